Source: an optimization exercise on an open RTL-to-GDS flow (aim: small area, a short achievable clock period and few clock cycles per item). Production flows keep margins and buffers that such runs may drop. Where RTL was checked, it was by simulation tests only, not by an equivalence proof against the original. Runs are listed by start time; runs that overlapped did not see each other's results, and the first one shown may already differ from the original design. Not every run is shown, and edits may drop behaviour that the tests do not exercise. Function not checked in runs 3 to 6: the RTL went through the layout flow alone.

==> design/flow/run.sh <==
#!/bin/bash
# synth_recipe.tcl (not shown) runs the flow's synth.tcl, then flattens the netlist and writes it again
# the make line also repeats each setting of config.mk as NAME=value (left out here)
make -C /OpenROAD-flow-scripts/flow DESIGN_CONFIG=/design/flow/config.mk WORK_HOME=/design/flow/orfs CLKGATE_MAP_FILE= SYNTH_SCRIPT=/design/flow/synth_recipe.tcl finish
==> design/flow/config.mk <==
export PLATFORM = sky130hd
export DESIGN_NAME = rs544_dec
export DESIGN_NICKNAME = rs544_dec
export VERILOG_FILES = /design/flow/design.v
export SDC_FILE = /design/flow/constraint.sdc
export NUM_CORES = 8
export LEC_CHECK = 0
export CAP_MARGIN = 20
export CORE_MARGIN = 2
export CORE_UTILIZATION = 30
export SLEW_MARGIN = 20
==> design/flow/constraint.sdc <==
create_clock -name core_clock -period 16.0 [get_ports {clk}]
set_input_delay 3.2000 -clock core_clock [delete_from_list [all_inputs] [get_ports {clk}]]
set_output_delay 3.2000 -clock core_clock [all_outputs]
set_load 0.01 [all_outputs]
==> design/flow/design.v <==
module rs_gf_inv (
    input  wire [9:0] a,
    output wire [9:0] y
);
    localparam [99:0] ALPHA_2I = {10'h112, 10'h240, 10'h090, 10'h024, 10'h009,
        10'h100, 10'h040, 10'h010, 10'h004, 10'h001};
    function [9:0] gf_mul;
        input [9:0] a;
        input [9:0] b;
        reg   [9:0] p;
        reg   [9:0] s;
        integer     i;
        begin
            p = 10'd0;
            s = a;
            for (i = 0; i < 10; i = i + 1) begin
                if (b[i])
                    p = p ^ s;
                s = {s[8:0], 1'b0} ^ (s[9] ? 10'h009 : 10'h000);
            end
            gf_mul = p;
        end
    endfunction
    function [9:0] gf_sq;
        input [9:0] a;
        integer     i;
        begin
            gf_sq = 10'd0;
            for (i = 0; i < 10; i = i + 1)
                if (a[i])
                    gf_sq = gf_sq ^ ALPHA_2I[10*i +: 10];
        end
    endfunction
    function [9:0] gf_sqn;
        input [9:0]   a;
        input integer n;
        integer       i;
        begin
            gf_sqn = a;
            for (i = 0; i < n; i = i + 1)
                gf_sqn = gf_sq(gf_sqn);
        end
    endfunction
    wire [9:0] b1 = a;                               
    wire [9:0] b2 = gf_mul(gf_sqn(b1, 1), b1);       
    wire [9:0] b4 = gf_mul(gf_sqn(b2, 2), b2);       
    wire [9:0] b8 = gf_mul(gf_sqn(b4, 4), b4);       
    wire [9:0] b9 = gf_mul(gf_sqn(b8, 1), b1);       
    assign y = gf_sq(b9);
endmodule
module rs544_dec (
    input  wire         clk,
    input  wire         rst,
    input  wire         in_valid,
    output wire         in_ready,
    input  wire [9:0]   in_sym,
    output wire         out_valid,
    output wire         out_fail,
    output wire [3:0]   out_nerr,
    output wire [149:0] out_pos,
    output wire [149:0] out_val
);
    localparam integer NSYM = 544;
    localparam integer NSYN = 30;
    localparam integer T    = 15;
    localparam [299:0] ALPHA_J = {10'h320, 10'h190, 10'h0c8, 10'h064, 10'h032,
        10'h019, 10'h208, 10'h104, 10'h082, 10'h041, 10'h224, 10'h112, 10'h089,
        10'h240, 10'h120, 10'h090, 10'h048, 10'h024, 10'h012, 10'h009, 10'h200,
        10'h100, 10'h080, 10'h040, 10'h020, 10'h010, 10'h008, 10'h004, 10'h002,
        10'h001};
    localparam [159:0] CHIEN_INIT = {10'h216, 10'h2e9, 10'h056, 10'h1a1,
        10'h05a, 10'h171, 10'h386, 10'h218, 10'h1e6, 10'h0d7, 10'h05f, 10'h12d,
        10'h29f, 10'h070, 10'h04e, 10'h001};
    function [9:0] gf_mul;
        input [9:0] a;
        input [9:0] b;
        reg   [9:0] p;
        reg   [9:0] s;
        integer     i;
        begin
            p = 10'd0;
            s = a;
            for (i = 0; i < 10; i = i + 1) begin
                if (b[i])
                    p = p ^ s;
                s = {s[8:0], 1'b0} ^ (s[9] ? 10'h009 : 10'h000);
            end
            gf_mul = p;
        end
    endfunction
    localparam [2:0] ST_RECV  = 3'd0,
                     ST_BM_D  = 3'd1,    
                     ST_BM_U  = 3'd2,    
                     ST_OMEGA = 3'd3,    
                     ST_CINIT = 3'd4,
                     ST_CHIEN = 3'd5,
                     ST_DONE  = 3'd6;
    reg [2:0]  state;
    reg [9:0]  cnt;           
    reg [4:0]  r;             
    reg [10*NSYN-1:0] syn;   
    reg [10*(T+1)-1:0] lam;   
    reg [10*(T+1)-1:0] bpoly;   
    reg [10*T-1:0] omega;
    reg [4:0]  lfsr_len;      
    reg [9:0]  bdisc;         
    reg [9:0]  delta;
    reg [10*(T+1)-1:0] lam_c;   
    reg [10*T-1:0] om_c;
    reg [3:0]  nroots;
    reg [10*T-1:0] epos;
    reg [10*T-1:0] eval;
    integer i;
    reg [9:0] disc;
    always @(*) begin
        disc = 10'd0;
        for (i = 0; i <= T; i = i + 1)
            if (i <= r)
                disc = disc ^ gf_mul(lam[10*(i) +: 10], syn[10*(r - i) +: 10]);
    end
    wire [9:0] binv;
    rs_gf_inv u_binv (.a(bdisc), .y(binv));
    wire [9:0] coef = gf_mul(delta, binv);
    reg [9:0] lam_sum, odd_sum, om_sum;
    always @(*) begin
        lam_sum = 10'd0;
        odd_sum = 10'd0;
        om_sum  = 10'd0;
        for (i = 0; i <= T; i = i + 1) begin
            lam_sum = lam_sum ^ lam_c[10*(i) +: 10];
            if (i % 2 == 1)
                odd_sum = odd_sum ^ lam_c[10*(i) +: 10];
        end
        for (i = 0; i < T; i = i + 1)
            om_sum = om_sum ^ om_c[10*(i) +: 10];
    end
    wire [9:0] odd_inv;
    rs_gf_inv u_oinv (.a(odd_sum), .y(odd_inv));
    wire [9:0] err_val = gf_mul(om_sum, odd_inv);
    assign in_ready = (state == ST_RECV);
    wire   accept   = in_valid && in_ready;
    always @(posedge clk) begin
        if (rst) begin
            state <= ST_RECV;
            cnt   <= 10'd0;
            r     <= 5'd0;
        end else begin
            case (state)
                ST_RECV: begin
                    if (accept) begin
                        for (i = 0; i < NSYN; i = i + 1)
                            if (cnt == 10'd0)
                                syn[10*(i) +: 10] <= in_sym;
                            else
                                syn[10*(i) +: 10] <= gf_mul(syn[10*(i) +: 10], ALPHA_J[10*i +: 10]) ^ in_sym;
                        if (cnt == NSYM - 1) begin
                            cnt   <= 10'd0;
                            r     <= 5'd0;
                            state <= ST_BM_D;
                            for (i = 0; i <= T; i = i + 1) begin
                                lam[10*(i) +: 10]   <= (i == 0) ? 10'd1 : 10'd0;
                                bpoly[10*(i) +: 10] <= (i == 0) ? 10'd1 : 10'd0;
                            end
                            lfsr_len <= 5'd0;
                            bdisc    <= 10'd1;
                        end else begin
                            cnt <= cnt + 10'd1;
                        end
                    end
                end
                ST_BM_D: begin
                    delta <= disc;
                    state <= ST_BM_U;
                end
                ST_BM_U: begin
                    if (delta == 10'd0) begin
                        for (i = T; i > 0; i = i - 1)
                            bpoly[10*(i) +: 10] <= bpoly[10*(i-1) +: 10];
                        bpoly[9:0] <= 10'd0;
                    end else begin
                        for (i = 0; i <= T; i = i + 1)
                            lam[10*(i) +: 10] <= lam[10*(i) +: 10] ^ ((i == 0) ? 10'd0 : gf_mul(coef, bpoly[10*(i-1) +: 10]));
                        if ({lfsr_len, 1'b0} <= {1'b0, r}) begin
                            for (i = 0; i <= T; i = i + 1)
                                bpoly[10*(i) +: 10] <= lam[10*(i) +: 10];
                            lfsr_len <= r + 5'd1 - lfsr_len;
                            bdisc    <= delta;
                        end else begin
                            for (i = T; i > 0; i = i - 1)
                                bpoly[10*(i) +: 10] <= bpoly[10*(i-1) +: 10];
                            bpoly[9:0] <= 10'd0;
                        end
                    end
                    if (r == NSYN - 1) begin
                        r     <= 5'd0;
                        state <= ST_OMEGA;
                    end else begin
                        r     <= r + 5'd1;
                        state <= ST_BM_D;
                    end
                end
                ST_OMEGA: begin
                    omega[10*(r) +: 10] <= disc;
                    if (r == T - 1) begin
                        r     <= 5'd0;
                        state <= ST_CINIT;
                    end else begin
                        r <= r + 5'd1;
                    end
                end
                ST_CINIT: begin
                    for (i = 0; i <= T; i = i + 1)
                        lam_c[10*(i) +: 10] <= gf_mul(lam[10*(i) +: 10], CHIEN_INIT[10*i +: 10]);
                    for (i = 0; i < T; i = i + 1) begin
                        om_c[10*(i) +: 10] <= gf_mul(omega[10*(i) +: 10], CHIEN_INIT[10*i +: 10]);
                        epos[10*(i) +: 10] <= 10'd0;
                        eval[10*(i) +: 10] <= 10'd0;
                    end
                    nroots <= 4'd0;
                    cnt    <= 10'd0;
                    state  <= ST_CHIEN;
                end
                ST_CHIEN: begin
                    if (lam_sum == 10'd0) begin
                        epos[10*(nroots) +: 10] <= cnt;
                        eval[10*(nroots) +: 10] <= err_val;
                        nroots       <= nroots + 4'd1;
                    end
                    for (i = 0; i <= T; i = i + 1)
                        lam_c[10*(i) +: 10] <= gf_mul(lam_c[10*(i) +: 10], ALPHA_J[10*i +: 10]);
                    for (i = 0; i < T; i = i + 1)
                        om_c[10*(i) +: 10] <= gf_mul(om_c[10*(i) +: 10], ALPHA_J[10*i +: 10]);
                    if (cnt == NSYM - 1) begin
                        cnt   <= 10'd0;
                        state <= ST_DONE;
                    end else begin
                        cnt <= cnt + 10'd1;
                    end
                end
                ST_DONE: begin
                    state <= ST_RECV;
                end
                default: state <= ST_RECV;
            endcase
        end
    end
    wire fail = (lfsr_len > 5'd15) || ({1'b0, nroots} != lfsr_len);
    assign out_valid = (state == ST_DONE);
    assign out_fail  = fail;
    assign out_nerr  = fail ? 4'd0 : nroots;
    genvar g;
    generate
        for (g = 0; g < T; g = g + 1) begin : g_out
            assign out_pos[10*g +: 10] = fail ? 10'd0 : epos[10*(g) +: 10];
            assign out_val[10*g +: 10] = fail ? 10'd0 : eval[10*(g) +: 10];
        end
    endgenerate
endmodule
==> flow_metrics.env, run 1 <==
export IMPL_status="timing/DRC/antenna clean"
export IMPL_fin_util=0.332
export IMPL_cts_resized=0
export IMPL_portBuffers=319
export IMPL_stdcell_area_mm2=0.248
export IMPL_worstSetupEndpoint="eval[122]"
export IMPL_hold_viol_final=0
export IMPL_fin_crit_ps=13910
export IMPL_gp_congestion=1.07
export IMPL_cts_buffers=175
export IMPL_post_cts_setup_buffers=0
export IMPL_startpoint="lam_c[130]"
export IMPL_critical_path_cell_count=39
export IMPL_cp_num_buf_inv=2
export IMPL_max_clock_path_buffers=4
export IMPL_die_h_um=869
export IMPL_syn_num_nets=28800
export IMPL_synth_main_ff_cell="edfxtp_1"
export IMPL_vias=235000
export IMPL_worst_endpoint_arrival_ps=14720
export IMPL_fp_coreArea_mm2=0.746
export IMPL_die_x_um=869
export IMPL_drt_total_wl_um=1290000
export IMPL_final_nets=27800
export IMPL_clk_pin_slew_ps=60
export IMPL_drtAntennaViolNets=0
export IMPL_netlist_instances=28600
export IMPL_overflow=0
export IMPL_rsz0062_at_grt="false"
export IMPL_path_max_fanout=22
export IMPL_async_flop_share=0
export IMPL_slew_headroom=0.0731
export IMPL_reg2reg_depth=39
export IMPL_die_area_mm2=0.756
export IMPL_period_share=0.869
export IMPL_grt_pass1_vias=212000
export IMPL_grt_pass1_wl_um=1760000
export IMPL_avgViaCountPerCell=6.23
export IMPL_max_slew_worst_pin_slew_ps=1390
export IMPL_required_ps=16820
export IMPL_drt_initial_drc_count=38500
export IMPL_clock_sinks=1388
export IMPL_synthesis_area_mm2=0.225
export IMPL_maxSlewViolCount=0
export IMPL_worst_path_max_delay_cell="xnor3_1"
export IMPL_fp_row_count=317
export IMPL_pin_count=320
export IMPL_synth_ff_latch_count=1388
export IMPL_drc=0
export IMPL_place_area_mm2=0.242
export IMPL_dr_pass1_iters=9
export IMPL_synth_avg_cell_area_um2=7.86
export IMPL_r2r_start="lam_c[130]"
export IMPL_worst_slack_ps=2090
export IMPL_r2r_slack_ps=2090
export IMPL_yosysSeqAreaShare=0.185
export IMPL_track_usage=0.325
export IMPL_hold_class="reg -> reg"
export IMPL_start_util=0.301
export IMPL_pre_cts_slack_ps=2450
export IMPL_ys_warn_count=3
export IMPL_setup_worst_path_start_class="flop"
export IMPL_synth_edff_count=1370
export IMPL_drive_gt1_frac=0.126
export IMPL_cp_end_kind="flop"
export IMPL_max_cap_violations=0
export IMPL_cts_root_buf="clkbuf_16"
export IMPL_reg2reg_to="eval[122]"
export IMPL_grt_max_degree=303
export IMPL_crit_family="XOR/XNOR gates"
export IMPL_antenna_found_initial=109
export IMPL_clock_skew_ps=174
export IMPL_synth_distinct_cells=114
export IMPL_clock_latency_ps=1000
export IMPL_cts_tree="done"
export IMPL_hpwl_um=964000
export IMPL_cp_common_cell="xnor2_1"
export IMPL_cp_slowest_stage_delay_ps=820
export IMPL_htreeDepth=4
export IMPL_areaGrowthSynthToFinish_pct=10.4
export IMPL_path_class="reg -> reg"
export IMPL_wl_per_cell_um=34.3
export IMPL_clock_fmax_ghz=0.0719
export IMPL_postCtsHoldBufs=0
export IMPL_setup_viol=0
export IMPL_setup_tns_ps=0
-- routing by layer --
metal | GRT usage | routed length (µm) | vias to the layer above
li1 | - | - | 98500
met1 | 0.430 | 504000 | 116000
met2 | 0.459 | 519000 | 17200
met3 | 0.110 | 175000 | 3167
met4 | 0.184 | 91400 | 62
met5 | 0 | 435 | -
-- cells in the final DEF (no fill, tap or decap), drive strengths merged, types with 50 or more instances in the layout --
cell type	Yosys	layout
and2	408	408
nor2	2855	2855
a21o	86	86
o21ai	2264	2264
a32oi	56	56
clkinv	12	75
o31ai	66	66
edfxtp	1370	1370
o211ai	324	324
mux2	265	265
a21boi	90	90
diode	0	50
a22o	108	108
nand3	228	228
a31oi	150	150
buf	714	1372
a22oi	732	732
or3	96	96
nand2b	284	284
a21oi	1699	1699
nor3	302	302
and3	61	61
mux2i	919	919
clkdlybuf4s50	0	309
xnor2	4004	4004
or2	86	86
nand2	4635	4635
nor2b	169	169
o22ai	369	369
o21a	54	54
xnor3	137	137
a211oi	246	246
o32ai	61	61
nor4	56	56
mux4	1085	1085
ha	175	175
inv	276	284
clkbuf	2119	209
xor2	1306	1306
o221ai	63	63
-- worst min-delay path by stage --
stage	from	end	slack [ps]	cells past startpoint
4_1_cts	omega[3]	om_c[3]	420	0
2_1_floorplan	omega[6]	om_c[6]	420	0
6_report	omega[3]	om_c[3]	430	0
5_1_grt	omega[3]	om_c[3]	430	0
3_3_place_gp	omega[8]	om_c[8]	430	0
3_5_place_dp	omega[8]	om_c[8]	440	0
-- flip-flops by register name (all words and copies together) (netlist names), 141 cells and up --
signal	count
bpoly	141
epos	150
eval	150
lam	150
lam_c	150
om_c	150
omega	150
syn	300
-- cell usage after synthesis, types with 36 or more instances --
cell type / instances / area, µm²
a31oi_1: 149 / 932
a21oi_1: 1697 / 8490
o211ai_1: 324 / 2430
nor2_1: 2854 / 10700
and2_1: 403 / 2520
or3_1: 96 / 601
nand2b_1: 284 / 1780
a21o_1: 86 / 646
buf_2: 171 / 856
edfxtp_1: 1370 / 41100
a211oi_1: 243 / 1820
a222oi_1: 45 / 450
a21boi_0: 78 / 586
nor3_1: 301 / 1510
a22oi_1: 729 / 5470
ha_1: 175 / 2190
o221ai_1: 62 / 543
o22a_1: 36 / 315
mux4_2: 1085 / 24400
a211o_1: 46 / 403
a22o_1: 108 / 946
xnor2_1: 3940 / 34500
xor2_1: 1285 / 11300
or2_2: 75 / 469
mux2i_1: 918 / 9190
o21ai_1: 67 / 335
xnor2_2: 54 / 878
nor2b_1: 169 / 1060
o31ai_1: 63 / 473
nor4_1: 55 / 344
o32ai_1: 58 / 508
buf_1: 511 / 1920
nand3_1: 228 / 1140
mux2_2: 262 / 2950
o21a_1: 54 / 405
nand4_1: 41 / 257
nand2_1: 4632 / 17400
o21ai_0: 2197 / 11000
xnor3_1: 127 / 2860
clkbuf_1: 2114 / 7940
o22ai_1: 369 / 2310
inv_1: 265 / 995
a32oi_1: 56 / 490
and3_1: 61 / 382
o21bai_1: 43 / 323
-- cell families (layout without fill, tap and decap cells) --
family                   count (synthesis)  in the layout  share of synthesized area
flip-flops                            1388           1388                      0.185
multiplexers                          2269           2269                      0.163
other                                    0             50                          0
XOR/XNOR                              5476           5476                      0.227
adder cells (fa/ha/maj)                198            198                     0.0116
AO/OA/AOI/OAI                         6833           6833                      0.187
AND/OR/NAND/NOR                       9279           9279                      0.173
buffers and inverters                 3122           2271                     0.0539
-- area by class of cell --
class / count / area, µm²
fillers: 78300 / 498000
multi-input cells: 24100 / 173000
flip-flops and latches: 1388 / 41500
repair buffers: 1683 / 14100
well taps: 9889 / 12400
clock buffers: 207 / 4540
inverters: 288 / 1120
clock inverters: 93 / 1070
diodes: 50 / 125
-- metrics by stage --
stage	hold slack, ps	std cells
3_5_place_dp	437	37300
2_1_floorplan	420	28600
5_1_grt	429	37600
4_1_cts	422	37600
3_3_place_gp	426	37300
6_report	428	37700
Testbench counts, summed over its fixed seeds: cycles 223,680, items 192.
Power of run 1 is not shown: the default activity estimate is doubtful for this run.
==> inputs of run 2 (changes only) <==
==> design/flow/design.v (replaced) <==
module rs_gf_inv (
    input  wire [9:0] a,
    output wire [9:0] y
);
    localparam [99:0] ALPHA_2I = {10'h112, 10'h240, 10'h090, 10'h024, 10'h009,
        10'h100, 10'h040, 10'h010, 10'h004, 10'h001};
    function [9:0] gf_mul;
        input [9:0] a;
        input [9:0] b;
        reg   [9:0] p;
        reg   [9:0] s;
        integer     i;
        begin
            p = 10'd0;
            s = a;
            for (i = 0; i < 10; i = i + 1) begin
                if (b[i])
                    p = p ^ s;
                s = {s[8:0], 1'b0} ^ (s[9] ? 10'h009 : 10'h000);
            end
            gf_mul = p;
        end
    endfunction
    function [9:0] gf_sq;
        input [9:0] a;
        integer     i;
        begin
            gf_sq = 10'd0;
            for (i = 0; i < 10; i = i + 1)
                if (a[i])
                    gf_sq = gf_sq ^ ALPHA_2I[10*i +: 10];
        end
    endfunction
    function [9:0] gf_sqn;
        input [9:0]   a;
        input integer n;
        integer       i;
        begin
            gf_sqn = a;
            for (i = 0; i < n; i = i + 1)
                gf_sqn = gf_sq(gf_sqn);
        end
    endfunction
    wire [9:0] b1 = a;                               
    wire [9:0] b2 = gf_mul(gf_sqn(b1, 1), b1);       
    wire [9:0] b4 = gf_mul(gf_sqn(b2, 2), b2);       
    wire [9:0] b8 = gf_mul(gf_sqn(b4, 4), b4);       
    wire [9:0] b9 = gf_mul(gf_sqn(b8, 1), b1);       
    assign y = gf_sq(b9);
endmodule
module rs544_dec (
    input  wire         clk,
    input  wire         rst,
    input  wire         in_valid,
    output wire         in_ready,
    input  wire [9:0]   in_sym,
    output wire         out_valid,
    output wire         out_fail,
    output wire [3:0]   out_nerr,
    output wire [149:0] out_pos,
    output wire [149:0] out_val
);
    localparam [299:0] ALPHA_J = {10'h320, 10'h190, 10'h0c8, 10'h064, 10'h032,
        10'h019, 10'h208, 10'h104, 10'h082, 10'h041, 10'h224, 10'h112, 10'h089,
        10'h240, 10'h120, 10'h090, 10'h048, 10'h024, 10'h012, 10'h009, 10'h200,
        10'h100, 10'h080, 10'h040, 10'h020, 10'h010, 10'h008, 10'h004, 10'h002,
        10'h001};
    localparam [99:0] ALPHA_2I = {10'h112, 10'h240, 10'h090, 10'h024, 10'h009,
        10'h100, 10'h040, 10'h010, 10'h004, 10'h001};
    function [9:0] gf_mul;
        input [9:0] a;
        input [9:0] b;
        reg   [9:0] p;
        reg   [9:0] s;
        integer     i;
        begin
            p = 10'd0;
            s = a;
            for (i = 0; i < 10; i = i + 1) begin
                if (b[i])
                    p = p ^ s;
                s = {s[8:0], 1'b0} ^ (s[9] ? 10'h009 : 10'h000);
            end
            gf_mul = p;
        end
    endfunction
    function [9:0] gf_sq;
        input [9:0] a;
        integer     i;
        begin
            gf_sq = 10'd0;
            for (i = 0; i < 10; i = i + 1)
                if (a[i])
                    gf_sq = gf_sq ^ ALPHA_2I[10*i +: 10];
        end
    endfunction
    integer i;
    genvar  g;
    reg        rdy;           
    reg [9:0]  icnt;          
    reg        a_v;           
    reg        a_first;
    reg        a_last;
    reg [9:0]  a_sym;
    reg [299:0] syn;
    reg        s_pend;        
    reg [299:0] cpy;          
    reg        c_full;        
    reg        c_use;         
    wire xfer   = in_valid && rdy;
    wire c_load = s_pend && !c_full && !c_use;
    assign in_ready = rdy;
    always @(posedge clk) begin
        a_sym   <= in_sym;
        a_first <= (icnt == 10'd0);
        a_last  <= (icnt == 10'd543);
        if (a_v)
            for (i = 0; i < 30; i = i + 1)
                syn[10*i +: 10] <= (a_first ? 10'd0 : gf_mul(syn[10*i +: 10], ALPHA_J[10*i +: 10])) ^ a_sym;
        if (c_load)
            cpy <= syn;
    end
    reg [4:0]  ph;            
    reg [169:0] lr;           
    reg [169:0] br;           
    reg [1:0]  bm_st;         
    reg [4:0]  r;             
    reg [9:0]  gam;
    reg [9:0]  dcur;          
    reg [9:0]  dacc;          
    reg [5:0]  kk;            
    reg [4:0]  ll;            
    reg [4:0]  mm;            
    reg [9:0]  btap;          
    reg [9:0]  srd;           
    reg [9:0]  kval;          
    localparam BM_IDLE = 2'd0, BM_RUN = 2'd1, BM_DONE = 2'd2;
    wire bm_run = (bm_st == BM_RUN);
    wire r0     = (r == 5'd0);
    wire [3:0] ci = 4'd15 - ph[3:0];      
    wire dummy  = (ph == 5'd16);
    wire dec = (dcur != 10'd0) && !kk[5];
    wire [4:0] m_next = dec ? 5'd1 : ((mm == 5'd31) ? 5'd31 : mm + 5'd1);
    wire [9:0] g_next = dec ? dcur : gam;
    wire [9:0] lam_old = r0 ? ((ph == 5'd15) ? 10'd1 : 10'd0) : lr[9:0];
    wire [9:0] bu_old  = r0 ? ((ph == 5'd15) ? 10'd1 : 10'd0) : br[9:0];
    wire       bmask   = !dummy && ({1'b0, ci} >= mm);
    wire [9:0] bm_v    = r0 ? ((ph == 5'd14) ? 10'd1 : 10'd0) : (bmask ? btap : 10'd0);
    wire [9:0] lam_new = gf_mul(gam, lam_old) ^ gf_mul(dcur, bm_v);
    wire [9:0] l_wb = !bm_run ? lr[9:0] : (dummy ? 10'd0 : lam_new);
    wire [9:0] b_wb = !bm_run ? br[9:0] : (dummy ? 10'd0 : (dec ? lam_old : bu_old));
    wire [9:0] prod = gf_mul(lr[169:160], srd);
    wire [4:0] tm   = dummy ? m_next : mm;
    wire [4:0] tidx = tm + 5'd1;
    reg  [9:0] tval;
    always @(*) begin
        tval = 10'd0;
        for (i = 1; i < 17; i = i + 1)
            if (tidx == i)
                tval = br[10*i +: 10];
    end
    wire [4:0] sidx = r + ph[4:0] + 5'd18;
    reg  [9:0] sval;
    always @(*) begin
        sval = 10'd0;
        for (i = 0; i < 30; i = i + 1)
            if (sidx == i)
                sval = cpy[10*i +: 10];
    end
    reg [159:0] lc;           
    reg [159:0] bc;           
    reg [9:0]  xr;            
    reg [9:0]  pc;            
    reg        c_run;
    reg [4:0]  nroots;
    reg        ctag;          
    reg        cbig;          
    reg [4:0]  cl0, cl1;      
    reg [4:0]  cm0, cm1;      
    reg [9:0]  ck0, ck1;      
    reg [9:0] ev_sum, od_sum, bs_sum;
    always @(*) begin
        ev_sum = 10'd0;
        od_sum = 10'd0;
        bs_sum = 10'd0;
        for (i = 0; i < 16; i = i + 1) begin
            if (i % 2 == 1)
                od_sum = od_sum ^ lc[10*i +: 10];
            else
                ev_sum = ev_sum ^ lc[10*i +: 10];
            bs_sum = bs_sum ^ bc[10*i +: 10];
        end
    end
    wire root   = c_run && ((ev_sum ^ od_sum) == 10'd0);
    wire c_last = c_run && (pc == 10'd0);
    wire push   = root && !cbig;
    reg        qv;
    reg        qtag;
    reg [9:0]  qp, qx, qb, qo;
    reg        dbusy;
    reg [3:0]  dstep;
    reg        dtag;
    reg [9:0]  dp, dx, da, dxx, dy;
    reg [3:0]  jcnt;          
    reg        eow_pend;
    reg        eow_tag;
    reg        eow_fail;
    wire d_done  = dbusy && (dstep == 4'd14);
    wire d_free  = !dbusy || d_done;
    wire eow_go  = eow_pend && !dbusy && !(qv && (qtag == eow_tag));
    wire d_pop   = qv && d_free && !(eow_pend && (qtag != eow_tag));
    wire q_ok    = !qv || d_pop;
    wire c_stall = (push && !q_ok) || (c_last && eow_pend);
    wire c_step  = c_run && !c_stall;
    wire c_free  = !c_run || (c_last && !c_stall);
    wire handoff = (bm_st == BM_DONE) && (ph == 5'd0) && c_free;
    function [9:0] sq5;
        input [9:0] a;
        begin
            sq5 = gf_sq(gf_sq(gf_sq(gf_sq(gf_sq(a)))));
        end
    endfunction
    wire [4:0] d_m = dtag ? cm1 : cm0;
    wire [4:0] d_l = dtag ? cl1 : cl0;
    wire [9:0] sq_in  = (dstep <= 4'd5) ? dy : dxx;
    wire [9:0] sq_out = gf_sq(sq_in);
    reg  [9:0] mb;
    always @(*) begin
        if (dstep <= 4'd5)
            mb = d_m[5 - dstep] ? dx : 10'd1;
        else if (dstep <= 4'd13)
            mb = da;
        else
            mb = dy;
    end
    wire [9:0] dmul  = gf_mul(sq_out, mb);
    wire [9:0] d_ab  = gf_mul(qb, qo);
    reg [149:0] spos, sval_r;
    reg         ov, of;
    reg [3:0]   on;
    assign out_valid = ov;
    assign out_fail  = of;
    assign out_nerr  = on;
    assign out_pos   = spos;
    assign out_val   = sval_r;
    wire [3:0] widx = d_l[3:0] - 4'd1 - jcnt;
    always @(posedge clk) begin
        lr <= {l_wb, lr[169:10]};
        br <= {b_wb, br[169:10]};
        btap <= tval;
        if (rst) begin
            rdy      <= 1'b0;
            icnt     <= 10'd0;
            a_v      <= 1'b0;
            s_pend   <= 1'b0;
            c_full   <= 1'b0;
            c_use    <= 1'b0;
            ph       <= 5'd0;
            bm_st    <= BM_IDLE;
            c_run    <= 1'b0;
            ctag     <= 1'b0;
            qv       <= 1'b0;
            dbusy    <= 1'b0;
            jcnt     <= 4'd0;
            eow_pend <= 1'b0;
            ov       <= 1'b0;
        end else begin
            a_v <= xfer;
            if (xfer)
                icnt <= (icnt == 10'd543) ? 10'd0 : icnt + 10'd1;
            if (a_v && a_last)
                s_pend <= 1'b1;
            else if (c_load)
                s_pend <= 1'b0;
            if (c_load)
                c_full <= 1'b1;
            rdy <= !((c_full || c_use || c_load) &&
                     (s_pend && !c_load || a_v && a_last || xfer && icnt == 10'd543));
            ph <= (ph == 5'd16) ? 5'd0 : ph + 5'd1;
            case (bm_st)
                BM_IDLE: begin
                    if (c_full && ph == 5'd16) begin
                        bm_st  <= BM_RUN;
                        c_full <= 1'b0;
                        c_use  <= 1'b1;
                        r      <= 5'd0;
                        gam    <= 10'd1;
                        kk     <= 6'd0;
                        ll     <= 5'd0;
                        mm     <= 5'd1;
                        dcur   <= cpy[9:0];
                    end
                end
                BM_RUN: begin
                    if (ph == 5'd0)
                        dacc <= 10'd0;
                    else if (!dummy)
                        dacc <= dacc ^ prod;
                    if (ph == 5'd15)
                        srd <= (r == 5'd29) ? g_next : sval;
                    else
                        srd <= sval;
                    if (dummy) begin
                        dcur <= dacc ^ prod;
                        if (dec) begin
                            gam <= dcur;
                            kk  <= -kk - 6'd1;
                            ll  <= r + 5'd1 - ll;
                        end else begin
                            kk  <= kk + 6'd1;
                        end
                        mm <= m_next;
                        if (r == 5'd28)
                            c_use <= 1'b0;
                        if (r == 5'd29) begin
                            kval  <= prod;
                            bm_st <= BM_DONE;
                        end
                        r <= r + 5'd1;
                    end
                end
                default: begin
                    if (handoff)
                        bm_st <= BM_IDLE;
                end
            endcase
            if (handoff) begin
                c_run  <= 1'b1;
                ctag   <= !ctag;
                nroots <= 5'd0;
                cbig   <= (ll > 5'd15);
                if (ctag) begin
                    cl0 <= ll; cm0 <= mm; ck0 <= sq5(kval);
                end else begin
                    cl1 <= ll; cm1 <= mm; ck1 <= sq5(kval);
                end
            end else if (c_step) begin
                if (root)
                    nroots <= nroots + 5'd1;
                if (c_last)
                    c_run <= 1'b0;
            end
            if (c_step && c_last) begin
                eow_pend <= 1'b1;
                eow_tag  <= ctag;
                eow_fail <= cbig || ((nroots + (root ? 5'd1 : 5'd0)) != (ctag ? cl1 : cl0));
            end else if (eow_go) begin
                eow_pend <= 1'b0;
            end
            if (c_step && push)
                qv <= 1'b1;
            else if (d_pop)
                qv <= 1'b0;
            if (d_pop) begin
                dbusy <= 1'b1;
                dstep <= 4'd1;
            end else if (d_done) begin
                dbusy <= 1'b0;
            end else if (dbusy) begin
                dstep <= dstep + 4'd1;
            end
            if (d_done)
                jcnt <= jcnt + 4'd1;
            else if (eow_go)
                jcnt <= 4'd0;
            ov <= eow_go;
        end
        if (handoff) begin
            for (i = 0; i < 16; i = i + 1) begin
                lc[10*i +: 10] <= lr[10*(15-i) +: 10];
                bc[10*i +: 10] <= br[10*(15-i) +: 10];
            end
            xr <= 10'd1;
            pc <= 10'd543;
        end else if (c_step) begin
            for (i = 0; i < 16; i = i + 1) begin
                lc[10*i +: 10] <= gf_mul(lc[10*i +: 10], ALPHA_J[10*(15-i) +: 10]);
                bc[10*i +: 10] <= gf_mul(bc[10*i +: 10], ALPHA_J[10*(15-i) +: 10]);
            end
            xr <= gf_mul(xr, 10'h002);
            pc <= pc - 10'd1;
        end
        if (c_step && push) begin
            qtag <= ctag;
            qp   <= pc;
            qx   <= xr;
            qb   <= bs_sum;
            qo   <= od_sum;
        end
        if (d_pop) begin
            dtag <= qtag;
            dp   <= qp;
            dx   <= qx;
            da   <= d_ab;
            dxx  <= d_ab;
            dy   <= qtag ? ck1 : ck0;
        end else if (dbusy) begin
            if (dstep <= 4'd5)
                dy <= dmul;
            else if (dstep <= 4'd13)
                dxx <= dmul;
        end
        if (eow_go) begin
            of <= eow_fail;
            on <= eow_fail ? 4'd0 : jcnt;
        end
        for (i = 0; i < 15; i = i + 1) begin
            if (d_done && widx == i) begin
                spos[10*i +: 10]   <= dp;
                sval_r[10*i +: 10] <= dmul;
            end else if (eow_go && (eow_fail || jcnt <= i)) begin
                spos[10*i +: 10]   <= 10'd0;
                sval_r[10*i +: 10] <= 10'd0;
            end
        end
    end
endmodule
==> flow_metrics.env, run 2 <==
export IMPL_status="timing/DRC/antenna clean"
export IMPL_synth_main_ff_cell="edfxtp_1"
export IMPL_track_usage=0.161
export IMPL_synthDominantCellAreaShare=0.498
export IMPL_start_util=0.302
export IMPL_cts_root_buf="clkbuf_16"
export IMPL_areaGrowthSynthToFinish_pct=15.9
export IMPL_required_ps=16470
export IMPL_path_max_fanout=248
export IMPL_cp_common_cell="buf_4"
export IMPL_whs_endpoint="lr[37]"
export IMPL_cp_end_kind="flop"
export IMPL_clock_latency_ps=890
export IMPL_synth_fa_ha_area_frac=0.00717
export IMPL_synth_most_common_cell="edfxtp_1"
export IMPL_reg2reg_depth=12
export IMPL_cp_slowest_stage_delay_ps=850
export IMPL_overflow=0
export IMPL_period_share=0.384
export IMPL_fillers=28100
export IMPL_cp_num_buf_inv=6
export IMPL_final_nets=7715
export IMPL_drt_total_wl_um=244000
export IMPL_yosysSeqAreaShare=0.593
export IMPL_pin_count=320
export IMPL_maxSlewViolCount=0
export IMPL_synth_xor_area_frac=0.180
export IMPL_postCtsHoldBufs=0
export IMPL_path_class="reg -> reg"
export IMPL_hold_viol_final=0
export IMPL_grt_pass1_vias=55800
export IMPL_min_path_cells=0
export IMPL_dr_pass1_iters=6
export IMPL_die_h_um=542
export IMPL_drive_gt1_frac=0.0686
export IMPL_synthTopCellsByCount="edfxtp_1 (1,440), xnor2_1 (1,162), nand2_1 (1,049)"
export IMPL_cts_buffers=201
export IMPL_r2r_start="ph[0]"
export IMPL_netlist_instances=7475
export IMPL_gp_congestion=0.912
export IMPL_setup_tns_ps=0
export IMPL_grt_pass1_wl_um=364000
export IMPL_fp_row_count=197
export IMPL_synth_avg_cell_area_um2=11.6
export IMPL_synth_largest_area_cell="edfxtp_1"
export IMPL_synth_compound_area_frac=0.0647
export IMPL_pre_cts_slack_ps=10150
export IMPL_hpwl_um=166000
export IMPL_crit_family="buffers and inverters"
export IMPL_worst_path_max_delay_cell="nor4b_2"
export IMPL_layout_commonest_cell="edfxtp_1"
export IMPL_hold_class="reg -> reg"
export IMPL_cts_tree="done"
export IMPL_avgViaCountPerCell=4.88
export IMPL_synth_comb_area_leader="XOR/XNOR gates"
export IMPL_rsz0062_at_grt="false"
export IMPL_ys_top_cells_by_area="edfxtp_1 (50%), xnor2_1 (12%), dfxtp_1 (9.5%)"
export IMPL_synth_simple_area_share=0.113
export IMPL_fp_coreArea_mm2=0.288
export IMPL_clock_skew_ps=136
export IMPL_fin_hold_ws_ps=275
export IMPL_max_slew_worst_pin_slew_ps=1230
export IMPL_layout_common_cells="edfxtp_1 (1,440), xnor2_1 (1,162), nand2_1 (1,046)"
export IMPL_max_clock_path_buffers=4
export IMPL_clock_fmax_ghz=0.163
export IMPL_async_flop_share=0
export IMPL_slew_headroom=0.177
export IMPL_stdcell_area_mm2=0.101
export IMPL_fin_crit_ps=6140
export IMPL_grt_max_degree=249
export IMPL_worst_endpoint_arrival_ps=6610
export IMPL_htreeDepth=4
export IMPL_synth_ff_latch_count=1854
export IMPL_worst_slack_ps=9860
export IMPL_hp_start="lr[47]"
export IMPL_die_area_mm2=0.294
export IMPL_r2r_slack_ps=9860
export IMPL_drtAntennaViolNets=0
export IMPL_post_cts_setup_buffers=0
export IMPL_cp_cell_sequence="inv_1 > ha_1 > nor4b_2 > and3b_1 > nor2b_1 > a41oi_4 > buf_4 > inv_8 > buf_4 > buf_4 > buf_12 > o21ai_0"
export IMPL_drc=0
export IMPL_setup_worst_path_start_class="flop"
export IMPL_max_cap_violations=0
export IMPL_place_area_mm2=0.0940
export IMPL_synth_distinct_cells=96
export IMPL_reg2reg_to="bc[36]"
export IMPL_portBuffers=319
export IMPL_drt_initial_drc_count=5402
export IMPL_die_x_um=542
export IMPL_critical_path_cell_count=12
export IMPL_synthesis_area_mm2=0.0869
export IMPL_muxShareOfSynthArea=0.0182
export IMPL_synth_edff_count=1440
export IMPL_antenna_found_initial=2
export IMPL_clk_pin_slew_ps=60
export IMPL_setup_viol=0
export IMPL_vias=56600
export IMPL_ys_warn_count=1
export IMPL_syn_num_nets=7536
export IMPL_cts_resized=0
export IMPL_top_regs="cpy: 300 flops, syn: 300 flops"
export IMPL_clock_sinks=1854
export IMPL_wl_per_cell_um=21.1
==> run 2: cell types whose count changed after synthesis, sizes merged, moves of 396 or more <==
cell / previous run / this run
xor2: 1306 / 536
o21ai: 2264 / 367
buf: 714 / 82
dfxtp: 18 / 414
nand2: 4635 / 1049
mux4: 1085 / 21
clkbuf: 2119 / 351
xnor2: 4004 / 1168
a21oi: 1699 / 181
nor2: 2855 / 737
a22oi: 732 / 31
mux2i: 919 / 85
==> run 2: worst max path at each step <==
stage | from | to | slack [ps]
after global routing | ph[0] | bc[37] | 9430
after detailed placement | ph[0] | bc[36] | 10150
final | ph[0] | bc[36] | 9860
after floorplan | lc[13] | bc[0] | 6410
after global placement | ph[0] | bc[38] | 10280
after CTS | ph[0] | bc[36] | 10030
==> run 2: per-stage QoR <==
stage,utilization,std cells
3_3_place_gp,0.326,11200
6_report,0.350,11600
2_1_floorplan,-,7475
4_1_cts,0.349,11600
3_5_place_dp,0.326,11200
5_1_grt,0.349,11600
==> run 2: layer usage <==
metal	vias up	global-route usage	part of all wire	wire length, µm
met2	2231	0.262	0.47	115000
met4	0	0.0534	0.034	8340
met5	-	0	0	0
met1	27900	0.218	0.43	105000
li1	26100	-	-	-
met3	426	0.0234	0.065	16000
==> run 2: kinds of logic after synthesis <==
group	after synthesis
buf+inv	516
simple gates	2292
fa+ha+maj	48
mux	129
flops	1854
xor+xnor	1734
compound gates	902
==> run 2: cell type report <==
class	count	area (µm²)	area share
tap	3781	4730	0.0470
clock buffer	273	5710	0.0567
multi-input combinational	5105	33600	0.333
sequential	1854	51600	0.512
clock inverter	93	902	0.00896
timing repair buffer	409	3910	0.0388
inverter	83	327	0.00324
antenna	3	7.51	0.0000745
Testbench counts for the RTL of run 2, summed over its fixed seeds: cycles 113,440, items 192.
Power of run 2 is not shown: the default activity estimate is doubtful for this run.
==> inputs of run 3 (changes only) <==
--- a/design/flow/design.v
+++ b/design/flow/design.v
@@ -95,6 +95,11 @@
         end
     endfunction
+    function [9:0] sq5;
+        input [9:0] a;
+        begin
+            sq5 = gf_sq(gf_sq(gf_sq(gf_sq(gf_sq(a)))));
+        end
+    endfunction
     integer i;
-    genvar  g;
     reg        rdy;           
     reg [9:0]  icnt;          
@@ -105,9 +110,10 @@
     reg [299:0] syn;
     reg        s_pend;        
-    reg [299:0] cpy;          
-    reg        c_full;        
+    reg [319:0] cr;           
     reg        c_use;         
+    localparam BM_IDLE = 2'd0, BM_RUN = 2'd1, BM_DONE = 2'd2;
+    reg [1:0]  bm_st;
     wire xfer   = in_valid && rdy;
-    wire c_load = s_pend && !c_full && !c_use;
+    wire c_load = s_pend && !c_use && (bm_st == BM_IDLE);
     assign in_ready = rdy;
     always @(posedge clk) begin
@@ -118,11 +124,13 @@
             for (i = 0; i < 30; i = i + 1)
                 syn[10*i +: 10] <= (a_first ? 10'd0 : gf_mul(syn[10*i +: 10], ALPHA_J[10*i +: 10])) ^ a_sym;
-        if (c_load)
-            cpy <= syn;
+        for (i = 0; i < 32; i = i + 1)
+            if (c_load && i < 30)
+                cr[10*i +: 10] <= syn[10*i +: 10];
+            else
+                cr[10*i +: 10] <= cr[10*((i+1)%32) +: 10];
     end
     reg [4:0]  ph;            
     reg [169:0] lr;           
     reg [169:0] br;           
-    reg [1:0]  bm_st;         
     reg [4:0]  r;             
     reg [9:0]  gam;
@@ -135,5 +143,4 @@
     reg [9:0]  srd;           
     reg [9:0]  kval;          
-    localparam BM_IDLE = 2'd0, BM_RUN = 2'd1, BM_DONE = 2'd2;
     wire bm_run = (bm_st == BM_RUN);
     wire r0     = (r == 5'd0);
@@ -160,12 +167,5 @@
                 tval = br[10*i +: 10];
     end
-    wire [4:0] sidx = r + ph[4:0] + 5'd18;
-    reg  [9:0] sval;
-    always @(*) begin
-        sval = 10'd0;
-        for (i = 0; i < 30; i = i + 1)
-            if (sidx == i)
-                sval = cpy[10*i +: 10];
-    end
+    wire [9:0] sval = r[0] ? cr[29:20] : cr[189:180];
     reg [159:0] lc;           
     reg [159:0] bc;           
@@ -192,7 +192,11 @@
         end
     end
-    wire root   = c_run && ((ev_sum ^ od_sum) == 10'd0);
+    wire root_c = ((ev_sum ^ od_sum) == 10'd0);
     wire c_last = c_run && (pc == 10'd0);
-    wire push   = root && !cbig;
+    reg        sk_v, sk_root, sk_last, sk_tag;
+    reg [9:0]  sk_bs, sk_od;
+    wire [9:0] sk_x = sk_last ? 10'h3eb : gf_mul(xr, 10'h204);
+    wire [9:0] sk_p = sk_last ? 10'd0 : pc + 10'd1;
+    reg        ph0;           
     reg        qv;
     reg        qtag;
@@ -206,46 +210,64 @@
     reg        eow_tag;
     reg        eow_fail;
-    wire d_done  = dbusy && (dstep == 4'd14);
-    wire d_free  = !dbusy || d_done;
-    wire eow_go  = eow_pend && !dbusy && !(qv && (qtag == eow_tag));
-    wire d_pop   = qv && d_free && !(eow_pend && (qtag != eow_tag));
-    wire q_ok    = !qv || d_pop;
-    wire c_stall = (push && !q_ok) || (c_last && eow_pend);
-    wire c_step  = c_run && !c_stall;
-    wire c_free  = !c_run || (c_last && !c_stall);
-    wire handoff = (bm_st == BM_DONE) && (ph == 5'd0) && c_free;
-    function [9:0] sq5;
-        input [9:0] a;
-        begin
-            sq5 = gf_sq(gf_sq(gf_sq(gf_sq(gf_sq(a)))));
-        end
-    endfunction
+    reg        rb_v;
+    reg [3:0]  rb_slot;
+    reg [19:0] rb_d;
+    reg [299:0] sr;           
+    reg [3:0]  sph;           
+    reg [3:0]  clr;           
+    reg        pp;            
+    reg        pf;
+    reg [3:0]  pn;
+    reg        ov, of;
+    reg [3:0]  on;
     wire [4:0] d_m = dtag ? cm1 : cm0;
     wire [4:0] d_l = dtag ? cl1 : cl0;
-    wire [9:0] sq_in  = (dstep <= 4'd5) ? dy : dxx;
-    wire [9:0] sq_out = gf_sq(sq_in);
-    reg  [9:0] mb;
+    wire [3:0] widx = d_l[3:0] - 4'd1 - jcnt;
+    wire rb_drain = rb_v && !pp && (rb_slot == sph);
+    wire d_last   = dbusy && (dstep == 4'd14);
+    wire d_fin    = d_last && (!rb_v || rb_drain);
+    wire eow_go   = eow_pend && !dbusy && !(qv && (qtag == eow_tag)) && !rb_v && !pp;
+    wire d_pop    = qv && !dbusy && !(eow_pend && (qtag != eow_tag));
+    wire q_ok     = !qv || d_pop;
+    wire c_stall  = sk_v && ((sk_root && !q_ok) || (sk_last && eow_pend));
+    wire sk_go    = sk_v && !c_stall;
+    wire c_step   = c_run && !c_stall;
+    wire c_free   = !c_run || (c_last && !c_stall);
+    wire handoff  = (bm_st == BM_DONE) && ph0 && c_free;
+    wire [4:0] sk_l = sk_tag ? cl1 : cl0;
+    wire present  = pp && (clr == 4'd0) && (sph == 4'd14);
+    wire [9:0] sq_out = gf_sq((dstep <= 4'd5) ? dy : dxx);
+    reg  [9:0] ma, mb;
     always @(*) begin
-        if (dstep <= 4'd5)
+        if (!dbusy) begin
+            ma = qb;
+            mb = qo;
+        end else if (dstep <= 4'd5) begin
+            ma = sq_out;
             mb = d_m[5 - dstep] ? dx : 10'd1;
-        else if (dstep <= 4'd13)
+        end else if (dstep <= 4'd13) begin
+            ma = sq_out;
             mb = da;
-        else
+        end else begin
+            ma = sq_out;
             mb = dy;
+        end
     end
-    wire [9:0] dmul  = gf_mul(sq_out, mb);
-    wire [9:0] d_ab  = gf_mul(qb, qo);
-    reg [149:0] spos, sval_r;
-    reg         ov, of;
-    reg [3:0]   on;
+    wire [9:0] dmul = gf_mul(ma, mb);
     assign out_valid = ov;
     assign out_fail  = of;
     assign out_nerr  = on;
-    assign out_pos   = spos;
-    assign out_val   = sval_r;
-    wire [3:0] widx = d_l[3:0] - 4'd1 - jcnt;
+    genvar g;
+    generate
+        for (g = 0; g < 15; g = g + 1) begin : g_out
+            assign out_pos[10*g +: 10] = sr[20*g+10 +: 10];
+            assign out_val[10*g +: 10] = sr[20*g +: 10];
+        end
+    endgenerate
+    wire [19:0] s_wb = rb_drain ? rb_d : ((clr != 4'd0) ? 20'd0 : sr[19:0]);
     always @(posedge clk) begin
         lr <= {l_wb, lr[169:10]};
         br <= {b_wb, br[169:10]};
+        sr <= {s_wb, sr[299:20]};
         btap <= tval;
         if (rst) begin
@@ -254,7 +276,9 @@
             a_v      <= 1'b0;
             s_pend   <= 1'b0;
-            c_full   <= 1'b0;
             c_use    <= 1'b0;
             ph       <= 5'd0;
+            ph0      <= 1'b1;
+            sk_v     <= 1'b0;
+            nroots   <= 5'd0;
             bm_st    <= BM_IDLE;
             c_run    <= 1'b0;
@@ -264,4 +288,8 @@
             jcnt     <= 4'd0;
             eow_pend <= 1'b0;
+            rb_v     <= 1'b0;
+            sph      <= 4'd0;
+            clr      <= 4'd15;
+            pp       <= 1'b0;
             ov       <= 1'b0;
         end else begin
@@ -273,14 +301,12 @@
             else if (c_load)
                 s_pend <= 1'b0;
-            if (c_load)
-                c_full <= 1'b1;
-            rdy <= !((c_full || c_use || c_load) &&
+            rdy <= !((c_use || (bm_st != BM_IDLE) || c_load) &&
                      (s_pend && !c_load || a_v && a_last || xfer && icnt == 10'd543));
-            ph <= (ph == 5'd16) ? 5'd0 : ph + 5'd1;
+            ph  <= (ph == 5'd16 || c_load) ? 5'd0 : ph + 5'd1;
+            ph0 <= (ph == 5'd16 || c_load);
             case (bm_st)
                 BM_IDLE: begin
-                    if (c_full && ph == 5'd16) begin
+                    if (c_load) begin
                         bm_st  <= BM_RUN;
-                        c_full <= 1'b0;
                         c_use  <= 1'b1;
                         r      <= 5'd0;
@@ -289,5 +315,5 @@
                         ll     <= 5'd0;
                         mm     <= 5'd1;
-                        dcur   <= cpy[9:0];
+                        dcur   <= syn[9:0];
                     end
                 end
@@ -297,6 +323,6 @@
                     else if (!dummy)
                         dacc <= dacc ^ prod;
-                    if (ph == 5'd15)
-                        srd <= (r == 5'd29) ? g_next : sval;
+                    if (ph == 5'd15 && r == 5'd29)
+                        srd <= g_next;
                     else
                         srd <= sval;
@@ -328,5 +354,4 @@
                 c_run  <= 1'b1;
                 ctag   <= !ctag;
-                nroots <= 5'd0;
                 cbig   <= (ll > 5'd15);
                 if (ctag) begin
@@ -335,18 +360,27 @@
                     cl1 <= ll; cm1 <= mm; ck1 <= sq5(kval);
                 end
-            end else if (c_step) begin
-                if (root)
+            end else if (c_step && c_last) begin
+                c_run <= 1'b0;
+            end
+            if (!c_stall) begin
+                sk_v    <= c_run;
+                sk_root <= c_run && root_c && !cbig;
+                sk_last <= c_last;
+                sk_tag  <= ctag;
+            end
+            if (sk_go) begin
+                if (sk_last)
+                    nroots <= 5'd0;
+                else if (sk_root)
                     nroots <= nroots + 5'd1;
-                if (c_last)
-                    c_run <= 1'b0;
             end
-            if (c_step && c_last) begin
+            if (sk_go && sk_last) begin
                 eow_pend <= 1'b1;
-                eow_tag  <= ctag;
-                eow_fail <= cbig || ((nroots + (root ? 5'd1 : 5'd0)) != (ctag ? cl1 : cl0));
+                eow_tag  <= sk_tag;
+                eow_fail <= (sk_l > 5'd15) || ((nroots + (sk_root ? 5'd1 : 5'd0)) != sk_l);
             end else if (eow_go) begin
                 eow_pend <= 1'b0;
             end
-            if (c_step && push)
+            if (sk_go && sk_root)
                 qv <= 1'b1;
             else if (d_pop)
@@ -355,14 +389,27 @@
                 dbusy <= 1'b1;
                 dstep <= 4'd1;
-            end else if (d_done) begin
+            end else if (d_fin) begin
                 dbusy <= 1'b0;
-            end else if (dbusy) begin
+            end else if (dbusy && !d_last) begin
                 dstep <= dstep + 4'd1;
             end
-            if (d_done)
+            if (d_fin)
                 jcnt <= jcnt + 4'd1;
             else if (eow_go)
                 jcnt <= 4'd0;
-            ov <= eow_go;
+            if (d_fin)
+                rb_v <= 1'b1;
+            else if (rb_drain)
+                rb_v <= 1'b0;
+            sph <= (sph == 4'd14) ? 4'd0 : sph + 4'd1;
+            if (present || (eow_go && eow_fail))
+                clr <= 4'd15;
+            else if (clr != 4'd0)
+                clr <= clr - 4'd1;
+            if (eow_go)
+                pp <= 1'b1;
+            else if (present)
+                pp <= 1'b0;
+            ov <= present;
         end
         if (handoff) begin
@@ -381,10 +428,14 @@
             pc <= pc - 10'd1;
         end
-        if (c_step && push) begin
-            qtag <= ctag;
-            qp   <= pc;
-            qx   <= xr;
-            qb   <= bs_sum;
-            qo   <= od_sum;
+        if (!c_stall) begin
+            sk_bs <= bs_sum;
+            sk_od <= od_sum;
+        end
+        if (sk_go && sk_root) begin
+            qtag <= sk_tag;
+            qp   <= sk_p;
+            qx   <= sk_x;
+            qb   <= sk_bs;
+            qo   <= sk_od;
         end
         if (d_pop) begin
@@ -392,6 +443,6 @@
             dp   <= qp;
             dx   <= qx;
-            da   <= d_ab;
-            dxx  <= d_ab;
+            da   <= dmul;
+            dxx  <= dmul;
             dy   <= qtag ? ck1 : ck0;
         end else if (dbusy) begin
@@ -401,16 +452,15 @@
                 dxx <= dmul;
         end
+        if (d_fin) begin
+            rb_slot <= widx;
+            rb_d    <= {dp, dmul};
+        end
         if (eow_go) begin
-            of <= eow_fail;
-            on <= eow_fail ? 4'd0 : jcnt;
+            pf <= eow_fail;
+            pn <= jcnt;
         end
-        for (i = 0; i < 15; i = i + 1) begin
-            if (d_done && widx == i) begin
-                spos[10*i +: 10]   <= dp;
-                sval_r[10*i +: 10] <= dmul;
-            end else if (eow_go && (eow_fail || jcnt <= i)) begin
-                spos[10*i +: 10]   <= 10'd0;
-                sval_r[10*i +: 10] <= 10'd0;
-            end
+        if (present) begin
+            of <= pf;
+            on <= pf ? 4'd0 : pn;
         end
     end
--- a/design/flow/config.mk
+++ b/design/flow/config.mk
@@ -8,4 +8,4 @@
 export CAP_MARGIN = 20
 export CORE_MARGIN = 2
-export CORE_UTILIZATION = 30
+export CORE_UTILIZATION = 55
 export SLEW_MARGIN = 20
==> flow_metrics.env, run 3 <==
export IMPL_status="timing/DRC/antenna clean"
export IMPL_synth_main_ff_cell="dfxtp_1"
export IMPL_clock_latency_ps=820
export IMPL_period_share=0.438
export IMPL_clk_pin_slew_ps=60
export IMPL_portBuffers=319
export IMPL_synth_avg_cell_area_um2=10.8
export IMPL_worst_endpoint_arrival_ps=7420
export IMPL_cts_root_buf="clkbuf_16"
export IMPL_synth_xor_area_frac=0.183
export IMPL_synthTopCellsByCount="nand2_1 (1,762), xnor2_1 (1,119), dfxtp_1 (1,050)"
export IMPL_required_ps=16410
export IMPL_async_flop_share=0
export IMPL_cts_buffers=197
export IMPL_drt_total_wl_um=206000
export IMPL_setup_viol=0
export IMPL_ys_warn_count=3
export IMPL_cts_resized=0
export IMPL_synth_simple_area_share=0.127
export IMPL_synthDominantCellAreaShare=0.332
export IMPL_overflow=0
export IMPL_clock_fmax_ghz=0.143
export IMPL_synth_ff_latch_count=1937
export IMPL_synth_fa_ha_area_frac=0.00674
export IMPL_fin_hold_ws_ps=325
export IMPL_top_regs="cr: 320 flops, sr: 300 flops, syn: 300 flops"
export IMPL_synth_edff_count=887
export IMPL_ff_latch_area_mm2=0.0477
export IMPL_grt_pass1_vias=49600
export IMPL_fin_crit_ps=7010
export IMPL_dr_pass1_iters=7
export IMPL_post_cts_setup_buffers=0
export IMPL_largest_register="cr"
export IMPL_areaGrowthSynthToFinish_pct=14.7
export IMPL_start_util=0.552
export IMPL_wl_met1_um=94900
export IMPL_antenna_found_initial=3
export IMPL_postCtsHoldBufs=0
export IMPL_die_x_um=386
export IMPL_drt_initial_drc_count=4326
export IMPL_layout_common_cells="nand2_1 (1,760), xnor2_1 (1,118), dfxtp_1 (1,038)"
export IMPL_rsz0062_at_grt="false"
export IMPL_fp_row_count=140
export IMPL_synthesis_area_mm2=0.0802
export IMPL_cp_end_kind="flop"
export IMPL_maxSlewViolCount=0
export IMPL_die_area_mm2=0.149
export IMPL_wl_met3_um=13600
export IMPL_pin_count=320
export IMPL_max_cap_violations=0
export IMPL_syn_num_nets=7459
export IMPL_final_nets=7661
export IMPL_gp_congestion=0.868
export IMPL_clock_skew_ps=38.8
export IMPL_cts_tree="done"
export IMPL_drc=0
export IMPL_drive_gt1_frac=0.0649
export IMPL_dp_cells=9322
export IMPL_ys_top_cells_by_area="edfxtp_1 (33%), dfxtp_1 (26%), xnor2_1 (12%)"
export IMPL_setup_worst_path_start_class="flop"
export IMPL_synth_comb_area_leader="XOR/XNOR gates"
export IMPL_muxShareOfSynthArea=0.0142
export IMPL_grt_max_degree=184
export IMPL_wl_per_cell_um=21.3
export IMPL_synth_compound_area_frac=0.0504
export IMPL_hold_class="reg -> reg"
export IMPL_clock_sinks=1937
export IMPL_max_slew_worst_pin_slew_ps=1120
export IMPL_setup_tns_ps=0
export IMPL_grt_pass1_wl_um=309000
export IMPL_layout_commonest_cell="nand2_1"
export IMPL_multi_input_comb_area_mm2=0.0307
export IMPL_track_usage=0.274
export IMPL_synth_most_common_cell="nand2_1"
export IMPL_path_max_fanout=80
export IMPL_htreeDepth=4
export IMPL_max_clock_path_buffers=3
export IMPL_synth_largest_area_cell="edfxtp_1"
export IMPL_netlist_instances=7404
export IMPL_wl_met2_um=93000
export IMPL_yosysSeqAreaShare=0.595
export IMPL_top_layer="met4"
export IMPL_vias=51800
export IMPL_largest_reg_flops=320
export IMPL_final_cells=9700
export IMPL_slew_headroom=0.253
export IMPL_hold_viol_final=0
export IMPL_die_h_um=386
export IMPL_synth_distinct_cells=86
export IMPL_avgViaCountPerCell=5.34
export IMPL_drtAntennaViolNets=0
export IMPL_path_class="reg -> reg"
export IMPL_fp_coreArea_mm2=0.145
export IMPL_fillers=11600
export IMPL_hpwl_um=140000
==> run 3: cell families after synthesis <==
| logic type | Yosys count |
|---|---|
| AND/OR/NAND/NOR | 2530 |
| XOR/XNOR | 1658 |
| multiplexers | 106 |
| buffers and inverters | 477 |
| adder cells (fa/ha/maj) | 42 |
| flip-flops | 1937 |
| AO/OA/AOI/OAI | 654 |
==> run 3: cell type report <==
cell class,count,share of cell area
clock inverter,73,0.00959
antenna,3,0.0000816
timing repair buffer,389,0.0406
multi-input combinational,4990,0.334
inverter,91,0.00380
tap,1917,0.0261
sequential,1937,0.518
clock buffer,300,0.0674
==> run 3: metrics by stage <==
stage | cell area [µm²] | util | setup slack (ps)
after floorplan | 80200 | - | 6710
after global placement | 84800 | 0.584 | 8820
after detailed placement | 84800 | 0.584 | 8710
after CTS | 91900 | 0.633 | 8710
after global routing | 92000 | 0.633 | 8520
final | 92000 | 0.633 | 8990
==> run 3: final timing paths <==
check             startpoint      end  slack [ps]  cells after the start
setup / recovery        qtag   bc[65]        8990                     11
hold / removal         cr[2]  cr[312]         330                      0
setup reg to reg        qtag   bc[65]        8990                     11
hold reg to reg        cr[2]  cr[312]         330                      0
==> run 3: per-layer routing <==
layer | track usage | vias to the layer above
li1 | - | 24700
met1 | 0.400 | 25100
met2 | 0.423 | 1727
met3 | 0.0452 | 258
met4 | 0.0715 | 0
met5 | 0 | -
==> run 3: worst max-delay path: stages, from the launching register on <==
cell and delay (ps):
edfxtp_1 750, xor2_1 200, a21oi_1 240, nand2_1 200
nand3_1 200, a21boi_1 170, inv_1 610, nand2_1 540
nand2_8 620, buf_4 860, buf_4 890, buf_4 950
Power of run 3 is not shown: the default activity estimate is doubtful for this run.
==> inputs of run 4 (changes only) <==
--- a/design/flow/config.mk
+++ b/design/flow/config.mk
@@ -8,4 +8,4 @@
 export CAP_MARGIN = 20
 export CORE_MARGIN = 2
-export CORE_UTILIZATION = 55
+export CORE_UTILIZATION = 30
 export SLEW_MARGIN = 20
==> flow_metrics.env, run 4 <==
export IMPL_die_area_mm2=0.271
export IMPL_yosysSeqAreaShare=0.595
export IMPL_portBuffers=319
export IMPL_fp_row_count=189
export IMPL_netlist_instances=7404
export IMPL_cts_tree="done"
export IMPL_layout_commonest_cell="nand2_1"
export IMPL_gp_congestion=0.860
export IMPL_setup_worst_path_start_class="flop"
export IMPL_r2r_start="qtag"
export IMPL_max_slew_worst_pin_slew_ps=1130
export IMPL_cts_resized=0
export IMPL_drt_initial_drc_count=4248
export IMPL_hold_viol_final=0
export IMPL_cts_buffers=192
export IMPL_synthDominantCellAreaShare=0.332
export IMPL_synth_avg_cell_area_um2=10.8
export IMPL_clock_sinks=1937
export IMPL_fp_coreArea_mm2=0.266
export IMPL_synth_largest_area_cell="edfxtp_1"
export IMPL_hold_class="reg -> reg"
export IMPL_ys_warn_count=3
export IMPL_drt_total_wl_um=205000
export IMPL_path_class="reg -> reg"
export IMPL_hp_start="cr[310]"
export IMPL_grt_pass1_wl_um=313000
export IMPL_synthTopCellsByCount="nand2_1 (1,762), xnor2_1 (1,119), dfxtp_1 (1,050)"
export IMPL_min_path_cells=0
export IMPL_fillers=26200
export IMPL_dr_pass1_iters=6
export IMPL_htreeDepth=4
export IMPL_synth_ff_latch_count=1937
export IMPL_synth_distinct_cells=86
export IMPL_maxSlewViolCount=0
export IMPL_worst_endpoint_arrival_ps=6620
export IMPL_clock_skew_ps=65.0
export IMPL_synth_most_common_cell="nand2_1"
export IMPL_overflow=0
export IMPL_syn_num_nets=7459
export IMPL_antenna_found_initial=4
export IMPL_top_regs="cr: 320 flops, sr: 300 flops, syn: 300 flops"
export IMPL_track_usage=0.147
export IMPL_max_clock_path_buffers=3
export IMPL_drtAntennaViolNets=0
export IMPL_synth_edff_count=887
export IMPL_wl_per_cell_um=18.2
export IMPL_fin_crit_ps=6070
export IMPL_ys_top_cells_by_area="edfxtp_1 (33%), dfxtp_1 (26%), xnor2_1 (12%)"
export IMPL_vias=51400
export IMPL_drc=0
export IMPL_start_util=0.302
export IMPL_synthesis_area_mm2=0.0802
export IMPL_grt_max_degree=217
export IMPL_final_nets=7642
export IMPL_status="timing/DRC/antenna clean"
export IMPL_largest_reg_flops=320
export IMPL_avgViaCountPerCell=4.55
export IMPL_cts_root_buf="clkbuf_16"
export IMPL_reg2reg_to="bc[56]"
export IMPL_die_x_um=521
export IMPL_required_ps=16550
export IMPL_async_flop_share=0
export IMPL_grt_pass1_vias=50600
export IMPL_clock_fmax_ghz=0.165
export IMPL_largest_register="cr"
export IMPL_r2r_slack_ps=9930
export IMPL_drive_gt1_frac=0.0608
export IMPL_areaGrowthSynthToFinish_pct=16.6
export IMPL_pin_count=320
export IMPL_hpwl_um=138000
export IMPL_path_max_fanout=146
export IMPL_clock_latency_ps=860
export IMPL_cp_end_kind="flop"
export IMPL_die_h_um=521
export IMPL_postCtsHoldBufs=0
export IMPL_synth_main_ff_cell="dfxtp_1"
export IMPL_rsz0062_at_grt="false"
export IMPL_post_cts_setup_buffers=0
export IMPL_whs_endpoint="cr[300]"
export IMPL_setup_tns_ps=0
export IMPL_max_cap_violations=0
export IMPL_layout_common_cells="nand2_1 (1,760), xnor2_1 (1,119), dfxtp_1 (1,038)"
export IMPL_clk_pin_slew_ps=60
export IMPL_reg2reg_depth=12
export IMPL_setup_viol=0
export IMPL_slew_headroom=0.244
export IMPL_period_share=0.380
[run 4: cell families (layout without fill, tap and decap cells)]
kind of cell,Yosys count,after routing,share of synthesized area
AOI/OAI and AO/OA,654,654,0.0504
muxes,106,106,0.0142
other,0,2,0
buffers and inverters,477,830,0.0235
xor gates and xnor gates,1658,1658,0.183
adders and majority gates,42,42,0.00674
DFF,1937,1937,0.595
and+or+nand+nor,2530,2530,0.127
[run 4: layout make-up]
type | instances | area (µm²) | area share
sequential | 1937 | 47700 | 0.510
timing repair buffer | 375 | 3640 | 0.0389
clock buffer | 261 | 5440 | 0.0582
clock inverter | 103 | 1230 | 0.0131
multi-input combinational | 4990 | 30700 | 0.328
antenna | 2 | 5.00 | 0.0000536
inverter | 91 | 349 | 0.00374
tap | 3533 | 4420 | 0.0473
[run 4: worst max path at each step]
stage,slack [ps],from,to
CTS,9570,qtag,bc[56]
finish,9930,qtag,bc[56]
global placement,9780,qtag,bc[65]
global route,9290,qtag,bc[77]
floorplan,6710,qtag,bc[0]
detailed placement,9620,qtag,bc[83]
[run 4: per-layer routing]
| metal | track usage | share of wire | vias to the layer above |
|---|---|---|---|
| li1 | - | - | 24600 |
| met1 | 0.199 | 0.45 | 24900 |
| met2 | 0.243 | 0.47 | 1580 |
| met3 | 0.0223 | 0.059 | 249 |
| met4 | 0.0439 | 0.023 | 0 |
| met5 | 0 | 0 | - |
[run 4: metrics by stage]
step / setup slack [ps] / hold WS, ps / area [µm²] / utilization / instances
finish: 9930 / 294 / 93500 / 0.352 / 11300
global route: 9290 / 311 / 93500 / 0.352 / 11300
CTS: 9570 / 290 / 93400 / 0.352 / 11300
detailed placement: 9620 / 312 / 86800 / 0.327 / 10900
global placement: 9780 / 311 / 86700 / 0.327 / 10900
floorplan: 6710 / 310 / 80200 / - / 7404
[run 4: worst max-delay path, cell delays in order (launching register included)]
cell and delay, ps:
edfxtp_1 750, xor2_1 180, a21oi_1 230, nand2_1 190, nand3_1 200, a21boi_1 160, o41ai_1 670, nand2b_4 140
inv_8 530, buf_4 800, buf_4 800, buf_6 730, o21ai_0 220
Power of run 4 is not shown: the default activity estimate is doubtful for this run.
==> inputs of run 5 (changes only) <==
==> design/flow/design.v (replaced) <==
module rs_gf_inv (
    input  wire [9:0] a,
    output wire [9:0] y
);
    localparam [99:0] ALPHA_2I = {10'h112, 10'h240, 10'h090, 10'h024, 10'h009,
        10'h100, 10'h040, 10'h010, 10'h004, 10'h001};
    function [9:0] gf_mul;
        input [9:0] a;
        input [9:0] b;
        reg   [9:0] p;
        reg   [9:0] s;
        integer     i;
        begin
            p = 10'd0;
            s = a;
            for (i = 0; i < 10; i = i + 1) begin
                if (b[i])
                    p = p ^ s;
                s = {s[8:0], 1'b0} ^ (s[9] ? 10'h009 : 10'h000);
            end
            gf_mul = p;
        end
    endfunction
    function [9:0] gf_sq;
        input [9:0] a;
        integer     i;
        begin
            gf_sq = 10'd0;
            for (i = 0; i < 10; i = i + 1)
                if (a[i])
                    gf_sq = gf_sq ^ ALPHA_2I[10*i +: 10];
        end
    endfunction
    function [9:0] gf_sqn;
        input [9:0]   a;
        input integer n;
        integer       i;
        begin
            gf_sqn = a;
            for (i = 0; i < n; i = i + 1)
                gf_sqn = gf_sq(gf_sqn);
        end
    endfunction
    wire [9:0] b1 = a;                               
    wire [9:0] b2 = gf_mul(gf_sqn(b1, 1), b1);       
    wire [9:0] b4 = gf_mul(gf_sqn(b2, 2), b2);       
    wire [9:0] b8 = gf_mul(gf_sqn(b4, 4), b4);       
    wire [9:0] b9 = gf_mul(gf_sqn(b8, 1), b1);       
    assign y = gf_sq(b9);
endmodule
module rs544_dec (
    input  wire         clk,
    input  wire         rst,
    input  wire         in_valid,
    output wire         in_ready,
    input  wire [9:0]   in_sym,
    output wire         out_valid,
    output wire         out_fail,
    output wire [3:0]   out_nerr,
    output wire [149:0] out_pos,
    output wire [149:0] out_val
);
    localparam [299:0] ALPHA_J = {10'h320, 10'h190, 10'h0c8, 10'h064, 10'h032,
        10'h019, 10'h208, 10'h104, 10'h082, 10'h041, 10'h224, 10'h112, 10'h089,
        10'h240, 10'h120, 10'h090, 10'h048, 10'h024, 10'h012, 10'h009, 10'h200,
        10'h100, 10'h080, 10'h040, 10'h020, 10'h010, 10'h008, 10'h004, 10'h002,
        10'h001};
    localparam [99:0] ALPHA_2I = {10'h112, 10'h240, 10'h090, 10'h024, 10'h009,
        10'h100, 10'h040, 10'h010, 10'h004, 10'h001};
    localparam [9:0] ALPHA_543 = 10'h3eb;
    localparam [9:0] ALPHA_M1  = 10'h204;    
    function [9:0] gf_mul;
        input [9:0] a;
        input [9:0] b;
        reg   [9:0] p;
        reg   [9:0] s;
        integer     i;
        begin
            p = 10'd0;
            s = a;
            for (i = 0; i < 10; i = i + 1) begin
                if (b[i])
                    p = p ^ s;
                s = {s[8:0], 1'b0} ^ (s[9] ? 10'h009 : 10'h000);
            end
            gf_mul = p;
        end
    endfunction
    function [9:0] gf_sq;
        input [9:0] a;
        integer     i;
        begin
            gf_sq = 10'd0;
            for (i = 0; i < 10; i = i + 1)
                if (a[i])
                    gf_sq = gf_sq ^ ALPHA_2I[10*i +: 10];
        end
    endfunction
    integer i;
    localparam BM_IDLE = 2'd0, BM_RUN = 2'd1, BM_DONE = 2'd2;
    reg        rdy;           
    reg [9:0]  icnt;          
    reg        a_v;           
    reg        a_first;
    reg        a_last;
    reg [9:0]  a_sym;
    reg [299:0] syn;
    reg        s_pend;        
    reg [319:0] cr;           
    reg        c_use;         
    reg        c_load;        
    reg [1:0]  bm_st;
    reg [4:0]  ph;            
    reg        ph0;           
    reg [169:0] lr;           
    reg [169:0] br;           
    reg [4:0]  r;             
    reg [9:0]  gam;
    reg [9:0]  dcur;          
    reg [9:0]  dacc;          
    reg [5:0]  kk;            
    reg [4:0]  ll;            
    reg [4:0]  mm;            
    reg [9:0]  btap;          
    reg [9:0]  srd;           
    reg [9:0]  kval;          
    reg [159:0] lc;           
    reg [159:0] bc;           
    reg [9:0]  xr;            
    reg [9:0]  pc;            
    reg        c_run;
    reg        ctag;          
    reg        cbig;          
    reg [4:0]  cl0, cl1;      
    reg [4:0]  cm0, cm1;      
    reg [9:0]  ck0, ck1;      
    reg        hand;          
    reg        stall;         
    reg        sk_v, sk_root, sk_last, sk_tag;
    reg        sk_end;        
    reg [9:0]  sk_bs, sk_od;
    reg [4:0]  nroots;
    reg        qv;
    reg        qtag;
    reg [9:0]  qp, qx, qb, qo;
    reg        dbusy;
    reg [3:0]  dstep;
    reg        dtag;
    reg [9:0]  dp, dx, da, dxx, dy;
    reg [3:0]  jcnt;          
    reg        eow_pend;
    reg        eow_tag;
    reg        eow_fail;
    reg        rb_v;
    reg [3:0]  rb_slot;
    reg [19:0] rb_d;
    reg [299:0] sr;           
    reg [3:0]  sph;           
    reg [3:0]  clr;           
    reg        pp;            
    reg        pf;
    reg [3:0]  pn;
    reg        ov, of;
    reg [3:0]  on;
    wire xfer = in_valid && rdy;
    assign in_ready = rdy;
    always @(posedge clk) begin
        a_sym   <= in_sym;
        a_first <= (icnt == 10'd0);
        a_last  <= (icnt == 10'd543);
        if (a_v)
            for (i = 0; i < 30; i = i + 1)
                syn[10*i +: 10] <= (a_first ? 10'd0 : gf_mul(syn[10*i +: 10], ALPHA_J[10*i +: 10])) ^ a_sym;
        for (i = 0; i < 32; i = i + 1)
            if (c_load && i < 30)
                cr[10*i +: 10] <= syn[10*i +: 10];
            else
                cr[10*i +: 10] <= cr[10*((i+1)%32) +: 10];
    end
    wire bm_run = (bm_st == BM_RUN);
    wire r0     = (r == 5'd0);
    wire [3:0] ci = 4'd15 - ph[3:0];      
    wire dummy  = (ph == 5'd16);
    wire dec = (dcur != 10'd0) && !kk[5];
    wire [4:0] m_next = dec ? 5'd1 : ((mm == 5'd31) ? 5'd31 : mm + 5'd1);
    wire [9:0] g_next = dec ? dcur : gam;
    wire [9:0] lam_old = r0 ? ((ph == 5'd15) ? 10'd1 : 10'd0) : lr[9:0];
    wire [9:0] bu_old  = r0 ? ((ph == 5'd15) ? 10'd1 : 10'd0) : br[9:0];
    wire       bmask   = !dummy && ({1'b0, ci} >= mm);
    wire [9:0] bm_v    = r0 ? ((ph == 5'd14) ? 10'd1 : 10'd0) : (bmask ? btap : 10'd0);
    wire [9:0] lam_new = gf_mul(gam, lam_old) ^ gf_mul(dcur, bm_v);
    wire [9:0] l_wb = !bm_run ? lr[9:0] : (dummy ? 10'd0 : lam_new);
    wire [9:0] b_wb = !bm_run ? br[9:0] : (dummy ? 10'd0 : (dec ? lam_old : bu_old));
    wire [9:0] prod = gf_mul(lr[169:160], srd);
    wire [4:0] tm   = dummy ? m_next : mm;
    wire [4:0] tidx = tm + 5'd1;
    reg  [9:0] tval;
    always @(*) begin
        tval = 10'd0;
        for (i = 1; i < 17; i = i + 1)
            if (tidx == i)
                tval = br[10*i +: 10];
    end
    wire [9:0] sval = r[0] ? cr[29:20] : cr[189:180];
    reg [9:0] ev_sum, od_sum, bs_sum;
    always @(*) begin
        ev_sum = 10'd0;
        od_sum = 10'd0;
        bs_sum = 10'd0;
        for (i = 0; i < 16; i = i + 1) begin
            if (i % 2 == 1)
                od_sum = od_sum ^ lc[10*i +: 10];
            else
                ev_sum = ev_sum ^ lc[10*i +: 10];
            bs_sum = bs_sum ^ bc[10*i +: 10];
        end
    end
    wire root_c = ((ev_sum ^ od_sum) == 10'd0);
    wire clast  = (pc == 10'd0);
    wire c_last = c_run && clast;
    wire [9:0] sk_x = sk_last ? ALPHA_543 : gf_mul(xr, ALPHA_M1);
    wire [9:0] sk_p = sk_last ? 10'd0 : pc + 10'd1;
    wire [4:0] sk_l = sk_tag ? cl1 : cl0;
    wire [4:0] d_m = dtag ? cm1 : cm0;
    wire [4:0] d_l = dtag ? cl1 : cl0;
    wire [3:0] widx = d_l[3:0] - 4'd1 - jcnt;
    wire [9:0] sq_in = (dstep <= 4'd5) ? dy : dxx;
    wire [9:0] sq1 = gf_sq(sq_in);
    wire [9:0] sq2 = gf_sq(sq1);
    wire [9:0] sq4 = gf_sq(gf_sq(sq2));
    reg  [9:0] ma, mb;
    always @(*) begin
        if (!dbusy) begin
            ma = qb;
            mb = qo;
        end else if (dstep <= 4'd5) begin
            ma = sq1;
            mb = d_m[5 - dstep] ? dx : 10'd1;
        end else if (dstep == 4'd6 || dstep == 4'd9) begin
            ma = sq1;
            mb = da;
        end else if (dstep == 4'd7) begin
            ma = sq2;
            mb = dxx;
        end else if (dstep == 4'd8) begin
            ma = sq4;
            mb = dxx;
        end else begin
            ma = sq1;
            mb = dy;
        end
    end
    wire [9:0] dmul = gf_mul(ma, mb);
    wire c_step   = c_run && !stall;
    wire sk_go    = sk_v && !stall;
    wire d_pop    = qv && !dbusy && !(eow_pend && (qtag != eow_tag));
    wire rb_drain = rb_v && !pp && (rb_slot == sph);
    wire d_last   = dbusy && (dstep == 4'd10);
    wire d_fin    = d_last && (!rb_v || rb_drain);
    wire eow_go   = eow_pend && !dbusy && !(qv && (qtag == eow_tag)) && !rb_v && !pp;
    wire present  = pp && (clr == 4'd0) && (sph == 4'd14);
    wire bm_end   = bm_run && dummy && (r == 5'd29);
    wire [1:0] bm_st_n = c_load ? BM_RUN :
                         (bm_st == BM_RUN)  ? (bm_end ? BM_DONE : BM_RUN) :
                         (bm_st == BM_DONE) ? (hand ? BM_IDLE : BM_DONE) : BM_IDLE;
    wire ph0_n    = (ph == 5'd16) || c_load;
    wire c_use_n  = c_load || (c_use && !(bm_run && dummy && r == 5'd28));
    wire s_pend_n = (a_v && a_last) || (s_pend && !c_load);
    wire stop_c   = sk_go && sk_end && !sk_last && (sk_tag == ctag);
    wire c_run_n  = hand || (c_run && !(c_step && clast) && !stop_c);
    wire [4:0] nroots_n = (sk_go && sk_end) ? 5'd0 : nroots + ((sk_go && sk_root) ? 5'd1 : 5'd0);
    wire [4:0] c_l = ctag ? cl1 : cl0;
    wire c_skip = (ll == 5'd0) || (ll > 5'd15);
    wire [9:0] pc_n = hand ? (c_skip ? 10'd0 : 10'd543) : (c_step ? pc - 10'd1 : pc);
    wire sk_v_n    = stall ? sk_v    : (c_run && !stop_c);
    wire sk_end_n  = stall ? sk_end  : (c_last || (c_run && root_c && !cbig && (nroots_n + 5'd1 == c_l)));
    wire sk_root_n = stall ? sk_root : (c_run && root_c && !cbig);
    wire sk_last_n = stall ? sk_last : c_last;
    wire sk_tag_n  = stall ? sk_tag  : ctag;
    wire qv_n      = (sk_go && sk_root) || (qv && !d_pop);
    wire qtag_n    = (sk_go && sk_root) ? sk_tag : qtag;
    wire dbusy_n   = d_pop || (dbusy && !d_fin);
    wire eow_pend_n = (sk_go && sk_end) || (eow_pend && !eow_go);
    wire eow_tag_n  = (sk_go && sk_end) ? sk_tag : eow_tag;
    wire d_pop_n   = qv_n && !dbusy_n && !(eow_pend_n && (qtag_n != eow_tag_n));
    wire stall_n   = sk_v_n && ((sk_root_n && qv_n && !d_pop_n) || (sk_end_n && eow_pend_n));
    wire hand_n    = (bm_st_n == BM_DONE) && ph0_n &&
                     (!c_run_n || ((pc_n == 10'd0) && !stall_n));
    wire c_load_n  = s_pend_n && !c_use_n && ((bm_st_n == BM_IDLE) || hand_n);
    assign out_valid = ov;
    assign out_fail  = of;
    assign out_nerr  = on;
    genvar g;
    generate
        for (g = 0; g < 15; g = g + 1) begin : g_out
            assign out_pos[10*g +: 10] = sr[20*g+10 +: 10];
            assign out_val[10*g +: 10] = sr[20*g +: 10];
        end
    endgenerate
    wire [19:0] s_wb = rb_drain ? rb_d : ((clr != 4'd0) ? 20'd0 : sr[19:0]);
    always @(posedge clk) begin
        lr <= {l_wb, lr[169:10]};
        br <= {b_wb, br[169:10]};
        sr <= {s_wb, sr[299:20]};
        btap <= tval;
        if (rst) begin
            rdy      <= 1'b0;
            icnt     <= 10'd0;
            a_v      <= 1'b0;
            s_pend   <= 1'b0;
            c_use    <= 1'b0;
            c_load   <= 1'b0;
            ph       <= 5'd0;
            ph0      <= 1'b1;
            bm_st    <= BM_IDLE;
            c_run    <= 1'b0;
            ctag     <= 1'b0;
            hand     <= 1'b0;
            stall    <= 1'b0;
            sk_v     <= 1'b0;
            nroots   <= 5'd0;
            qv       <= 1'b0;
            dbusy    <= 1'b0;
            jcnt     <= 4'd0;
            eow_pend <= 1'b0;
            rb_v     <= 1'b0;
            sph      <= 4'd0;
            clr      <= 4'd15;
            pp       <= 1'b0;
            ov       <= 1'b0;
        end else begin
            a_v <= xfer;
            if (xfer)
                icnt <= (icnt == 10'd543) ? 10'd0 : icnt + 10'd1;
            s_pend <= s_pend_n;
            c_use  <= c_use_n;
            c_load <= c_load_n;
            rdy <= !((c_use || (bm_st != BM_IDLE) || c_load) &&
                     (s_pend && !c_load || a_v && a_last || xfer && icnt == 10'd543));
            bm_st <= bm_st_n;
            ph    <= (ph == 5'd16 || c_load) ? 5'd0 : ph + 5'd1;
            ph0   <= ph0_n;
            if (c_load) begin
                r    <= 5'd0;
                gam  <= 10'd1;
                kk   <= 6'd0;
                ll   <= 5'd0;
                mm   <= 5'd1;
                dcur <= syn[9:0];
            end else if (bm_run && dummy) begin
                dcur <= dacc ^ prod;
                if (dec) begin
                    gam <= dcur;
                    kk  <= -kk - 6'd1;
                    ll  <= r + 5'd1 - ll;
                end else begin
                    kk  <= kk + 6'd1;
                end
                mm <= m_next;
                r  <= r + 5'd1;
            end
            c_run <= c_run_n;
            hand  <= hand_n;
            stall <= stall_n;
            if (hand) begin
                ctag <= !ctag;
                cbig <= (ll > 5'd15);
                if (ctag) begin
                    cl0 <= ll; cm0 <= mm; ck0 <= kval;
                end else begin
                    cl1 <= ll; cm1 <= mm; ck1 <= kval;
                end
            end
            sk_v    <= sk_v_n;
            sk_root <= sk_root_n;
            sk_last <= sk_last_n;
            sk_tag  <= sk_tag_n;
            nroots  <= nroots_n;
            sk_end  <= sk_end_n;
            eow_pend <= eow_pend_n;
            eow_tag  <= eow_tag_n;
            if (sk_go && sk_end)
                eow_fail <= (sk_l > 5'd15) || ((nroots + (sk_root ? 5'd1 : 5'd0)) != sk_l);
            qv    <= qv_n;
            qtag  <= qtag_n;
            dbusy <= dbusy_n;
            if (d_pop)
                dstep <= 4'd1;
            else if (dbusy && !d_last)
                dstep <= dstep + 4'd1;
            if (d_fin)
                jcnt <= jcnt + 4'd1;
            else if (eow_go)
                jcnt <= 4'd0;
            if (d_fin)
                rb_v <= 1'b1;
            else if (rb_drain)
                rb_v <= 1'b0;
            sph <= (sph == 4'd14) ? 4'd0 : sph + 4'd1;
            if (present || (eow_go && eow_fail))
                clr <= 4'd15;
            else if (clr != 4'd0)
                clr <= clr - 4'd1;
            if (eow_go)
                pp <= 1'b1;
            else if (present)
                pp <= 1'b0;
            ov <= present;
        end
        if (bm_run) begin
            if (ph == 5'd0)
                dacc <= 10'd0;
            else if (!dummy)
                dacc <= dacc ^ prod;
            if (ph == 5'd15 && r == 5'd29)
                srd <= g_next;
            else
                srd <= sval;
            if (bm_end)
                kval <= gf_sq(gf_sq(gf_sq(gf_sq(gf_sq(prod)))));    
        end
        if (hand) begin
            for (i = 0; i < 16; i = i + 1) begin
                lc[10*i +: 10] <= lr[10*(15-i) +: 10];
                bc[10*i +: 10] <= br[10*(15-i) +: 10];
            end
            xr <= 10'd1;
        end else if (c_step) begin
            for (i = 0; i < 16; i = i + 1) begin
                lc[10*i +: 10] <= gf_mul(lc[10*i +: 10], ALPHA_J[10*(15-i) +: 10]);
                bc[10*i +: 10] <= gf_mul(bc[10*i +: 10], ALPHA_J[10*(15-i) +: 10]);
            end
            xr <= gf_mul(xr, 10'h002);
        end
        pc <= pc_n;
        if (!stall) begin
            sk_bs <= bs_sum;
            sk_od <= od_sum;
        end
        if (sk_go && sk_root) begin
            qp <= sk_p;
            qx <= sk_x;
            qb <= sk_bs;
            qo <= sk_od;
        end
        if (d_pop) begin
            dtag <= qtag;
            dp   <= qp;
            dx   <= qx;
            da   <= dmul;
            dxx  <= dmul;
            dy   <= qtag ? ck1 : ck0;
        end else if (dbusy) begin
            if (dstep <= 4'd5)
                dy <= dmul;
            else if (dstep <= 4'd9)
                dxx <= dmul;
        end
        if (d_fin) begin
            rb_slot <= widx;
            rb_d    <= {dp, dmul};
        end
        if (eow_go) begin
            pf <= eow_fail;
            pn <= jcnt;
        end
        if (present) begin
            of <= pf;
            on <= pf ? 4'd0 : pn;
        end
    end
endmodule
==> flow_metrics.env, run 5 <==
export IMPL_r2r_slack_ps=10480
export IMPL_avgViaCountPerCell=4.60
export IMPL_reg2reg_to="dy[8]"
export IMPL_grt_pass1_wl_um=323000
export IMPL_worstSetupEndpoint="dy[8]"
export IMPL_slew_headroom=0.233
export IMPL_wl_met2_um=99700
export IMPL_cts_tree="done"
export IMPL_portBuffers=319
export IMPL_grt_pass1_vias=50500
export IMPL_clk_pin_slew_ps=70
export IMPL_synthTopCellsByCount="xnor2_1 (1,122), dfxtp_1 (1,052), edfxtp_1 (888)"
export IMPL_layout_commonest_cell="xnor2_1"
export IMPL_wl_met1_um=96600
export IMPL_cts_resized=0
export IMPL_synth_most_common_cell="xnor2_1"
export IMPL_hold_viol_final=0
export IMPL_die_h_um=527
export IMPL_grt_max_degree=155
export IMPL_async_flop_share=0
export IMPL_hold_class="reg -> reg"
export IMPL_maxSlewViolCount=0
export IMPL_drtAntennaViolNets=0
export IMPL_status="timing/DRC/antenna clean"
export IMPL_max_cap_violations=0
export IMPL_r2r_start="dstep[2]"
export IMPL_cts_buffers=197
export IMPL_start_util=0.301
export IMPL_largest_reg_flops=320
export IMPL_ys_warn_count=3
export IMPL_htreeDepth=4
export IMPL_fp_row_count=192
export IMPL_path_class="reg -> reg"
export IMPL_postCtsHoldBufs=0
export IMPL_path_max_fanout=36
export IMPL_drive_gt1_frac=0.121
export IMPL_ys_top_cells_by_area="edfxtp_1 (32%), dfxtp_1 (26%), xnor2_1 (12%)"
export IMPL_max_clock_path_buffers=4
export IMPL_netlist_instances=6946
export IMPL_largest_register="cr"
export IMPL_overflow=0
export IMPL_startpoint="dstep[2]"
export IMPL_clock_skew_ps=87.6
export IMPL_drt_initial_drc_count=4092
export IMPL_pin_count=320
export IMPL_drt_total_wl_um=215000
export IMPL_rsz0062_at_grt="false"
export IMPL_synth_edff_count=888
export IMPL_synth_largest_area_cell="edfxtp_1"
export IMPL_dr_pass1_iters=6
export IMPL_setup_viol=0
export IMPL_synthDominantCellAreaShare=0.325
export IMPL_gp_congestion=0.929
export IMPL_syn_num_nets=7004
export IMPL_synth_main_ff_cell="dfxtp_1"
export IMPL_setup_worst_path_start_class="flop"
export IMPL_track_usage=0.150
export IMPL_die_area_mm2=0.278
export IMPL_synth_distinct_cells=97
export IMPL_die_x_um=527
export IMPL_clock_sinks=1940
export IMPL_yosysSeqAreaShare=0.581
export IMPL_final_nets=7219
export IMPL_post_cts_setup_buffers=0
export IMPL_cts_root_buf="clkbuf_16"
export IMPL_top_layer="met4"
export IMPL_wl_per_cell_um=19.7
export IMPL_synth_ff_latch_count=1940
export IMPL_reg2reg_depth=13
export IMPL_hp_start="br[44]"
export IMPL_setup_tns_ps=0
export IMPL_synth_avg_cell_area_um2=11.8
export IMPL_max_slew_worst_pin_slew_ps=1150
export IMPL_required_ps=16590
export IMPL_fp_coreArea_mm2=0.273
export IMPL_cp_end_kind="flop"
export IMPL_areaGrowthSynthToFinish_pct=16.6
export IMPL_layout_common_cells="xnor2_1 (1,120), dfxtp_1 (1,037), edfxtp_1 (888)"
export IMPL_vias=50200
export IMPL_antenna_found_initial=3
export IMPL_worst_endpoint_arrival_ps=6110
export IMPL_top_regs="cr: 320 flops, sr: 300 flops, syn: 300 flops"
export IMPL_clock_latency_ps=890
export IMPL_wl_met3_um=12200
export IMPL_synthesis_area_mm2=0.0821
export IMPL_hpwl_um=149000
export IMPL_clock_fmax_ghz=0.181
export IMPL_drc=0
export IMPL_period_share=0.345
export IMPL_fin_crit_ps=5520
[run 5: cell count changes after synthesis, moves of 13 or more]
cell      previous run  this run
nor2_1             460       498
nand2_1           1762       639
nand2b_1            87       100
o21ai_0            284       345
o22ai_1             23        37
a211oi_1            10        33
a221o_1             20         4
and3_1              10        29
a21o_1               6        23
buf_2               45        30
inv_1               88       101
mux2_2              40       435
[run 5: kinds of logic (layout without fill, tap and decap cells)]
family                     count (synthesis)  count (layout)  share of synthesized area
buffers and inverters                    467             841                     0.0220
DFF                                     1940            1940                      0.581
and+or+nand+nor                         1542            1542                     0.0828
muxes                                    492             492                     0.0666
other                                      0               2                          0
xor gates and xnor gates                1674            1674                      0.181
AOI/OAI and AO/OA                        786             786                     0.0594
adders and majority gates                 45              45                    0.00704
[run 5: worst min-delay path by stage]
stage	end	cells after the start
after floorplan	cr[300]	0
after global placement	cr[313]	0
after detailed placement	cr[302]	0
after CTS	cr[310]	0
after global routing	cr[310]	0
final	br[34]	0
[run 5: routing by layer]
metal | vias up | track usage
li1 | 24000 | -
met1 | 24400 | 0.201
met3 | 354 | 0.0248
met5 | - | 0
met2 | 1431 | 0.245
met4 | 0 | 0.0472
[run 5: cell type report]
class / count / area, µm²
Antenna cell: 2 / 5.00
Clock buffer: 284 / 5950
Clock inverter: 74 / 779
Fill cell: 26600 / 177000
Inverter: 102 / 383
Multi-Input combinational cell: 4539 / 32700
Sequential cell: 1940 / 47800
Tap cell: 3589 / 4490
Timing Repair Buffer: 381 / 3710
[run 5: metrics by stage]
stage | cell area, µm² | hold WS [ps] | utilization | worst slack, ps | instances
5_1_grt | 95800 | 321 | 0.351 | 10000 | 10900
4_1_cts | 95700 | 307 | 0.351 | 10510 | 10900
3_3_place_gp | 89000 | 314 | 0.326 | 10660 | 10500
6_report | 95800 | 306 | 0.351 | 10480 | 10900
3_5_place_dp | 89000 | 313 | 0.326 | 10600 | 10500
2_1_floorplan | 82100 | 310 | - | 6420 | 6946
[run 5: critical path, stage by stage, from the launching register on]
cell	delay, ps
edfxtp_1	1020
ha_1	300
inv_1	50
ha_1	340
nor2_1	800
mux2i_1	450
a21oi_2	220
xnor2_1	610
nand2_1	150
xnor2_1	240
xnor2_1	150
xnor3_1	460
xnor2_1	210
o21a_1	210
Power of run 5 is not shown: the default activity estimate is doubtful for this run.
==> inputs of run 6 (changes only) <==
==> design/flow/flow/run.sh (new file) <==
#!/bin/bash
# Layout flow: the standard flow (standard.sh, unchanged synthesis), with two settings:
#  - timing repair aims for 11.5 ns of setup slack at the design's 16 ns clock, so that the
#    repair steps work on every path longer than 4.5 ns instead of none;
#  - port buffers are buf_4 cells instead of the resizer's default pick (a delay cell).
set -euo pipefail
export SETUP_SLACK_MARGIN=11.5
export BUFFER_PORTS_ARGS="-buffer_cell sky130_fd_sc_hd__buf_4"
bash standard.sh > standard.log 2>&1
==> design/flow/standard.sh (new file) <==
#!/bin/bash
# synth_recipe.tcl (not shown) runs the flow's synth.tcl, then flattens the netlist and writes it again
# the make line also repeats each setting of config.mk as NAME=value (left out here)
make -C /OpenROAD-flow-scripts/flow DESIGN_CONFIG=/design/flow/config.mk WORK_HOME=/design/flow/orfs CLKGATE_MAP_FILE= SYNTH_SCRIPT=/design/flow/synth_recipe.tcl "${@:-finish}"
removed: design/flow/run.sh
==> flow_metrics.env, run 6 <==
export IMPL_die_area_mm2=0.278
export IMPL_setup_viol=0
export IMPL_clock_latency_ps=870
export IMPL_synthDominantCellAreaShare=0.325
export IMPL_clock_fmax_ghz=0.216
export IMPL_track_usage=0.151
export IMPL_layout_common_cells="xnor2_1 (1,118), edfxtp_1 (888), dfxtp_1 (776)"
export IMPL_worst_endpoint_arrival_ps=1440
export IMPL_period_share=0.290
export IMPL_rsz0062_at_grt="true"
export IMPL_dr_pass1_iters=6
export IMPL_cp_num_buf_inv=1
export IMPL_pin_count=320
export IMPL_grt_pass1_wl_um=327000
export IMPL_hpwl_um=146000
export IMPL_vias=50900
export IMPL_pre_cts_slack_ps=10690
export IMPL_max_clock_path_buffers=4
export IMPL_cts_tree="done"
export IMPL_antenna_found_initial=2
export IMPL_cp_slowest_stage_delay_ps=450
export IMPL_gp_congestion=0.890
export IMPL_fin_hold_ws_ps=310
export IMPL_status="timing/DRC/antenna clean"
export IMPL_drt_total_wl_um=217000
export IMPL_slew_headroom=0.229
export IMPL_htreeDepth=4
export IMPL_synth_distinct_cells=97
export IMPL_largest_register="cr"
export IMPL_fillers=26500
export IMPL_overflow=0
export IMPL_grt_max_degree=256
export IMPL_largest_reg_flops=320
export IMPL_ys_warn_count=3
export IMPL_path_max_fanout=1
export IMPL_synth_avg_cell_area_um2=11.8
export IMPL_wl_per_cell_um=19.7
export IMPL_synth_ff_latch_count=1940
export IMPL_final_nets=7321
export IMPL_syn_num_nets=7004
export IMPL_hold_viol_final=0
export IMPL_drtAntennaViolNets=0
export IMPL_clk_pin_slew_ps=60
export IMPL_worst_path_max_delay_cell="edfxtp_1"
export IMPL_clock_sinks=1940
export IMPL_die_x_um=527
export IMPL_start_util=0.301
export IMPL_areaGrowthSynthToFinish_pct=18.3
export IMPL_path_class="reg -> out"
export IMPL_setup_tns_ps=0
export IMPL_synthesis_area_mm2=0.0821
export IMPL_top_regs="cr: 320 flops, sr: 300 flops, syn: 300 flops"
export IMPL_max_slew_worst_pin_slew_ps=1160
export IMPL_synth_most_common_cell="xnor2_1"
export IMPL_drc=0
export IMPL_clock_skew_ps=81.4
export IMPL_crit_family="flip-flops"
export IMPL_drive_gt1_frac=0.215
export IMPL_required_ps=12800
export IMPL_grt_pass1_vias=51200
export IMPL_layout_commonest_cell="xnor2_1"
export IMPL_cp_cell_sequence="buf_6"
export IMPL_avgViaCountPerCell=4.62
export IMPL_synth_largest_area_cell="edfxtp_1"
export IMPL_cp_end_kind="primary output"
export IMPL_portBuffers=319
export IMPL_synthTopCellsByCount="xnor2_1 (1,122), dfxtp_1 (1,052), edfxtp_1 (888)"
export IMPL_fp_row_count=192
export IMPL_async_flop_share=0
export IMPL_cts_buffers=197
export IMPL_synth_edff_count=888
export IMPL_max_cap_violations=0
export IMPL_maxSlewViolCount=0
export IMPL_postCtsHoldBufs=0
export IMPL_hold_class="reg -> reg"
export IMPL_drt_initial_drc_count=4276
export IMPL_yosysSeqAreaShare=0.581
export IMPL_worst_slack_ps=11360
export IMPL_fp_coreArea_mm2=0.273
export IMPL_netlist_instances=6946
export IMPL_ys_top_cells_by_area="edfxtp_1 (32%), dfxtp_1 (26%), xnor2_1 (12%)"
export IMPL_place_area_mm2=0.0882
export IMPL_cts_root_buf="clkbuf_16"
export IMPL_synth_main_ff_cell="dfxtp_1"
export IMPL_fin_crit_ps=4640
export IMPL_stdcell_area_mm2=0.0972
export IMPL_setup_worst_path_start_class="flop"
export IMPL_die_h_um=527
## run 6: cell counts after synthesis
Identical to the previous run, type by type.
## run 6: logic make-up after synthesis
group / count (synthesis) / share of synthesized area
DFF: 1940 / 0.581
xor gates and xnor gates: 1674 / 0.181
and+or+nand+nor: 1542 / 0.0828
AOI/OAI and AO/OA: 786 / 0.0594
muxes: 492 / 0.0666
buffers and inverters: 467 / 0.0220
adders and majority gates: 45 / 0.00704
## run 6: path summary, 6_finish.rpt
| check | startpoint | end | slack (ps) | cells after the start |
|---|---|---|---|---|
| worst min-delay path | cr[2] | cr[312] | 310 | 0 |
| worst max-delay path | of | out_fail | 11360 | 1 |
| worst min register to register | cr[2] | cr[312] | 310 | 0 |
| worst max register to register | dstep[1] | dy[9] | 11640 | 15 |
## run 6: what timing repair did
item / 4_1_cts / 5_1_grt
endpoints found under the hold margin: 0 / 0
pin swaps: 2 / 2
setup buffers: 79 / 23
setup endpoints to repair: 283 / 231
cloned: 0 / 0
resized for setup: 507 / 48
## run 6: routing by layer
layer	global-route usage	share of wire
met5	0	0
met4	0.0435	0.027
met3	0.0215	0.050
met2	0.247	0.47
met1	0.206	0.46
## run 6: metrics by stage
stage               utilization  std cells
floorplan                     -       6946
global placement          0.323      10500
detailed placement        0.323      10500
CTS                       0.355      11000
global route              0.356      11000
finish                    0.356      11000
## run 6: cell type report
type / count / area, µm² / area share
clock inverter: 78 / 767 / 0.00789
multi-input combinational: 4539 / 32900 / 0.338
antenna: 2 / 5.00 / 0.0000515
sequential: 1940 / 48200 / 0.496
timing repair buffer: 483 / 4510 / 0.0464
clock buffer: 276 / 5950 / 0.0613
tap: 3589 / 4490 / 0.0462
inverter: 102 / 385 / 0.00397
Power of run 6 is not shown: the default activity estimate is doubtful for this run.
==> inputs of run 7 (changes only) <==
--- a/design/flow/design.v
+++ b/design/flow/design.v
@@ -145,5 +145,6 @@
     reg [9:0]  qp, qx, qb, qo;
     reg        dbusy;
-    reg [3:0]  dstep;
+    reg [10:1] ds;            
+    reg [4:0]  dmsh;          
     reg        dtag;
     reg [9:0]  dp, dx, da, dxx, dy;
@@ -222,8 +223,8 @@
     wire [9:0] sk_p = sk_last ? 10'd0 : pc + 10'd1;
     wire [4:0] sk_l = sk_tag ? cl1 : cl0;
-    wire [4:0] d_m = dtag ? cm1 : cm0;
     wire [4:0] d_l = dtag ? cl1 : cl0;
     wire [3:0] widx = d_l[3:0] - 4'd1 - jcnt;
-    wire [9:0] sq_in = (dstep <= 4'd5) ? dy : dxx;
+    wire ystep = |ds[5:1];
+    wire [9:0] sq_in = ystep ? dy : dxx;
     wire [9:0] sq1 = gf_sq(sq_in);
     wire [9:0] sq2 = gf_sq(sq1);
@@ -234,14 +235,14 @@
             ma = qb;
             mb = qo;
-        end else if (dstep <= 4'd5) begin
+        end else if (ystep) begin
             ma = sq1;
-            mb = d_m[5 - dstep] ? dx : 10'd1;
-        end else if (dstep == 4'd6 || dstep == 4'd9) begin
+            mb = dmsh[4] ? dx : 10'd1;
+        end else if (ds[6] || ds[9]) begin
             ma = sq1;
             mb = da;
-        end else if (dstep == 4'd7) begin
+        end else if (ds[7]) begin
             ma = sq2;
             mb = dxx;
-        end else if (dstep == 4'd8) begin
+        end else if (ds[8]) begin
             ma = sq4;
             mb = dxx;
@@ -256,5 +257,5 @@
     wire d_pop    = qv && !dbusy && !(eow_pend && (qtag != eow_tag));
     wire rb_drain = rb_v && !pp && (rb_slot == sph);
-    wire d_last   = dbusy && (dstep == 4'd10);
+    wire d_last   = ds[10];
     wire d_fin    = d_last && (!rb_v || rb_drain);
     wire eow_go   = eow_pend && !dbusy && !(qv && (qtag == eow_tag)) && !rb_v && !pp;
@@ -322,4 +323,5 @@
             qv       <= 1'b0;
             dbusy    <= 1'b0;
+            ds       <= 10'd0;
             jcnt     <= 4'd0;
             eow_pend <= 1'b0;
@@ -386,7 +388,9 @@
             dbusy <= dbusy_n;
             if (d_pop)
-                dstep <= 4'd1;
-            else if (dbusy && !d_last)
-                dstep <= dstep + 4'd1;
+                ds <= 10'd1;
+            else if (d_fin)
+                ds <= 10'd0;
+            else if (!d_last)
+                ds <= {ds[9:1], 1'b0};
             if (d_fin)
                 jcnt <= jcnt + 4'd1;
@@ -451,8 +455,11 @@
             dxx  <= dmul;
             dy   <= qtag ? ck1 : ck0;
-        end else if (dbusy) begin
-            if (dstep <= 4'd5)
-                dy <= dmul;
-            else if (dstep <= 4'd9)
+            dmsh <= qtag ? cm1 : cm0;
+        end else begin
+            if (ystep) begin
+                dy   <= dmul;
+                dmsh <= {dmsh[3:0], 1'b0};
+            end
+            if (|ds[9:6])
                 dxx <= dmul;
         end
@@ -465,8 +472,6 @@
             pn <= jcnt;
         end
-        if (present) begin
-            of <= pf;
-            on <= pf ? 4'd0 : pn;
-        end
+        of <= pf;
+        on <= pf ? 4'd0 : pn;
     end
 endmodule
--- a/design/flow/config.mk
+++ b/design/flow/config.mk
@@ -9,3 +9,5 @@
 export CORE_MARGIN = 2
 export CORE_UTILIZATION = 30
+export CTS_CLUSTER_DIAMETER = 80
+export CTS_CLUSTER_SIZE = 25
 export SLEW_MARGIN = 20
==> flow_metrics.env, run 7 <==
export IMPL_max_slew_worst_pin_slew_ps=1130
export IMPL_top_regs="cr: 320 flops, sr: 300 flops, syn: 300 flops"
export IMPL_synth_most_common_cell="xnor2_1"
export IMPL_ys_warn_count=3
export IMPL_async_flop_share=0
export IMPL_cp_slowest_stage_delay_ps=430
export IMPL_synthTopCellsByCount="xnor2_1 (1,114), dfxtp_1 (1,067), edfxtp_1 (884)"
export IMPL_largest_reg_flops=320
export IMPL_path_class="reg -> out"
export IMPL_drtAntennaViolNets=0
export IMPL_diodes=0
export IMPL_fin_crit_ps=4500
export IMPL_setup_tns_ps=0
export IMPL_portBuffers=319
export IMPL_clk_pin_slew_ps=90
export IMPL_synth_largest_area_cell="edfxtp_1"
export IMPL_cts_root_buf="clkbuf_16"
export IMPL_yosysSeqAreaShare=0.587
export IMPL_synth_fa_ha_area_frac=0.00586
export IMPL_status="timing/DRC/antenna clean"
export IMPL_cp_cell_sequence="buf_6"
export IMPL_wl_per_cell_um=19.1
export IMPL_clock_fmax_ghz=0.222
export IMPL_largest_register="cr"
export IMPL_final_nets=7034
export IMPL_drc=0
export IMPL_synth_distinct_cells=102
export IMPL_grt_pass1_vias=48800
export IMPL_muxShareOfSynthArea=0.0681
export IMPL_vias=48600
export IMPL_hold_viol_final=0
export IMPL_crit_family="flip-flops"
export IMPL_netlist_instances=6831
export IMPL_start_util=0.301
export IMPL_max_cap_violations=0
export IMPL_synth_avg_cell_area_um2=11.9
export IMPL_synth_main_ff_cell="dfxtp_1"
export IMPL_rsz0062_at_grt="true"
export IMPL_clock_latency_ps=760
export IMPL_worst_endpoint_arrival_ps=1300
export IMPL_synth_compound_area_frac=0.0509
export IMPL_worst_slack_ps=11500
export IMPL_worst_path_max_delay_cell="dfxtp_4"
export IMPL_areaGrowthSynthToFinish_pct=12.4
export IMPL_cts_tree="done"
export IMPL_die_area_mm2=0.276
export IMPL_dr_pass1_iters=6
export IMPL_overflow=0
export IMPL_hold_class="reg -> reg"
export IMPL_fillers=26600
export IMPL_gp_congestion=0.886
export IMPL_synthDominantCellAreaShare=0.325
export IMPL_drt_total_wl_um=203000
export IMPL_pre_cts_slack_ps=10930
export IMPL_track_usage=0.142
export IMPL_required_ps=12800
export IMPL_die_h_um=526
export IMPL_fp_row_count=191
export IMPL_cp_end_kind="primary output"
export IMPL_slew_headroom=0.245
export IMPL_synth_edff_count=884
export IMPL_r2r_slack_ps=11770
export IMPL_setup_viol=0
export IMPL_avgViaCountPerCell=4.57
export IMPL_drt_initial_drc_count=3769
export IMPL_clock_skew_ps=52.5
export IMPL_synth_ff_latch_count=1951
export IMPL_ys_top_cells_by_area="edfxtp_1 (33%), dfxtp_1 (26%), xnor2_1 (12%)"
export IMPL_layout_commonest_cell="xnor2_1"
export IMPL_postCtsHoldBufs=0
export IMPL_synthesis_area_mm2=0.0816
export IMPL_period_share=0.281
export IMPL_hpwl_um=139000
export IMPL_synth_comb_area_leader="XOR/XNOR gates"
export IMPL_grt_pass1_wl_um=307000
export IMPL_clock_sinks=1951
export IMPL_fp_coreArea_mm2=0.271
export IMPL_setup_worst_path_start_class="flop"
export IMPL_synth_xor_area_frac=0.187
export IMPL_grt_max_degree=257
export IMPL_layout_common_cells="xnor2_1 (1,114), dfxtp_1 (908), edfxtp_1 (884)"
export IMPL_cts_buffers=101
export IMPL_drive_gt1_frac=0.171
export IMPL_die_x_um=526
export IMPL_synth_simple_area_share=0.0813
export IMPL_cp_num_buf_inv=1
export IMPL_path_max_fanout=2
export IMPL_syn_num_nets=6881
export IMPL_pin_count=320
export IMPL_antenna_found_initial=0
export IMPL_htreeDepth=3
export IMPL_max_clock_path_buffers=3
export IMPL_maxSlewViolCount=0
==> run 7: stage by stage <==
step | area [µm²] | utilization | hold WS, ps | cells
finish | 91700 | 0.339 | 320 | 10600
global route | 91700 | 0.339 | 335 | 10600
CTS | 91600 | 0.338 | 325 | 10600
detailed placement | 87700 | 0.324 | 314 | 10400
global placement | 87700 | 0.324 | 314 | 10400
floorplan | 81600 | - | 310 | 6831
==> run 7: worst paths after layout <==
| path | from | to | cells after the start |
|---|---|---|---|
| worst max-delay path | sr[189] | out_val[99] | 1 |
| worst min-delay path | lr[123] | lr[113] | 0 |
| worst max register to register | dcur[3] | btap[1] | 12 |
| worst min register to register | lr[123] | lr[113] | 0 |
==> run 7: routing by layer <==
metal / track usage / part of all wire / vias up
met4: 0.0362 / 0.024 / 0
met5: 0 / 0 / -
met1: 0.194 / 0.46 / 23800
met3: 0.0179 / 0.046 / 245
li1: - / - / 23300
met2: 0.235 / 0.47 / 1285
==> run 7: cell type report <==
class	count	area (µm²)	share of cell area
inverter	61	231	0.00252
timing repair buffer	404	3290	0.0358
sequential	1951	48200	0.526
multi-input combinational	4465	32200	0.351
clock buffer	150	2850	0.0310
clock inverter	36	509	0.00555
tap	3570	4470	0.0487
==> run 7: cell families (layout without fill, tap and decap cells) <==
logic type      after synthesis  in the layout
compound gates              686            686
xor+xnor                   1696           1696
buf+inv                     416            651
mux                         499            499
fa+ha+maj                    37             37
simple gates               1546           1547
flops                      1951           1951
==> run 7: worst register-to-register path: stages, from the launching register on <==
cell and delay, ps:
edfxtp_1 660, nor4_1 480, a41oi_2 190, buf_4 240, o31ai_2 710, nand2_1 260
nor2_1 630, nand2_1 240, o21ai_0 160, a21oi_1 70, o22ai_1 250, a21oi_1 140
o21ai_1 160
==> run 7: timing repair <==
action / in CTS / in global routing
pin swaps: 0 / 1
setup buffers: 20 / 1
resized for setup: 214 / 28
endpoints found under the hold margin: 0 / 0
cloned: 0 / 1
setup endpoints to repair: 140 / 49
Testbench counts for the RTL of run 7, summed over its fixed seeds: cycles 111,465, items 192.
Power of run 7 is not shown: the default activity estimate is doubtful for this run.
==> inputs of run 8 (changes only) <==
--- a/design/flow/design.v
+++ b/design/flow/design.v
@@ -141,7 +141,4 @@
     reg [9:0]  sk_bs, sk_od;
     reg [4:0]  nroots;
-    reg        qv;
-    reg        qtag;
-    reg [9:0]  qp, qx, qb, qo;
     reg        dbusy;
     reg [10:1] ds;            
@@ -153,7 +150,4 @@
     reg        eow_tag;
     reg        eow_fail;
-    reg        rb_v;
-    reg [3:0]  rb_slot;
-    reg [19:0] rb_d;
     reg [299:0] sr;           
     reg [3:0]  sph;           
@@ -233,6 +227,6 @@
     always @(*) begin
         if (!dbusy) begin
-            ma = qb;
-            mb = qo;
+            ma = sk_bs;
+            mb = sk_od;
         end else if (ystep) begin
             ma = sq1;
@@ -255,9 +249,8 @@
     wire c_step   = c_run && !stall;
     wire sk_go    = sk_v && !stall;
-    wire d_pop    = qv && !dbusy && !(eow_pend && (qtag != eow_tag));
-    wire rb_drain = rb_v && !pp && (rb_slot == sph);
+    wire d_pop    = sk_go && sk_root;
     wire d_last   = ds[10];
-    wire d_fin    = d_last && (!rb_v || rb_drain);
-    wire eow_go   = eow_pend && !dbusy && !(qv && (qtag == eow_tag)) && !rb_v && !pp;
+    wire d_fin    = d_last && !pp && (widx == sph);
+    wire eow_go   = eow_pend && !dbusy && !pp;
     wire present  = pp && (clr == 4'd0) && (sph == 4'd14);
     wire bm_end   = bm_run && dummy && (r == 5'd29);
@@ -279,11 +272,10 @@
     wire sk_last_n = stall ? sk_last : c_last;
     wire sk_tag_n  = stall ? sk_tag  : ctag;
-    wire qv_n      = (sk_go && sk_root) || (qv && !d_pop);
-    wire qtag_n    = (sk_go && sk_root) ? sk_tag : qtag;
     wire dbusy_n   = d_pop || (dbusy && !d_fin);
+    wire pp_n      = eow_go || (pp && !present);
     wire eow_pend_n = (sk_go && sk_end) || (eow_pend && !eow_go);
     wire eow_tag_n  = (sk_go && sk_end) ? sk_tag : eow_tag;
-    wire d_pop_n   = qv_n && !dbusy_n && !(eow_pend_n && (qtag_n != eow_tag_n));
-    wire stall_n   = sk_v_n && ((sk_root_n && qv_n && !d_pop_n) || (sk_end_n && eow_pend_n));
+    wire d_wait_n  = dbusy_n || (eow_pend_n && pp_n);
+    wire stall_n   = sk_v_n && ((sk_root_n && d_wait_n) || (sk_end_n && eow_pend_n && (dbusy_n || pp_n)));
     wire hand_n    = (bm_st_n == BM_DONE) && ph0_n &&
                      (!c_run_n || ((pc_n == 10'd0) && !stall_n));
@@ -299,5 +291,5 @@
         end
     endgenerate
-    wire [19:0] s_wb = rb_drain ? rb_d : ((clr != 4'd0) ? 20'd0 : sr[19:0]);
+    wire [19:0] s_wb = d_fin ? {dp, dmul} : ((clr != 4'd0) ? 20'd0 : sr[19:0]);
     always @(posedge clk) begin
         lr <= {l_wb, lr[169:10]};
@@ -321,10 +313,8 @@
             sk_v     <= 1'b0;
             nroots   <= 5'd0;
-            qv       <= 1'b0;
             dbusy    <= 1'b0;
             ds       <= 10'd0;
             jcnt     <= 4'd0;
             eow_pend <= 1'b0;
-            rb_v     <= 1'b0;
             sph      <= 4'd0;
             clr      <= 4'd15;
@@ -384,6 +374,4 @@
             if (sk_go && sk_end)
                 eow_fail <= (sk_l > 5'd15) || ((nroots + (sk_root ? 5'd1 : 5'd0)) != sk_l);
-            qv    <= qv_n;
-            qtag  <= qtag_n;
             dbusy <= dbusy_n;
             if (d_pop)
@@ -397,8 +385,4 @@
             else if (eow_go)
                 jcnt <= 4'd0;
-            if (d_fin)
-                rb_v <= 1'b1;
-            else if (rb_drain)
-                rb_v <= 1'b0;
             sph <= (sph == 4'd14) ? 4'd0 : sph + 4'd1;
             if (present || (eow_go && eow_fail))
@@ -406,8 +390,5 @@
             else if (clr != 4'd0)
                 clr <= clr - 4'd1;
-            if (eow_go)
-                pp <= 1'b1;
-            else if (present)
-                pp <= 1'b0;
+            pp <= pp_n;
             ov <= present;
         end
@@ -442,18 +423,12 @@
             sk_od <= od_sum;
         end
-        if (sk_go && sk_root) begin
-            qp <= sk_p;
-            qx <= sk_x;
-            qb <= sk_bs;
-            qo <= sk_od;
-        end
         if (d_pop) begin
-            dtag <= qtag;
-            dp   <= qp;
-            dx   <= qx;
+            dtag <= sk_tag;
+            dp   <= sk_p;
+            dx   <= sk_x;
             da   <= dmul;
             dxx  <= dmul;
-            dy   <= qtag ? ck1 : ck0;
-            dmsh <= qtag ? cm1 : cm0;
+            dy   <= sk_tag ? ck1 : ck0;
+            dmsh <= sk_tag ? cm1 : cm0;
         end else begin
             if (ystep) begin
@@ -464,8 +439,4 @@
                 dxx <= dmul;
         end
-        if (d_fin) begin
-            rb_slot <= widx;
-            rb_d    <= {dp, dmul};
-        end
         if (eow_go) begin
             pf <= eow_fail;
==> flow_metrics.env, run 8 <==
export IMPL_layout_commonest_cell="xnor2_1"
export IMPL_synthDominantCellAreaShare=0.308
export IMPL_synth_edff_count=818
export IMPL_status="timing/DRC/antenna clean"
export IMPL_rsz0062_at_grt="true"
export IMPL_yosysSeqAreaShare=0.575
export IMPL_die_h_um=520
export IMPL_areaGrowthSynthToFinish_pct=14.2
export IMPL_period_share=0.283
export IMPL_setup_worst_path_start_class="flop"
export IMPL_drive_gt1_frac=0.195
export IMPL_worst_endpoint_arrival_ps=1320
export IMPL_setup_tns_ps=0
export IMPL_crit_family="flip-flops"
export IMPL_die_area_mm2=0.270
export IMPL_synth_distinct_cells=93
export IMPL_pin_count=320
export IMPL_netlist_instances=6818
export IMPL_path_max_fanout=2
export IMPL_track_usage=0.147
export IMPL_max_cap_violations=0
export IMPL_wl_per_cell_um=19.4
export IMPL_grt_max_degree=248
export IMPL_ys_top_cells_by_area="edfxtp_1 (31%), dfxtp_1 (27%), xnor2_1 (12%)"
export IMPL_grt_pass1_wl_um=311000
export IMPL_htreeDepth=3
export IMPL_avgViaCountPerCell=4.64
export IMPL_cp_end_kind="primary output"
export IMPL_layout_common_cells="xnor2_1 (1,082), edfxtp_1 (818), dfxtp_1 (770)"
export IMPL_ys_warn_count=3
export IMPL_place_area_mm2=0.0858
export IMPL_fp_row_count=189
export IMPL_synthTopCellsByCount="xnor2_1 (1,082), dfxtp_1 (1,065), edfxtp_1 (818)"
export IMPL_slew_headroom=0.240
export IMPL_stdcell_area_mm2=0.0912
export IMPL_synth_most_common_cell="xnor2_1"
export IMPL_dp_cells=10400
export IMPL_vias=49300
export IMPL_fin_hold_ws_ps=311
export IMPL_drt_total_wl_um=206000
export IMPL_synth_avg_cell_area_um2=11.7
export IMPL_start_util=0.301
export IMPL_dr_pass1_iters=6
export IMPL_synth_ff_latch_count=1883
export IMPL_synth_main_ff_cell="dfxtp_1"
export IMPL_final_nets=7064
export IMPL_overflow=0
export IMPL_drtAntennaViolNets=0
export IMPL_synth_largest_area_cell="edfxtp_1"
export IMPL_die_x_um=520
export IMPL_r2r_slack_ps=11680
export IMPL_max_clock_path_buffers=3
export IMPL_synthesis_area_mm2=0.0798
export IMPL_clock_fmax_ghz=0.221
export IMPL_syn_num_nets=6868
export IMPL_drt_initial_drc_count=4399
export IMPL_max_slew_worst_pin_slew_ps=1140
export IMPL_fin_crit_ps=4520
export IMPL_clock_latency_ps=780
export IMPL_postCtsHoldBufs=0
export IMPL_cp_slowest_stage_delay_ps=420
export IMPL_ff_latch_area_mm2=0.0464
export IMPL_maxSlewViolCount=0
export IMPL_largest_reg_flops=320
export IMPL_portBuffers=319
export IMPL_gp_congestion=0.910
export IMPL_cp_cell_sequence="buf_6"
export IMPL_async_flop_share=0
export IMPL_hold_class="reg -> reg"
export IMPL_top_regs="cr: 320 flops, sr: 300 flops, syn: 300 flops"
export IMPL_setup_viol=0
export IMPL_worst_path_max_delay_cell="dfxtp_4"
export IMPL_grt_pass1_vias=49100
export IMPL_clk_pin_slew_ps=100
export IMPL_cts_root_buf="clkbuf_16"
export IMPL_clock_skew_ps=60.6
export IMPL_path_class="reg -> out"
export IMPL_antenna_found_initial=4
export IMPL_cts_buffers=96
export IMPL_largest_register="cr"
export IMPL_hpwl_um=141000
export IMPL_final_cells=10600
export IMPL_fp_coreArea_mm2=0.265
export IMPL_drc=0
export IMPL_clock_sinks=1883
export IMPL_fillers=26100
export IMPL_required_ps=12800
export IMPL_cts_tree="done"
export IMPL_cp_num_buf_inv=1
export IMPL_multi_input_comb_area_mm2=0.0323
export IMPL_hold_viol_final=0
run 8: kinds of logic after synthesis:
logic type,synth area share
and+or+nand+nor,0.0806
adders and majority gates,0.00599
xor gates and xnor gates,0.186
muxes,0.0678
DFF,0.575
AOI/OAI and AO/OA,0.0639
buffers and inverters,0.0216
run 8: final cells by class:
class	count	area share
tap	3533	0.0485
antenna	1	0.0000274
timing repair inverter	1	0.0000549
multi-input combinational	4485	0.355
inverter	79	0.00329
timing repair buffer	468	0.0504
clock buffer	134	0.0288
clock inverter	38	0.00557
sequential	1883	0.509
run 8: path summary, 6_finish.rpt:
check,from,endpoint,cells past startpoint
worst max register to register,ds[7],dy[6],12
worst max-delay path,sr[29],out_val[19],1
worst min register to register,sr[248],sr[228],0
worst min-delay path,sr[248],sr[228],0
run 8: what timing repair did:
action	CTS	global route
setup endpoints to repair	305	210
setup buffers	57	25
gates resized for setup	587	14
cloned	0	1
run 8: per-layer routing:
metal / vias up / track usage / part of all wire
met4: 0 / 0.0361 / 0.024
met5: - / 0 / 0
met2: 1349 / 0.243 / 0.47
met1: 24300 / 0.202 / 0.45
met3: 239 / 0.0193 / 0.052
li1: 23500 / - / -
run 8: stage by stage:
stage	worst slack [ps]	util
2_1_floorplan	11510	-
6_report	11480	0.344
4_1_cts	11360	0.343
3_3_place_gp	11090	0.324
5_1_grt	11410	0.344
3_5_place_dp	11020	0.324
Testbench counts for the RTL of run 8, summed over its fixed seeds: cycles 111,945, items 192.
Power of run 8 is not shown: the default activity estimate is doubtful for this run.
==> inputs of run 9 (changes only) <==
--- a/design/flow/design.v
+++ b/design/flow/design.v
@@ -123,6 +123,4 @@
     reg [4:0]  mm;            
     reg [9:0]  btap;          
-    reg [9:0]  srd;           
-    reg [9:0]  kval;          
     reg [159:0] lc;           
     reg [159:0] bc;           
@@ -141,4 +139,7 @@
     reg [9:0]  sk_bs, sk_od;
     reg [4:0]  nroots;
+    reg        qv;
+    reg        qtag;
+    reg [9:0]  qp, qx, qb, qo;
     reg        dbusy;
     reg [10:1] ds;            
@@ -150,4 +151,7 @@
     reg        eow_tag;
     reg        eow_fail;
+    reg        rb_v;
+    reg [3:0]  rb_slot;
+    reg [19:0] rb_d;
     reg [299:0] sr;           
     reg [3:0]  sph;           
@@ -187,5 +191,7 @@
     wire [9:0] l_wb = !bm_run ? lr[9:0] : (dummy ? 10'd0 : lam_new);
     wire [9:0] b_wb = !bm_run ? br[9:0] : (dummy ? 10'd0 : (dec ? lam_old : bu_old));
-    wire [9:0] prod = gf_mul(lr[169:160], srd);
+    wire       bm_end = bm_run && dummy && (r == 5'd29);
+    wire [9:0] mac_b;
+    wire [9:0] prod = gf_mul(lr[169:160], mac_b);
     wire [4:0] tm   = dummy ? m_next : mm;
     wire [4:0] tidx = tm + 5'd1;
@@ -197,5 +203,5 @@
                 tval = br[10*i +: 10];
     end
-    wire [9:0] sval = r[0] ? cr[29:20] : cr[189:180];
+    assign mac_b = bm_end ? g_next : (r[0] ? cr[19:10] : cr[179:170]);
     reg [9:0] ev_sum, od_sum, bs_sum;
     always @(*) begin
@@ -227,6 +233,6 @@
     always @(*) begin
         if (!dbusy) begin
-            ma = sk_bs;
-            mb = sk_od;
+            ma = qb;
+            mb = qo;
         end else if (ystep) begin
             ma = sq1;
@@ -249,10 +255,10 @@
     wire c_step   = c_run && !stall;
     wire sk_go    = sk_v && !stall;
-    wire d_pop    = sk_go && sk_root;
+    wire d_pop    = qv && !dbusy && !(eow_pend && (qtag != eow_tag));
+    wire rb_drain = rb_v && !pp && (rb_slot == sph);
     wire d_last   = ds[10];
-    wire d_fin    = d_last && !pp && (widx == sph);
-    wire eow_go   = eow_pend && !dbusy && !pp;
+    wire d_fin    = d_last && (!rb_v || rb_drain);
+    wire eow_go   = eow_pend && !dbusy && !(qv && (qtag == eow_tag)) && !rb_v && !pp;
     wire present  = pp && (clr == 4'd0) && (sph == 4'd14);
-    wire bm_end   = bm_run && dummy && (r == 5'd29);
     wire [1:0] bm_st_n = c_load ? BM_RUN :
                          (bm_st == BM_RUN)  ? (bm_end ? BM_DONE : BM_RUN) :
@@ -272,10 +278,11 @@
     wire sk_last_n = stall ? sk_last : c_last;
     wire sk_tag_n  = stall ? sk_tag  : ctag;
+    wire qv_n      = (sk_go && sk_root) || (qv && !d_pop);
+    wire qtag_n    = (sk_go && sk_root) ? sk_tag : qtag;
     wire dbusy_n   = d_pop || (dbusy && !d_fin);
-    wire pp_n      = eow_go || (pp && !present);
     wire eow_pend_n = (sk_go && sk_end) || (eow_pend && !eow_go);
     wire eow_tag_n  = (sk_go && sk_end) ? sk_tag : eow_tag;
-    wire d_wait_n  = dbusy_n || (eow_pend_n && pp_n);
-    wire stall_n   = sk_v_n && ((sk_root_n && d_wait_n) || (sk_end_n && eow_pend_n && (dbusy_n || pp_n)));
+    wire d_pop_n   = qv_n && !dbusy_n && !(eow_pend_n && (qtag_n != eow_tag_n));
+    wire stall_n   = sk_v_n && ((sk_root_n && qv_n && !d_pop_n) || (sk_end_n && eow_pend_n));
     wire hand_n    = (bm_st_n == BM_DONE) && ph0_n &&
                      (!c_run_n || ((pc_n == 10'd0) && !stall_n));
@@ -291,5 +298,5 @@
         end
     endgenerate
-    wire [19:0] s_wb = d_fin ? {dp, dmul} : ((clr != 4'd0) ? 20'd0 : sr[19:0]);
+    wire [19:0] s_wb = rb_drain ? rb_d : ((clr != 4'd0) ? 20'd0 : sr[19:0]);
     always @(posedge clk) begin
         lr <= {l_wb, lr[169:10]};
@@ -313,8 +320,10 @@
             sk_v     <= 1'b0;
             nroots   <= 5'd0;
+            qv       <= 1'b0;
             dbusy    <= 1'b0;
             ds       <= 10'd0;
             jcnt     <= 4'd0;
             eow_pend <= 1'b0;
+            rb_v     <= 1'b0;
             sph      <= 4'd0;
             clr      <= 4'd15;
@@ -359,7 +368,7 @@
                 cbig <= (ll > 5'd15);
                 if (ctag) begin
-                    cl0 <= ll; cm0 <= mm; ck0 <= kval;
+                    cl0 <= ll; cm0 <= mm;
                 end else begin
-                    cl1 <= ll; cm1 <= mm; ck1 <= kval;
+                    cl1 <= ll; cm1 <= mm;
                 end
             end
@@ -374,4 +383,6 @@
             if (sk_go && sk_end)
                 eow_fail <= (sk_l > 5'd15) || ((nroots + (sk_root ? 5'd1 : 5'd0)) != sk_l);
+            qv    <= qv_n;
+            qtag  <= qtag_n;
             dbusy <= dbusy_n;
             if (d_pop)
@@ -385,4 +396,8 @@
             else if (eow_go)
                 jcnt <= 4'd0;
+            if (d_fin)
+                rb_v <= 1'b1;
+            else if (rb_drain)
+                rb_v <= 1'b0;
             sph <= (sph == 4'd14) ? 4'd0 : sph + 4'd1;
             if (present || (eow_go && eow_fail))
@@ -390,5 +405,8 @@
             else if (clr != 4'd0)
                 clr <= clr - 4'd1;
-            pp <= pp_n;
+            if (eow_go)
+                pp <= 1'b1;
+            else if (present)
+                pp <= 1'b0;
             ov <= present;
         end
@@ -398,10 +416,10 @@
             else if (!dummy)
                 dacc <= dacc ^ prod;
-            if (ph == 5'd15 && r == 5'd29)
-                srd <= g_next;
+        end
+        if (bm_end) begin
+            if (ctag)
+                ck0 <= gf_sq(gf_sq(gf_sq(gf_sq(gf_sq(prod)))));
             else
-                srd <= sval;
-            if (bm_end)
-                kval <= gf_sq(gf_sq(gf_sq(gf_sq(gf_sq(prod)))));    
+                ck1 <= gf_sq(gf_sq(gf_sq(gf_sq(gf_sq(prod)))));
         end
         if (hand) begin
@@ -423,12 +441,18 @@
             sk_od <= od_sum;
         end
+        if (sk_go && sk_root) begin
+            qp <= sk_p;
+            qx <= sk_x;
+            qb <= sk_bs;
+            qo <= sk_od;
+        end
         if (d_pop) begin
-            dtag <= sk_tag;
-            dp   <= sk_p;
-            dx   <= sk_x;
+            dtag <= qtag;
+            dp   <= qp;
+            dx   <= qx;
             da   <= dmul;
             dxx  <= dmul;
-            dy   <= sk_tag ? ck1 : ck0;
-            dmsh <= sk_tag ? cm1 : cm0;
+            dy   <= qtag ? ck1 : ck0;
+            dmsh <= qtag ? cm1 : cm0;
         end else begin
             if (ystep) begin
@@ -439,4 +463,8 @@
                 dxx <= dmul;
         end
+        if (d_fin) begin
+            rb_slot <= widx;
+            rb_d    <= {dp, dmul};
+        end
         if (eow_go) begin
             pf <= eow_fail;
==> design/flow/flow/run.sh (replaced) <==
#!/bin/bash
# Layout flow: the standard flow (standard.sh, with its synthesis unchanged) and these
# settings, passed to ORFS through the environment:
#  - timing repair aims for 11.5 ns of setup slack at the design's 16 ns clock, so that the
#    repair steps work on every path longer than 4.5 ns instead of none;
#  - port buffers are buf_2 cells instead of the resizer's default pick (a delay cell);
#  - clock tree: sinks clustered in groups of up to 25 within 80 um, no dummy loads.
set -euo pipefail
export SETUP_SLACK_MARGIN=11.5
export BUFFER_PORTS_ARGS="-buffer_cell sky130_fd_sc_hd__buf_2"
export CTS_ARGS="-sink_clustering_enable -repair_clock_nets -sink_clustering_size 25 -sink_clustering_max_diameter 80 -dont_use_dummy_load"
bash standard.sh > standard.log 2>&1
--- a/design/flow/config.mk
+++ b/design/flow/config.mk
@@ -9,5 +9,3 @@
 export CORE_MARGIN = 2
 export CORE_UTILIZATION = 30
-export CTS_CLUSTER_DIAMETER = 80
-export CTS_CLUSTER_SIZE = 25
 export SLEW_MARGIN = 20
==> flow_metrics.env, run 9 <==
export IMPL_status="timing/DRC/antenna clean"
export IMPL_synth_avg_cell_area_um2=11.8
export IMPL_drc=0
export IMPL_fin_crit_ps=4580
export IMPL_cts_tree="done"
export IMPL_cts_buffers=104
export IMPL_max_slew_worst_pin_slew_ps=1260
export IMPL_top_regs="cr: 320 flops, sr: 300 flops, syn: 300 flops"
export IMPL_synth_edff_count=864
export IMPL_postCtsHoldBufs=0
export IMPL_clock_skew_ps=98.7
export IMPL_crit_family="flip-flops"
export IMPL_worst_endpoint_arrival_ps=1380
export IMPL_syn_num_nets=6926
export IMPL_max_cap_violations=0
export IMPL_largest_register="cr"
export IMPL_grt_pass1_wl_um=318000
export IMPL_largest_reg_flops=320
export IMPL_synth_main_ff_cell="dfxtp_1"
export IMPL_die_area_mm2=0.276
export IMPL_hold_viol_final=0
export IMPL_track_usage=0.148
export IMPL_clock_sinks=1931
export IMPL_startpoint="sr[49]"
export IMPL_period_share=0.286
export IMPL_setup_tns_ps=0
export IMPL_drt_initial_drc_count=4398
export IMPL_yosysSeqAreaShare=0.581
export IMPL_path_class="reg -> out"
export IMPL_cp_num_buf_inv=1
export IMPL_multi_input_comb_area_mm2=0.0327
export IMPL_final_nets=7173
export IMPL_synth_distinct_cells=89
export IMPL_synthDominantCellAreaShare=0.319
export IMPL_setup_worst_path_start_class="flop"
export IMPL_areaGrowthSynthToFinish_pct=13.7
export IMPL_hold_class="reg -> reg"
export IMPL_start_util=0.301
export IMPL_slew_headroom=0.159
export IMPL_required_ps=12800
export IMPL_cp_slowest_stage_delay_ps=440
export IMPL_vias=49700
export IMPL_synthTopCellsByCount="xnor2_1 (1,086), dfxtp_1 (1,067), edfxtp_1 (864)"
export IMPL_clock_latency_ps=800
export IMPL_drt_total_wl_um=213000
export IMPL_path_max_fanout=2
export IMPL_grt_pass1_vias=49100
export IMPL_ff_latch_area_mm2=0.0478
export IMPL_synth_most_common_cell="xnor2_1"
export IMPL_drtAntennaViolNets=0
export IMPL_hp_start="cr[7]"
export IMPL_fp_coreArea_mm2=0.271
export IMPL_die_h_um=525
export IMPL_ys_top_cells_by_area="edfxtp_1 (32%), dfxtp_1 (26%), xnor2_1 (12%)"
export IMPL_cts_root_buf="clkbuf_16"
export IMPL_clk_pin_slew_ps=100
export IMPL_maxSlewViolCount=0
export IMPL_cp_cell_sequence="buf_6"
export IMPL_max_clock_path_buffers=3
export IMPL_die_x_um=525
export IMPL_pin_count=320
export IMPL_fillers=26700
export IMPL_drive_gt1_frac=0.201
export IMPL_synth_largest_area_cell="edfxtp_1"
export IMPL_dr_pass1_iters=5
export IMPL_r2r_start="r[0]"
export IMPL_grt_max_degree=252
export IMPL_clock_fmax_ghz=0.218
export IMPL_hpwl_um=145000
export IMPL_setup_viol=0
export IMPL_worst_path_max_delay_cell="dfxtp_4"
export IMPL_ys_warn_count=3
export IMPL_synthesis_area_mm2=0.0814
export IMPL_wl_per_cell_um=19.9
export IMPL_overflow=0
export IMPL_layout_common_cells="xnor2_1 (1,081), edfxtp_1 (864), dfxtp_1 (755)"
export IMPL_gp_congestion=0.949
export IMPL_layout_commonest_cell="xnor2_1"
export IMPL_netlist_instances=6876
export IMPL_avgViaCountPerCell=4.65
export IMPL_cp_end_kind="primary output"
export IMPL_synth_ff_latch_count=1931
export IMPL_htreeDepth=3
export IMPL_rsz0062_at_grt="true"
export IMPL_portBuffers=319
export IMPL_antenna_found_initial=4
export IMPL_async_flop_share=0
export IMPL_fp_row_count=191
## run 9: changes by cell type in the layout (fill, tap and decap cells not counted), sizes merged, moves of 10 or more
cell | previous run | this run
clkbuf | 135 | 104
nor2 | 510 | 545
a31oi | 18 | 29
a21oi | 147 | 134
nand3 | 68 | 79
o21ai | 359 | 335
buf | 467 | 503
inv | 91 | 101
a222oi | 0 | 12
edfxtp | 818 | 864
clkinv | 23 | 0
nand2 | 615 | 590
mux2i | 68 | 78
## run 9: kinds of logic after synthesis
| group | count (synthesis) | synth area share |
|---|---|---|
| flops | 1931 | 0.581 |
| xor+xnor | 1660 | 0.184 |
| simple gates | 1513 | 0.0809 |
| compound gates | 769 | 0.0579 |
| mux | 502 | 0.0683 |
| buf+inv | 464 | 0.0221 |
| fa+ha+maj | 37 | 0.00587 |
## run 9: final cells by class
| type | instances | area share |
|---|---|---|
| Clock buffer | 104 | 0.0281 |
| Sequential cell | 1931 | 0.517 |
| Tap cell | 3570 | 0.0483 |
| Multi-Input combinational cell | 4482 | 0.353 |
| Inverter | 101 | 0.00410 |
| Antenna cell | 1 | 0.0000270 |
| Timing Repair Buffer | 503 | 0.0500 |
## run 9: final timing paths
kind,to,slack [ps],cells past startpoint
max,out_val[29],11420,1
min,cr[317],290,0
max reg2reg,ck0[0],11600,16
min reg2reg,cr[317],290,0
## run 9: per-layer routing
metal	track usage	vias to the layer above	routed length [µm]
met2	0.244	1496	99600
met3	0.0220	240	11300
met1	0.202	24300	95900
li1	-	23700	-
met4	0.0419	0	6350
met5	0	-	0
## run 9: through the flow
stage,hold WS (ps),utilization,setup WS (ps),cell area (µm²),instances
floorplan,310,-,11520,81500,6876
global placement,317,0.320,10850,86700,10500
detailed placement,312,0.320,10850,86700,10500
CTS,289,0.340,11360,92000,10700
global route,281,0.342,11370,92600,10700
finish,290,0.342,11420,92600,10700
## run 9: repair_timing
| action | CTS | global route |
|---|---|---|
| setup buffers | 89 | 31 |
| pin swaps | 2 | 6 |
| cloned | 1 | 0 |
| gates resized for setup | 630 | 53 |
| hold endpoints to repair | 0 | 0 |
| setup endpoints to repair | 324 | 233 |
Testbench counts for the RTL of run 9, summed over its fixed seeds: cycles 111,465, items 192.
Power of run 9 is not shown: the default activity estimate is doubtful for this run.
==> inputs of run 10 (changes only) <==
--- a/design/flow/design.v
+++ b/design/flow/design.v
@@ -123,4 +123,6 @@
     reg [4:0]  mm;            
     reg [9:0]  btap;          
+    reg [9:0]  srd;           
+    reg [9:0]  kval;          
     reg [159:0] lc;           
     reg [159:0] bc;           
@@ -178,5 +180,5 @@
     end
     wire bm_run = (bm_st == BM_RUN);
-    wire r0     = (r == 5'd0);
+    wire r1     = (r == 5'd1);      
     wire [3:0] ci = 4'd15 - ph[3:0];      
     wire dummy  = (ph == 5'd16);
@@ -184,14 +186,12 @@
     wire [4:0] m_next = dec ? 5'd1 : ((mm == 5'd31) ? 5'd31 : mm + 5'd1);
     wire [9:0] g_next = dec ? dcur : gam;
-    wire [9:0] lam_old = r0 ? ((ph == 5'd15) ? 10'd1 : 10'd0) : lr[9:0];
-    wire [9:0] bu_old  = r0 ? ((ph == 5'd15) ? 10'd1 : 10'd0) : br[9:0];
+    wire [9:0] lam_old = r1 ? ((ph == 5'd15) ? 10'd1 : ((ph == 5'd14 && ll != 5'd0) ? gam : 10'd0)) : lr[9:0];
+    wire [9:0] bu_old  = r1 ? ((ph == 5'd15) ? 10'd1 : 10'd0) : br[9:0];
     wire       bmask   = !dummy && ({1'b0, ci} >= mm);
-    wire [9:0] bm_v    = r0 ? ((ph == 5'd14) ? 10'd1 : 10'd0) : (bmask ? btap : 10'd0);
+    wire [9:0] bm_v    = r1 ? (({1'b0, ci} == mm && !dummy) ? 10'd1 : 10'd0) : (bmask ? btap : 10'd0);
     wire [9:0] lam_new = gf_mul(gam, lam_old) ^ gf_mul(dcur, bm_v);
     wire [9:0] l_wb = !bm_run ? lr[9:0] : (dummy ? 10'd0 : lam_new);
     wire [9:0] b_wb = !bm_run ? br[9:0] : (dummy ? 10'd0 : (dec ? lam_old : bu_old));
-    wire       bm_end = bm_run && dummy && (r == 5'd29);
-    wire [9:0] mac_b;
-    wire [9:0] prod = gf_mul(lr[169:160], mac_b);
+    wire [9:0] prod = gf_mul(lr[169:160], srd);
     wire [4:0] tm   = dummy ? m_next : mm;
     wire [4:0] tidx = tm + 5'd1;
@@ -203,5 +203,5 @@
                 tval = br[10*i +: 10];
     end
-    assign mac_b = bm_end ? g_next : (r[0] ? cr[19:10] : cr[179:170]);
+    wire [9:0] sval = r[0] ? cr[199:190] : cr[39:30];
     reg [9:0] ev_sum, od_sum, bs_sum;
     always @(*) begin
@@ -260,5 +260,6 @@
     wire d_fin    = d_last && (!rb_v || rb_drain);
     wire eow_go   = eow_pend && !dbusy && !(qv && (qtag == eow_tag)) && !rb_v && !pp;
-    wire present  = pp && (clr == 4'd0) && (sph == 4'd14);
+    wire present  = pp && (clr == 4'd0) && (sph == 4'd2);
+    wire bm_end   = bm_run && dummy && (r == 5'd29);
     wire [1:0] bm_st_n = c_load ? BM_RUN :
                          (bm_st == BM_RUN)  ? (bm_end ? BM_DONE : BM_RUN) :
@@ -294,6 +295,6 @@
     generate
         for (g = 0; g < 15; g = g + 1) begin : g_out
-            assign out_pos[10*g +: 10] = sr[20*g+10 +: 10];
-            assign out_val[10*g +: 10] = sr[20*g +: 10];
+            assign out_pos[10*g +: 10] = sr[20*((g+12)%15)+10 +: 10];
+            assign out_val[10*g +: 10] = sr[20*((g+12)%15) +: 10];
         end
     endgenerate
@@ -343,10 +344,10 @@
             ph0   <= ph0_n;
             if (c_load) begin
-                r    <= 5'd0;
-                gam  <= 10'd1;
-                kk   <= 6'd0;
-                ll   <= 5'd0;
-                mm   <= 5'd1;
-                dcur <= syn[9:0];
+                r    <= 5'd1;
+                gam  <= (syn[9:0] != 10'd0) ? syn[9:0] : 10'd1;
+                kk   <= (syn[9:0] != 10'd0) ? 6'h3f : 6'd1;
+                ll   <= (syn[9:0] != 10'd0) ? 5'd1 : 5'd0;
+                mm   <= (syn[9:0] != 10'd0) ? 5'd1 : 5'd2;
+                dcur <= syn[19:10] ^ gf_sq(syn[9:0]);    
             end else if (bm_run && dummy) begin
                 dcur <= dacc ^ prod;
@@ -368,7 +369,7 @@
                 cbig <= (ll > 5'd15);
                 if (ctag) begin
-                    cl0 <= ll; cm0 <= mm;
+                    cl0 <= ll; cm0 <= mm; ck0 <= kval;
                 end else begin
-                    cl1 <= ll; cm1 <= mm;
+                    cl1 <= ll; cm1 <= mm; ck1 <= kval;
                 end
             end
@@ -416,10 +417,10 @@
             else if (!dummy)
                 dacc <= dacc ^ prod;
-        end
-        if (bm_end) begin
-            if (ctag)
-                ck0 <= gf_sq(gf_sq(gf_sq(gf_sq(gf_sq(prod)))));
+            if (ph == 5'd15 && r == 5'd29)
+                srd <= g_next;
             else
-                ck1 <= gf_sq(gf_sq(gf_sq(gf_sq(gf_sq(prod)))));
+                srd <= sval;
+            if (bm_end)
+                kval <= gf_sq(gf_sq(gf_sq(gf_sq(gf_sq(prod)))));    
         end
         if (hand) begin
==> flow_metrics.env, run 10 <==
export IMPL_status="timing/DRC/antenna clean"
export IMPL_layout_common_cells="xnor2_1 (1,142), dfxtp_1 (940), edfxtp_1 (884)"
export IMPL_synth_ff_latch_count=1951
export IMPL_grt_pass1_vias=48700
export IMPL_vias=48700
export IMPL_die_area_mm2=0.277
export IMPL_synth_avg_cell_area_um2=12.0
export IMPL_largest_reg_flops=320
export IMPL_met3_usage=0.0157
export IMPL_setup_tns_ps=0
export IMPL_max_cap_violations=0
export IMPL_max_clock_path_buffers=3
export IMPL_drt_total_wl_um=204000
export IMPL_synthDominantCellAreaShare=0.324
export IMPL_drtAntennaViolNets=0
export IMPL_drc=0
export IMPL_largest_register="cr"
export IMPL_die_h_um=527
export IMPL_maxSlewViolCount=0
export IMPL_pin_count=320
export IMPL_met1_usage=0.195
export IMPL_cp_end_kind="primary output"
export IMPL_grt_pass1_wl_um=308000
export IMPL_cp_num_buf_inv=1
export IMPL_required_ps=12800
export IMPL_die_x_um=527
export IMPL_rsz0062_at_grt="true"
export IMPL_top_regs="cr: 320 flops, sr: 300 flops, syn: 300 flops"
export IMPL_syn_num_nets=6887
export IMPL_wl_per_cell_um=19.3
export IMPL_hpwl_um=142000
export IMPL_grt_max_degree=171
export IMPL_yosysSeqAreaShare=0.584
export IMPL_slew_headroom=0.248
export IMPL_setup_viol=0
export IMPL_fin_crit_ps=4490
export IMPL_synth_most_common_cell="xnor2_1"
export IMPL_cp_slowest_stage_delay_ps=400
export IMPL_areaGrowthSynthToFinish_pct=10.3
export IMPL_drive_gt1_frac=0.162
export IMPL_synth_edff_count=884
export IMPL_gp_congestion=0.877
export IMPL_portBuffers=319
export IMPL_synth_main_ff_cell="dfxtp_1"
export IMPL_hold_class="reg -> reg"
export IMPL_clock_sinks=1951
export IMPL_track_usage=0.142
export IMPL_async_flop_share=0
export IMPL_drt_initial_drc_count=4033
export IMPL_period_share=0.281
export IMPL_final_nets=7035
export IMPL_synthesis_area_mm2=0.0820
export IMPL_worst_endpoint_arrival_ps=1290
export IMPL_max_slew_worst_pin_slew_ps=1130
export IMPL_use_met2=0.241
export IMPL_ys_top_cells_by_area="edfxtp_1 (32%), dfxtp_1 (26%), xnor2_1 (12%)"
export IMPL_path_max_fanout=2
export IMPL_cts_root_buf="clkbuf_16"
export IMPL_clock_fmax_ghz=0.223
export IMPL_worst_path_max_delay_cell="dfxtp_4"
export IMPL_grt_busiest_layer="met2"
export IMPL_htreeDepth=3
export IMPL_clk_pin_slew_ps=90
export IMPL_clock_skew_ps=148
export IMPL_start_util=0.302
export IMPL_crit_family="flip-flops"
export IMPL_synth_distinct_cells=108
export IMPL_cts_tree="done"
export IMPL_netlist_instances=6837
export IMPL_avgViaCountPerCell=4.62
export IMPL_fp_coreArea_mm2=0.271
export IMPL_cp_cell_sequence="buf_6"
export IMPL_dr_pass1_iters=6
export IMPL_fillers=26800
export IMPL_hold_viol_final=0
export IMPL_setup_worst_path_start_class="flop"
export IMPL_synthTopCellsByCount="xnor2_1 (1,142), dfxtp_1 (1,067), edfxtp_1 (884)"
export IMPL_fp_row_count=191
export IMPL_cts_buffers=102
export IMPL_path_class="reg -> out"
export IMPL_ys_warn_count=3
export IMPL_overflow=0
export IMPL_antenna_found_initial=2
export IMPL_synth_largest_area_cell="edfxtp_1"
export IMPL_clock_latency_ps=770
export IMPL_layout_commonest_cell="xnor2_1"
export IMPL_postCtsHoldBufs=0
==> run 10: changes by cell type in the layout (fill, tap and decap cells not counted), moves of 20 or more <==
cell | before | now
buf_4 | 177 | 79
dfxtp_1 | 755 | 940
a21oi_1 | 131 | 105
xnor2_1 | 1081 | 1142
edfxtp_1 | 864 | 884
dfxtp_4 | 55 | 29
nor2_1 | 541 | 497
nor2b_1 | 40 | 17
dfxtp_2 | 257 | 98
inv_1 | 101 | 77
nand2_1 | 589 | 617
buf_2 | 66 | 260
buf_6 | 255 | 47
==> run 10: repair_timing <==
item | CTS | global route
pin swaps | 1 | 1
cloned | 0 | 1
resized for setup | 185 | 28
setup buffers | 15 | 1
setup endpoints to repair | 114 | 56
==> run 10: metal layers <==
metal,up-vias,part of all wire
met4,0,0.018
met3,209,0.046
met5,-,0
met2,1260,0.48
met1,23900,0.46
li1,23300,-
==> run 10: cell families (layout without fill, tap and decap cells) <==
family	Yosys count	after routing	share of synthesized area
other cells	0	1	0
mux	503	503	0.0681
fa+ha+maj	37	37	0.00583
xor+xnor	1696	1696	0.184
simple gates	1463	1463	0.0774
buf+inv	428	574	0.0212
flops	1951	1951	0.584
compound gates	759	759	0.0593
==> run 10: worst paths after layout <==
path	depth (start not counted)	end	start	slack, ps
hold reg to reg	0	lr[62]	lr[72]	270
hold / removal	0	lr[62]	lr[72]	270
setup reg to reg	12	btap[9]	dcur[5]	11710
setup / recovery	1	out_pos[100]	sr[150]	11510
==> run 10: area by class of cell <==
cell class | instances | area, µm² | share of cell area
tap | 3570 | 4470 | 0.0494
timing repair buffer | 390 | 2500 | 0.0277
antenna | 1 | 2.50 | 0.0000277
clock buffer | 102 | 2550 | 0.0282
inverter | 81 | 310 | 0.00343
sequential | 1951 | 48100 | 0.533
timing repair inverter | 1 | 5.00 | 0.0000554
multi-input combinational | 4458 | 32400 | 0.359
==> run 10: stage by stage <==
step                instances   util  hold slack (ps)  cell area (µm²)  setup WS [ps]
finish                  10600  0.333              274            90400          11510
global route            10600  0.333              272            90400          11440
CTS                     10600  0.333              260            90300          11440
detailed placement      10400  0.321              312            87100          10850
global placement        10400  0.321              316            87100          10890
floorplan                6837      -              310            82000          11360
Testbench counts for the RTL of run 10, summed over its fixed seeds: cycles 111,264, items 192.
Power of run 10 is not shown: the default activity estimate is doubtful for this run.
==> inputs of run 11 (changes only) <==
--- a/design/flow/design.v
+++ b/design/flow/design.v
@@ -194,13 +194,13 @@
     wire [9:0] b_wb = !bm_run ? br[9:0] : (dummy ? 10'd0 : (dec ? lam_old : bu_old));
     wire [9:0] prod = gf_mul(lr[169:160], srd);
-    wire [4:0] tm   = dummy ? m_next : mm;
-    wire [4:0] tidx = tm + 5'd1;
-    reg  [9:0] tval;
+    wire [4:0] tidx = dummy ? mm + 5'd2 : mm + 5'd1;
+    reg  [9:0] tsel;
     always @(*) begin
-        tval = 10'd0;
+        tsel = 10'd0;
         for (i = 1; i < 17; i = i + 1)
             if (tidx == i)
-                tval = br[10*i +: 10];
+                tsel = br[10*i +: 10];
     end
+    wire [9:0] tval = (dummy && dec) ? br[29:20] : tsel;
     wire [9:0] sval = r[0] ? cr[199:190] : cr[39:30];
     reg [9:0] ev_sum, od_sum, bs_sum;
@@ -286,6 +286,5 @@
     wire d_pop_n   = qv_n && !dbusy_n && !(eow_pend_n && (qtag_n != eow_tag_n));
     wire stall_n   = sk_v_n && ((sk_root_n && qv_n && !d_pop_n) || (sk_end_n && eow_pend_n));
-    wire hand_n    = (bm_st_n == BM_DONE) && ph0_n &&
-                     (!c_run_n || ((pc_n == 10'd0) && !stall_n));
+    wire hand_n    = (bm_st_n == BM_DONE) && ph0_n && !c_run_n;
     wire c_load_n  = s_pend_n && !c_use_n && ((bm_st_n == BM_IDLE) || hand_n);
     assign out_valid = ov;
==> flow_metrics.env, run 11 <==
export IMPL_grt_pass1_wl_um=320000
export IMPL_cts_tree="done"
export IMPL_cp_cell_sequence="buf_6"
export IMPL_die_area_mm2=0.278
export IMPL_fp_row_count=191
export IMPL_pin_count=320
export IMPL_max_clock_path_buffers=3
export IMPL_path_class="reg -> out"
export IMPL_ys_warn_count=3
export IMPL_layout_commonest_cell="xnor2_1"
export IMPL_clock_sinks=1951
export IMPL_setup_viol=0
export IMPL_worst_endpoint_arrival_ps=1330
export IMPL_fin_crit_ps=4530
export IMPL_gp_congestion=0.888
export IMPL_clock_fmax_ghz=0.221
export IMPL_grt_pass1_vias=50200
export IMPL_r2r_start="ph[0]"
export IMPL_hp_start="cr[8]"
export IMPL_rsz0062_at_grt="true"
export IMPL_avgViaCountPerCell=4.67
export IMPL_die_h_um=527
export IMPL_drtAntennaViolNets=0
export IMPL_htreeDepth=3
export IMPL_synth_ff_latch_count=1951
export IMPL_hpwl_um=144000
export IMPL_portBuffers=319
export IMPL_crit_family="flip-flops"
export IMPL_synth_largest_area_cell="edfxtp_1"
export IMPL_vias=49700
export IMPL_whs_endpoint="cr[318]"
export IMPL_clock_skew_ps=136
export IMPL_synth_most_common_cell="xnor2_1"
export IMPL_track_usage=0.148
export IMPL_cp_end_kind="primary output"
export IMPL_cts_buffers=99
export IMPL_drc=0
export IMPL_ys_top_cells_by_area="edfxtp_1 (33%), dfxtp_1 (26%), xnor2_1 (12%)"
export IMPL_max_cap_violations=0
export IMPL_min_path_cells=0
export IMPL_hold_viol_final=0
export IMPL_clk_pin_slew_ps=100
export IMPL_clock_latency_ps=790
export IMPL_path_max_fanout=2
export IMPL_stdcell_area_mm2=0.0927
export IMPL_largest_reg_flops=320
export IMPL_synthesis_area_mm2=0.0820
export IMPL_start_util=0.302
export IMPL_worst_path_max_delay_cell="dfxtp_4"
export IMPL_overflow=0
export IMPL_yosysSeqAreaShare=0.585
export IMPL_cp_slowest_stage_delay_ps=420
export IMPL_maxSlewViolCount=0
export IMPL_drive_gt1_frac=0.196
export IMPL_cts_root_buf="clkbuf_16"
export IMPL_setup_tns_ps=0
export IMPL_fp_coreArea_mm2=0.271
export IMPL_synthDominantCellAreaShare=0.327
export IMPL_reg2reg_depth=12
export IMPL_dr_pass1_iters=6
export IMPL_synthTopCellsByCount="xnor2_1 (1,130), dfxtp_1 (1,057), edfxtp_1 (894)"
export IMPL_synth_distinct_cells=102
export IMPL_slew_headroom=0.275
export IMPL_antenna_found_initial=6
export IMPL_postCtsHoldBufs=0
export IMPL_die_x_um=527
export IMPL_top_regs="cr: 320 flops, sr: 300 flops, syn: 300 flops"
export IMPL_final_nets=7115
export IMPL_grt_max_degree=233
export IMPL_largest_register="cr"
export IMPL_fillers=26400
export IMPL_drt_total_wl_um=212000
export IMPL_reg2reg_to="btap[9]"
export IMPL_netlist_instances=6840
export IMPL_drt_initial_drc_count=4540
export IMPL_r2r_slack_ps=11650
export IMPL_place_area_mm2=0.0872
export IMPL_period_share=0.283
export IMPL_cp_num_buf_inv=1
export IMPL_async_flop_share=0
export IMPL_synth_edff_count=894
export IMPL_layout_common_cells="xnor2_1 (1,129), edfxtp_1 (894), dfxtp_1 (756)"
export IMPL_syn_num_nets=6893
export IMPL_wl_per_cell_um=19.9
export IMPL_max_slew_worst_pin_slew_ps=1090
export IMPL_hold_class="reg -> reg"
export IMPL_required_ps=12800
export IMPL_synth_avg_cell_area_um2=12.0
export IMPL_areaGrowthSynthToFinish_pct=13.1
export IMPL_status="timing/DRC/antenna clean"
export IMPL_synth_main_ff_cell="dfxtp_1"
export IMPL_setup_worst_path_start_class="flop"
==> run 11: cell count changes after synthesis, sizes merged, moves of 14 or more <==
cell	delta
nor2	+16
xor2	+14
clkbuf	+19
nor3	-15
xnor2	-16
nand3	+19
nand2	-49
o21a	-15
==> run 11: layout make-up <==
type                       instances  area, µm²  area share
antenna                            2       5.00   0.0000540
inverter                          82        312     0.00336
multi-input combinational       4451      32400       0.349
tap                             3570       4470      0.0482
sequential                      1951      48500       0.523
clock buffer                      99       2480      0.0267
timing repair buffer             477       4550      0.0491
==> run 11: kinds of logic (layout without fill, tap and decap cells) <==
logic type               count (synthesis)  in the layout  synth area share
AND/OR/NAND/NOR                       1442           1442            0.0766
AO/OA/AOI/OAI                          769            769            0.0588
flip-flops                            1951           1951             0.585
other                                    0              2                 0
buffers and inverters                  438            658            0.0210
adder cells (fa/ha/maj)                 40             40           0.00629
multiplexers                           506            506            0.0686
XOR/XNOR                              1694           1694             0.183
==> run 11: worst max-delay path by stage <==
stage | cells after the start | slack (ps) | start | end
finish | 1 | 11470 | sr[79] | out_pos[69]
global route | 1 | 11410 | sr[79] | out_pos[69]
CTS | 5 | 11250 | c_run | bc[27]
detailed placement | 4 | 10670 | rst | ds[8]
global placement | 4 | 10750 | rst | ds[2]
floorplan | 4 | 11420 | rst | dcur[0]
==> run 11: metrics by stage <==
stage | std cells | util | setup slack, ps | hold slack [ps]
after global placement | 10400 | 0.321 | 10750 | 316
after global routing | 10600 | 0.342 | 11410 | 258
final | 10600 | 0.342 | 11470 | 275
after detailed placement | 10400 | 0.322 | 10670 | 313
after floorplan | 6840 | - | 11420 | 310
after CTS | 10600 | 0.341 | 11250 | 268
==> run 11: routing by layer <==
layer / routed length, µm / share of wire / GRT usage
met5: 0 / 0 / 0
met1: 96900 / 0.46 / 0.203
met4: 5560 / 0.026 / 0.0382
met2: 99900 / 0.47 / 0.245
met3: 9150 / 0.043 / 0.0178
==> run 11: what timing repair did <==
| item | 4_1_cts | 5_1_grt |
|---|---|---|
| gates resized for setup | 627 | 33 |
| setup endpoints to repair | 431 | 329 |
| setup buffers | 77 | 23 |
| pin swaps | 0 | 1 |
Testbench counts for the RTL of run 11, summed over its fixed seeds: cycles 111,279, items 192.
Power of run 11 is not shown: the default activity estimate is doubtful for this run.
==> inputs of run 12 (changes only) <==
--- a/design/flow/design.v
+++ b/design/flow/design.v
@@ -132,7 +132,7 @@
     reg        ctag;          
     reg        cbig;          
-    reg [4:0]  cl0, cl1;      
-    reg [4:0]  cm0, cm1;      
-    reg [9:0]  ck0, ck1;      
+    reg [4:0]  cl;            
+    reg [4:0]  cm;
+    reg [9:0]  ck;
     reg        hand;          
     reg        stall;         
@@ -141,7 +141,4 @@
     reg [9:0]  sk_bs, sk_od;
     reg [4:0]  nroots;
-    reg        qv;
-    reg        qtag;
-    reg [9:0]  qp, qx, qb, qo;
     reg        dbusy;
     reg [10:1] ds;            
@@ -153,7 +150,4 @@
     reg        eow_tag;
     reg        eow_fail;
-    reg        rb_v;
-    reg [3:0]  rb_slot;
-    reg [19:0] rb_d;
     reg [299:0] sr;           
     reg [3:0]  sph;           
@@ -222,7 +216,7 @@
     wire [9:0] sk_x = sk_last ? ALPHA_543 : gf_mul(xr, ALPHA_M1);
     wire [9:0] sk_p = sk_last ? 10'd0 : pc + 10'd1;
-    wire [4:0] sk_l = sk_tag ? cl1 : cl0;
-    wire [4:0] d_l = dtag ? cl1 : cl0;
-    wire [3:0] widx = d_l[3:0] - 4'd1 - jcnt;
+    wire [4:0] sk_l = cl;
+    reg  [3:0] d_l;           
+    wire [3:0] widx = d_l - 4'd1 - jcnt;
     wire ystep = |ds[5:1];
     wire [9:0] sq_in = ystep ? dy : dxx;
@@ -233,6 +227,6 @@
     always @(*) begin
         if (!dbusy) begin
-            ma = qb;
-            mb = qo;
+            ma = sk_bs;
+            mb = sk_od;
         end else if (ystep) begin
             ma = sq1;
@@ -255,9 +249,8 @@
     wire c_step   = c_run && !stall;
     wire sk_go    = sk_v && !stall;
-    wire d_pop    = qv && !dbusy && !(eow_pend && (qtag != eow_tag));
-    wire rb_drain = rb_v && !pp && (rb_slot == sph);
+    wire d_pop    = sk_go && sk_root;
     wire d_last   = ds[10];
-    wire d_fin    = d_last && (!rb_v || rb_drain);
-    wire eow_go   = eow_pend && !dbusy && !(qv && (qtag == eow_tag)) && !rb_v && !pp;
+    wire d_fin    = d_last && !pp && (widx == sph);
+    wire eow_go   = eow_pend && !dbusy && !pp;
     wire present  = pp && (clr == 4'd0) && (sph == 4'd2);
     wire bm_end   = bm_run && dummy && (r == 5'd29);
@@ -271,5 +264,5 @@
     wire c_run_n  = hand || (c_run && !(c_step && clast) && !stop_c);
     wire [4:0] nroots_n = (sk_go && sk_end) ? 5'd0 : nroots + ((sk_go && sk_root) ? 5'd1 : 5'd0);
-    wire [4:0] c_l = ctag ? cl1 : cl0;
+    wire [4:0] c_l = cl;
     wire c_skip = (ll == 5'd0) || (ll > 5'd15);
     wire [9:0] pc_n = hand ? (c_skip ? 10'd0 : 10'd543) : (c_step ? pc - 10'd1 : pc);
@@ -279,12 +272,11 @@
     wire sk_last_n = stall ? sk_last : c_last;
     wire sk_tag_n  = stall ? sk_tag  : ctag;
-    wire qv_n      = (sk_go && sk_root) || (qv && !d_pop);
-    wire qtag_n    = (sk_go && sk_root) ? sk_tag : qtag;
     wire dbusy_n   = d_pop || (dbusy && !d_fin);
+    wire pp_n      = eow_go || (pp && !present);
     wire eow_pend_n = (sk_go && sk_end) || (eow_pend && !eow_go);
     wire eow_tag_n  = (sk_go && sk_end) ? sk_tag : eow_tag;
-    wire d_pop_n   = qv_n && !dbusy_n && !(eow_pend_n && (qtag_n != eow_tag_n));
-    wire stall_n   = sk_v_n && ((sk_root_n && qv_n && !d_pop_n) || (sk_end_n && eow_pend_n));
-    wire hand_n    = (bm_st_n == BM_DONE) && ph0_n && !c_run_n;
+    wire d_wait_n  = dbusy_n || (eow_pend_n && pp_n);
+    wire stall_n   = sk_v_n && ((sk_root_n && d_wait_n) || (sk_end_n && eow_pend_n && (dbusy_n || pp_n)));
+    wire hand_n    = (bm_st_n == BM_DONE) && ph0_n && !c_run_n && !sk_v_n;
     wire c_load_n  = s_pend_n && !c_use_n && ((bm_st_n == BM_IDLE) || hand_n);
     assign out_valid = ov;
@@ -298,5 +290,5 @@
         end
     endgenerate
-    wire [19:0] s_wb = rb_drain ? rb_d : ((clr != 4'd0) ? 20'd0 : sr[19:0]);
+    wire [19:0] s_wb = d_fin ? {dp, dmul} : ((clr != 4'd0) ? 20'd0 : sr[19:0]);
     always @(posedge clk) begin
         lr <= {l_wb, lr[169:10]};
@@ -320,10 +312,8 @@
             sk_v     <= 1'b0;
             nroots   <= 5'd0;
-            qv       <= 1'b0;
             dbusy    <= 1'b0;
             ds       <= 10'd0;
             jcnt     <= 4'd0;
             eow_pend <= 1'b0;
-            rb_v     <= 1'b0;
             sph      <= 4'd0;
             clr      <= 4'd15;
@@ -367,9 +357,7 @@
                 ctag <= !ctag;
                 cbig <= (ll > 5'd15);
-                if (ctag) begin
-                    cl0 <= ll; cm0 <= mm; ck0 <= kval;
-                end else begin
-                    cl1 <= ll; cm1 <= mm; ck1 <= kval;
-                end
+                cl <= ll;
+                cm <= mm;
+                ck <= kval;
             end
             sk_v    <= sk_v_n;
@@ -383,6 +371,4 @@
             if (sk_go && sk_end)
                 eow_fail <= (sk_l > 5'd15) || ((nroots + (sk_root ? 5'd1 : 5'd0)) != sk_l);
-            qv    <= qv_n;
-            qtag  <= qtag_n;
             dbusy <= dbusy_n;
             if (d_pop)
@@ -396,8 +382,4 @@
             else if (eow_go)
                 jcnt <= 4'd0;
-            if (d_fin)
-                rb_v <= 1'b1;
-            else if (rb_drain)
-                rb_v <= 1'b0;
             sph <= (sph == 4'd14) ? 4'd0 : sph + 4'd1;
             if (present || (eow_go && eow_fail))
@@ -405,8 +387,5 @@
             else if (clr != 4'd0)
                 clr <= clr - 4'd1;
-            if (eow_go)
-                pp <= 1'b1;
-            else if (present)
-                pp <= 1'b0;
+            pp <= pp_n;
             ov <= present;
         end
@@ -441,18 +420,13 @@
             sk_od <= od_sum;
         end
-        if (sk_go && sk_root) begin
-            qp <= sk_p;
-            qx <= sk_x;
-            qb <= sk_bs;
-            qo <= sk_od;
-        end
         if (d_pop) begin
-            dtag <= qtag;
-            dp   <= qp;
-            dx   <= qx;
+            dtag <= sk_tag;
+            dp   <= sk_p;
+            dx   <= sk_x;
             da   <= dmul;
             dxx  <= dmul;
-            dy   <= qtag ? ck1 : ck0;
-            dmsh <= qtag ? cm1 : cm0;
+            dy   <= ck;
+            dmsh <= cm;
+            d_l  <= cl[3:0];
         end else begin
             if (ystep) begin
@@ -463,8 +437,4 @@
                 dxx <= dmul;
         end
-        if (d_fin) begin
-            rb_slot <= widx;
-            rb_d    <= {dp, dmul};
-        end
         if (eow_go) begin
             pf <= eow_fail;
--- a/design/flow/flow/run.sh
+++ b/design/flow/flow/run.sh
@@ -5,8 +5,11 @@
 #    repair steps work on every path longer than 4.5 ns instead of none;
 #  - port buffers are buf_2 cells instead of the resizer's default pick (a delay cell);
-#  - clock tree: sinks clustered in groups of up to 25 within 80 um, no dummy loads.
+#  - clock tree: sinks clustered in groups of up to 25 within 80 um, no dummy loads;
+#  - after global placement, each flip-flop that drives an output port's buffer is moved
+#    next to that buffer (flow/pull_out_flops.tcl); detailed placement legalizes it.
 set -euo pipefail
 export SETUP_SLACK_MARGIN=11.5
 export BUFFER_PORTS_ARGS="-buffer_cell sky130_fd_sc_hd__buf_2"
 export CTS_ARGS="-sink_clustering_enable -repair_clock_nets -sink_clustering_size 25 -sink_clustering_max_diameter 80 -dont_use_dummy_load"
+export POST_GLOBAL_PLACE_TCL="$PWD/flow/pull_out_flops.tcl"
 bash standard.sh > standard.log 2>&1
==> design/flow/flow/pull_out_flops.tcl (new file) <==
# After global placement: put each flip-flop that drives an output port's buffer
# at that buffer's location, so the register-to-port path has a short wire.
# Detailed placement then legalizes the cells.
set block [ord::get_db_block]
set moved 0
foreach bterm [$block getBTerms] {
  if {[$bterm getIoType] != "OUTPUT"} { continue }
  set net [$bterm getNet]
  if {$net == "NULL"} { continue }
  set buf ""
  foreach it [$net getITerms] {
    if {[$it isOutputSignal]} { set buf [$it getInst] }
  }
  if {$buf == ""} { continue }
  set ff ""
  foreach it [$buf getITerms] {
    if {[$it isInputSignal]} {
      set n2 [$it getNet]
      if {$n2 == "NULL"} { continue }
      foreach it2 [$n2 getITerms] {
        if {[$it2 isOutputSignal]} { set ff [$it2 getInst] }
      }
    }
  }
  if {$ff == ""} { continue }
  if {![[$ff getMaster] isSequential]} { continue }
  set loc [$buf getLocation]
  $ff setLocation [lindex $loc 0] [lindex $loc 1]
  incr moved
}
puts "pull_out_flops: moved $moved flip-flops next to their output buffers"
==> flow_metrics.env, run 12 <==
export IMPL_synthDominantCellAreaShare=0.307
export IMPL_netlist_instances=6744
export IMPL_yosysSeqAreaShare=0.573
export IMPL_max_slew_worst_pin_slew_ps=1190
export IMPL_portBuffers=319
export IMPL_hold_viol_final=0
export IMPL_setup_tns_ps=0
export IMPL_cp_cell_sequence="buf_6"
export IMPL_synth_avg_cell_area_um2=11.8
export IMPL_clk_pin_slew_ps=90
export IMPL_setup_worst_path_start_class="flop"
export IMPL_synthesis_area_mm2=0.0794
export IMPL_track_usage=0.150
export IMPL_synth_compound_area_frac=0.0619
export IMPL_final_nets=7003
export IMPL_largest_register="cr"
export IMPL_critical_path_cell_count=1
export IMPL_ys_top_cells_by_area="edfxtp_1 (31%), dfxtp_1 (27%), xnor2_1 (13%)"
export IMPL_maxSlewViolCount=0
export IMPL_die_area_mm2=0.269
export IMPL_worst_endpoint_arrival_ps=1270
export IMPL_largest_reg_flops=320
export IMPL_place_area_mm2=0.0846
export IMPL_die_h_um=518
export IMPL_max_cap_violations=0
export IMPL_ys_warn_count=3
export IMPL_muxShareOfSynthArea=0.0689
export IMPL_overflow=0
export IMPL_drtAntennaViolNets=0
export IMPL_setup_viol=0
export IMPL_grt_pass1_vias=49100
export IMPL_status="timing/DRC/antenna clean"
export IMPL_synthTopCellsByCount="xnor2_1 (1,146), dfxtp_1 (1,055), edfxtp_1 (811)"
export IMPL_synth_ff_latch_count=1866
export IMPL_clock_fmax_ghz=0.224
export IMPL_cts_tree="done"
export IMPL_drive_gt1_frac=0.189
export IMPL_path_class="reg -> out"
export IMPL_layout_commonest_cell="xnor2_1"
export IMPL_cts_root_buf="clkbuf_16"
export IMPL_clock_skew_ps=110
export IMPL_period_share=0.279
export IMPL_synth_distinct_cells=101
export IMPL_reg2reg_depth=11
export IMPL_async_flop_share=0
export IMPL_path_max_fanout=2
export IMPL_fin_crit_ps=4470
export IMPL_worst_path_max_delay_cell="dfxtp_2"
export IMPL_stdcell_area_mm2=0.0885
export IMPL_fp_row_count=188
export IMPL_avgViaCountPerCell=4.67
export IMPL_hold_class="reg -> reg"
export IMPL_synth_simple_area_share=0.0792
export IMPL_clock_sinks=1866
export IMPL_drt_initial_drc_count=4126
export IMPL_synth_comb_area_leader="XOR/XNOR gates"
export IMPL_dr_pass1_iters=7
export IMPL_rsz0062_at_grt="true"
export IMPL_drt_total_wl_um=209000
export IMPL_vias=48900
export IMPL_grt_pass1_wl_um=315000
export IMPL_cp_end_kind="primary output"
export IMPL_start_util=0.302
export IMPL_syn_num_nets=6797
export IMPL_max_clock_path_buffers=3
export IMPL_fp_coreArea_mm2=0.263
export IMPL_pin_count=320
export IMPL_areaGrowthSynthToFinish_pct=11.5
export IMPL_synth_xor_area_frac=0.190
export IMPL_required_ps=12800
export IMPL_antenna_found_initial=5
export IMPL_min_path_cells=0
export IMPL_clock_latency_ps=770
export IMPL_grt_max_degree=248
export IMPL_cp_slowest_stage_delay_ps=380
export IMPL_synth_largest_area_cell="edfxtp_1"
export IMPL_layout_common_cells="xnor2_1 (1,144), dfxtp_1 (820), edfxtp_1 (811)"
export IMPL_cts_buffers=95
export IMPL_synth_fa_ha_area_frac=0.00649
export IMPL_top_regs="cr: 320 flops, sr: 300 flops, syn: 300 flops"
export IMPL_crit_family="flip-flops"
export IMPL_drc=0
export IMPL_synth_edff_count=811
export IMPL_postCtsHoldBufs=0
export IMPL_synth_most_common_cell="xnor2_1"
export IMPL_slew_headroom=0.207
export IMPL_die_x_um=518
export IMPL_htreeDepth=3
export IMPL_synth_main_ff_cell="dfxtp_1"
export IMPL_cp_num_buf_inv=1
export IMPL_hpwl_um=146000
export IMPL_wl_per_cell_um=20.0
-- run 12: routing by layer --
metal | wire, µm | GRT usage | vias to the layer above
li1 | - | - | 23200
met4 | 4570 | 0.0329 | 0
met5 | 0 | 0 | -
met3 | 9610 | 0.0183 | 239
met1 | 96400 | 0.209 | 24200
met2 | 98800 | 0.249 | 1319
-- run 12: per-stage QoR --
| step | hold WS, ps | util | setup slack [ps] | cells |
|---|---|---|---|---|
| global placement | 313 | 0.322 | 11060 | 10300 |
| detailed placement | 312 | 0.322 | 10950 | 10300 |
| CTS | 262 | 0.335 | 11480 | 10500 |
| finish | 267 | 0.337 | 11530 | 10500 |
| global route | 289 | 0.337 | 11370 | 10500 |
| floorplan | 310 | - | 11520 | 6744 |
-- run 12: path summary, 6_finish.rpt --
path                start           to  slack (ps)
setup / recovery  sr[286]  out_val[26]       11530
hold / removal      cr[6]      cr[316]         270
setup reg to reg    ds[7]        dy[3]       11590
hold reg to reg     cr[6]      cr[316]         270
-- run 12: kinds of logic after synthesis --
logic type	count (synthesis)
AO/OA/AOI/OAI	787
XOR/XNOR	1698
adder cells (fa/ha/maj)	40
buffers and inverters	413
flip-flops	1866
multiplexers	489
AND/OR/NAND/NOR	1451
-- run 12: timing repair --
item,4_1_cts,5_1_grt
resized for setup,258,103
setup endpoints to repair,286,208
setup buffers,67,12
pin swaps,1,2
gates cloned,0,1
-- run 12: final cells by class --
| type | instances | area, µm² |
|---|---|---|
| Multi-Input combinational cell | 4466 | 32400 |
| Inverter | 59 | 229 |
| Fill cell | 26000 | 174000 |
| Tap cell | 3515 | 4400 |
| Antenna cell | 1 | 2.50 |
| Sequential cell | 1866 | 45900 |
| Timing Repair Buffer | 462 | 3200 |
| Clock buffer | 95 | 2380 |
Testbench counts for the RTL of run 12, summed over its fixed seeds: cycles 111,609, items 192.
Power of run 12 is not shown: the default activity estimate is doubtful for this run.
==> inputs of run 13 (changes only) <==
--- a/design/flow/design.v
+++ b/design/flow/design.v
@@ -126,5 +126,5 @@
     reg [9:0]  kval;          
     reg [159:0] lc;           
-    reg [159:0] bc;           
+    reg [149:0] bc;
     reg [9:0]  xr;            
     reg [9:0]  pc;            
@@ -208,5 +208,6 @@
             else
                 ev_sum = ev_sum ^ lc[10*i +: 10];
-            bs_sum = bs_sum ^ bc[10*i +: 10];
+            if (i < 15)
+                bs_sum = bs_sum ^ bc[10*i +: 10];
         end
     end
@@ -405,5 +406,6 @@
             for (i = 0; i < 16; i = i + 1) begin
                 lc[10*i +: 10] <= lr[10*(15-i) +: 10];
-                bc[10*i +: 10] <= br[10*(15-i) +: 10];
+                if (i < 15)
+                    bc[10*i +: 10] <= br[10*(15-i) +: 10];
             end
             xr <= 10'd1;
@@ -411,5 +413,6 @@
             for (i = 0; i < 16; i = i + 1) begin
                 lc[10*i +: 10] <= gf_mul(lc[10*i +: 10], ALPHA_J[10*(15-i) +: 10]);
-                bc[10*i +: 10] <= gf_mul(bc[10*i +: 10], ALPHA_J[10*(15-i) +: 10]);
+                if (i < 15)
+                    bc[10*i +: 10] <= gf_mul(bc[10*i +: 10], ALPHA_J[10*(15-i) +: 10]);
             end
             xr <= gf_mul(xr, 10'h002);
==> flow_metrics.env, run 13 <==
export IMPL_status="timing/DRC/antenna clean"
export IMPL_path_max_fanout=2
export IMPL_synthTopCellsByCount="xnor2_1 (1,117), dfxtp_1 (1,055), edfxtp_1 (801)"
export IMPL_stdcell_area_mm2=0.0876
export IMPL_max_cap_violations=0
export IMPL_fp_coreArea_mm2=0.260
export IMPL_synth_ff_latch_count=1856
export IMPL_fillers=25600
export IMPL_cts_root_buf="clkbuf_16"
export IMPL_maxSlewViolCount=0
export IMPL_drive_gt1_frac=0.180
export IMPL_grt_pass1_vias=47800
export IMPL_pin_count=320
export IMPL_synth_most_common_cell="xnor2_1"
export IMPL_synth_avg_cell_area_um2=11.8
export IMPL_antenna_found_initial=6
export IMPL_clock_sinks=1856
export IMPL_pre_cts_slack_ps=10250
export IMPL_slew_headroom=0.186
export IMPL_ys_warn_count=3
export IMPL_avgViaCountPerCell=4.65
export IMPL_worst_endpoint_arrival_ps=1290
export IMPL_synthesis_area_mm2=0.0784
export IMPL_cp_num_buf_inv=1
export IMPL_synth_largest_area_cell="edfxtp_1"
export IMPL_ff_latch_area_mm2=0.0455
export IMPL_wl_per_cell_um=19.2
export IMPL_hold_class="reg -> reg"
export IMPL_htreeDepth=3
export IMPL_grt_max_degree=211
export IMPL_drt_total_wl_um=199000
export IMPL_max_clock_path_buffers=3
export IMPL_path_class="reg -> out"
export IMPL_hold_viol_final=0
export IMPL_setup_worst_path_start_class="flop"
export IMPL_grt_pass1_wl_um=300000
export IMPL_worst_path_max_delay_cell="dfxtp_2"
export IMPL_overflow=0
export IMPL_hpwl_um=134000
export IMPL_cp_end_kind="primary output"
export IMPL_areaGrowthSynthToFinish_pct=11.6
export IMPL_ys_top_cells_by_area="edfxtp_1 (31%), dfxtp_1 (27%), xnor2_1 (12%)"
export IMPL_cp_cell_sequence="buf_6"
export IMPL_async_flop_share=0
export IMPL_track_usage=0.144
export IMPL_worst_slack_ps=11510
export IMPL_synthDominantCellAreaShare=0.307
export IMPL_fin_crit_ps=4490
export IMPL_period_share=0.281
export IMPL_synth_distinct_cells=92
export IMPL_multi_input_comb_area_mm2=0.0319
export IMPL_rsz0062_at_grt="true"
export IMPL_netlist_instances=6659
export IMPL_largest_register="cr"
export IMPL_setup_viol=0
export IMPL_vias=48100
export IMPL_clock_fmax_ghz=0.223
export IMPL_die_area_mm2=0.266
export IMPL_max_slew_worst_pin_slew_ps=1220
export IMPL_final_nets=6902
export IMPL_clock_latency_ps=790
export IMPL_cts_buffers=95
export IMPL_start_util=0.302
export IMPL_drtAntennaViolNets=0
export IMPL_cts_tree="done"
export IMPL_portBuffers=319
export IMPL_required_ps=12800
export IMPL_clock_skew_ps=156
export IMPL_cp_slowest_stage_delay_ps=370
export IMPL_yosysSeqAreaShare=0.576
export IMPL_drt_initial_drc_count=4264
export IMPL_die_x_um=515
export IMPL_top_regs="cr: 320 flops, sr: 300 flops, syn: 300 flops"
export IMPL_setup_tns_ps=0
export IMPL_dr_pass1_iters=8
export IMPL_postCtsHoldBufs=0
export IMPL_fp_row_count=187
export IMPL_crit_family="flip-flops"
export IMPL_syn_num_nets=6712
export IMPL_layout_commonest_cell="xnor2_1"
export IMPL_synth_main_ff_cell="dfxtp_1"
export IMPL_die_h_um=515
export IMPL_largest_reg_flops=320
export IMPL_clk_pin_slew_ps=100
export IMPL_synth_edff_count=801
export IMPL_drc=0
export IMPL_layout_common_cells="xnor2_1 (1,114), dfxtp_1 (859), edfxtp_1 (801)"
export IMPL_place_area_mm2=0.0836
==> run 13: cell count changes in the layout (fill, tap and decap cells not counted), sizes merged, moves of 9 or more <==
cell | before | now
xor2 | 535 | 552
xnor2 | 1148 | 1119
nor2 | 493 | 502
o22ai | 37 | 59
buf | 462 | 439
a21oi | 130 | 99
edfxtp | 811 | 801
==> run 13: repair_timing <==
action                                  4_1_cts  5_1_grt
hold endpoints to repair                      0        0
setup buffers                                48       15
resized for setup                           286       40
gates cloned                                  0        1
endpoints found under the setup margin      211      163
pin swaps                                     0        2
==> run 13: layout make-up <==
type	instances	area share
sequential	1856	0.519
multi-input combinational	4398	0.364
tap	3496	0.0500
timing repair buffer	439	0.0371
clock buffer	95	0.0271
inverter	59	0.00253
antenna	2	0.0000572
==> run 13: cells by family after synthesis <==
group                      share of synthesized area
adders and majority gates                    0.00657
muxes                                         0.0686
xor gates and xnor gates                       0.191
and+or+nand+nor                               0.0791
AOI/OAI and AO/OA                             0.0585
DFF                                            0.576
buffers and inverters                         0.0199
==> run 13: worst paths after layout <==
path	from	to	slack, ps	cells past startpoint
setup / recovery	sr[97]	out_pos[77]	11510	1
hold / removal	sr[218]	sr[198]	260	0
setup reg to reg	mm[0]	btap[5]	11640	11
hold reg to reg	sr[218]	sr[198]	260	0
==> run 13: routing by layer <==
| metal | track usage | up-vias | part of all wire |
|---|---|---|---|
| li1 | - | 22800 | - |
| met1 | 0.205 | 23800 | 0.47 |
| met2 | 0.232 | 1343 | 0.46 |
| met3 | 0.0190 | 223 | 0.051 |
| met4 | 0.0331 | 2 | 0.021 |
| met5 | 0 | - | 0.000035 |
==> run 13: metrics by stage <==
stage / hold slack [ps] / util / cells
final: 260 / 0.337 / 10300
after global routing: 263 / 0.337 / 10300
after CTS: 252 / 0.336 / 10300
after detailed placement: 312 / 0.322 / 10200
after global placement: 316 / 0.322 / 10200
after floorplan: 310 / - / 6659
Testbench counts for the RTL of run 13, summed over its fixed seeds: cycles 111,609, items 192.
Power of run 13 is not shown: the default activity estimate is doubtful for this run.
==> inputs of run 14 (changes only) <==
--- a/design/flow/config.mk
+++ b/design/flow/config.mk
@@ -8,4 +8,4 @@
 export CAP_MARGIN = 20
 export CORE_MARGIN = 2
-export CORE_UTILIZATION = 30
+export CORE_UTILIZATION = 35
 export SLEW_MARGIN = 20
==> flow_metrics.env, run 14 <==
export IMPL_worst_path_max_delay_cell="dfxtp_2"
export IMPL_synthesis_area_mm2=0.0784
export IMPL_rsz0062_at_grt="true"
export IMPL_path_class="reg -> out"
export IMPL_htreeDepth=3
export IMPL_top_regs="cr: 320 flops, sr: 300 flops, syn: 300 flops"
export IMPL_status="timing/DRC/antenna clean"
export IMPL_synth_compound_area_frac=0.0585
export IMPL_hold_viol_final=0
export IMPL_avgViaCountPerCell=4.89
export IMPL_min_path_cells=0
export IMPL_maxSlewViolCount=0
export IMPL_critical_path_cell_count=1
export IMPL_fin_crit_ps=4460
export IMPL_multi_input_comb_area_mm2=0.0319
export IMPL_drc=0
export IMPL_clock_sinks=1856
export IMPL_overflow=0
export IMPL_cp_slowest_stage_delay_ps=360
export IMPL_fp_row_count=173
export IMPL_fillers=21500
export IMPL_synth_fa_ha_area_frac=0.00657
export IMPL_pin_count=320
export IMPL_wl_per_cell_um=20.5
export IMPL_hold_class="reg -> reg"
export IMPL_max_slew_worst_pin_slew_ps=1110
export IMPL_ff_latch_area_mm2=0.0454
export IMPL_antenna_found_initial=3
export IMPL_synth_ff_latch_count=1856
export IMPL_max_cap_violations=0
export IMPL_setup_viol=0
export IMPL_start_util=0.353
export IMPL_async_flop_share=0
export IMPL_netlist_instances=6659
export IMPL_largest_reg_flops=320
export IMPL_clock_skew_ps=87.6
export IMPL_synth_edff_count=801
export IMPL_portBuffers=319
export IMPL_synth_largest_area_cell="edfxtp_1"
export IMPL_layout_common_cells="xnor2_1 (1,115), dfxtp_1 (864), edfxtp_1 (801)"
export IMPL_dr_pass1_iters=8
export IMPL_place_area_mm2=0.0830
export IMPL_vias=48000
export IMPL_synth_most_common_cell="xnor2_1"
export IMPL_path_max_fanout=2
export IMPL_cts_buffers=97
export IMPL_cts_tree="done"
export IMPL_cts_root_buf="clkbuf_16"
export IMPL_synth_distinct_cells=92
export IMPL_clock_fmax_ghz=0.224
export IMPL_period_share=0.279
export IMPL_synthDominantCellAreaShare=0.307
export IMPL_drt_total_wl_um=201000
export IMPL_clock_latency_ps=780
export IMPL_worst_endpoint_arrival_ps=1260
export IMPL_grt_pass1_wl_um=303000
export IMPL_syn_num_nets=6712
export IMPL_cp_end_kind="primary output"
export IMPL_largest_register="cr"
export IMPL_die_h_um=477
export IMPL_max_clock_path_buffers=3
export IMPL_crit_family="flip-flops"
export IMPL_final_nets=6894
export IMPL_hpwl_um=137000
export IMPL_die_x_um=477
export IMPL_synth_xor_area_frac=0.191
export IMPL_slew_headroom=0.263
export IMPL_die_area_mm2=0.228
export IMPL_track_usage=0.170
export IMPL_ys_top_cells_by_area="edfxtp_1 (31%), dfxtp_1 (27%), xnor2_1 (12%)"
export IMPL_cp_num_buf_inv=1
export IMPL_required_ps=12800
export IMPL_synthTopCellsByCount="xnor2_1 (1,117), dfxtp_1 (1,055), edfxtp_1 (801)"
export IMPL_setup_worst_path_start_class="flop"
export IMPL_clk_pin_slew_ps=90
export IMPL_drive_gt1_frac=0.178
export IMPL_synth_main_ff_cell="dfxtp_1"
export IMPL_setup_tns_ps=0
export IMPL_postCtsHoldBufs=0
export IMPL_layout_commonest_cell="xnor2_1"
export IMPL_drtAntennaViolNets=0
export IMPL_fp_coreArea_mm2=0.223
export IMPL_muxShareOfSynthArea=0.0686
export IMPL_reg2reg_depth=11
export IMPL_synth_avg_cell_area_um2=11.8
export IMPL_grt_pass1_vias=47300
export IMPL_drt_initial_drc_count=4484
export IMPL_areaGrowthSynthToFinish_pct=10.3
export IMPL_grt_max_degree=109
export IMPL_cp_cell_sequence="buf_2"
export IMPL_ys_warn_count=3
export IMPL_synth_comb_area_leader="XOR/XNOR gates"
export IMPL_stdcell_area_mm2=0.0865
export IMPL_synth_simple_area_share=0.0791
export IMPL_yosysSeqAreaShare=0.576
run 14: cell types whose count changed in the layout (fill, tap and decap cells not counted), sizes merged:
cell    before  now
buf        439  428
or2         13   14
clkbuf      95   97
inv         55   54
clkinv       4    5
run 14: layout make-up:
type	count	area share
flip-flops and latches	1856	0.525
multi-input cells	4399	0.368
well taps	2975	0.0430
repair buffers	428	0.0329
clock buffers	97	0.0281
inverters	59	0.00256
diodes	2	0.0000578
run 14: repair_timing:
item,4_1_cts,5_1_grt
pin swaps,1,3
setup endpoints to repair,165,261
cloned,0,2
gates resized for setup,182,85
setup buffers,30,16
run 14: cell families after synthesis:
| logic type | count (synthesis) |
|---|---|
| flip-flops | 1856 |
| XOR/XNOR | 1687 |
| AND/OR/NAND/NOR | 1449 |
| AO/OA/AOI/OAI | 740 |
| multiplexers | 481 |
| buffers and inverters | 406 |
| adder cells (fa/ha/maj) | 40 |
run 14: worst paths after layout:
check / startpoint / end / slack (ps)
hold reg to reg: sr[128] / sr[108] / 300
setup reg to reg: dxx[6] / dy[5] / 11630
setup / recovery: sr[27] / out_val[47] / 11540
hold / removal: sr[128] / sr[108] / 300
run 14: metrics by stage:
step | hold slack (ps) | std cells | util | setup slack [ps]
floorplan | 310 | 6659 | - | 11400
global placement | 317 | 9666 | 0.373 | 10780
detailed placement | 315 | 9666 | 0.373 | 10690
CTS | 311 | 9793 | 0.387 | 11490
global route | 306 | 9814 | 0.389 | 11450
finish | 298 | 9816 | 0.389 | 11540
run 14: metal layers:
metal / vias up / share of wire / global-route usage
li1: 22800 / - / -
met1: 23700 / 0.46 / 0.243
met2: 1284 / 0.47 / 0.274
met3: 233 / 0.046 / 0.0201
met4: 0 / 0.025 / 0.0403
met5: - / 0 / 0
Power of run 14 is not shown: the default activity estimate is doubtful for this run.
==> inputs of run 15 (changes only) <==
--- a/design/flow/design.v
+++ b/design/flow/design.v
@@ -125,4 +125,5 @@
     reg [9:0]  srd;           
     reg [9:0]  kval;          
+    reg        nz;            
     reg [159:0] lc;           
     reg [149:0] bc;
@@ -256,9 +257,11 @@
     wire present  = pp && (clr == 4'd0) && (sph == 4'd2);
     wire bm_end   = bm_run && dummy && (r == 5'd29);
+    wire ztap     = (r == 5'd1) || (r == 5'd2 && ph < 5'd13);
+    wire bm_abort = bm_run && dummy && (r == 5'd2) && !nz;
     wire [1:0] bm_st_n = c_load ? BM_RUN :
-                         (bm_st == BM_RUN)  ? (bm_end ? BM_DONE : BM_RUN) :
+                         (bm_st == BM_RUN)  ? ((bm_end || bm_abort) ? BM_DONE : BM_RUN) :
                          (bm_st == BM_DONE) ? (hand ? BM_IDLE : BM_DONE) : BM_IDLE;
     wire ph0_n    = (ph == 5'd16) || c_load;
-    wire c_use_n  = c_load || (c_use && !(bm_run && dummy && r == 5'd28));
+    wire c_use_n  = c_load || (c_use && !(bm_run && dummy && r == 5'd28) && !bm_abort);
     wire s_pend_n = (a_v && a_last) || (s_pend && !c_load);
     wire stop_c   = sk_go && sk_end && !sk_last && (sk_tag == ctag);
@@ -333,4 +336,5 @@
             ph    <= (ph == 5'd16 || c_load) ? 5'd0 : ph + 5'd1;
             ph0   <= ph0_n;
+            nz    <= c_load ? 1'b0 : (nz || (bm_run && ztap && (cr[9:0] != 10'd0)));
             if (c_load) begin
                 r    <= 5'd1;
@@ -357,5 +361,5 @@
             if (hand) begin
                 ctag <= !ctag;
-                cbig <= (ll > 5'd15);
+                cbig <= (ll > 5'd15) || (ll == 5'd0);    
                 cl <= ll;
                 cm <= mm;
--- a/design/flow/config.mk
+++ b/design/flow/config.mk
@@ -8,4 +8,4 @@
 export CAP_MARGIN = 20
 export CORE_MARGIN = 2
-export CORE_UTILIZATION = 35
+export CORE_UTILIZATION = 30
 export SLEW_MARGIN = 20
==> flow_metrics.env, run 15 <==
export IMPL_synth_ff_latch_count=1857
export IMPL_largest_register="cr"
export IMPL_dr_pass1_iters=7
export IMPL_setup_viol=0
export IMPL_synthesis_area_mm2=0.0787
export IMPL_cp_end_kind="primary output"
export IMPL_syn_num_nets=6762
export IMPL_die_h_um=516
export IMPL_grt_pass1_wl_um=309000
export IMPL_fp_row_count=188
export IMPL_cp_slowest_stage_delay_ps=410
export IMPL_setup_tns_ps=0
export IMPL_largest_reg_flops=320
export IMPL_slew_headroom=0.228
export IMPL_ff_latch_area_mm2=0.0454
export IMPL_hold_viol_final=0
export IMPL_clock_skew_ps=128
export IMPL_clock_sinks=1857
export IMPL_ys_top_cells_by_area="edfxtp_1 (31%), dfxtp_1 (27%), xnor2_1 (13%)"
export IMPL_fp_coreArea_mm2=0.262
export IMPL_synthTopCellsByCount="xnor2_1 (1,131), dfxtp_1 (1,055), edfxtp_1 (802)"
export IMPL_drt_initial_drc_count=4574
export IMPL_max_clock_path_buffers=3
export IMPL_max_cap_violations=0
export IMPL_cp_cell_sequence="buf_6"
export IMPL_drtAntennaViolNets=0
export IMPL_clock_latency_ps=820
export IMPL_path_class="reg -> out"
export IMPL_synth_distinct_cells=87
export IMPL_synth_main_ff_cell="dfxtp_1"
export IMPL_pin_count=320
export IMPL_rsz0062_at_grt="true"
export IMPL_path_max_fanout=2
export IMPL_drive_gt1_frac=0.176
export IMPL_setup_worst_path_start_class="flop"
export IMPL_grt_pass1_vias=48200
export IMPL_synthDominantCellAreaShare=0.306
export IMPL_clock_fmax_ghz=0.221
export IMPL_track_usage=0.149
export IMPL_htreeDepth=3
export IMPL_cts_root_buf="clkbuf_16"
export IMPL_drt_total_wl_um=207000
export IMPL_max_slew_worst_pin_slew_ps=1130
export IMPL_areaGrowthSynthToFinish_pct=11.8
export IMPL_ys_warn_count=3
export IMPL_final_nets=6971
export IMPL_overflow=0
export IMPL_top_regs="cr: 320 flops, sr: 300 flops, syn: 300 flops"
export IMPL_crit_family="flip-flops"
export IMPL_fillers=25800
export IMPL_cts_buffers=95
export IMPL_antenna_found_initial=12
export IMPL_postCtsHoldBufs=0
export IMPL_synth_most_common_cell="xnor2_1"
export IMPL_yosysSeqAreaShare=0.574
export IMPL_die_x_um=516
export IMPL_grt_max_degree=232
export IMPL_avgViaCountPerCell=4.71
export IMPL_maxSlewViolCount=0
export IMPL_portBuffers=319
export IMPL_multi_input_comb_area_mm2=0.0321
export IMPL_async_flop_share=0
export IMPL_worst_endpoint_arrival_ps=1330
export IMPL_vias=49100
export IMPL_required_ps=12800
export IMPL_wl_per_cell_um=19.9
export IMPL_die_area_mm2=0.267
export IMPL_fin_crit_ps=4530
export IMPL_layout_common_cells="xnor2_1 (1,128), dfxtp_1 (899), edfxtp_1 (802)"
export IMPL_layout_commonest_cell="xnor2_1"
export IMPL_synth_edff_count=802
export IMPL_status="timing/DRC/antenna clean"
export IMPL_period_share=0.283
export IMPL_hpwl_um=141000
export IMPL_cts_tree="done"
export IMPL_cp_num_buf_inv=1
export IMPL_start_util=0.301
export IMPL_drc=0
export IMPL_clk_pin_slew_ps=100
export IMPL_netlist_instances=6708
export IMPL_synth_largest_area_cell="edfxtp_1"
export IMPL_worst_path_max_delay_cell="dfxtp_2"
export IMPL_synth_avg_cell_area_um2=11.7
export IMPL_fin_util=0.336
export IMPL_hold_class="reg -> reg"
run 15: cell count changes in the layout (fill, tap and decap cells not counted), moves of 27 or more:
cell | previous run | this run
dfxtp_2 | 182 | 138
buf_6 | 62 | 116
nand2_1 | 623 | 655
dfxtp_1 | 864 | 899
buf_2 | 251 | 199
a21oi_1 | 99 | 127
buf_4 | 113 | 140
run 15: layout make-up:
cell class	count	area share
well taps	3515	0.0499
clock buffers	95	0.0270
diodes	6	0.000171
multi-input cells	4442	0.365
repair buffers	461	0.0394
flip-flops and latches	1857	0.516
inverters	60	0.00257
run 15: timing repair:
item | 4_1_cts | 5_1_grt
gates cloned | 0 | 0
pin swaps | 1 | 2
resized for setup | 263 | 48
setup buffers | 61 | 22
endpoints found under the setup margin | 144 | 147
run 15: logic make-up after synthesis:
family / count (synthesis) / synth area share
simple gates: 1473 / 0.0803
compound gates: 749 / 0.0588
mux: 487 / 0.0689
buf+inv: 409 / 0.0199
flops: 1857 / 0.574
fa+ha+maj: 41 / 0.00671
xor+xnor: 1692 / 0.191
run 15: path summary, 6_finish.rpt:
check / slack, ps / endpoint / startpoint / depth (start not counted)
max: 11470 / out_val[89] / sr[109] / 1
min reg2reg: 300 / sr[47] / sr[67] / 0
max reg2reg: 11700 / btap[4] / mm[1] / 13
min: 300 / sr[47] / sr[67] / 0
run 15: stage by stage:
| step | hold WS (ps) | setup slack [ps] | cell area [µm²] | instances |
|---|---|---|---|---|
| 2_1_floorplan | 310 | 11510 | 78800 | 6708 |
| 3_3_place_gp | 316 | 10960 | 84000 | 10300 |
| 3_5_place_dp | 312 | 10490 | 84000 | 10300 |
| 4_1_cts | 310 | 11480 | 87600 | 10400 |
| 5_1_grt | 318 | 11440 | 88000 | 10400 |
| 6_report | 300 | 11470 | 88100 | 10400 |
run 15: metal layers:
| metal | wire length (µm) | global-route usage | part of all wire |
|---|---|---|---|
| met4 | 4100 | 0.0274 | 0.020 |
| met3 | 12400 | 0.0209 | 0.060 |
| met5 | 25 | 0 | 0.00012 |
| met2 | 94800 | 0.236 | 0.46 |
| met1 | 95900 | 0.217 | 0.46 |
Testbench counts for the RTL of run 15, summed over its fixed seeds: cycles 111,144, items 192.
Power of run 15 is not shown: the default activity estimate is doubtful for this run.
==> inputs of run 16 (changes only) <==
--- a/design/flow/config.mk
+++ b/design/flow/config.mk
@@ -8,4 +8,4 @@
 export CAP_MARGIN = 20
 export CORE_MARGIN = 2
-export CORE_UTILIZATION = 30
+export CORE_UTILIZATION = 35
 export SLEW_MARGIN = 20
==> flow_metrics.env, run 16 <==
export IMPL_setup_viol=0
export IMPL_synth_simple_area_share=0.0803
export IMPL_setup_tns_ps=0
export IMPL_areaGrowthSynthToFinish_pct=9.68
export IMPL_top_regs="cr: 320 flops, sr: 300 flops, syn: 300 flops"
export IMPL_synthTopCellsByCount="xnor2_1 (1,131), dfxtp_1 (1,055), edfxtp_1 (802)"
export IMPL_cp_end_kind="primary output"
export IMPL_start_util=0.351
export IMPL_vias=48700
export IMPL_reg2reg_to="dy[6]"
export IMPL_ys_top_cells_by_area="edfxtp_1 (31%), dfxtp_1 (27%), xnor2_1 (13%)"
export IMPL_synth_ff_latch_count=1857
export IMPL_fin_crit_ps=4460
export IMPL_layout_common_cells="xnor2_1 (1,130), dfxtp_1 (951), edfxtp_1 (802)"
export IMPL_fp_coreArea_mm2=0.224
export IMPL_drc=0
export IMPL_worst_path_max_delay_cell="dfxtp_2"
export IMPL_cp_num_buf_inv=1
export IMPL_synth_comb_area_leader="XOR/XNOR gates"
export IMPL_rsz0062_at_grt="false"
export IMPL_wl_per_cell_um=21.0
export IMPL_die_h_um=478
export IMPL_grt_pass1_wl_um=309000
export IMPL_critical_path_cell_count=1
export IMPL_worst_endpoint_arrival_ps=1260
export IMPL_synthesis_area_mm2=0.0787
export IMPL_avgViaCountPerCell=4.93
export IMPL_layout_commonest_cell="xnor2_1"
export IMPL_clock_fmax_ghz=0.224
export IMPL_portBuffers=319
export IMPL_drt_initial_drc_count=4580
export IMPL_ys_warn_count=3
export IMPL_final_nets=6935
export IMPL_synth_most_common_cell="xnor2_1"
export IMPL_startpoint="sr[295]"
export IMPL_reg2reg_depth=11
export IMPL_cts_tree="done"
export IMPL_fp_row_count=174
export IMPL_clock_skew_ps=77.8
export IMPL_status="timing/DRC/antenna clean"
export IMPL_drt_total_wl_um=207000
export IMPL_r2r_slack_ps=11700
export IMPL_clock_latency_ps=770
export IMPL_hold_viol_final=0
export IMPL_synth_xor_area_frac=0.191
export IMPL_path_class="reg -> out"
export IMPL_fin_util=0.385
export IMPL_synth_compound_area_frac=0.0588
export IMPL_crit_family="flip-flops"
export IMPL_netlist_instances=6708
export IMPL_cts_root_buf="clkbuf_16"
export IMPL_clock_sinks=1857
export IMPL_yosysSeqAreaShare=0.574
export IMPL_worstSetupEndpoint="out_pos[25]"
export IMPL_cp_cell_sequence="buf_2"
export IMPL_cts_buffers=97
export IMPL_track_usage=0.175
export IMPL_setup_worst_path_start_class="flop"
export IMPL_synth_distinct_cells=87
export IMPL_period_share=0.279
export IMPL_synth_largest_area_cell="edfxtp_1"
export IMPL_largest_reg_flops=320
export IMPL_maxSlewViolCount=0
export IMPL_required_ps=12800
export IMPL_drive_gt1_frac=0.163
export IMPL_synth_main_ff_cell="dfxtp_1"
export IMPL_clk_pin_slew_ps=100
export IMPL_syn_num_nets=6762
export IMPL_async_flop_share=0
export IMPL_die_area_mm2=0.229
export IMPL_grt_pass1_vias=48000
export IMPL_grt_max_degree=257
export IMPL_synth_edff_count=802
export IMPL_synth_fa_ha_area_frac=0.00671
export IMPL_largest_register="cr"
export IMPL_max_slew_worst_pin_slew_ps=1220
export IMPL_max_clock_path_buffers=3
export IMPL_slew_headroom=0.190
export IMPL_drtAntennaViolNets=0
export IMPL_muxShareOfSynthArea=0.0689
export IMPL_synth_avg_cell_area_um2=11.7
export IMPL_overflow=0
export IMPL_max_cap_violations=0
export IMPL_r2r_start="dxx[6]"
export IMPL_path_max_fanout=2
export IMPL_pin_count=320
export IMPL_cp_slowest_stage_delay_ps=380
export IMPL_die_x_um=478
export IMPL_htreeDepth=3
export IMPL_synthDominantCellAreaShare=0.306
export IMPL_hold_class="reg -> reg"
export IMPL_dr_pass1_iters=8
export IMPL_antenna_found_initial=4
export IMPL_hpwl_um=143000
run 16: worst min path at each step:
stage          startpoint       to  cells after the start
2_1_floorplan     cr[310]  cr[300]                      0
3_3_place_gp      cr[318]  cr[308]                      0
3_5_place_dp      cr[318]  cr[308]                      0
4_1_cts           sr[157]  sr[137]                      0
5_1_grt           lr[143]  lr[133]                      0
6_report          lr[149]  lr[139]                      0
run 16: layer usage:
layer / GRT usage / part of all wire / vias up
met5: 0 / 0 / -
met3: 0.0196 / 0.050 / 227
met4: 0.0376 / 0.022 / 0
met1: 0.256 / 0.47 / 24300
met2: 0.276 / 0.46 / 1291
li1: - / - / 22900
run 16: logic make-up (layout without fill, tap and decap cells):
group,after synthesis,after routing
adder cells (fa/ha/maj),41,41
buffers and inverters,409,579
AO/OA/AOI/OAI,749,749
multiplexers,487,487
AND/OR/NAND/NOR,1473,1474
XOR/XNOR,1692,1692
flip-flops,1857,1857
other,0,3
run 16: what timing repair did:
action                                  4_1_cts  5_1_grt
cloned                                        0        1
hold buffers                                  0        0
pin swaps                                     0        3
resized for setup                           121       22
endpoints found under the setup margin       97       37
setup buffers                                28       14
run 16: through the flow:
step	hold WS, ps	setup slack (ps)	cell area (µm²)	instances
2_1_floorplan	310	11510	78800	6708
3_3_place_gp	314	10840	83300	9730
3_5_place_dp	314	10470	83300	9730
4_1_cts	285	11410	86200	9855
5_1_grt	281	11500	86400	9871
6_report	279	11540	86400	9874
run 16: final cells by class:
| type | instances | area, µm² |
|---|---|---|
| antenna | 3 | 7.51 |
| clock buffer | 97 | 2430 |
| fill | 21700 | 138000 |
| inverter | 60 | 226 |
| multi-input combinational | 4443 | 32100 |
| sequential | 1857 | 45400 |
| tap | 2992 | 3740 |
| timing repair buffer | 422 | 2460 |
Power of run 16 is not shown: the default activity estimate is doubtful for this run.
==> inputs of run 17 (changes only) <==
--- a/design/flow/config.mk
+++ b/design/flow/config.mk
@@ -8,4 +8,4 @@
 export CAP_MARGIN = 20
 export CORE_MARGIN = 2
-export CORE_UTILIZATION = 35
+export CORE_UTILIZATION = 40
 export SLEW_MARGIN = 20
==> flow_metrics.env, run 17 <==
export IMPL_synth_main_ff_cell="dfxtp_1"
export IMPL_synthTopCellsByCount="xnor2_1 (1,131), dfxtp_1 (1,055), edfxtp_1 (802)"
export IMPL_antenna_found_initial=8
export IMPL_grt_max_degree=213
export IMPL_hold_viol_final=0
export IMPL_setup_viol=0
export IMPL_synth_most_common_cell="xnor2_1"
export IMPL_maxSlewViolCount=0
export IMPL_drtAntennaViolNets=0
export IMPL_synth_simple_area_share=0.0803
export IMPL_largest_reg_flops=320
export IMPL_fin_hold_ws_ps=276
export IMPL_die_area_mm2=0.200
export IMPL_worst_path_max_delay_cell="dfxtp_1"
export IMPL_pin_count=320
export IMPL_max_clock_path_buffers=3
export IMPL_final_nets=6892
export IMPL_clock_skew_ps=82.7
export IMPL_avgViaCountPerCell=5.08
export IMPL_clock_sinks=1857
export IMPL_path_max_fanout=2
export IMPL_wl_per_cell_um=21.8
export IMPL_stdcell_area_mm2=0.0855
export IMPL_netlist_instances=6708
export IMPL_cp_end_kind="primary output"
export IMPL_drt_initial_drc_count=4272
export IMPL_clock_latency_ps=750
export IMPL_cts_tree="done"
export IMPL_clock_fmax_ghz=0.224
export IMPL_fin_crit_ps=4460
export IMPL_hp_start="lr[152]"
export IMPL_synthesis_area_mm2=0.0787
export IMPL_synth_distinct_cells=87
export IMPL_min_path_cells=0
export IMPL_place_area_mm2=0.0829
export IMPL_async_flop_share=0
export IMPL_synth_xor_area_frac=0.191
export IMPL_die_h_um=448
export IMPL_worst_slack_ps=11540
export IMPL_overflow=0
export IMPL_drive_gt1_frac=0.154
export IMPL_path_class="reg -> out"
export IMPL_worst_endpoint_arrival_ps=1260
export IMPL_reg2reg_to="dy[3]"
export IMPL_grt_pass1_vias=47100
export IMPL_drc=0
export IMPL_synthDominantCellAreaShare=0.306
export IMPL_cts_buffers=92
export IMPL_whs_endpoint="lr[142]"
export IMPL_cp_cell_sequence="buf_2"
export IMPL_grt_pass1_wl_um=306000
export IMPL_vias=48100
export IMPL_reg2reg_depth=10
export IMPL_setup_worst_path_start_class="flop"
export IMPL_areaGrowthSynthToFinish_pct=8.54
export IMPL_period_share=0.279
export IMPL_drt_total_wl_um=206000
export IMPL_synth_comb_area_leader="XOR/XNOR gates"
export IMPL_synth_largest_area_cell="edfxtp_1"
export IMPL_pre_cts_slack_ps=10900
export IMPL_cp_num_buf_inv=1
export IMPL_r2r_slack_ps=11650
export IMPL_dr_pass1_iters=6
export IMPL_die_x_um=448
export IMPL_cts_root_buf="clkbuf_16"
export IMPL_top_regs="cr: 320 flops, sr: 300 flops, syn: 300 flops"
export IMPL_max_cap_violations=0
export IMPL_synth_ff_latch_count=1857
export IMPL_synth_edff_count=802
export IMPL_fillers=18200
export IMPL_synth_fa_ha_area_frac=0.00671
export IMPL_yosysSeqAreaShare=0.574
export IMPL_fp_row_count=162
export IMPL_layout_commonest_cell="xnor2_1"
export IMPL_max_slew_worst_pin_slew_ps=1250
export IMPL_setup_tns_ps=0
export IMPL_hold_class="reg -> reg"
export IMPL_start_util=0.403
export IMPL_synth_avg_cell_area_um2=11.7
export IMPL_portBuffers=319
export IMPL_ff_latch_area_mm2=0.0453
export IMPL_track_usage=0.200
export IMPL_required_ps=12800
export IMPL_ys_top_cells_by_area="edfxtp_1 (31%), dfxtp_1 (27%), xnor2_1 (13%)"
export IMPL_htreeDepth=3
export IMPL_ys_warn_count=3
export IMPL_muxShareOfSynthArea=0.0689
export IMPL_status="timing/DRC/antenna clean"
export IMPL_fp_coreArea_mm2=0.195
export IMPL_clk_pin_slew_ps=90
export IMPL_rsz0062_at_grt="false"
export IMPL_crit_family="flip-flops"
export IMPL_slew_headroom=0.169
export IMPL_syn_num_nets=6762
export IMPL_synth_compound_area_frac=0.0588
export IMPL_hpwl_um=143000
export IMPL_layout_common_cells="xnor2_1 (1,124), dfxtp_1 (986), edfxtp_1 (802)"
export IMPL_startpoint="sr[153]"
export IMPL_largest_register="cr"
export IMPL_cp_slowest_stage_delay_ps=400
export IMPL_r2r_start="dxx[9]"
export IMPL_multi_input_comb_area_mm2=0.0322
## run 17: cell counts after synthesis
No cell type changed its count.
## run 17: how the worst max path moves through the flow
stage	to	slack [ps]	cells after the start
4_1_cts	out_val[122]	11440	1
3_5_place_dp	rdy	10900	5
5_1_grt	sr[287]	11470	10
6_report	out_pos[103]	11540	1
2_1_floorplan	dcur[0]	11510	3
3_3_place_gp	hand	11070	6
## run 17: what timing repair did
item	CTS	global route
pin swaps	0	1
hold buffers	0	0
gates resized for setup	74	28
setup buffers	3	2
cloned	0	1
endpoints found under the setup margin	138	105
## run 17: cells by family after synthesis
kind of cell / count (synthesis)
xor gates and xnor gates: 1692
and+or+nand+nor: 1473
buffers and inverters: 409
muxes: 487
adders and majority gates: 41
DFF: 1857
AOI/OAI and AO/OA: 749
## run 17: area by class of cell
class                   instances  share of cell area
diodes                          1           0.0000293
flip-flops and latches       1857               0.530
clock buffers                  92              0.0269
inverters                      60             0.00263
well taps                    2624              0.0384
multi-input cells            4443               0.376
repair buffers                384              0.0253
## run 17: per-stage QoR
| step | instances | util |
|---|---|---|
| final | 9461 | 0.438 |
| after detailed placement | 9361 | 0.424 |
| after CTS | 9456 | 0.437 |
| after global placement | 9361 | 0.424 |
| after floorplan | 6708 | - |
| after global routing | 9460 | 0.438 |
## run 17: metal layers
layer | vias to the layer above | wire (µm) | track usage
li1 | 22800 | - | -
met1 | 23900 | 96300 | 0.291
met2 | 1114 | 96800 | 0.321
met3 | 195 | 8670 | 0.0200
met4 | 0 | 4160 | 0.0428
met5 | - | 0 | 0
Power of run 17 is not shown: the default activity estimate is doubtful for this run.
==> inputs of run 18 (changes only) <==
--- a/design/flow/design.v
+++ b/design/flow/design.v
@@ -146,5 +146,5 @@
     reg [4:0]  dmsh;          
     reg        dtag;
-    reg [9:0]  dp, dx, da, dxx, dy;
+    reg [9:0]  dp, dx, dxx, dy;
     reg [3:0]  jcnt;          
     reg        eow_pend;
@@ -234,7 +234,10 @@
             ma = sq1;
             mb = dmsh[4] ? dx : 10'd1;
-        end else if (ds[6] || ds[9]) begin
+        end else if (ds[6]) begin
             ma = sq1;
-            mb = da;
+            mb = dxx;
+        end else if (ds[9]) begin
+            ma = sq1;
+            mb = dx;
         end else if (ds[7]) begin
             ma = sq2;
@@ -431,5 +434,4 @@
             dp   <= sk_p;
             dx   <= sk_x;
-            da   <= dmul;
             dxx  <= dmul;
             dy   <= ck;
@@ -443,4 +445,6 @@
             if (|ds[9:6])
                 dxx <= dmul;
+            if (ds[6])
+                dx <= dxx;
         end
         if (eow_go) begin
--- a/design/flow/config.mk
+++ b/design/flow/config.mk
@@ -8,4 +8,4 @@
 export CAP_MARGIN = 20
 export CORE_MARGIN = 2
-export CORE_UTILIZATION = 40
+export CORE_UTILIZATION = 35
 export SLEW_MARGIN = 20
==> flow_metrics.env, run 18 <==
export IMPL_status="timing/DRC/antenna clean"
export IMPL_worst_path_max_delay_cell="dfxtp_1"
export IMPL_grt_max_degree=259
export IMPL_r2r_slack_ps=11690
export IMPL_overflow=0
export IMPL_clock_fmax_ghz=0.225
export IMPL_grt_busiest_layer="met2"
export IMPL_path_max_fanout=2
export IMPL_maxSlewViolCount=0
export IMPL_clock_skew_ps=79.0
export IMPL_cp_slowest_stage_delay_ps=370
export IMPL_grt_pass1_vias=48100
export IMPL_clk_pin_slew_ps=100
export IMPL_cts_buffers=94
export IMPL_ys_warn_count=3
export IMPL_areaGrowthSynthToFinish_pct=9.34
export IMPL_die_area_mm2=0.228
export IMPL_hold_class="reg -> reg"
export IMPL_portBuffers=319
export IMPL_cts_tree="done"
export IMPL_max_slew_worst_pin_slew_ps=1190
export IMPL_setup_viol=0
export IMPL_synthDominantCellAreaShare=0.303
export IMPL_drt_initial_drc_count=4253
export IMPL_cts_root_buf="clkbuf_16"
export IMPL_clock_latency_ps=770
export IMPL_use_met2=0.278
export IMPL_async_flop_share=0
export IMPL_synthesis_area_mm2=0.0786
export IMPL_die_x_um=478
export IMPL_cp_cell_sequence="buf_2"
export IMPL_fp_coreArea_mm2=0.223
export IMPL_final_nets=6917
export IMPL_drc=0
export IMPL_fillers=21300
export IMPL_layout_commonest_cell="xnor2_1"
export IMPL_drt_total_wl_um=199000
export IMPL_max_clock_path_buffers=3
export IMPL_synth_most_common_cell="xnor2_1"
export IMPL_hpwl_um=137000
export IMPL_synth_ff_latch_count=1847
export IMPL_max_cap_violations=0
export IMPL_setup_worst_path_start_class="flop"
export IMPL_slew_headroom=0.210
export IMPL_cp_end_kind="primary output"
export IMPL_dr_pass1_iters=6
export IMPL_pin_count=320
export IMPL_period_share=0.278
export IMPL_largest_register="cr"
export IMPL_largest_reg_flops=320
export IMPL_layout_common_cells="xnor2_1 (1,117), dfxtp_1 (924), edfxtp_1 (792)"
export IMPL_setup_tns_ps=0
export IMPL_fin_crit_ps=4450
export IMPL_drive_gt1_frac=0.164
export IMPL_yosysSeqAreaShare=0.572
export IMPL_synth_avg_cell_area_um2=11.7
export IMPL_die_h_um=478
export IMPL_met3_usage=0.0187
export IMPL_wl_per_cell_um=20.3
export IMPL_drtAntennaViolNets=0
export IMPL_grt_pass1_wl_um=303000
export IMPL_top_regs="cr: 320 flops, sr: 300 flops, syn: 300 flops"
export IMPL_synthTopCellsByCount="xnor2_1 (1,119), dfxtp_1 (1,055), edfxtp_1 (792)"
export IMPL_netlist_instances=6725
export IMPL_clock_sinks=1847
export IMPL_synth_distinct_cells=95
export IMPL_synth_main_ff_cell="dfxtp_1"
export IMPL_synth_largest_area_cell="edfxtp_1"
export IMPL_rsz0062_at_grt="false"
export IMPL_met1_usage=0.242
export IMPL_ys_top_cells_by_area="edfxtp_1 (30%), dfxtp_1 (27%), xnor2_1 (12%)"
export IMPL_antenna_found_initial=1
export IMPL_htreeDepth=3
export IMPL_crit_family="flip-flops"
export IMPL_avgViaCountPerCell=4.85
export IMPL_required_ps=12800
export IMPL_synth_edff_count=792
export IMPL_track_usage=0.169
export IMPL_vias=47700
export IMPL_worst_endpoint_arrival_ps=1250
export IMPL_path_class="reg -> out"
export IMPL_hold_viol_final=0
export IMPL_start_util=0.353
export IMPL_cp_num_buf_inv=1
export IMPL_fp_row_count=173
export IMPL_syn_num_nets=6779
## run 18: changes by cell type after synthesis, sizes merged, moves of 10 or more
cell	delta
clkbuf	+12
a211oi	+13
inv	+10
xnor2	-12
mux2i	-16
nand2	-55
o22ai	+19
xor2	+21
o21ai	+32
nand2b	+11
a21o	+13
nor2	+22
a21oi	-14
edfxtp	-10
## run 18: cells by family after synthesis
| family | share of synthesized area |
|---|---|
| XOR/XNOR | 0.192 |
| AO/OA/AOI/OAI | 0.0592 |
| buffers and inverters | 0.0213 |
| AND/OR/NAND/NOR | 0.0813 |
| multiplexers | 0.0677 |
| adder cells (fa/ha/maj) | 0.00672 |
| flip-flops | 0.572 |
## run 18: final timing paths
path	from	endpoint	cells after the start
max reg2reg	dxx[8]	dy[6]	11
min reg2reg	lr[156]	lr[146]	0
max	sr[212]	out_pos[132]	1
min	lr[156]	lr[146]	0
## run 18: routing by layer
| layer | routed length [µm] | share of wire | vias to the layer above |
|---|---|---|---|
| li1 | - | - | 22900 |
| met1 | 94100 | 0.47 | 23600 |
| met2 | 94200 | 0.47 | 1050 |
| met3 | 7610 | 0.038 | 195 |
| met4 | 3460 | 0.017 | 0 |
| met5 | 0 | 0 | - |
## run 18: what timing repair did
item,CTS,global route
hold buffers,0,0
setup buffers,20,1
pin swaps,1,0
endpoints found under the setup margin,105,116
resized for setup,84,67
hold endpoints to repair,0,0
## run 18: final cells by class
cell class	count	area, µm²	share of cell area
Tap cell	2975	3720	0.0433
Clock buffer	94	2350	0.0274
Multi-Input combinational cell	4445	32100	0.374
Antenna cell	1	2.50	0.0000291
Sequential cell	1847	45100	0.525
Inverter	71	267	0.00310
Timing Repair Buffer	404	2360	0.0275
## run 18: through the flow
step,utilization,std cells,setup WS (ps),hold slack (ps),instance area [µm²]
2_1_floorplan,-,6725,11490,310,78600
3_3_place_gp,0.373,9721,11110,314,83100
3_5_place_dp,0.373,9721,10960,314,83100
4_1_cts,0.385,9835,11500,321,85800
5_1_grt,0.386,9836,11490,324,85900
6_report,0.386,9837,11550,325,85900
Testbench counts for the RTL of run 18, summed over its fixed seeds: cycles 111,144, items 192.
Power of run 18 is not shown: the default activity estimate is doubtful for this run.
==> inputs of run 19 (changes only) <==
--- a/design/flow/design.v
+++ b/design/flow/design.v
@@ -144,4 +144,5 @@
     reg        dbusy;
     reg [10:1] ds;            
+    reg        dys;           
     reg [4:0]  dmsh;          
     reg        dtag;
@@ -221,34 +222,15 @@
     reg  [3:0] d_l;           
     wire [3:0] widx = d_l - 4'd1 - jcnt;
-    wire ystep = |ds[5:1];
-    wire [9:0] sq_in = ystep ? dy : dxx;
-    wire [9:0] sq1 = gf_sq(sq_in);
-    wire [9:0] sq2 = gf_sq(sq1);
-    wire [9:0] sq4 = gf_sq(gf_sq(sq2));
-    reg  [9:0] ma, mb;
-    always @(*) begin
-        if (!dbusy) begin
-            ma = sk_bs;
-            mb = sk_od;
-        end else if (ystep) begin
-            ma = sq1;
-            mb = dmsh[4] ? dx : 10'd1;
-        end else if (ds[6]) begin
-            ma = sq1;
-            mb = dxx;
-        end else if (ds[9]) begin
-            ma = sq1;
-            mb = dx;
-        end else if (ds[7]) begin
-            ma = sq2;
-            mb = dxx;
-        end else if (ds[8]) begin
-            ma = sq4;
-            mb = dxx;
-        end else begin
-            ma = sq1;
-            mb = dy;
-        end
-    end
+    wire ystep = dys;
+    wire [9:0] sq1y = gf_sq(dy);
+    wire [9:0] sq1x = gf_sq(dxx);
+    wire [9:0] sq2x = gf_sq(sq1x);
+    wire [9:0] sq4x = gf_sq(gf_sq(sq2x));
+    wire       x1   = ds[6] | ds[9] | ds[10];
+    wire       xx   = ds[6] | ds[7] | ds[8];
+    wire [9:0] ma = ({10{!dbusy}} & sk_bs) | ({10{dys}} & sq1y) | ({10{x1}} & sq1x) |
+                    ({10{ds[7]}} & sq2x) | ({10{ds[8]}} & sq4x);
+    wire [9:0] mb = ({10{!dbusy}} & sk_od) | ({10{dys}} & (dmsh[4] ? dx : 10'd1)) |
+                    ({10{xx}} & dxx) | ({10{ds[9]}} & dx) | ({10{ds[10]}} & dy);
     wire [9:0] dmul = gf_mul(ma, mb);
     wire c_step   = c_run && !stall;
@@ -321,4 +303,5 @@
             dbusy    <= 1'b0;
             ds       <= 10'd0;
+            dys      <= 1'b0;
             jcnt     <= 4'd0;
             eow_pend <= 1'b0;
@@ -380,4 +363,5 @@
                 eow_fail <= (sk_l > 5'd15) || ((nroots + (sk_root ? 5'd1 : 5'd0)) != sk_l);
             dbusy <= dbusy_n;
+            dys   <= d_pop || (|ds[4:1]);
             if (d_pop)
                 ds <= 10'd1;
==> flow_metrics.env, run 19 <==
export IMPL_setup_tns_ps=0
export IMPL_cts_root_buf="clkbuf_16"
export IMPL_layout_common_cells="xnor2_1 (1,062), dfxtp_1 (804), edfxtp_1 (792)"
export IMPL_path_class="reg -> out"
export IMPL_grt_pass1_vias=48300
export IMPL_clk_pin_slew_ps=90
export IMPL_hold_viol_final=0
export IMPL_setup_worst_path_start_class="flop"
export IMPL_final_nets=6988
export IMPL_ys_top_cells_by_area="edfxtp_1 (30%), dfxtp_1 (27%), xnor2_1 (12%)"
export IMPL_place_area_mm2=0.0830
export IMPL_crit_family="flip-flops"
export IMPL_largest_register="cr"
export IMPL_yosysSeqAreaShare=0.573
export IMPL_ff_latch_area_mm2=0.0453
export IMPL_synth_compound_area_frac=0.0601
export IMPL_ys_warn_count=3
export IMPL_fp_row_count=173
export IMPL_grt_pass1_wl_um=308000
export IMPL_cts_tree="done"
export IMPL_max_cap_violations=0
export IMPL_synth_ff_latch_count=1848
export IMPL_required_ps=12800
export IMPL_die_x_um=477
export IMPL_hpwl_um=138000
export IMPL_worst_path_max_delay_cell="dfxtp_2"
export IMPL_synth_main_ff_cell="dfxtp_1"
export IMPL_drtAntennaViolNets=0
export IMPL_synthDominantCellAreaShare=0.303
export IMPL_cts_buffers=103
export IMPL_clock_latency_ps=820
export IMPL_vias=48300
export IMPL_setup_viol=0
export IMPL_async_flop_share=0
export IMPL_cp_slowest_stage_delay_ps=360
export IMPL_rsz0062_at_grt="true"
export IMPL_overflow=0
export IMPL_multi_input_comb_area_mm2=0.0320
export IMPL_max_clock_path_buffers=3
export IMPL_synth_comb_area_leader="XOR/XNOR gates"
export IMPL_cp_num_buf_inv=1
export IMPL_synthTopCellsByCount="xnor2_1 (1,063), dfxtp_1 (1,056), edfxtp_1 (792)"
export IMPL_worst_endpoint_arrival_ps=1280
export IMPL_synth_xor_area_frac=0.192
export IMPL_synth_simple_area_share=0.0810
export IMPL_synth_edff_count=792
export IMPL_drive_gt1_frac=0.191
export IMPL_die_area_mm2=0.228
export IMPL_pin_count=320
export IMPL_top_regs="cr: 320 flops, sr: 300 flops, syn: 300 flops"
export IMPL_areaGrowthSynthToFinish_pct=12.3
export IMPL_period_share=0.280
export IMPL_netlist_instances=6676
export IMPL_synth_most_common_cell="xnor2_1"
export IMPL_fin_hold_ws_ps=249
export IMPL_cp_end_kind="primary output"
export IMPL_fin_util=0.396
export IMPL_drt_initial_drc_count=4344
export IMPL_synthesis_area_mm2=0.0784
export IMPL_clock_fmax_ghz=0.223
export IMPL_status="timing/DRC/antenna clean"
export IMPL_clock_skew_ps=142
export IMPL_antenna_found_initial=2
export IMPL_syn_num_nets=6730
export IMPL_largest_reg_flops=320
export IMPL_portBuffers=319
export IMPL_synth_distinct_cells=87
export IMPL_dr_pass1_iters=6
export IMPL_muxShareOfSynthArea=0.0669
export IMPL_drt_total_wl_um=204000
export IMPL_wl_per_cell_um=20.6
export IMPL_drc=0
export IMPL_fp_coreArea_mm2=0.223
export IMPL_stdcell_area_mm2=0.0881
export IMPL_synth_fa_ha_area_frac=0.00673
export IMPL_start_util=0.353
export IMPL_die_h_um=477
export IMPL_htreeDepth=3
export IMPL_clock_sinks=1848
export IMPL_max_slew_worst_pin_slew_ps=1240
export IMPL_track_usage=0.173
export IMPL_hold_class="reg -> reg"
export IMPL_path_max_fanout=2
export IMPL_slew_headroom=0.166
export IMPL_layout_commonest_cell="xnor2_1"
export IMPL_maxSlewViolCount=0
export IMPL_fillers=21000
export IMPL_cp_cell_sequence="buf_6"
export IMPL_avgViaCountPerCell=4.88
export IMPL_fin_crit_ps=4480
export IMPL_grt_max_degree=235
export IMPL_synth_avg_cell_area_um2=11.7
export IMPL_synth_largest_area_cell="edfxtp_1"
run 19: cell count changes in the layout (fill, tap and decap cells not counted), moves of 24 or more:
cell	before	now
buf_6	13	193
buf_2	303	124
buf_4	85	182
nand2_1	600	624
xnor2_1	1117	1062
dfxtp_2	123	235
o21ai_0	354	329
dfxtp_1	924	804
run 19: worst paths after layout:
kind	from	end	slack [ps]	depth (start not counted)
max	sr[22]	out_val[42]	11520	1
max reg2reg	ds[10]	dy[3]	11760	9
min	lr[157]	lr[147]	250	0
min reg2reg	lr[157]	lr[147]	250	0
run 19: stage by stage:
stage          std cells  worst slack, ps
5_1_grt             9908            11460
6_report            9909            11520
3_5_place_dp        9682            11070
3_3_place_gp        9682            11180
2_1_floorplan       6676            11350
4_1_cts             9874            11440
run 19: layout make-up:
cell class,count,area share
Multi-Input combinational cell,4403,0.363
Antenna cell,2,0.0000568
Timing Repair Buffer,504,0.0485
Tap cell,2975,0.0423
Clock buffer,103,0.0293
Inverter,74,0.00315
Sequential cell,1848,0.514
run 19: metal layers:
metal  GRT usage  vias up  part of all wire
li1            -    23000                 -
met3      0.0217      277             0.046
met1       0.237    23700              0.45
met5           0        -                 0
met2       0.288     1344              0.47
met4      0.0445        0             0.026
run 19: repair_timing:
| action | in CTS | in global routing |
|---|---|---|
| pin swaps | 1 | 0 |
| hold buffers | 0 | 0 |
| cloned | 0 | 0 |
| setup endpoints to repair | 231 | 147 |
| setup buffers | 89 | 31 |
| gates resized for setup | 417 | 50 |
run 19: cells by family (layout without fill, tap and decap cells):
logic type,Yosys count,count (layout)
other,0,2
muxes,470,470
xor gates and xnor gates,1661,1661
DFF,1848,1848
AOI/OAI and AO/OA,756,756
adders and majority gates,41,41
buffers and inverters,425,681
and+or+nand+nor,1475,1475
Testbench counts for the RTL of run 19, summed over its fixed seeds: cycles 111,144, items 192.
Power of run 19 is not shown: the default activity estimate is doubtful for this run.

==> static timing again, ports no longer ideal <==
Ports are ideal in the flow. The routed layouts listed here were re-timed in OpenROAD.
Step 1 sets driving cells, clkbuf_16 on the clock port and buf_2 on the other inputs (assumed; they add their load-dependent delay and slew).
Step 2, shift: input delay + t, output delay - t, t = (earliest + latest rising clock arrival at the registers) / 2. This alone moves slack from input paths to output paths.
Three values: ideal, step 1, step 2; two values: the first two.
run	shift t [ns]	setup WS [ns]	worst register clock-pin slew, ns	worst slew at a driven data input, ns	pins driven straight from the clock port
run 1	1.045	2.094 / 2.094 / 2.094	0.07 / 0.07	0.06	1
run 2	0.914	9.860 / 9.860 / 9.860	0.07 / 0.07	0.08	1
run 3	0.879	8.992 / 8.992 / 8.992	0.07 / 0.07	0.13	1
run 4	0.906	9.927 / 9.927 / 9.927	0.07 / 0.07	0.05	1
run 5	0.963	10.481 / 10.481 / 10.481	0.07 / 0.07	0.04	1
run 6	0.941	11.363 / 11.250 / 11.093	0.07 / 0.07	0.05	1
run 7	0.820	11.500 / 11.418 / 11.051	0.11 / 0.11	0.11	1
run 8	0.846	11.476 / 11.378 / 11.053	0.10 / 0.10	0.06	1
run 9	0.842	11.420 / 11.343 / 11.065	0.10 / 0.10	0.07	1
run 10	0.783	11.510 / 11.432 / 10.974	0.10 / 0.10	0.03	1
run 11	0.815	11.470 / 11.378 / 10.773	0.10 / 0.10	0.22	1
run 12	0.798	11.535 / 11.460 / 11.097	0.10 / 0.10	0.05	1
run 13	0.817	11.509 / 11.413 / 10.978	0.10 / 0.10	0.04	1
run 14	0.823	11.536 / 11.449 / 10.931	0.11 / 0.11	0.06	1
run 15	0.830	11.469 / 11.387 / 10.851	0.10 / 0.10	0.18	1
run 16	0.798	11.538 / 11.458 / 10.967	0.10 / 0.10	0.06	1
run 17	0.805	11.536 / 11.445 / 10.948	0.10 / 0.10	0.12	1
run 18	0.806	11.550 / 11.469 / 10.961	0.10 / 0.10	0.09	1
run 19	0.833	11.523 / 11.437 / 11.109	0.11 / 0.11	0.18	1
After both steps every run listed still meets setup and hold. The setup slack of run 11, which loses most, moves by -0.092 ns with the drivers and by -0.697 ns with both steps.
